Source: an optimization exercise on an open RTL-to-GDS flow (aim: small area, a short achievable clock period and few clock cycles per item). Production flows keep margins and buffers that such runs may drop.
At most, simulation tests tie the RTL to the original design; equivalence was not proved.
The runs stand in the order in which they began. Some may have run side by side, so a run need not build on the results above it, and the first need not be the original design.
Some runs may be left out. An edit can pass the tests and still lose a function that they never use.
For runs 3, 5, 10 and 11, only the layout was checked, not whether the RTL still works.
Power figures rest on the tool's default switching activity, not on a simulated workload.

[design/flow/run.sh]
#!/bin/bash
# synth_recipe.tcl (not shown) runs the flow's synth.tcl, then flattens the netlist and writes it again
# the make line also repeats each setting of config.mk as NAME=value (left out here)
make -C /OpenROAD-flow-scripts/flow DESIGN_CONFIG=/design/flow/config.mk WORK_HOME=/design/flow/orfs CLKGATE_MAP_FILE= SYNTH_SCRIPT=/design/flow/synth_recipe.tcl finish
[design/flow/design.v]
module subblock_chooser (
    input  wire        clk,
    input  wire        rst,
    input  wire        in_valid,
    output wire        in_ready,
    input  wire        in_first,
    input  wire        in_last,
    input  wire [23:0] in_value,
    input  wire [1:0]  in_hcnt,
    input  wire [23:0] in_hist1,
    input  wire [23:0] in_hist2,
    input  wire [23:0] in_hist3,
    output reg         out_valid,
    input  wire        out_ready,
    output reg  [1:0]  out_mode,
    output reg  [4:0]  out_param,
    output reg  [11:0] out_bits
);
    localparam NK = 25;            
    localparam NC = 4 * NK;        
    reg  signed [23:0] y1, y2, y3;    
    reg         [1:0]  h;             
    reg         [6:0]  cnt;           
    reg                calc;          
    reg         [11:0] acc [0:NC-1];  
    wire take = in_valid && in_ready;
    assign in_ready = !out_valid && !calc;
    wire signed [23:0] hs1 = in_first ? $signed(in_hist1) : y1;
    wire signed [23:0] hs2 = in_first ? $signed(in_hist2) : y2;
    wire signed [23:0] hs3 = in_first ? $signed(in_hist3) : y3;
    wire        [1:0]  he  = in_first ? in_hcnt : h;
    wire signed [28:0] ord1 = hs1;
    wire signed [28:0] ord2 = 2 * hs1 - hs2;
    wire signed [28:0] ord3 = 3 * hs1 - 3 * hs2 + hs3;
    wire signed [28:0] pred0 = 29'sd0;
    wire signed [28:0] pred1 = (he >= 2'd1) ? ord1 : pred0;
    wire signed [28:0] pred2 = (he >= 2'd2) ? ord2 : pred1;
    wire signed [28:0] pred3 = (he >= 2'd3) ? ord3 : pred2;
    wire signed [28:0] xv = $signed(in_value);
    wire signed [28:0] e0 = xv - pred0;
    wire signed [28:0] e1 = xv - pred1;
    wire signed [28:0] e2 = xv - pred2;
    wire signed [28:0] e3 = xv - pred3;
    function [28:0] zigzag(input signed [28:0] e);
        zigzag = {e[27:0], 1'b0} ^ {29{e[28]}};
    endfunction
    wire [28:0] u [0:3];
    assign u[0] = zigzag(e0);
    assign u[1] = zigzag(e1);
    assign u[2] = zigzag(e2);
    assign u[3] = zigzag(e3);
    function [5:0] rice_bits(input [28:0] uu, input integer k);
        reg [28:0] q;
        begin
            q = uu >> k;
            if (q < 24)
                rice_bits = q[5:0] + 6'd1 + k[5:0];
            else
                rice_bits = 6'd48;
        end
    endfunction
    integer p, k;
    always @(posedge clk) begin
        if (rst) begin
            h    <= 2'd0;
            cnt  <= 7'd0;
            calc <= 1'b0;
            y1   <= 24'sd0;
            y2   <= 24'sd0;
            y3   <= 24'sd0;
            for (p = 0; p < NC; p = p + 1)
                acc[p] <= 12'd0;
        end else begin
            calc <= 1'b0;
            if (take) begin
                for (p = 0; p < 4; p = p + 1)
                    for (k = 0; k < NK; k = k + 1)
                        acc[p*NK+k] <= (in_first ? 12'd0 : acc[p*NK+k])
                                       + {6'd0, rice_bits(u[p], k)};
                y1  <= $signed(in_value);
                y2  <= hs1;
                y3  <= hs2;
                h   <= (he == 2'd3) ? 2'd3 : he + 2'd1;
                cnt <= in_first ? 7'd1 : cnt + 7'd1;
                if (in_last)
                    calc <= 1'b1;
            end
        end
    end
    wire [11:0] esc_bits = 12'd8 + 12'd24 * {5'd0, cnt};
    reg [11:0] tr_bits  [0:3][0:31];
    reg [4:0]  tr_param [0:3][0:31];
    reg [11:0] best_bits;
    reg [1:0]  best_mode;
    reg [4:0]  best_param;
    integer lvl, i;
    always @(*) begin
        for (p = 0; p < 4; p = p + 1) begin
            for (i = 0; i < 32; i = i + 1) begin
                if (i < NK) begin
                    tr_bits[p][i]  = acc[p*NK+i] + 12'd8;
                    tr_param[p][i] = i[4:0];
                end else begin
                    tr_bits[p][i]  = (i == NK) ? esc_bits : 12'hFFF;
                    tr_param[p][i] = 5'd31;
                end
            end
            for (lvl = 0; lvl < 5; lvl = lvl + 1) begin
                for (i = 0; i < (16 >> lvl); i = i + 1) begin
                    if (tr_bits[p][2*i+1] < tr_bits[p][2*i]) begin
                        tr_bits[p][i]  = tr_bits[p][2*i+1];
                        tr_param[p][i] = tr_param[p][2*i+1];
                    end else begin
                        tr_bits[p][i]  = tr_bits[p][2*i];
                        tr_param[p][i] = tr_param[p][2*i];
                    end
                end
            end
        end
        best_bits  = tr_bits[0][0];
        best_mode  = 2'd0;
        best_param = tr_param[0][0];
        for (p = 1; p < 4; p = p + 1) begin
            if (tr_bits[p][0] < best_bits) begin
                best_bits  = tr_bits[p][0];
                best_mode  = p[1:0];
                best_param = tr_param[p][0];
            end
        end
    end
    always @(posedge clk) begin
        if (rst) begin
            out_valid <= 1'b0;
            out_mode  <= 2'd0;
            out_param <= 5'd0;
            out_bits  <= 12'd0;
        end else if (calc) begin
            out_valid <= 1'b1;
            out_mode  <= best_mode;
            out_param <= best_param;
            out_bits  <= best_bits;
        end else if (out_valid && out_ready) begin
            out_valid <= 1'b0;
        end
    end
endmodule
[design/flow/config.mk]
export PLATFORM = sky130hd
export DESIGN_NAME = subblock_chooser
export DESIGN_NICKNAME = subblock_chooser
export VERILOG_FILES = /design/flow/design.v
export SDC_FILE = /design/flow/constraint.sdc
export NUM_CORES = 4
export LEC_CHECK = 0
export CAP_MARGIN = 20
export CORE_MARGIN = 2
export CORE_UTILIZATION = 40
export SLEW_MARGIN = 20
[design/flow/constraint.sdc]
create_clock -name core_clock -period 20.0 [get_ports {clk}]
set_input_delay 4.0000 -clock core_clock [delete_from_list [all_inputs] [get_ports {clk}]]
set_output_delay 4.0000 -clock core_clock [all_outputs]
set_load 0.01 [all_outputs]
==> summary.txt, run 1 <==
Final layout
  • Design Area, Final: approximately 0.17 mm²
  • Leading cell types in the layout, fill and taps excluded: nor2_1 (2481), ha_1 (2123), nand2_1 (1873), a21oi_1 (1715), o21ai_0 (1462)
  • Share of cells above drive strength 1: ~5.3%
  • Commonest non-fill, non-tap cell in the layout: nor2_1
  • P&R area growth vs syn: 8.063%
  • Nets: approximately 23000

Timing
  • Max Clk Rate: about 0.054 GHz
  • Count of final hold-check violations: 0
  • Sum Neg Setup Slack: 0 ps
  • Endpoints failing setup: 0
  • Worst-Margin Slew: between 1000 and 1500 ps
  • Final period util: 92.91%
  • Worst Clk Skew: 65.91 ps
  • Fin crit period: 18580 ps
  • Worst slew margin: 21.57%
  • Max Slew Vio Count: 0

Route
  • ANT nets after route: 0
  • Drt first pass iters: 9
  • Wl on met1: 227700 µm
  • Via density: ~5.5
  • Detail Route met3 WL: 20840 µm
  • Routed wl met2: 220800 µm
  • Vias: ~140k
  • Top Metal Used: met5
  • Final WL: 489300 µm
  • DR WL/cell: 18.95 µm
  • Initial DRC count: 10008
  • DR DRC count: 0

Yosys
  • Ys flop type: dfxtp_1
  • Synth Cell Area: 0.1541 mm²
  • Adder-cell share of the synthesized area: between 10% and 20%
  • Post-synthesis compound-gate area fraction: 21.30%
  • #FFs+latches synth: between 1000 and 1500
  • Distinct cell type count after synthesis: roughly 120
  • Main combinational cell family by area after synthesis: simple AND/OR/NAND/NOR gates
  • Simple logic cell fraction of the synthesized area: between 20% and 30%
  • Avg Inst Size Synth: about 7.3 µm²
  • Ys Warns: 4
  • Xor/xnor cell area share of the yosys netlist: 8.026%
  • Ys async rst share: 0%
  • Post-synth EDFFs: 0
  • Register area share after synthesis: 16.91%
  • Mapped Cells: around 21000
  • Mux cell area share after synthesis: 5.042%

Floorplan
  • Die W: between 600 and 700 µm
  • Starting Density: about 40%
  • Die area: roughly 0.39 mm²
  • Ports: 125
  • Core area: between 0.3 and 0.4 mm²
  • Site row count: between 200 and 250
  • Chip height: around 620 µm

Critical path
  • Critical Path Slowest Stage Cell: dfxtp_1
  • CP Max Fanout: 27
  • Worst Path Arrival: 19380 ps
  • CP startpoint kind: flip-flop
  • Crit path kind: flip-flop to flip-flop
  • Largest stage delay, worst path: ~540 ps
  • Setup crit end kind: flip-flop
  • CP most frequent cell: ha_1
  • WP data required: 20800 ps

Clocking
  • CTS Hold Bufs: 0
  • CTS Buf Count: approximately 180
  • CTS tree: built
  • Sink Count: between 1000 and 1500
  • Clk root buf: clkbuf_16
  • CTS max path bufs: 4
  • CTS H-tree lvls: 4
  • Worst-path clk slew: roughly 60 ps
  • Clock latency (worst-skew pair): between 900 and 1000 ps

Global routing
  • Antenna violations before repair: 10
  • Largest net degree at the start of global routing: 210
  • Vias in the first global route: 133884
  • Gr ovfl total: 0
  • First-pass GRT wire length: around 770000 µm
  • Total GRT Usage: between 20% and 30%

Hold path
  • Hold crit path type: flip-flop to flip-flop

Place
  • Placed cell area: approximately 0.16 mm²
  • Buffers on Ports: 124
  • Post-detail-place hpwl: between 300000 and 400000 µm
  • GPL Wtd Cong: 0.9658

Job
  • Max Cap Viol: 0

Status
  • Status: finished clean
[worst max-delay path, delay by kind of cell (launching register included)]
kind / cells / cell delay [ps]
xor+xnor: 1 / 230
flops: 1 / 540
compound gates: 29 / 6770
buf+inv: 7 / 1210
simple gates: 34 / 5030
fa+ha+maj: 9 / 2580
mux: 5 / 2000
[metal layers]
metal,vias to the layer above,track usage (%)
met5,-,0
met4,8,8.849
met3,637,2.206
met2,2639,40.06
met1,67427,32.65
li1,72481,-
[registers in the layout (all words and copies together), names as in the netlist]
signal and flops:
acc 1200, calc 1, cnt 7, h 2, out_bits 12, out_mode 2
out_param 5, out_valid 1, y1 24, y2 24, y3 24
[cells in the mapped netlist, drive strengths merged (17+ instances only)]
cell type / count / area [µm²]
nand3b: 17 / 127.6
buf: 86 / 445.4
a21boi: 31 / 236.5
xnor2: 859 / 7523
nor2b: 785 / 4911
mux2: 257 / 2894
o31ai: 35 / 281.5
o211ai: 72 / 545.5
and3: 278 / 1739
a311oi: 23 / 264.0
and2: 79 / 496.7
fa: 177 / 3543
o311ai: 17 / 156.4
a221oi: 21 / 220.2
a211oi: 236 / 1794
or2: 90 / 563.0
or3: 73 / 461.7
nor2: 2487 / 9335
o21bai: 129 / 972.2
o21a: 129 / 969.7
a2111oi: 27 / 242.7
a21oi: 1725 / 8656
a22oi: 474 / 3558
nand4: 270 / 1689
clkbuf: 1036 / 3894
nor3b: 175 / 1314
ha: 2123 / 26560
a211o: 41 / 359.1
inv: 1420 / 5330
a31oi: 204 / 1295
dfxtp: 1302 / 26070
o2111ai: 19 / 166.4
o211a: 18 / 180.2
nand3: 581 / 2913
mux2i: 485 / 4855
nor4: 30 / 187.7
nand2: 1877 / 7046
nor3: 254 / 1281
and4: 43 / 376.6
xor2: 550 / 4825
nand2b: 374 / 2340
a21o: 560 / 4204
o21ai: 1489 / 7471
[repair_timing]
item / 4_1_cts / 5_1_grt
gates resized for setup: 0 / 80
setup endpoints to repair: 0 / 19
setup buffers: 0 / 6
[worst paths after layout]
path	from	endpoint	slack [ps]	depth (start not counted)
worst min-delay path	y1[23]	y1[23]	450	2
worst max-delay path	acc[22][3]	out_bits[5]	1420	85
worst max register to register	acc[22][3]	out_bits[5]	1420	85
worst min register to register	y1[23]	y1[23]	450	2
[cell families after synthesis]
family / count (synthesis)
simple gates: 7459
compound gates: 5387
buf+inv: 2559
fa+ha+maj: 2304
xor+xnor: 1410
flops: 1302
mux: 743
other cells: 2
[final cells by class]
cell class / count / area (µm²)
Multi-Input combinational cell: 17314 / 118900
Antenna cell: 5 / 12.51
Clock inverter: 91 / 1210
Clock buffer: 239 / 5186
Sequential cell: 1302 / 26070
Fill cell: 39048 / 216300
Timing Repair Buffer: 399 / 3468
Tap cell: 5038 / 6304
Inverter: 1433 / 5383
[metrics by stage]
stage / util [%] / hold WS, ps / instances / worst slack, ps
after floorplan: - / 431.9 / 21173 / 1765
after global placement: 41.72 / 437.8 / 25478 / 743.6
after detailed placement: 41.72 / 444.5 / 25478 / 643.2
after CTS: 43.39 / 453.0 / 25808 / 599.4
after global routing: 43.50 / 474.3 / 25818 / -18.84
final: 43.51 / 452.7 / 25821 / 1418
Testbench counts, summed over its fixed seeds: cycles 73,743, subblocks 1,280.
Power of run 1 is not shown: default switching activity piles up to over one toggle a cycle in this logic, so the estimate is an artifact.
==> inputs of run 2 (changes only) <==
==> design/flow/design.v (replaced) <==
module subblock_chooser (
    input  wire        clk,
    input  wire        rst,
    input  wire        in_valid,
    output wire        in_ready,
    input  wire        in_first,
    input  wire        in_last,
    input  wire [23:0] in_value,
    input  wire [1:0]  in_hcnt,
    input  wire [23:0] in_hist1,
    input  wire [23:0] in_hist2,
    input  wire [23:0] in_hist3,
    output reg         out_valid,
    input  wire        out_ready,
    output reg  [1:0]  out_mode,
    output reg  [4:0]  out_param,
    output reg  [11:0] out_bits
);
    localparam NK = 23;             
    localparam NC = 4 * NK + 1;     
    localparam ESC = NK;            
    reg        rdy;                 
    reg  [1:0] outst;               
    assign in_ready = rdy;
    wire take     = in_valid && rdy;
    wire take_end = take && in_last;
    wire pop      = out_valid && out_ready;
    reg  [1:0] hold;
    wire [1:0] outst_n = outst + {1'b0, take_end} - {1'b0, pop};
    always @(posedge clk) begin
        if (rst) begin
            rdy   <= 1'b1;
            outst <= 2'd0;
            hold  <= 2'd0;
        end else begin
            outst <= outst_n;
            if (take_end)
                hold <= 2'd1;
            else if (hold != 2'd0)
                hold <= hold - 2'd1;
            rdy <= !take_end && (hold == 2'd0) && (outst_n <= 2'd1);
        end
    end
    reg        va, firsta, lasta;
    reg [23:0] xa, y1, y2, y3;
    reg [1:0]  ha;
    always @(posedge clk) begin
        if (rst)
            va <= 1'b0;
        else
            va <= take;
        if (take) begin
            firsta <= in_first;
            lasta  <= in_last;
            xa     <= in_value;
            if (in_first) begin
                y1 <= in_hist1;
                y2 <= in_hist2;
                y3 <= in_hist3;
                ha <= in_hcnt;
            end else begin
                y1 <= xa;
                y2 <= y1;
                y3 <= y2;
                ha <= (ha == 2'd3) ? 2'd3 : ha + 2'd1;
            end
        end
    end
    wire signed [27:0] sx  = $signed(xa);
    wire signed [27:0] sy1 = $signed(y1);
    wire signed [27:0] sy2 = $signed(y2);
    wire signed [27:0] sy3 = $signed(y3);
    wire signed [27:0] d1 = sx - sy1;
    wire signed [27:0] d2 = sx - 2 * sy1 + sy2;
    wire signed [27:0] d3 = sx - 3 * sy1 + 3 * sy2 - sy3;
    wire signed [27:0] e1 = (ha >= 2'd1) ? d1 : sx;
    wire signed [27:0] e2 = (ha >= 2'd2) ? d2 : e1;
    wire signed [27:0] e3 = (ha >= 2'd3) ? d3 : e2;
    wire [23:0] u0n = {xa[22:0], 1'b0} ^ {24{xa[23]}};
    wire [24:0] u1n = {e1[23:0], 1'b0} ^ {25{e1[27]}};
    wire [25:0] u2n = {e2[24:0], 1'b0} ^ {26{e2[27]}};
    wire [26:0] u3n = {e3[25:0], 1'b0} ^ {27{e3[27]}};
    reg        vb, firstb, lastb, keepb;
    reg [23:0] u0;
    reg [24:0] u1;
    reg [25:0] u2;
    reg [26:0] u3;
    always @(posedge clk) begin
        if (rst)
            vb <= 1'b0;
        else
            vb <= va;
        begin
            firstb <= firsta;
            lastb  <= lasta;
            keepb  <= !(va && firsta);
            u0 <= u0n;
            u1 <= u1n;
            u2 <= u2n;
            u3 <= u3n;
        end
    end
    reg [11:0] acc [0:4*NK-1];
    reg [6:0]  cnt;
    wire [26:0] uu [0:3];
    assign uu[0] = {3'd0, u0};
    assign uu[1] = {2'd0, u1};
    assign uu[2] = {1'd0, u2};
    assign uu[3] = u3;
    genvar gp, gk, gb;
    generate
        for (gp = 0; gp < 4; gp = gp + 1) begin : gmode
            wire [27:0] zh;
            assign zh[27] = vb;
            for (gb = 5; gb < 27; gb = gb + 1) begin : gz
                assign zh[gb] = vb & ~|uu[gp][26:gb];
            end
            for (gk = 0; gk < NK; gk = gk + 1) begin : gacc
                wire       sml = zh[gk+5] & !(uu[gp][gk+4] & uu[gp][gk+3]);
                wire [4:0] q   = uu[gp][gk+4:gk];
                wire [5:0] g   = sml ? (6'd47 - gk - {1'b0, q}) : 6'd0;
                wire [11:0] a  = acc[gp*NK+gk];
                wire [6:0] c;
                wire [5:0] slo;
                assign c[0] = 1'b0;
                for (gb = 0; gb < 6; gb = gb + 1) begin : glo
                    assign slo[gb]  = a[gb] ^ g[gb] ^ c[gb];
                    assign c[gb+1]  = (a[gb] & g[gb]) | (a[gb] & c[gb]) | (g[gb] & c[gb]);
                end
                wire [5:0] shi;
                assign shi[0] = a[6] ^ c[6];
                for (gb = 1; gb < 6; gb = gb + 1) begin : ghi
                    assign shi[gb] = a[6+gb] ^ (c[6] & (&a[5+gb:6]));
                end
                always @(posedge clk) begin
                    acc[gp*NK+gk][5:0]  <= keepb ? slo : g;
                    acc[gp*NK+gk][11:6] <= keepb ? shi : 6'd0;
                end
            end
        end
    endgenerate
    always @(posedge clk)
        if (vb)
            cnt <= firstb ? 7'd1 : cnt + 7'd1;
    wire [11:0] esc = {cnt, 4'd0} + {1'b0, cnt, 3'd0};    
    wire [11:0] cv [0:NC-1];
    genvar g;
    generate
        for (g = 0; g < NC; g = g + 1) begin : gcand
            if (g < NK)
                assign cv[g] = ~acc[g];
            else if (g == ESC)
                assign cv[g] = ~esc;
            else
                assign cv[g] = ~acc[g-1];
        end
    endgenerate
    reg          s1, s2, s3, s4;         
    reg [NC-1:0] al1, al2, al3;
    reg [3:0]    m1;
    reg [7:0]    m2;
    reg [11:0]   mn;
    function [NC+1:0] step2(input [NC-1:0] al, input [NC-1:0] bh,
                            input [NC-1:0] bl);
        reg anyh, x, y, anyl;
        begin
            anyh = |(al & ~bh);
            x    = |(al & ~bh & ~bl);
            y    = |(al & ~bl);
            anyl = anyh ? x : y;
            step2 = {!anyh, !anyl, al & ~(bh & {NC{anyh}}) & ~(bl & {NC{anyl}})};
        end
    endfunction
    function [NC:0] step1(input [NC-1:0] al, input [NC-1:0] bh);
        reg anyh;
        begin
            anyh  = |(al & ~bh);
            step1 = {!anyh, al & ~(bh & {NC{anyh}})};
        end
    endfunction
    wire [NC-1:0] bp [0:11];
    genvar gi, gj;
    generate
        for (gj = 0; gj < 12; gj = gj + 1) begin : gplane
            for (gi = 0; gi < NC; gi = gi + 1) begin : gbit
                assign bp[gj][gi] = cv[gi][gj];
            end
        end
    endgenerate
    wire [NC+1:0] r1a = step2({NC{1'b1}}, bp[11], bp[10]);
    wire [NC+1:0] r1b = step2(r1a[NC-1:0], bp[9], bp[8]);
    wire [NC-1:0] al1n = r1b[NC-1:0];
    wire [3:0]    mn1n = {r1a[NC+1:NC], r1b[NC+1:NC]};
    wire [NC+1:0] r2a = step2(al1, bp[7], bp[6]);
    wire [NC+1:0] r2b = step2(r2a[NC-1:0], bp[5], bp[4]);
    wire [NC-1:0] al2n = r2b[NC-1:0];
    wire [3:0]    mn2n = {r2a[NC+1:NC], r2b[NC+1:NC]};
    wire [NC+1:0] r3a = step2(al2, bp[3], bp[2]);
    wire [NC+1:0] r3b = step2(r3a[NC-1:0], bp[1], bp[0]);
    wire [NC-1:0] al3n = r3b[NC-1:0];
    wire [3:0]    mn3n = {r3a[NC+1:NC], r3b[NC+1:NC]};
    integer i;
    always @(posedge clk) begin
        if (rst) begin
            s1 <= 1'b0;
            s2 <= 1'b0;
            s3 <= 1'b0;
            s4 <= 1'b0;
        end else begin
            s1 <= vb && lastb;
            s2 <= s1;
            s3 <= s2;
            s4 <= s3;
        end
        cnt4 <= cnt;
        al1 <= al1n;
        al2 <= al2n;
        al3 <= al3n;
        m1  <= mn1n;
        m2  <= {m1, mn2n};
        mn  <= {m2, mn3n};
    end
    reg [1:0]  pm;
    reg [4:0]  pk;
    always @(*) begin
        pm = 2'd0;
        pk = 5'd0;
        for (i = NC - 1; i >= 0; i = i - 1) begin
            if (al3[i]) begin
                if (i < NK) begin
                    pm = 2'd0;
                    pk = i;
                end else if (i == ESC) begin
                    pm = 2'd0;
                    pk = 5'd31;
                end else begin
                    pm = (i - 1) / NK;
                    pk = (i - 1) % NK;
                end
            end
        end
    end
    reg  [6:0]  cnt4;
    wire [11:0] bits = {cnt4, 5'd0} + {1'b0, cnt4, 4'd0} + mn + 12'd9;
    reg        qv;
    reg [1:0]  qmode;
    reg [4:0]  qparam;
    reg [11:0] qbits;
    always @(posedge clk) begin
        if (rst) begin
            out_valid <= 1'b0;
            qv        <= 1'b0;
        end else begin
            if (!out_valid || out_ready) begin
                if (qv) begin
                    out_valid <= 1'b1;
                    out_mode  <= qmode;
                    out_param <= qparam;
                    out_bits  <= qbits;
                    qv        <= s4;
                    qmode     <= pm;
                    qparam    <= pk;
                    qbits     <= bits;
                end else begin
                    out_valid <= s4;
                    out_mode  <= pm;
                    out_param <= pk;
                    out_bits  <= bits;
                end
            end else if (s4) begin
                qv     <= 1'b1;
                qmode  <= pm;
                qparam <= pk;
                qbits  <= bits;
            end
        end
    end
endmodule
--- a/design/flow/config.mk
+++ b/design/flow/config.mk
@@ -7,5 +7,6 @@
 export LEC_CHECK = 0
 export CAP_MARGIN = 20
 export CORE_MARGIN = 2
-export CORE_UTILIZATION = 40
+export CORE_UTILIZATION = 50
+export PLACE_DENSITY = 0.65
 export SLEW_MARGIN = 20
==> run 2 against run 1 <==
Still clean. Core utilization is 12 points higher. Worst hold slack got worse by 130 ps. Synthesized area is 33% lower. Die area decreased by 46%. Cell area is 32% lower. Cell count is 47% lower. Wire length up 19%. Via count decreased by 32%. Register-to-register slack better by 9300 ps. Fmax up 100%. Synthesized cell count fell by 49%. Critical path type unchanged. Highest routed layer unchanged.
==> summary.txt, run 2 <==
Status
  • Status: finished clean

Critical path
  • Levels on crit path: 15 (-82%)
  • Critical Path Slowest Stage Cell: o211ai_1
  • Worst Path Arrival: 10080 ps (-9300 ps)
  • FF-to-FF setup slack: 10760 ps (+9340 ps)
  • Crit path kind: flip-flop to flip-flop
  • WP data required: 20830 ps (+30 ps)
  • R2r endpoint: al1[4]
  • CP bufs+invs: 3 (-4)
  • Setup crit end kind: flip-flop
  • FF-to-FF path depth: 15 (-82%)
  • Largest stage delay, worst path: 1000 ps (+460 ps)
  • CP delay by family, top: simple AND/OR/NAND/NOR gates
  • Crit-path cells: nor4_2, nand4_1, nor4_4, buf_4, a22o_1, a21oi_4, buf_12, o211ai_1, and4_1, nand4_1, nor4_1, and4_4, mux2_4, buf_4, o221a_2
  • Reg2reg start: acc[39][11]
  • CP Max Fanout: 88 (+230%)
  • CP startpoint kind: flip-flop

Final layout
  • Top reg by flops: acc
  • Fill cell count: 17928 (-54%)
  • Nets: 11956 (-48%)
  • P&R area growth vs syn: 11.01%
  • Leading cell types in the layout, fill and taps excluded: dfxtp_1 (1530), inv_1 (849), nand2_1 (719), and2_1 (696), fa_1 (576)
  • Fin cells: 13688 (-47%)
  • Storage element area: 0.03503 mm² (+34%)
  • Area of the multi-input gates: 0.06239 mm² (-48%)
  • Share of cells above drive strength 1: 9.178% (+3.8 points)
  • Commonest non-fill, non-tap cell in the layout: dfxtp_1
  • Max FFs per register: 1104 (-8.0%)

Yosys
  • Mapped Cells: 10753 (-49%)
  • Post-synth EDFFs: 145 (+145)
  • Synth area leaders: dfxtp_1 (30%), fa_1 (11%), ha_1 (6.2%), and2_1 (4.3%), edfxtp_1 (4.2%)
  • #FFs+latches synth: 1677 (+29%)
  • Count leader, synth: dfxtp_1
  • Synth area leader: dfxtp_1
  • Register area share after synthesis: 34.10% (+17 points)
  • Avg Inst Size Synth: 9.552 µm² (+31%)
  • Ys async rst share: 0% (unchanged)
  • Yosys top cell area share: 29.86% (+13 points)
  • Distinct cell type count after synthesis: 96 (-22%)
  • Synth Cell Area: 0.1027 mm² (-33%)
  • Synth cell count leaders: dfxtp_1 (1532), inv_1 (849), nand2_1 (719)
  • Ys flop type: dfxtp_1
  • Ys Warns: 2 (-2)

Global routing
  • Antenna violations before repair: 95 (+85)
  • Largest net degree at the start of global routing: 246 (+17%)
  • First-pass GRT wire length: 771300 µm (+0.70%)
  • Vias in the first global route: 89812 (-33%)
  • Total GRT Usage: 54.20% (+30 points)
  • Gr ovfl total: 0 (unchanged)

Power
  • VDD IR max: around 0.4 mV
  • Seq pwr share: ~30%
  • Sw power: between 8 and 9 mW
  • Pleak: between 40 and 50 nW
  • Power Internal: about 9.0 mW
  • PD cells: roughly 160 mW/mm²
  • Comb power frac: slightly below 50%
  • Total power: around 18 mW
  • Clk network pwr share: 21.5%
  • Switching Fraction: roughly half

Route
  • Vias: 97659 (-32%)
  • DR WL/cell: 42.72 µm (+130%)
  • Final WL: 584700 µm (+19%)
  • ANT nets after route: 0 (unchanged)
  • Initial DRC count: 17972 (+80%)
  • DR DRC count: 0 (unchanged)
  • Via density: 7.135 (+29%)
  • Drt first pass iters: 17 (+8)

Floorplan
  • Starting Density: 50.26% (+10 points)
  • Chip height: 457.2 µm (-27%)
  • Core area: 0.2044 mm² (-47%)
  • Die W: 457.2 µm (-27%)
  • Site row count: 166 (-27%)
  • Die area: 0.2091 mm² (-46%)
  • Ports: 125 (unchanged)

Clocking
  • Post_cts resized: 0 (unchanged)
  • Clk root buf: clkbuf_16
  • CTS Hold Bufs: 0 (unchanged)
  • CTS Buf Count: 193 (+4.9%)
  • CTS max path bufs: 3 (-1)
  • CTS tree: built
  • Clock latency (worst-skew pair): 940 ps (about the same)
  • Sink Count: 1677 (+29%)
  • CTS H-tree lvls: 4 (unchanged)
  • Worst-path clk slew: 60 ps (about the same)
  • Setup bufs post-CTS: 0 (unchanged)

Place
  • Buffers on Ports: 124 (unchanged)
  • Post-detail-place hpwl: 480200 µm (+28%)
  • # placed instances: 13258 (-48%)
  • GPL Wtd Cong: 1.236 (+28%)

Timing
  • Worst Clk Skew: 63.98 ps (-1.924 ps)
  • Final period util: 46.22% (-47 points)
  • RSZ-0062 raised after global routing: no
  • Endpoints failing setup: 0 (unchanged)
  • Sum Neg Setup Slack: 0 ps (unchanged)
  • Fin crit period: 9244 ps (-9339 ps)
  • Max Clk Rate: 0.1082 GHz (+100%)
  • Worst-Margin Slew: 1311 ps (+137.4 ps)
  • Worst slew margin: 12.05% (-9.5 points)
  • Max Slew Vio Count: 0 (unchanged)
  • Count of final hold-check violations: 0 (unchanged)

Hold path
  • Worst Hold Launch: m2[6]
  • Hold depth: 0 (-2)
  • Hold crit path type: flip-flop to flip-flop
  • Hold path endpoint: mn[10]

Job
  • Max Cap Viol: 0 (unchanged)
[run 2: changes by cell type in the layout (fill, tap and decap cells not counted), sizes merged, moves of 378 or more]
cell,delta
a21oi,-1400
mux2i,-386
ha,-1616
xnor2,-378
a21o,-525
o21ai,-1207
nor2b,-725
inv,-567
nor2,-1930
and2,+619
fa,+399
nand2,-1158
[run 2: worst max-delay path by stage]
stage / start / to / slack [ps]
CTS: acc[39][11] / al1[52] / 11300
floorplan: in_valid / rdy / 12010
global placement: acc[39][11] / al1[7] / 10910
finish: acc[39][11] / al1[4] / 10760
global route: acc[39][11] / al1[52] / 11320
detailed placement: acc[89][11] / al1[4] / 11310
[run 2: power groups by stage]
stage | combinational [mW] | clock, mW | sequential [mW]
finish | 8.75 | 3.87 | 5.36
global route | 9.07 | 3.96 | 5.27
CTS | 8.26 | 3.83 | 5.18
detailed placement | 8.20 | 0 | 5.25
global placement | 8.07 | 0 | 5.23
floorplan | 5.60 | 0 | 4.50
[run 2: cells by family (layout without fill, tap and decap cells)]
family                     after synthesis  count (layout)  synth area share, %
other                                    1              84             0.003651
adders and majority gates             1083            1083                17.40
xor gates and xnor gates               784             784                6.685
and+or+nand+nor                       3202            3202                16.03
muxes                                  252             252                2.671
DFF                                   1677            1677                34.10
buffers and inverters                 1404            1568                5.429
AOI/OAI and AO/OA                     2350            2350                17.68
[run 2: stage by stage]
| stage | setup WS (ps) | utilization [%] | hold WS [ps] | cell area [µm²] |
|---|---|---|---|---|
| 3_3_place_gp | 10910 | 52.30 | 312.0 | 106900 |
| 5_1_grt | 11320 | 55.71 | 331.5 | 113900 |
| 6_report | 10760 | 55.79 | 325.4 | 114000 |
| 2_1_floorplan | 12010 | - | 309.6 | 102800 |
| 4_1_cts | 11300 | 55.64 | 325.5 | 113700 |
| 3_5_place_dp | 11310 | 52.33 | 312.1 | 106900 |
[run 2: cell type report]
cell class	instances	area share (%)
diodes	72	0.1580
multi-input cells	7683	54.72
flip-flops and latches	1677	30.72
repair buffers	349	2.658
clock buffers	276	4.982
well taps	2688	2.950
clock inverters	78	0.9602
inverters	865	2.852
[run 2: worst register-to-register path, cell delays in order, from the launching register on]
cell and delay (ps):
dfxtp_1 520, nor4_2 950, nand4_1 320, nor4_4 780
buf_4 280, a22o_1 680, a21oi_4 130, buf_12 230
o211ai_1 1140, and4_1 420, nand4_1 540, nor4_1 390
and4_4 780, mux2_4 700, buf_4 820, o221a_2 510
[run 2: per-layer routing]
| layer | global-route usage (%) | up-vias | wire length (µm) |
|---|---|---|---|
| met3 | 35.62 | 2206 | 108200 |
| li1 | - | 38259 | - |
| met4 | 36.31 | 66 | 50140 |
| met2 | 67.61 | 8695 | 210900 |
| met1 | 65.99 | 48433 | 213800 |
| met5 | 4.064 | - | 1656 |
Testbench counts for the RTL of run 2, summed over its fixed seeds: cycles 73,803, subblocks 1,280.
==> inputs of run 3 (changes only) <==
==> design/flow/design.v (replaced) <==
module subblock_chooser (
    input  wire        clk,
    input  wire        rst,
    input  wire        in_valid,
    output wire        in_ready,
    input  wire        in_first,
    input  wire        in_last,
    input  wire [23:0] in_value,
    input  wire [1:0]  in_hcnt,
    input  wire [23:0] in_hist1,
    input  wire [23:0] in_hist2,
    input  wire [23:0] in_hist3,
    output reg         out_valid,
    input  wire        out_ready,
    output reg  [1:0]  out_mode,
    output reg  [4:0]  out_param,
    output reg  [11:0] out_bits
);
    localparam NK = 23;             
    localparam NC = 4 * NK + 1;     
    localparam ESC = NK;            
    reg        rdy;                 
    reg  [1:0] outst;               
    assign in_ready = rdy;
    wire take     = in_valid && rdy;
    wire take_end = take && in_last;
    wire pop      = out_valid && out_ready;
    reg  [1:0] hold;
    wire [1:0] hold_n = take ? {in_last, in_first}
                             : (hold != 2'd0) ? hold - 2'd1 : 2'd0;
    wire [1:0] outst_n = outst + {1'b0, take_end} - {1'b0, pop};
    always @(posedge clk) begin
        if (rst) begin
            rdy   <= 1'b1;
            outst <= 2'd0;
            hold  <= 2'd0;
        end else begin
            outst <= outst_n;
            hold  <= hold_n;
            rdy   <= (hold_n == 2'd0) && (outst_n <= 2'd1);
        end
    end
    reg        conv, va, firsta, lasta;
    reg [23:0] xa, y1;
    reg [24:0] t1, t2;
    reg [1:0]  ha;
    wire signed [27:0] sx  = $signed(xa);
    wire signed [27:0] sy1 = $signed(y1);
    wire signed [27:0] st1 = $signed(t1);
    wire signed [27:0] st2 = $signed(t2);
    wire signed [27:0] d1  = sx - sy1;
    always @(posedge clk) begin
        if (rst) begin
            conv <= 1'b0;
            va   <= 1'b0;
        end else begin
            conv <= take && in_first;
            va   <= (take && !in_first) || conv;
        end
        if (take) begin
            xa     <= in_value;
            firsta <= in_first;
            lasta  <= in_last;
        end
        if (take && in_first) begin
            y1 <= in_hist1;
            t1 <= {in_hist2[23], in_hist2};
            t2 <= {in_hist3[23], in_hist3};
            ha <= in_hcnt;
        end else if (conv) begin
            t1 <= $signed(y1) - $signed(t1);
            t2 <= t1 - t2;
        end else if (va) begin
            y1 <= xa;
            t1 <= d1[24:0];
            t2 <= t1;
            ha <= (ha == 2'd3) ? 2'd3 : ha + 2'd1;
        end
    end
    wire signed [27:0] d2 = sx - sy1 - st1;              
    wire signed [27:0] d3 = sx - sy1 - 2 * st1 + st2;    
    wire signed [27:0] e1n = (ha >= 2'd1) ? d1 : sx;
    wire signed [27:0] e2n = (ha >= 2'd2) ? d2 : e1n;
    wire signed [27:0] e3n = (ha >= 2'd3) ? d3 : e2n;
    reg        v1, first1, last1;
    reg [23:0] e0;
    reg [24:0] e1;
    reg [25:0] e2;
    reg [26:0] e3;
    always @(posedge clk) begin
        if (rst)
            v1 <= 1'b0;
        else
            v1 <= va;
        first1 <= firsta;
        last1  <= lasta;
        e0 <= xa;
        e1 <= e1n[24:0];
        e2 <= e2n[25:0];
        e3 <= e3n[26:0];
    end
    wire [26:0] un [0:3];
    assign un[0] = {3'd0, e0[22:0], 1'b0} ^ {3'd0, {24{e0[23]}}};
    assign un[1] = {2'd0, e1[23:0], 1'b0} ^ {2'd0, {25{e1[24]}}};
    assign un[2] = {1'd0, e2[24:0], 1'b0} ^ {1'd0, {26{e2[25]}}};
    assign un[3] = {e3[25:0], 1'b0} ^ {27{e3[26]}};
    reg        vb, firstb, lastb, keepb;
    reg        shb;                 
    reg        rstd, rstd2;         
    reg        s1, s2, s3, s4, s5;  
    reg [26:0] uu  [0:3];
    reg [NK-1:0] sml [0:3];
    genvar gp, gk, gb;
    generate
        for (gp = 0; gp < 4; gp = gp + 1) begin : gsml
            for (gk = 0; gk < NK; gk = gk + 1) begin : gk_
                always @(posedge clk)
                    sml[gp][gk] <= v1 && ~|un[gp][26:gk+5]
                                   && !(un[gp][gk+4] && un[gp][gk+3]);
            end
            always @(posedge clk)
                uu[gp] <= un[gp];
        end
    endgenerate
    always @(posedge clk) begin
        if (rst)
            vb <= 1'b0;
        else
            vb <= v1;
        firstb <= first1;
        lastb  <= last1;
        keepb  <= !(v1 && first1);
        shb    <= (vb && lastb) || s1 || s2 || rst || rstd || rstd2;
        rstd   <= rst;
        rstd2  <= rstd;
    end
    reg [11:0] acc [0:4*NK-1];
    reg [11:0] esc;                 
    generate
        for (gp = 0; gp < 4; gp = gp + 1) begin : gmode
            for (gk = 0; gk < NK; gk = gk + 1) begin : gacc
                wire [4:0] q   = uu[gp][gk+4:gk];
                wire [5:0] g   = sml[gp][gk] ? (6'd47 - gk - {1'b0, q}) : 6'd0;
                wire [11:0] a  = {acc[gp*NK+gk][11:9] & {3{keepb}},
                                  acc[gp*NK+gk][8:0]};
                wire [6:0] c;
                wire [5:0] slo;
                assign c[0] = 1'b0;
                for (gb = 0; gb < 6; gb = gb + 1) begin : glo
                    assign slo[gb]  = a[gb] ^ g[gb] ^ c[gb];
                    assign c[gb+1]  = (a[gb] & g[gb]) | (a[gb] & c[gb]) | (g[gb] & c[gb]);
                end
                wire [5:0] pr;
                wire [5:0] shi;
                assign pr[0] = 1'b1;
                for (gb = 1; gb < 6; gb = gb + 1) begin : gpr
                    assign pr[gb] = pr[gb-1] & a[5+gb];
                end
                for (gb = 0; gb < 6; gb = gb + 1) begin : ghi
                    assign shi[gb] = a[6+gb] ^ (c[6] & pr[gb]);
                end
                wire [11:0] sum = (gk >= 16) ? {1'b0, shi[4:0], slo} : {shi, slo};
                always @(posedge clk) begin
                    acc[gp*NK+gk][11:3] <= shb ? acc[gp*NK+gk][8:0] : sum[11:3];
                    acc[gp*NK+gk][2:0]  <= shb ? 3'd0 : sum[2:0];
                end
            end
        end
    endgenerate
    always @(posedge clk)
        if (vb)
            esc <= firstb ? 12'd24 : esc + 12'd24;
    reg [NC-1:0] al;                
    reg [11:0]   mn;                
    reg [11:0]   esc5;              
    wire [2:0] escq = s1 ? esc[11:9] : s2 ? esc[8:6] : s3 ? esc[5:3] : esc[2:0];
    wire [2:0] cv [0:NC-1];
    genvar g;
    generate
        for (g = 0; g < NC; g = g + 1) begin : gcand
            if (g < NK)
                assign cv[g] = ~acc[g][11:9];
            else if (g == ESC)
                assign cv[g] = ~escq;
            else
                assign cv[g] = ~acc[g-1][11:9];
        end
    endgenerate
    wire [NC-1:0] bp [0:2];
    genvar gi, gj;
    generate
        for (gj = 0; gj < 3; gj = gj + 1) begin : gplane
            for (gi = 0; gi < NC; gi = gi + 1) begin : gbit
                assign bp[gj][gi] = cv[gi][gj];
            end
        end
    endgenerate
    wire [NC-1:0] ali = al | {NC{s1}};
    wire anyh = (s1 && |(~bp[2]))          || |(al & ~bp[2]);
    wire x    = (s1 && |(~bp[2] & ~bp[1])) || |(al & ~bp[2] & ~bp[1]);
    wire y    = (s1 && |(~bp[1]))          || |(al & ~bp[1]);
    wire anyl = anyh ? x : y;
    wire [NC-1:0] alm = ali & ~(bp[2] & {NC{anyh}}) & ~(bp[1] & {NC{anyl}});
    wire any0 = |(alm & ~bp[0]);
    wire [NC-1:0] aln = alm & ~(bp[0] & {NC{any0}});
    integer i;
    always @(posedge clk) begin
        if (rst) begin
            s1 <= 1'b0;
            s2 <= 1'b0;
            s3 <= 1'b0;
            s4 <= 1'b0;
            s5 <= 1'b0;
        end else begin
            s1 <= vb && lastb;
            s2 <= s1;
            s3 <= s2;
            s4 <= s3;
            s5 <= s4;
        end
        esc5 <= esc;
        al <= aln;
        mn <= {mn[8:0], !anyh, !anyl, !any0};
    end
    reg [1:0]  pm;
    reg [4:0]  pk;
    always @(*) begin
        pm = 2'd0;
        pk = 5'd0;
        for (i = NC - 1; i >= 0; i = i - 1) begin
            if (al[i]) begin
                if (i < NK) begin
                    pm = 2'd0;
                    pk = i;
                end else if (i == ESC) begin
                    pm = 2'd0;
                    pk = 5'd31;
                end else begin
                    pm = (i - 1) / NK;
                    pk = (i - 1) % NK;
                end
            end
        end
    end
    wire [11:0] bits = {esc5[10:0], 1'b0} + mn + 12'd9;
    reg        qv;
    reg [1:0]  qmode;
    reg [4:0]  qparam;
    reg [11:0] qbits;
    always @(posedge clk) begin
        if (rst) begin
            out_valid <= 1'b0;
            qv        <= 1'b0;
        end else begin
            if (!out_valid || out_ready) begin
                if (qv) begin
                    out_valid <= 1'b1;
                    out_mode  <= qmode;
                    out_param <= qparam;
                    out_bits  <= qbits;
                    qv        <= s5;
                    qmode     <= pm;
                    qparam    <= pk;
                    qbits     <= bits;
                end else begin
                    out_valid <= s5;
                    out_mode  <= pm;
                    out_param <= pk;
                    out_bits  <= bits;
                end
            end else if (s5) begin
                qv     <= 1'b1;
                qmode  <= pm;
                qparam <= pk;
                qbits  <= bits;
            end
        end
    end
endmodule
==> design/flow/config.mk (replaced) <==
export PLATFORM = sky130hd
export DESIGN_NAME = subblock_chooser
export DESIGN_NICKNAME = subblock_chooser
export VERILOG_FILES = /design/flow/design.v
export SDC_FILE = /design/flow/constraint.sdc
export NUM_CORES = 4
export LEC_CHECK = 0
export CAP_MARGIN = 50
export CORE_MARGIN = 2
export CORE_UTILIZATION = 60
export PLACE_DENSITY = 0.72
export SLEW_MARGIN = 70
==> run 3 against run 2 <==
Global-route usage is 15 points lower. Wire length is 48% lower. Setup slack gained 3300 ps. Die area shrank 27%. Sequential share of layout area increased by 3.1 points. Sequential power is 21% lower. Cell area is 11% lower.
==> summary.txt, run 3 <==
Route
  • Drt first pass iters: 6 (-11)
  • Final WL: 304500 µm (-48%)
  • Via density: 6.183 (-13%)
  • DR DRC count: 0 (unchanged)
  • DR WL/cell: 26.43 µm (-38%)
  • Vias: 71252 (-27%)
  • Initial DRC count: 6894 (-62%)
  • ANT nets after route: 0 (unchanged)

Clocking
  • CTS Hold Bufs: 0 (unchanged)
  • Clock latency (worst-skew pair): 820 ps (-120 ps)
  • Sink Count: 1639 (-2.3%)
  • CTS Buf Count: 174 (-9.8%)
  • CTS H-tree lvls: 4 (unchanged)
  • Clk root buf: clkbuf_16
  • Post_cts resized: 0 (unchanged)
  • CTS max path bufs: 3 (unchanged)
  • Setup bufs post-CTS: 0 (unchanged)
  • Worst-path clk slew: 60 ps (about the same)
  • CTS tree: built

Global routing
  • First-pass GRT wire length: 452400 µm (-41%)
  • Gr ovfl total: 0 (unchanged)
  • Largest net degree at the start of global routing: 82 (-67%)
  • Total GRT Usage: 39.66% (-15 points)
  • Antenna violations before repair: 18 (-81%)
  • Vias in the first global route: 71616 (-20%)

Yosys
  • Ys async rst share: 0% (unchanged)
  • Register area share after synthesis: 38.29% (+4.2 points)
  • Avg Inst Size Synth: 9.590 µm² (+0.40%)
  • Synth Cell Area: 0.08958 mm² (-13%)
  • Count leader, synth: dfxtp_1
  • Synth area leaders: dfxtp_1 (33%), fa_1 (11%), ha_1 (6.5%), edfxtp_1 (5.0%), xnor2_1 (4.0%)
  • Post-synth EDFFs: 149 (+2.8%)
  • Synth area leader: dfxtp_1
  • Ys Warns: 8 (+6)
  • Distinct cell type count after synthesis: 74 (-23%)
  • Yosys top cell area share: 33.30% (+3.4 points)
  • #FFs+latches synth: 1639 (-2.3%)
  • Ys flop type: dfxtp_1
  • Synth cell count leaders: dfxtp_1 (1490), nand2_1 (946), inv_1 (690)
  • Mapped Cells: 9341 (-13%)

Final layout
  • Design Area, Final: 0.1019 mm² (-11%)
  • Nets: 10502 (-12%)
  • Fin cells: 11523 (-16%)
  • Regs by FF count: acc: 1064 flops, uu: 101 flops, al: 93 flops
  • Max FFs per register: 1064 (-3.6%)
  • P&R area growth vs syn: 13.80%
  • Share of cells above drive strength 1: 12.39% (+3.2 points)
  • Leading cell types in the layout, fill and taps excluded: dfxtp_1 (1329), nand2_1 (941), inv_1 (686), o21ai_0 (494), fa_1 (488)
  • Commonest non-fill, non-tap cell in the layout: dfxtp_1
  • Top reg by flops: acc

Critical path
  • Crit path kind: flip-flop to flip-flop
  • CP delay by family, top: compound AO/OA/AOI/OAI gates
  • CP startpoint kind: flip-flop
  • CP bufs+invs: 3 (unchanged)
  • Crit-path cells: inv_1, ha_1, inv_1, fa_1, a21o_1, a21oi_1, nand2b_1, inv_1, o21ai_0, a21oi_1, ha_1, or3_1, o311a_1, o21ai_0, a21oi_1, o41ai_2, o21ai_1, o41ai_4, o21a_1, nor3_1, or4_1, mux2_2
  • Critical Path Slowest Stage Cell: or4_1
  • CP Max Fanout: 4 (-95%)
  • WP data required: 20700 ps (-130 ps)
  • Largest stage delay, worst path: 540 ps (-460 ps)
  • Worst Path Arrival: 6690 ps (-3390 ps)
  • Setup crit end kind: flip-flop

Floorplan
  • Chip height: 390.4 µm (-15%)
  • Starting Density: 60.52% (+10 points)
  • Ports: 125 (unchanged)
  • Die W: 390.4 µm (-15%)
  • Site row count: 141 (-15%)
  • Core area: 0.1480 mm² (-28%)
  • Die area: 0.1524 mm² (-27%)

Timing
  • Count of final hold-check violations: 0 (unchanged)
  • Final period util: 29.93% (-16 points)
  • Worst slew margin: 63.67% (+52 points)
  • Worst Clk Skew: 42.41 ps (-21.57 ps)
  • Max Slew Vio Count: 0 (unchanged)
  • RSZ-0062 raised after global routing: no
  • Sum Neg Setup Slack: 0 ps (unchanged)
  • Fin crit period: 5987 ps (-3257 ps)
  • Endpoints failing setup: 0 (unchanged)
  • Max Clk Rate: 0.1670 GHz (+54%)
  • Worst Slack Setup Final: 14010 ps (+3257 ps)
  • Worst-Margin Slew: 545.0 ps (-766.4 ps)

Status
  • Status: finished clean

Power
  • Seq pwr share: 39.3% (+9.5 points)
  • PD cells: 104.9 mW/mm² (-33%)
  • Switching Fraction: 36.00% (-14 points)
  • Comb power frac: 28.6% (-20 points)
  • Clk network pwr share: 32.0% (+11 points)
  • Pleak: 41.84 nW (-15%)
  • Power Internal: 6.844 mW (-24%)
  • Total power: 10.69 mW (-41%)
  • Sw power: 3.850 mW (-57%)
  • VDD IR max: 0.1252 mV (-69%)

Place
  • Buffers on Ports: 124 (unchanged)
  • GPL Wtd Cong: 1.107 (-10%)
  • Post-detail-place hpwl: 236300 µm (-51%)
  • Placed cell area: 0.09528 mm² (-11%)
  • # placed instances: 11186 (-16%)
  • Pre-CTS setup slack: 13710 ps (+2399 ps)

Job
  • Max Cap Viol: 0 (unchanged)

Hold path
  • Hold crit path type: flip-flop to flip-flop
-- run 3: cell types whose count changed in the layout (fill, tap and decap cells not counted), sizes merged, moves of 88 or more --
cell   delta
o21ai   +228
mux2    +170
o221a   -272
nor2b   +399
nand4   -156
o31ai   -313
nor2    -183
inv     -162
fa       -88
nand2   +227
and2    -373
a22oi   -176
-- run 3: path summary, 6_finish.rpt --
| kind | start | endpoint | slack (ps) | cells after the start |
|---|---|---|---|---|
| max | xa[0] | e3[24] | 14010 | 22 |
| min reg2reg | mn[8] | mn[11] | 350 | 0 |
| min | mn[8] | mn[11] | 350 | 0 |
| max reg2reg | xa[0] | e3[24] | 14010 | 22 |
-- run 3: per-layer routing --
layer / GRT usage [%] / vias up / part of all wire, %
met5: 0 / - / 0.025
met4: 22.46 / 10 / 6.6
met3: 8.622 / 919 / 8.8
met2: 61.52 / 3282 / 44
met1: 51.39 / 34987 / 40
li1: - / 32054 / -
-- run 3: cell type report --
type / instances / area (µm²)
antenna: 3 / 7.507
clock buffer: 241 / 5075
clock inverter: 80 / 1028
fill: 10982 / 46070
inverter: 690 / 2592
multi-input combinational: 6630 / 52870
sequential: 1639 / 34520
tap: 1930 / 2415
timing repair buffer: 310 / 3436
-- run 3: cell families after synthesis --
logic type / after synthesis / synth area share (%)
and+or+nand+nor: 2902 / 16.18
buffers and inverters: 1072 / 4.518
DFF: 1639 / 38.29
xor gates and xnor gates: 651 / 6.365
adders and majority gates: 953 / 17.40
AOI/OAI and AO/OA: 1687 / 11.88
muxes: 437 / 5.359
-- run 3: stage by stage --
step,utilization (%),hold WS (ps)
CTS,68.49,348.1
detailed placement,64.37,336.1
global placement,62.55,323.5
floorplan,-,309.6
global route,68.87,358.2
finish,68.87,347.4
-- run 3: power by group through the flow --
stage / Sequential, mW / Combinational, mW / Clock (mW)
final: 4.21 / 3.06 / 3.43
after CTS: 4.17 / 2.94 / 3.44
after detailed placement: 4.24 / 2.91 / 0
after global routing: 4.22 / 3.29 / 3.58
after floorplan: 3.90 / 1.98 / 0
after global placement: 4.22 / 2.69 / 0
==> inputs of run 4 (changes only) <==
--- a/design/flow/design.v
+++ b/design/flow/design.v
@@ -113,9 +113,14 @@
     genvar gp, gk, gb;
     generate
         for (gp = 0; gp < 4; gp = gp + 1) begin : gsml
+            wire [27:5] zh;
+            assign zh[27] = 1'b1;
+            for (gb = 5; gb < 27; gb = gb + 1) begin : gz
+                assign zh[gb] = ~|un[gp][26:gb];
+            end
             for (gk = 0; gk < NK; gk = gk + 1) begin : gk_
                 always @(posedge clk)
-                    sml[gp][gk] <= v1 && ~|un[gp][26:gk+5]
+                    sml[gp][gk] <= v1 && zh[gk+5]
                                    && !(un[gp][gk+4] && un[gp][gk+3]);
             end
             always @(posedge clk)
==> run 4 against run 3 <==
Still clean on timing, DRC and antenna. Non-clock buffer count is 24 higher. Critical path depth is 3 lower. Clock skew is 11 ps higher. Die area is 2.9% higher. Wire length is 6.9% higher. Core utilization hardly changed. Synthesized cell count is 3.4% higher. Synthesized area is 2.9% higher. Via count is 3.1% higher. Register-to-register slack worse by 610 ps. Sequential share of layout area is 0.083 points lower. Critical endpoint is now al[36]. Largest cell class unchanged.
==> summary.txt, run 4 <==
Timing
  • Fin Hold WS: 359.6 ps (+12.18 ps)
  • Max Slew Vio Count: 0 (unchanged)
  • Sum Neg Setup Slack: 0 ps (unchanged)
  • Final period util: 33.00% (+3.1 points)
  • Worst-Margin Slew: 540.5 ps (-4.463 ps)
  • Max Clk Rate: 0.1515 GHz (-9.3%)
  • Count of final hold-check violations: 0 (unchanged)
  • Worst Clk Skew: 53.61 ps (+11.19 ps)
  • Worst Slack Setup Final: 13400 ps (-613.7 ps)
  • RSZ-0062 raised after global routing: no
  • Endpoints failing setup: 0 (unchanged)
  • Fin crit period: 6600 ps (+613.7 ps)
  • Worst slew margin: 63.97% (+0.30 points)

Place
  • Pre-CTS setup slack: 13740 ps (+30.10 ps)
  • GPL Wtd Cong: 1.116 (+0.78%)
  • Buffers on Ports: 124 (unchanged)
  • Post-detail-place hpwl: 252700 µm (+7.0%)
  • Placed cell area: 0.09784 mm² (+2.7%)

Job
  • Max Cap Viol: 0 (unchanged)

Route
  • DR WL/cell: 27.34 µm (+3.5%)
  • ANT nets after route: 0 (unchanged)
  • DR DRC count: 0 (unchanged)
  • Drt first pass iters: 8 (+2)
  • Vias: 73474 (+3.1%)
  • Via density: 6.170 (-0.22%)
  • Initial DRC count: 7849 (+14%)
  • Final WL: 325600 µm (+6.9%)

Yosys
  • Ys flop type: dfxtp_1
  • Synth area leaders: dfxtp_1 (33%), fa_1 (11%), ha_1 (6.6%), edfxtp_1 (4.9%), mux2_2 (4.0%)
  • Avg Inst Size Synth: 9.550 µm² (-0.42%)
  • Count leader, synth: dfxtp_1
  • #FFs+latches synth: 1681 (+2.6%)
  • Synth cell count leaders: dfxtp_1 (1532), nand2_1 (965), inv_1 (724)
  • Synth area leader: dfxtp_1
  • Mapped Cells: 9657 (+3.4%)
  • Yosys top cell area share: 33.26% (-0.042 points)
  • Synth Cell Area: 0.09222 mm² (+2.9%)
  • Ys async rst share: 0% (unchanged)
  • Ys Warns: 4 (-4)
  • Post-synth EDFFs: 149 (unchanged)
  • Distinct cell type count after synthesis: 76 (+2.7%)
  • Register area share after synthesis: 38.11% (-0.19 points)

Clocking
  • Setup bufs post-CTS: 0 (unchanged)
  • CTS H-tree lvls: 4 (unchanged)
  • Clock latency (worst-skew pair): 850 ps (+30 ps)
  • CTS max path bufs: 3 (unchanged)
  • CTS Buf Count: 177 (+1.7%)
  • Clk root buf: clkbuf_16
  • Post_cts resized: 0 (unchanged)
  • Sink Count: 1681 (+2.6%)
  • CTS Hold Bufs: 0 (unchanged)
  • CTS tree: built
  • Worst-path clk slew: 60 ps (about the same)

Global routing
  • Antenna violations before repair: 24 (+6)
  • First-pass GRT wire length: 479300 µm (+5.9%)
  • Largest net degree at the start of global routing: 77 (-6.1%)
  • Gr ovfl total: 0 (unchanged)
  • Vias in the first global route: 74060 (+3.4%)
  • Total GRT Usage: 41.15% (+1.5 points)

Floorplan
  • Ports: 125 (unchanged)
  • Die W: 396.1 µm (+1.4%)
  • Die area: 0.1569 mm² (+2.9%)
  • Core area: 0.1523 mm² (+2.9%)
  • Site row count: 143 (+1.4%)
  • Chip height: 396.1 µm (+1.4%)
  • Starting Density: 60.57% (about the same)

Final layout
  • Max FFs per register: 1104 (+3.8%)
  • Final core occ: 68.83% (about the same)
  • Commonest non-fill, non-tap cell in the layout: dfxtp_1
  • Design Area, Final: 0.1048 mm² (+2.8%)
  • Nets: 10830 (+3.1%)
  • Top reg by flops: acc
  • Leading cell types in the layout, fill and taps excluded: dfxtp_1 (1338), nand2_1 (962), inv_1 (722), o21ai_0 (518), fa_1 (505)
  • P&R area growth vs syn: 13.64%
  • Share of cells above drive strength 1: 13.05% (+0.66 points)
  • Regs by FF count: acc: 1104 flops, uu: 102 flops, al: 93 flops

Critical path
  • WP data required: 20690 ps (about the same)
  • Critical Path Slowest Stage Cell: clkdlybuf4s50_1
  • CP most frequent cell: buf_4
  • Setup crit end kind: flip-flop
  • CP startpoint kind: flip-flop
  • Largest stage delay, worst path: 580 ps (+40 ps)
  • Crit-path cells: a22o_1, a221oi_1, clkdlybuf4s50_1, nand4_1, a2111oi_2, a31oi_1, or4_2, buf_8, nand2_4, buf_4, buf_4, o211ai_1, nand4_1, nor4_2, buf_4, nand2_8, buf_8, buf_12, a211oi_1
  • Crit path kind: flip-flop to flip-flop
  • Worst Path Arrival: 7290 ps (+600 ps)
  • CP Max Fanout: 30 (+26)

Power
  • Pleak: 43.16 nW (+3.2%)
  • VDD IR max: 0.08880 mV (-29%)
  • PD cells: 104.5 mW/mm² (-0.34%)

Status
  • Status: finished clean

Hold path
  • Hold crit path type: flip-flop to flip-flop
## run 4: cell types whose count changed in the layout (fill, tap and decap cells not counted), moves of 20 or more
cell and change:
a211oi_2 +34, inv_1 +36, nand2_1 +21, buf_4 +20
o21ai_0 +24, o21a_1 -28, a211oi_1 -22, xor2_1 +23
nor2b_1 +33, ha_1 +22, dfxtp_2 +33, nor2_1 +54
## run 4: cell type report
cell class	count	area [µm²]
multi-input cells	6814	54310
fillers	11231	47460
flip-flops and latches	1681	35400
clock buffers	238	5076
repair buffers	334	3575
inverters	725	2724
well taps	2030	2540
clock inverters	77	1147
diodes	10	25.02
## run 4: cell families after synthesis
logic type / share of synthesized area [%]
flip-flops: 38.11
AND/OR/NAND/NOR: 16.41
multiplexers: 5.180
XOR/XNOR: 6.363
adder cells (fa/ha/maj): 17.58
AO/OA/AOI/OAI: 11.53
buffers and inverters: 4.823
## run 4: path summary, 6_finish.rpt
| check | from | endpoint | slack [ps] | cells past startpoint |
|---|---|---|---|---|
| worst min register to register | firsta | first1 | 360 | 0 |
| worst max-delay path | acc[35][11] | al[36] | 13400 | 19 |
| worst min-delay path | firsta | first1 | 360 | 0 |
| worst max register to register | acc[35][11] | al[36] | 13400 | 19 |
## run 4: metrics by stage
stage                     power [mW]  cells
final                          10.96  11909
after global routing           11.34  11899
after CTS                      10.81  11883
after detailed placement       7.305  11568
after global placement         7.071  11487
after floorplan                5.987   9657
## run 4: where the power goes
group          internal (mW)  switching (mW)
Sequential              3.72           0.616
Combinational           1.21            1.88
Clock                   2.05            1.48
Total                   6.98            3.97
## run 4: routing by layer
layer / part of all wire, % / wire [µm] / up-vias / track usage, %
li1: - / - / 32869 / -
met1: 39 / 128200 / 36258 / 52.29
met2: 44 / 142500 / 3438 / 63.16
met3: 9.1 / 29640 / 891 / 9.403
met4: 7.7 / 25110 / 18 / 26.58
met5: 0.042 / 136 / - / 0
## run 4: critical path: cells and delay by family, from the launching register on
family                 cells  cell delay (ps)
AND/OR/NAND/NOR            6             1850
AO/OA/AOI/OAI              6             1540
flip-flops                 1              450
buffers and inverters      7             2510
Testbench counts for the RTL of run 4, summed over its fixed seeds: cycles 75,117, subblocks 1,280.
==> inputs of run 5 (changes only) <==
--- a/design/flow/design.v
+++ b/design/flow/design.v
@@ -49,6 +49,8 @@
     wire signed [27:0] st1 = $signed(t1);
     wire signed [27:0] st2 = $signed(t2);
     wire signed [27:0] d1  = sx - sy1;
+    wire [24:0] c12 = $signed(y1) - $signed(t1);    
+    wire [24:0] c23 = t1 - t2;                      
     always @(posedge clk) begin
         if (rst) begin
             conv <= 1'b0;
@@ -63,25 +65,25 @@
             lasta  <= in_last;
         end
         if (take && in_first) begin
-            y1 <= in_hist1;
+            y1 <= (in_hcnt != 2'd0) ? in_hist1 : 24'd0;
             t1 <= {in_hist2[23], in_hist2};
             t2 <= {in_hist3[23], in_hist3};
             ha <= in_hcnt;
         end else if (conv) begin
-            t1 <= $signed(y1) - $signed(t1);
-            t2 <= t1 - t2;
+            t1 <= (ha >= 2'd2) ? c12 : 25'd0;
+            t2 <= (ha == 2'd3) ? c23 : (ha == 2'd2) ? c12 : 25'd0;
         end else if (va) begin
             y1 <= xa;
-            t1 <= d1[24:0];
-            t2 <= t1;
+            t1 <= (ha != 2'd0) ? d1[24:0] : 25'd0;
+            t2 <= (ha == 2'd3) ? t1 : (ha == 2'd1) ? d1[24:0] : (ha == 2'd2) ? t1 : 25'd0;
             ha <= (ha == 2'd3) ? 2'd3 : ha + 2'd1;
         end
     end
     wire signed [27:0] d2 = sx - sy1 - st1;              
     wire signed [27:0] d3 = sx - sy1 - 2 * st1 + st2;    
-    wire signed [27:0] e1n = (ha >= 2'd1) ? d1 : sx;
-    wire signed [27:0] e2n = (ha >= 2'd2) ? d2 : e1n;
-    wire signed [27:0] e3n = (ha >= 2'd3) ? d3 : e2n;
+    wire signed [27:0] e1n = d1;
+    wire signed [27:0] e2n = d2;
+    wire signed [27:0] e3n = d3;
     reg        v1, first1, last1;
     reg [23:0] e0;
     reg [24:0] e1;
==> run 5 against run 4 <==
Worst hold slack worse by 27 ps. Cell count down 2.5%. Synthesized cell count decreased by 3.0%.
==> summary.txt, run 5 <==
Critical path
  • CP Max Fanout: 37 (+23%)
  • Largest stage delay, worst path: 680 ps (+100 ps)
  • Setup crit end: al[65]
  • CP startpoint kind: flip-flop
  • FF-to-FF setup slack: 14070 ps (+670 ps)
  • CP most frequent cell: nor4_2
  • Setup crit end kind: flip-flop
  • R2r endpoint: al[65]
  • Reg2reg start: acc[11][11]
  • CP bufs+invs: 8 (+1)
  • WP data required: 20710 ps (+20 ps)
  • Crit-path cells: nor4_2, nand4_1, clkbuf_4, nor4_2, a21oi_1, nor4_2, a2111oi_4, buf_6, buf_6, buf_12, o21ai_1, o22ai_1, a2111oi_2, buf_1, buf_4, nand4_1, or4_4, buf_8, buf_12, a21boi_0
  • Worst Path Arrival: 6640 ps (-650 ps)
  • Crit path kind: flip-flop to flip-flop
  • FF-to-FF path depth: 20 (+1)
  • CP startpoint: acc[11][11]
  • Critical Path Slowest Stage Cell: or4_4
  • CP delay by family, top: simple AND/OR/NAND/NOR gates
  • Levels on crit path: 20 (+1)

Route
  • Initial DRC count: 6293 (-20%)
  • Final WL: 293900 µm (-9.7%)
  • Via density: 6.028 (-2.3%)
  • Vias: 70010 (-4.7%)
  • DR DRC count: 0 (unchanged)
  • ANT nets after route: 0 (unchanged)
  • Drt first pass iters: 6 (-2)
  • DR WL/cell: 25.30 µm (-7.4%)

Floorplan
  • Ports: 125 (unchanged)
  • Site row count: 143 (unchanged)
  • Die area: 0.1556 mm² (-0.81%)
  • Chip height: 394.4 µm (-0.41%)
  • Starting Density: 60.28% (-0.29 points)
  • Core area: 0.1517 mm² (-0.35%)
  • Die W: 394.4 µm (-0.41%)

Timing
  • Endpoints failing setup: 0 (unchanged)
  • Fin crit period: 5928 ps (-672.3 ps)
  • Worst Slack Setup Final: 14070 ps (+672.3 ps)
  • Max Slew Vio Count: 0 (unchanged)
  • Count of final hold-check violations: 0 (unchanged)
  • Worst slew margin: 64.81% (+0.84 points)
  • Worst-Margin Slew: 527.2 ps (-13.34 ps)
  • Final period util: 29.64% (-3.4 points)
  • Max Clk Rate: 0.1687 GHz (+11%)
  • Worst Clk Skew: 42.67 ps (-10.93 ps)
  • Sum Neg Setup Slack: 0 ps (unchanged)
  • Fin Hold WS: 332.8 ps (-26.81 ps)
  • RSZ-0062 raised after global routing: no

Yosys
  • Synth Cell Area: 0.09146 mm² (-0.82%)
  • Post-synth EDFFs: 149 (unchanged)
  • Synth area leaders: dfxtp_1 (34%), fa_1 (11%), ha_1 (6.7%), edfxtp_1 (4.9%), mux2_2 (4.5%)
  • Simple logic cell fraction of the synthesized area: 15.81% (-0.60 points)
  • Yosys top cell area share: 33.53% (+0.28 points)
  • Ys Warns: 4 (unchanged)
  • Synth area leader: dfxtp_1
  • Ys async rst share: 0% (unchanged)
  • Adder-cell share of the synthesized area: 17.73% (+0.15 points)
  • Mux cell area share after synthesis: 5.547% (+0.37 points)
  • Mapped Cells: 9368 (-3.0%)
  • Ys flop type: dfxtp_1
  • Post-synthesis compound-gate area fraction: 11.53% (about the same)
  • Distinct cell type count after synthesis: 81 (+6.6%)
  • Avg Inst Size Synth: 9.763 µm² (+2.2%)
  • Register area share after synthesis: 38.42% (+0.32 points)
  • Count leader, synth: dfxtp_1
  • Synth cell count leaders: dfxtp_1 (1532), nand2_1 (861), inv_1 (644)
  • Main combinational cell family by area after synthesis: adder cells
  • #FFs+latches synth: 1681 (unchanged)
  • Xor/xnor cell area share of the yosys netlist: 6.473% (+0.11 points)

Global routing
  • Vias in the first global route: 70527 (-4.8%)
  • Gr ovfl total: 0 (unchanged)
  • Antenna violations before repair: 10 (-58%)
  • Total GRT Usage: 37.59% (-3.6 points)
  • M2 GR Usage: 58.57% (-4.6 points)
  • GRT met1 Usage: 48.31% (-4.0 points)
  • Largest net degree at the start of global routing: 79 (+2.6%)
  • Busiest grt layer: met2
  • First-pass GRT wire length: 441600 µm (-7.9%)
  • Met3 usage: 8.646% (-0.76 points)

Clocking
  • CTS tree: built
  • Clock latency (worst-skew pair): 820 ps (-30 ps)
  • Worst-path clk slew: 60 ps (about the same)
  • Post_cts resized: 0 (unchanged)
  • CTS Hold Bufs: 0 (unchanged)
  • CTS H-tree lvls: 4 (unchanged)
  • Sink Count: 1681 (unchanged)
  • Setup bufs post-CTS: 0 (unchanged)
  • CTS max path bufs: 3 (unchanged)
  • Clk root buf: clkbuf_16
  • CTS Buf Count: 179 (+1.1%)

Final layout
  • Share of cells above drive strength 1: 13.85% (+0.80 points)
  • Fill cell count: 11568 (+3.0%)
  • Commonest non-fill, non-tap cell in the layout: dfxtp_1
  • Design Area, Final: 0.1039 mm² (-0.85%)
  • Area of the multi-input gates: 0.05398 mm² (-0.61%)
  • Nets: 10534 (-2.7%)
  • Top reg by flops: acc
  • P&R area growth vs syn: 13.61% (about the same)
  • Max FFs per register: 1104 (unchanged)
  • Fin cells: 11614 (-2.5%)
  • Leading cell types in the layout, fill and taps excluded: dfxtp_1 (1342), nand2_1 (859), inv_1 (643), fa_1 (505), o21ai_0 (500)
  • Storage element area: 0.03540 mm² (about the same)
  • Final core occ: 68.49% (-0.34 points)
  • Regs by FF count: acc: 1104 flops, uu: 102 flops, al: 93 flops

Power
  • Pleak: 42.56 nW (-1.4%)
  • Total power: 10.67 mW (-2.6%)
  • VDD IR max: 0.1058 mV (+19%)
  • PD cells: 102.7 mW/mm² (-1.8%)

Hold path
  • Hold crit path type: flip-flop to flip-flop
  • Worst Hold Launch: last1

Place
  • Post-detail-place hpwl: 229300 µm (-9.3%)
  • Pre-CTS setup slack: 13870 ps (+131.6 ps)
  • # placed instances: 11267 (-2.6%)
  • Placed cell area: 0.09716 mm² (-0.69%)
  • GPL Wtd Cong: 1.128 (+1.0%)
  • Buffers on Ports: 124 (unchanged)

Status
  • Status: finished clean

Job
  • Max Cap Viol: 0 (unchanged)
run 5: changes by cell type in the layout (fill, tap and decap cells not counted), moves of 41 or more:
| cell | previous run | this run |
|---|---|---|
| nand2_1 | 962 | 859 |
| a21oi_1 | 376 | 281 |
| inv_1 | 722 | 643 |
| o22a_1 | 72 | 146 |
| nor2_1 | 422 | 352 |
| a21oi_2 | 0 | 61 |
| o22ai_1 | 82 | 23 |
| a31oi_1 | 51 | 10 |
| mux2_2 | 326 | 367 |
run 5: logic make-up (layout without fill, tap and decap cells):
logic type / after synthesis / in the layout
buffers and inverters: 1074 / 1287
muxes: 461 / 461
DFF: 1681 / 1681
AOI/OAI and AO/OA: 1618 / 1618
adders and majority gates: 993 / 993
xor gates and xnor gates: 676 / 676
other: 0 / 3
and+or+nand+nor: 2865 / 2865
run 5: worst reg2reg max path, stage by stage (launching register included):
cell and delay, ps:
dfxtp_1 440, nor4_2 400, nand4_1 300, clkbuf_4 290, nor4_2 370, a21oi_1 200
nor4_2 340, a2111oi_4 110, buf_6 220, buf_6 250, buf_12 190, o21ai_1 210
o22ai_1 210, a2111oi_2 450, buf_1 200, buf_4 130, nand4_1 140, or4_4 680
buf_8 260, buf_12 220, a21boi_0 210
run 5: power by group:
group / internal, mW / total [mW] / switching (mW) / leakage [nW]
logic: 1.19 / 2.88 / 1.70 / 25.6
registers: 3.73 / 4.35 / 0.621 / 13.9
clock network: 2.00 / 3.44 / 1.44 / 2.99
run 5: layer usage:
layer	up-vias	wire length, µm
li1	32033	-
met1	34266	118400
met2	2850	130400
met3	845	25010
met5	-	105
met4	16	19990
run 5: cell type report:
cell class	count	area share (%)
clock inverter	58	0.7441
timing repair buffer	315	3.341
tap	2030	2.444
antenna	3	0.007225
clock buffer	267	5.105
inverter	647	2.338
multi-input combinational	6613	51.95
sequential	1681	34.07
run 5: how the worst min path moves through the flow:
stage / endpoint / slack, ps / cells after the start
6_report: lastb / 330 / 0
5_1_grt: lastb / 330 / 0
4_1_cts: lastb / 330 / 0
3_5_place_dp: lastb / 320 / 0
3_3_place_gp: lastb / 320 / 0
2_1_floorplan: lastb / 310 / 0
==> inputs of run 6 (changes only) <==
--- a/design/flow/design.v
+++ b/design/flow/design.v
@@ -25,9 +25,9 @@
     wire take     = in_valid && rdy;
     wire take_end = take && in_last;
     wire pop      = out_valid && out_ready;
-    reg  [1:0] hold;
-    wire [1:0] hold_n = take ? {in_last, in_first}
-                             : (hold != 2'd0) ? hold - 2'd1 : 2'd0;
+    reg  [2:0] hold;
+    wire [2:0] hold_n = take ? ((in_first && in_last) ? 3'd4 : {1'b0, in_last, in_first})
+                             : (hold != 3'd0) ? hold - 3'd1 : 3'd0;
     wire [1:0] outst_n = outst + {1'b0, take_end} - {1'b0, pop};
     always @(posedge clk) begin
         if (rst) begin
@@ -37,10 +37,10 @@
         end else begin
             outst <= outst_n;
             hold  <= hold_n;
-            rdy   <= (hold_n == 2'd0) && (outst_n <= 2'd1);
-        end
-    end
-    reg        conv, va, firsta, lasta;
+            rdy   <= (hold_n == 3'd0) && (outst_n <= 2'd1);
+        end
+    end
+    reg        conv, conv2, va, firsta, lasta;
     reg [23:0] xa, y1;
     reg [24:0] t1, t2;
     reg [1:0]  ha;
@@ -53,11 +53,13 @@
     wire [24:0] c23 = t1 - t2;                      
     always @(posedge clk) begin
         if (rst) begin
-            conv <= 1'b0;
-            va   <= 1'b0;
-        end else begin
-            conv <= take && in_first;
-            va   <= (take && !in_first) || conv;
+            conv  <= 1'b0;
+            conv2 <= 1'b0;
+            va    <= 1'b0;
+        end else begin
+            conv  <= take && in_first;
+            conv2 <= conv && lasta;
+            va    <= (take && !in_first) || (conv && !lasta) || conv2;
         end
         if (take) begin
             xa     <= in_value;
@@ -202,14 +204,17 @@
             end
         end
     endgenerate
-    wire [NC-1:0] ali = al | {NC{s1}};
-    wire anyh = (s1 && |(~bp[2]))          || |(al & ~bp[2]);
-    wire x    = (s1 && |(~bp[2] & ~bp[1])) || |(al & ~bp[2] & ~bp[1]);
-    wire y    = (s1 && |(~bp[1]))          || |(al & ~bp[1]);
+    wire anyh = |(al & ~bp[2]);
+    wire x    = |(al & ~bp[2] & ~bp[1]);
+    wire y    = |(al & ~bp[1]);
     wire anyl = anyh ? x : y;
-    wire [NC-1:0] alm = ali & ~(bp[2] & {NC{anyh}}) & ~(bp[1] & {NC{anyl}});
-    wire any0 = |(alm & ~bp[0]);
-    wire [NC-1:0] aln = alm & ~(bp[0] & {NC{any0}});
+    wire z00  = |(al & ~bp[2] & ~bp[1] & ~bp[0]);
+    wire z01  = |(al & ~bp[2] &  bp[1] & ~bp[0]);
+    wire z10  = |(al &  bp[2] & ~bp[1] & ~bp[0]);
+    wire z11  = |(al &  bp[2] &  bp[1] & ~bp[0]);
+    wire any0 = anyh ? (anyl ? z00 : z01) : (anyl ? z10 : z11);
+    wire [NC-1:0] aln = al & ~(bp[2] & {NC{anyh}}) & ~(bp[1] & {NC{anyl}})
+                           & ~(bp[0] & {NC{any0}});
     integer i;
     always @(posedge clk) begin
         if (rst) begin
@@ -226,7 +231,7 @@
             s5 <= s4;
         end
         esc5 <= esc;
-        al <= aln;
+        al <= (s1 || s2 || s3 || s4) ? aln : {NC{1'b1}};
         mn <= {mn[8:0], !anyh, !anyl, !any0};
     end
     reg [1:0]  pm;
==> run 6 against run 5 <==
Power rose by 0.49%. Worst hold slack worse by 3.1 ps. Critical path depth shrank 19. Largest cell class unchanged. Largest power group unchanged.
==> summary.txt, run 6 <==
Status
  • Status: finished clean

Route
  • ANT nets after route: 0 (unchanged)
  • DR WL/cell: 26.21 µm (+3.6%)
  • Drt first pass iters: 8 (+2)
  • Initial DRC count: 7751 (+23%)
  • Final WL: 315500 µm (+7.4%)
  • DR DRC count: 0 (unchanged)
  • Vias: 74309 (+6.1%)
  • Via density: 6.172 (+2.4%)

Global routing
  • Largest net degree at the start of global routing: 83 (+5.1%)
  • Total GRT Usage: 39.32% (+1.7 points)
  • Antenna violations before repair: 15 (+5)
  • Vias in the first global route: 73453 (+4.1%)
  • First-pass GRT wire length: 465500 µm (+5.4%)
  • Gr ovfl total: 0 (unchanged)

Floorplan
  • Site row count: 145 (+1.4%)
  • Core area: 0.1557 mm² (+2.6%)
  • Starting Density: 60.23% (about the same)
  • Chip height: 399.3 µm (+1.2%)
  • Die area: 0.1594 mm² (+2.5%)
  • Ports: 125 (unchanged)
  • Die W: 399.3 µm (+1.2%)

Place
  • GPL Wtd Cong: 1.118 (-0.83%)
  • Placed cell area: 0.09964 mm² (+2.6%)
  • Post-detail-place hpwl: 246200 µm (+7.4%)
  • Pre-CTS setup slack: 13480 ps (-389.8 ps)
  • Buffers on Ports: 124 (unchanged)

Yosys
  • Ys async rst share: 0% (unchanged)
  • #FFs+latches synth: 1683 (+0.12%)
  • Post-synth EDFFs: 149 (unchanged)
  • Mapped Cells: 9815 (+4.8%)
  • Ys flop type: dfxtp_1
  • Synth area leader: dfxtp_1
  • Synth cell count leaders: dfxtp_1 (1534), nand2_1 (902), inv_1 (605)
  • Avg Inst Size Synth: 9.552 µm² (-2.2%)
  • Register area share after synthesis: 37.53% (-0.89 points)
  • Ys Warns: 4 (unchanged)
  • Synth Cell Area: 0.09375 mm² (+2.5%)
  • Synth area leaders: dfxtp_1 (33%), fa_1 (11%), ha_1 (6.5%), edfxtp_1 (4.8%), mux2_2 (4.4%)
  • Distinct cell type count after synthesis: 87 (+7.4%)
  • Yosys top cell area share: 32.76% (-0.77 points)
  • Count leader, synth: dfxtp_1

Final layout
  • Leading cell types in the layout, fill and taps excluded: dfxtp_1 (1315), nand2_1 (899), inv_1 (605), o21ai_0 (590), fa_1 (505)
  • Design Area, Final: 0.1065 mm² (+2.5%)
  • Share of cells above drive strength 1: 13.41% (-0.44 points)
  • Top reg by flops: acc
  • Max FFs per register: 1104 (unchanged)
  • P&R area growth vs syn: 13.58% (about the same)
  • Nets: 10925 (+3.7%)
  • Commonest non-fill, non-tap cell in the layout: dfxtp_1
  • Regs by FF count: acc: 1104 flops, uu: 102 flops, al: 93 flops

Power
  • Total power: 10.72 mW (+0.49%)
  • PD cells: 100.7 mW/mm² (-1.9%)
  • Seq pwr share: 38.7% (-2.1 points)
  • Power Internal: 6.991 mW (+1.2%)
  • Switching Fraction: 34.78% (-0.43 points)
  • Pleak: 43.81 nW (+2.9%)
  • Clk network pwr share: 32.7% (+0.5 points)
  • Comb power frac: 28.6% (+1.6 points)
  • VDD IR max: 0.09611 mV (-9.2%)
  • Sw power: 3.729 mW (-0.73%)

Timing
  • Fin crit period: 5807 ps (-121.3 ps)
  • Worst Clk Skew: 43.23 ps (+0.5595 ps)
  • Final period util: 29.03% (-0.61 points)
  • Max Clk Rate: 0.1722 GHz (+2.1%)
  • Count of final hold-check violations: 0 (unchanged)
  • Worst-Margin Slew: 546.9 ps (+19.71 ps)
  • Endpoints failing setup: 0 (unchanged)
  • Max Slew Vio Count: 0 (unchanged)
  • Worst slew margin: 63.34% (-1.5 points)
  • Sum Neg Setup Slack: 0 ps (unchanged)
  • Worst Slack Setup Final: 14190 ps (+121.3 ps)
  • RSZ-0062 raised after global routing: no

Clocking
  • CTS tree: built
  • Post_cts resized: 0 (unchanged)
  • CTS Buf Count: 179 (unchanged)
  • Clock latency (worst-skew pair): 860 ps (+40 ps)
  • Setup bufs post-CTS: 0 (unchanged)
  • CTS Hold Bufs: 0 (unchanged)
  • CTS H-tree lvls: 4 (unchanged)
  • CTS max path bufs: 3 (unchanged)
  • Sink Count: 1683 (+0.12%)
  • Clk root buf: clkbuf_16
  • Worst-path clk slew: 60 ps (about the same)

Critical path
  • Crit path kind: flip-flop to output port
  • Setup crit end kind: output port
  • Worst Path Arrival: 1810 ps (-4830 ps)
  • Critical Path Slowest Stage Cell: clkdlybuf4s50_1
  • CP bufs+invs: 1 (-7)
  • CP Max Fanout: 1 (-97%)
  • Largest stage delay, worst path: 610 ps (-70 ps)
  • CP delay by family, top: buffers and inverters
  • WP data required: 16000 ps (-4710 ps)
  • CP startpoint kind: flip-flop
  • Crit-path cells: clkdlybuf4s50_1

Hold path
  • Hold crit path type: flip-flop to flip-flop

Job
  • Max Cap Viol: 0 (unchanged)
==> run 6: layout make-up <==
class,instances,area [µm²]
antenna,5,12.51
clock buffer,270,5448
clock inverter,59,805.8
fill,11821,49180
inverter,608,2283
multi-input combinational,6987,55950
sequential,1683,35490
tap,2058,2575
timing repair buffer,369,3928
==> run 6: worst paths after layout <==
path,from,end,slack [ps],cells after the start
setup / recovery,out_bits[2],out_bits[2],14190,1
hold / removal,last1,lastb,330,0
setup reg to reg,xa[0],e2[23],14520,22
hold reg to reg,last1,lastb,330,0
==> run 6: kinds of logic (layout without fill, tap and decap cells) <==
| group | Yosys count | count (layout) | share of synthesized area, % |
|---|---|---|---|
| multiplexers | 450 | 450 | 5.292 |
| flip-flops | 1683 | 1683 | 37.53 |
| buffers and inverters | 1145 | 1306 | 4.611 |
| AND/OR/NAND/NOR | 3271 | 3271 | 18.13 |
| XOR/XNOR | 674 | 674 | 6.297 |
| other | 0 | 5 | 0 |
| adder cells (fa/ha/maj) | 993 | 993 | 17.30 |
| AO/OA/AOI/OAI | 1599 | 1599 | 10.85 |
==> run 6: power groups by stage <==
| stage | clock network, mW | registers, mW | logic [mW] |
|---|---|---|---|
| final | 3.51 | 4.15 | 3.06 |
| after detailed placement | 0 | 4.20 | 2.94 |
| after global routing | 3.67 | 4.18 | 3.31 |
| after global placement | 0 | 4.19 | 2.66 |
| after floorplan | 0 | 3.94 | 1.95 |
| after CTS | 3.54 | 4.13 | 2.98 |
==> run 6: layer usage <==
layer / vias up / global-route usage, % / part of all wire (%)
li1: 33696 / - / -
met1: 36286 / 51.66 / 41
met2: 3472 / 58.26 / 43
met3: 851 / 10.58 / 10
met4: 4 / 23.03 / 6.8
met5: - / 0 / 0.0092
==> run 6: per-stage QoR <==
step	util, %	hold slack (ps)	cells
3_3_place_gp	62.15	315.1	11612
5_1_grt	68.40	347.6	12034
3_5_place_dp	64.01	313.4	11697
6_report	68.41	329.7	12039
4_1_cts	68.03	329.5	12026
2_1_floorplan	-	309.6	9815
Testbench counts for the RTL of run 6, summed over its fixed seeds: cycles 75,117, subblocks 1,280.
==> inputs of run 7 (changes only) <==
--- a/design/flow/config.mk
+++ b/design/flow/config.mk
@@ -8,5 +8,7 @@
 export CAP_MARGIN = 50
 export CORE_MARGIN = 2
 export CORE_UTILIZATION = 60
+export CTS_CLUSTER_DIAMETER = 100
+export CTS_CLUSTER_SIZE = 30
 export PLACE_DENSITY = 0.72
 export SLEW_MARGIN = 70
==> run 7 against run 6 <==
Still clean. Die area stayed put. Global-route usage shrank 0.90 points. Setup slack got worse by 12 ps. Power decreased by 15%. Cell area is 3.8% lower. Largest cell class unchanged. Largest power group unchanged.
==> summary.txt, run 7 <==
Global routing
  • First-pass GRT wire length: 456100 µm (-2.0%)
  • Gr ovfl total: 0 (unchanged)
  • Met3 usage: 9.603% (-0.98 points)
  • Total GRT Usage: 38.43% (-0.90 points)
  • GRT met1 Usage: 51.21% (-0.45 points)
  • Vias in the first global route: 71531 (-2.6%)
  • M2 GR Usage: 57.28% (-0.98 points)
  • Busiest grt layer: met2
  • Antenna violations before repair: 14 (-1)
  • Largest net degree at the start of global routing: 83 (unchanged)

Place
  • Pre-CTS setup slack: 13480 ps (unchanged)
  • # placed instances: 11697 (unchanged)
  • Post-detail-place hpwl: 246200 µm (unchanged)
  • GPL Wtd Cong: 1.118 (unchanged)
  • Placed cell area: 0.09964 mm² (unchanged)
  • Buffers on Ports: 124 (unchanged)

Clocking
  • Sink Count: 1683 (unchanged)
  • CTS Hold Bufs: 0 (unchanged)
  • Setup bufs post-CTS: 0 (unchanged)
  • Post_cts resized: 0 (unchanged)
  • CTS Buf Count: 72 (-60%)
  • CTS max path bufs: 3 (unchanged)
  • Clk root buf: clkbuf_16
  • Clock latency (worst-skew pair): 760 ps (-100 ps)
  • CTS tree: built
  • Worst-path clk slew: 110 ps (+50 ps)
  • CTS H-tree lvls: 3 (-1)

Floorplan
  • Starting Density: 60.23% (unchanged)
  • Die area: 0.1594 mm² (unchanged)
  • Chip height: 399.3 µm (unchanged)
  • Ports: 125 (unchanged)
  • Core area: 0.1557 mm² (unchanged)
  • Die W: 399.3 µm (unchanged)
  • Site row count: 145 (unchanged)

Route
  • Vias: 72905 (-1.9%)
  • DR DRC count: 0 (unchanged)
  • Initial DRC count: 7835 (+1.1%)
  • Via density: 6.172 (about the same)
  • Drt first pass iters: 9 (+1)
  • Final WL: 308700 µm (-2.1%)
  • DR WL/cell: 26.14 µm (-0.27%)
  • ANT nets after route: 0 (unchanged)

Timing
  • RSZ-0062 raised after global routing: no
  • Worst Slack Setup Final: 14180 ps (-12.30 ps)
  • Count of final hold-check violations: 0 (unchanged)
  • Final period util: 29.10% (+0.062 points)
  • Max Clk Rate: 0.1719 GHz (-0.21%)
  • Worst Clk Skew: 43.53 ps (+0.2923 ps)
  • Fin Hold WS: 334.0 ps (+4.295 ps)
  • Max Slew Vio Count: 0 (unchanged)
  • Fin crit period: 5819 ps (+12.30 ps)
  • Worst-Margin Slew: 510.3 ps (-36.60 ps)
  • Endpoints failing setup: 0 (unchanged)
  • Worst slew margin: 65.94% (+2.6 points)
  • Sum Neg Setup Slack: 0 ps (unchanged)

Final layout
  • Fin cells: 11812 (-1.9%)
  • Fill cell count: 12395 (+4.9%)
  • Share of cells above drive strength 1: 11.66% (-1.7 points)
  • P&R area growth vs syn: 9.261%
  • Max FFs per register: 1104 (unchanged)
  • Commonest non-fill, non-tap cell in the layout: dfxtp_1
  • Nets: 10820 (-0.96%)
  • Regs by FF count: acc: 1104 flops, uu: 102 flops, al: 93 flops
  • Top reg by flops: acc
  • Design Area, Final: 0.1024 mm² (-3.8%)
  • Leading cell types in the layout, fill and taps excluded: dfxtp_1 (1316), nand2_1 (899), inv_1 (605), o21ai_0 (590), fa_1 (505)

Power
  • VDD IR max: 0.07576 mV (-21%)
  • PD cells: 88.54 mW/mm² (-12%)
  • Pleak: 41.79 nW (-4.6%)

Yosys
  • Distinct cell type count after synthesis: 87 (unchanged)
  • Ys Warns: 4 (unchanged)
  • Synth Cell Area: 0.09375 mm² (unchanged)
  • Synth cell count leaders: dfxtp_1 (1534), nand2_1 (902), inv_1 (605)
  • Avg Inst Size Synth: 9.552 µm² (unchanged)
  • Post-synth EDFFs: 149 (unchanged)
  • Register area share after synthesis: 37.53% (unchanged)
  • #FFs+latches synth: 1683 (unchanged)
  • Synth area leader: dfxtp_1
  • Synth area leaders: dfxtp_1 (33%), fa_1 (11%), ha_1 (6.5%), edfxtp_1 (4.8%), mux2_2 (4.4%)
  • Count leader, synth: dfxtp_1
  • Ys async rst share: 0% (unchanged)
  • Ys flop type: dfxtp_1
  • Yosys top cell area share: 32.76% (unchanged)
  • Mapped Cells: 9815 (unchanged)

Critical path
  • FF-to-FF path depth: 23 (+4.5%)
  • CP startpoint kind: input pin
  • Worst Path Arrival: 6230 ps (+4420 ps)
  • Setup crit end kind: flip-flop
  • CP Max Fanout: 50 (+49)
  • WP data required: 20410 ps (+4410 ps)
  • Crit path kind: input pin to flip-flop

Hold path
  • Hold crit path type: flip-flop to flip-flop
  • Hold depth: 0 (unchanged)

Job
  • Max Cap Viol: 0 (unchanged)

Status
  • Status: finished clean
==> run 7: cell types whose count changed in the layout (fill, tap and decap cells not counted), moves of 3 or more <==
cell | before | now
inv_12 | 0 | 3
clkinv_8 | 5 | 2
clkbuf_8 | 54 | 2
clkbuf_16 | 184 | 74
clkinvlp_4 | 3 | 0
bufinv_16 | 13 | 0
inv_16 | 2 | 5
clkinv_2 | 27 | 1
clkbuf_1 | 34 | 7
==> run 7: metrics by stage <==
| stage | util, % | total power, mW |
|---|---|---|
| after floorplan | - | 5.895 |
| after global placement | 62.15 | 6.851 |
| after detailed placement | 64.01 | 7.144 |
| after CTS | 65.42 | 8.995 |
| after global routing | 65.79 | 9.474 |
| final | 65.80 | 9.069 |
==> run 7: cell type report <==
cell class / instances / area (µm²) / share of cell area [%]
Antenna cell: 6 / 15.01 / 0.01466
Sequential cell: 1683 / 35480 / 34.64
Clock inverter: 18 / 315.3 / 0.3078
Timing Repair Buffer: 371 / 3940 / 3.847
Multi-Input combinational cell: 6987 / 55940 / 54.62
Tap cell: 2058 / 2575 / 2.514
Clock buffer: 81 / 1878 / 1.833
Inverter: 608 / 2283 / 2.229
==> run 7: routing by layer <==
metal  part of all wire [%]  wire, µm
met4                    6.6     20230
met2                     42    131200
met1                     41    126800
met3                    9.9     30450
met5                  0.018        56
==> run 7: power breakdown <==
part           internal [mW]  total, mW  leakage (nW)  switching, mW
logic                   1.23       3.04          26.8           1.81
clock network          0.713       1.89          1.06           1.17
registers               3.70       4.14          13.9          0.446
total                   5.64       9.07          41.8           3.43
==> run 7: worst max-delay path, cell delays in order <==
cell	delay, ps
clkdlybuf4s50_1	610
and3_2	250
buf_8	180
buf_12	250
nor2_2	140
nand2_2	270
clkbuf_8	430
==> run 7: logic make-up after synthesis <==
logic type                 Yosys count  synth area share, %
xor gates and xnor gates           674                6.297
AOI/OAI and AO/OA                 1599                10.85
DFF                               1683                37.53
adders and majority gates          993                17.30
and+or+nand+nor                   3271                18.13
buffers and inverters             1145                4.611
muxes                              450                5.292
==> run 7: worst paths after layout <==
check                start      to  slack [ps]
setup / recovery  in_first   t1[1]       14180
hold / removal       last1   lastb         330
setup reg to reg     xa[0]  e2[23]       14530
hold reg to reg      last1   lastb         330
==> inputs of run 8 (changes only) <==
--- a/design/flow/config.mk
+++ b/design/flow/config.mk
@@ -8,7 +8,7 @@
 export CAP_MARGIN = 50
 export CORE_MARGIN = 2
 export CORE_UTILIZATION = 60
-export CTS_CLUSTER_DIAMETER = 100
-export CTS_CLUSTER_SIZE = 30
+export CTS_CLUSTER_DIAMETER = 80
+export CTS_CLUSTER_SIZE = 22
 export PLACE_DENSITY = 0.72
 export SLEW_MARGIN = 70
==> run 8 against run 7 <==
Sequential power hardly changed. Combinational power barely moved. Critical path depth unchanged. Still clean on timing, DRC and antenna. Largest cell class unchanged. Highest routed layer unchanged. Clock-buffer cell count rose by 39. Largest power group unchanged. Synthesized cell count is the same.
==> summary.txt, run 8 <==
Power
  • Total power: 9.543 mW (+5.2%)
  • Pleak: 42.35 nW (+1.3%)
  • PD cells: 92.12 mW/mm² (+4.0%)
  • VDD IR max: 0.07674 mV (+1.3%)

Clocking
  • Clock latency (worst-skew pair): 780 ps (+20 ps)
  • Clk root buf: clkbuf_16
  • CTS tree: built
  • CTS max path bufs: 3 (unchanged)
  • CTS Buf Count: 103 (+43%)
  • CTS Hold Bufs: 0 (unchanged)
  • Post_cts resized: 0 (unchanged)
  • Sink Count: 1683 (unchanged)
  • Setup bufs post-CTS: 0 (unchanged)
  • CTS H-tree lvls: 3 (unchanged)
  • Worst-path clk slew: 80 ps (-30 ps)

Status
  • Status: finished clean

Final layout
  • Share of cells above drive strength 1: 12.22% (+0.56 points)
  • Max FFs per register: 1104 (unchanged)
  • Leading cell types in the layout, fill and taps excluded: dfxtp_1 (1318), nand2_1 (899), inv_1 (605), o21ai_0 (590), fa_1 (505)
  • Top reg by flops: acc
  • P&R area growth vs syn: 10.50%
  • Nets: 10851 (+0.29%)
  • Final core occ: 66.55% (+0.75 points)
  • Regs by FF count: acc: 1104 flops, uu: 102 flops, al: 93 flops
  • Fill cell count: 12221 (-1.4%)
  • Commonest non-fill, non-tap cell in the layout: dfxtp_1

Place
  • GPL Wtd Cong: 1.118 (unchanged)
  • Post-detail-place hpwl: 246200 µm (unchanged)
  • Buffers on Ports: 124 (unchanged)

Timing
  • Worst-Margin Slew: 511.3 ps (+1.058 ps)
  • Count of final hold-check violations: 0 (unchanged)
  • Max Slew Vio Count: 0 (unchanged)
  • RSZ-0062 raised after global routing: no
  • Fin crit period: 5810 ps (-8.700 ps)
  • Worst Clk Skew: 33.29 ps (-10.23 ps)
  • Final period util: 29.05% (-0.044 points)
  • Endpoints failing setup: 0 (unchanged)
  • Worst slew margin: 65.73% (-0.21 points)
  • Sum Neg Setup Slack: 0 ps (unchanged)
  • Max Clk Rate: 0.1721 GHz (+0.15%)

Job
  • Max Cap Viol: 0 (unchanged)

Floorplan
  • Ports: 125 (unchanged)
  • Core area: 0.1557 mm² (unchanged)
  • Chip height: 399.3 µm (unchanged)
  • Die area: 0.1594 mm² (unchanged)
  • Starting Density: 60.23% (unchanged)
  • Site row count: 145 (unchanged)
  • Die W: 399.3 µm (unchanged)

Global routing
  • Antenna violations before repair: 13 (-1)
  • Largest net degree at the start of global routing: 83 (unchanged)
  • First-pass GRT wire length: 458200 µm (+0.44%)
  • Gr ovfl total: 0 (unchanged)
  • Vias in the first global route: 72017 (+0.68%)
  • Total GRT Usage: 38.61% (+0.18 points)

Route
  • Initial DRC count: 7664 (-2.2%)
  • ANT nets after route: 0 (unchanged)
  • DR DRC count: 0 (unchanged)
  • Via density: 6.210 (+0.61%)
  • Vias: 73794 (+1.2%)
  • DR WL/cell: 26.17 µm (+0.14%)
  • Drt first pass iters: 10 (+1)
  • Final WL: 311000 µm (+0.74%)

Critical path
  • Critical Path Slowest Stage Cell: clkdlybuf4s50_1
  • Crit-path cells: clkdlybuf4s50_1, and3_2, buf_8, buf_12, nor2_2, nand2_2, clkbuf_8
  • Setup crit end kind: flip-flop
  • CP bufs+invs: 4 (unchanged)
  • Crit path kind: input pin to flip-flop
  • Largest stage delay, worst path: 600 ps (about the same)
  • CP Max Fanout: 50 (unchanged)
  • WP data required: 20420 ps (about the same)
  • Worst Path Arrival: 6230 ps (about the same)
  • CP startpoint kind: input pin
  • CP delay by family, top: buffers and inverters

Yosys
  • Ys Warns: 4 (unchanged)
  • Post-synthesis compound-gate area fraction: 10.85% (unchanged)
  • Distinct cell type count after synthesis: 87 (unchanged)
  • Yosys top cell area share: 32.76% (unchanged)
  • Ys flop type: dfxtp_1
  • Synth area leader: dfxtp_1
  • Synth Cell Area: 0.09375 mm² (unchanged)
  • Mapped Cells: 9815 (unchanged)
  • Avg Inst Size Synth: 9.552 µm² (unchanged)
  • Ys async rst share: 0% (unchanged)
  • Main combinational cell family by area after synthesis: simple AND/OR/NAND/NOR gates
  • Synth area leaders: dfxtp_1 (33%), fa_1 (11%), ha_1 (6.5%), edfxtp_1 (4.8%), mux2_2 (4.4%)
  • Register area share after synthesis: 37.53% (unchanged)
  • Count leader, synth: dfxtp_1
  • Xor/xnor cell area share of the yosys netlist: 6.297% (unchanged)
  • Simple logic cell fraction of the synthesized area: 18.13% (unchanged)
  • Adder-cell share of the synthesized area: 17.30% (unchanged)
  • Synth cell count leaders: dfxtp_1 (1534), nand2_1 (902), inv_1 (605)
  • #FFs+latches synth: 1683 (unchanged)
  • Mux cell area share after synthesis: 5.292% (unchanged)
  • Post-synth EDFFs: 149 (unchanged)

Hold path
  • Hold crit path type: flip-flop to flip-flop
## run 8: cell families (layout without fill, tap and decap cells)
kind of cell	after synthesis	after routing
flops	1683	1683
xor+xnor	674	674
mux	450	450
buf+inv	1145	1148
simple gates	3271	3271
compound gates	1599	1599
fa+ha+maj	993	993
other cells	0	7
## run 8: cell type report
type	instances	area, µm²	share of cell area [%]
antenna	7	17.52	0.01691
sequential	1683	35480	34.25
timing repair buffer	371	3938	3.801
multi-input combinational	6987	55930	53.99
tap	2058	2575	2.486
inverter	608	2283	2.204
clock inverter	49	633.1	0.6111
clock buffer	120	2744	2.649
## run 8: metal layers
metal / track usage [%] / share of wire, %
met3: 9.106 / 10
met2: 57.54 / 42
met5: 0 / 0.011
met1: 51.68 / 41
met4: 21.55 / 6.6
## run 8: final timing paths
check / startpoint / to / slack, ps / cells past startpoint
max: in_first / t1[10] / 14190 / 7
min: last1 / lastb / 330 / 0
max reg2reg: xa[0] / e2[23] / 14450 / 22
min reg2reg: last1 / lastb / 330 / 0
## run 8: through the flow
| stage | cells | cell area [µm²] | hold WS [ps] | worst slack (ps) |
|---|---|---|---|---|
| 2_1_floorplan | 9815 | 93750 | 309.6 | 13020 |
| 3_3_place_gp | 11612 | 96740 | 315.1 | 13050 |
| 3_5_place_dp | 11697 | 99640 | 313.4 | 13480 |
| 4_1_cts | 11866 | 103000 | 330.6 | 14220 |
| 5_1_grt | 11876 | 103600 | 346.3 | 14120 |
| 6_report | 11883 | 103600 | 330.7 | 14190 |
## run 8: worst register-to-register path, stage by stage (launching register included)
cell      delay (ps)
edfxtp_1         390
inv_1             90
ha_2             240
inv_1            100
fa_1             410
a21o_1           170
a21oi_1          330
o21ai_0          200
and2_1           230
o21a_1           190
nor2_1           200
xnor2_2          200
ha_1             380
or4_1            490
o21ai_0          130
a211oi_1         120
a31oi_1          310
a21oi_1          200
o41ai_4          320
buf_1            180
o221ai_1         180
a21oi_1          240
xnor2_1          160
## run 8: report_power, final
part / total, mW / internal [mW] / switching [mW]
Combinational: 3.05 / 1.23 / 1.82
Clock: 2.35 / 1.05 / 1.30
Sequential: 4.14 / 3.69 / 0.448
==> inputs of run 9 (changes only) <==
--- a/design/flow/config.mk
+++ b/design/flow/config.mk
@@ -5,10 +5,10 @@
 export SDC_FILE = /design/flow/constraint.sdc
 export NUM_CORES = 4
 export LEC_CHECK = 0
-export CAP_MARGIN = 50
+export CAP_MARGIN = 30
 export CORE_MARGIN = 2
 export CORE_UTILIZATION = 60
 export CTS_CLUSTER_DIAMETER = 80
 export CTS_CLUSTER_SIZE = 22
 export PLACE_DENSITY = 0.72
-export SLEW_MARGIN = 70
+export SLEW_MARGIN = 45
==> run 9 against run 8 <==
Critical path depth shrank 1. Still clean. Wire length is 1.3% lower. Register-to-register slack is essentially flat. Clock power is essentially flat.
==> summary.txt, run 9 <==
Floorplan
  • Core area: 0.1557 mm² (unchanged)
  • Ports: 125 (unchanged)
  • Die W: 399.3 µm (unchanged)
  • Chip height: 399.3 µm (unchanged)
  • Starting Density: 60.23% (unchanged)
  • Die area: 0.1594 mm² (unchanged)
  • Site row count: 145 (unchanged)

Yosys
  • Register area share after synthesis: 37.53% (unchanged)
  • Avg Inst Size Synth: 9.552 µm² (unchanged)
  • Synth cell count leaders: dfxtp_1 (1534), nand2_1 (902), inv_1 (605)
  • Mapped Cells: 9815 (unchanged)
  • Yosys top cell area share: 32.76% (unchanged)
  • Synth area leaders: dfxtp_1 (33%), fa_1 (11%), ha_1 (6.5%), edfxtp_1 (4.8%), mux2_2 (4.4%)
  • Ys Warns: 4 (unchanged)
  • Count leader, synth: dfxtp_1
  • Synth area leader: dfxtp_1
  • #FFs+latches synth: 1683 (unchanged)
  • Ys flop type: dfxtp_1
  • Synth Cell Area: 0.09375 mm² (unchanged)
  • Ys async rst share: 0% (unchanged)
  • Post-synth EDFFs: 149 (unchanged)
  • Distinct cell type count after synthesis: 87 (unchanged)

Final layout
  • Max FFs per register: 1104 (unchanged)
  • Nets: 10763 (-0.81%)
  • Leading cell types in the layout, fill and taps excluded: dfxtp_1 (1524), nand2_1 (899), inv_1 (605), o21ai_0 (601), fa_1 (505)
  • Share of cells above drive strength 1: 7.877% (-4.3 points)
  • Regs by FF count: acc: 1104 flops, uu: 102 flops, al: 93 flops
  • Top reg by flops: acc
  • Commonest non-fill, non-tap cell in the layout: dfxtp_1
  • P&R area growth vs syn: 7.290%

Power
  • Pleak: 41.28 nW (-2.5%)
  • Total power: 9.294 mW (-2.6%)
  • VDD IR max: 0.09274 mV (+21%)
  • PD cells: 92.40 mW/mm² (+0.30%)

Timing
  • Max Slew Vio Count: 0 (unchanged)
  • Sum Neg Setup Slack: 0 ps (unchanged)
  • Worst slew margin: 34.28% (-31 points)
  • Count of final hold-check violations: 0 (unchanged)
  • Fin crit period: 6310 ps (+500.0 ps)
  • Worst-Margin Slew: 976.8 ps (+465.5 ps)
  • Worst Clk Skew: 62.25 ps (+28.96 ps)
  • RSZ-0062 raised after global routing: no
  • Endpoints failing setup: 0 (unchanged)
  • Max Clk Rate: 0.1585 GHz (-7.9%)
  • Final period util: 31.55% (+2.5 points)

Route
  • Via density: 6.176 (-0.55%)
  • ANT nets after route: 0 (unchanged)
  • DR WL/cell: 26.05 µm (-0.48%)
  • Initial DRC count: 7711 (+0.61%)
  • Final WL: 307100 µm (-1.3%)
  • Vias: 72806 (-1.3%)
  • DR DRC count: 0 (unchanged)
  • Drt first pass iters: 8 (-2)

Critical path
  • CP most frequent cell: buf_4
  • WP data required: 20410 ps (about the same)
  • Worst Path Arrival: 6720 ps (+490 ps)
  • Crit path kind: input pin to flip-flop
  • CP Max Fanout: 69 (+38%)
  • Crit-path cells: clkdlybuf4s50_1, and3_2, buf_4, nor2_1, nand2_2, buf_4
  • CP bufs+invs: 3 (-1)
  • Setup crit end kind: flip-flop
  • FF-to-FF setup slack: 14450 ps (about the same)
  • CP startpoint kind: input pin
  • CP delay by family, top: buffers and inverters
  • Largest stage delay, worst path: 610 ps (about the same)
  • Critical Path Slowest Stage Cell: clkdlybuf4s50_1

Status
  • Status: finished clean

Clocking
  • CTS max path bufs: 3 (unchanged)
  • CTS Buf Count: 102 (-0.97%)
  • Sink Count: 1683 (unchanged)
  • Post_cts resized: 0 (unchanged)
  • CTS tree: built
  • Worst-path clk slew: 90 ps (about the same)
  • Clock latency (worst-skew pair): 790 ps (about the same)
  • CTS H-tree lvls: 3 (unchanged)
  • CTS Hold Bufs: 0 (unchanged)
  • Setup bufs post-CTS: 0 (unchanged)
  • Clk root buf: clkbuf_16

Job
  • Max Cap Viol: 0 (unchanged)

Hold path
  • Hold crit path type: flip-flop to flip-flop

Global routing
  • Gr ovfl total: 0 (unchanged)
  • Largest net degree at the start of global routing: 211 (+150%)
  • First-pass GRT wire length: 453200 µm (-1.1%)
  • Antenna violations before repair: 14 (+1)
  • Total GRT Usage: 38.20% (-0.40 points)
  • Vias in the first global route: 71179 (-1.2%)

Place
  • Post-detail-place hpwl: 240500 µm (-2.3%)
  • GPL Wtd Cong: 1.118 (unchanged)
  • Buffers on Ports: 124 (unchanged)
run 9: cell counts after synthesis:
No cell type changed its count.
run 9: power breakdown:
group	switching, mW	leakage, nW	internal [mW]
sequential	0.449	13.9	3.69
clock	1.27	1.63	1.07
combinational	1.71	25.8	1.11
run 9: kinds of logic after synthesis:
logic type | synth area share [%]
simple gates | 18.13
flops | 37.53
compound gates | 10.85
buf+inv | 4.611
fa+ha+maj | 17.30
xor+xnor | 6.297
mux | 5.292
run 9: final timing paths:
path              cells past startpoint  startpoint  endpoint
hold reg to reg                       0      firsta    first1
hold / removal                        0      firsta    first1
setup reg to reg                     22       xa[0]    e2[24]
setup / recovery                      6    in_first     t2[5]
run 9: cell type report:
type | instances | area (µm²)
flip-flops and latches | 1683 | 35210
well taps | 2058 | 2575
fillers | 12590 | 55080
clock buffers | 114 | 2641
repair buffers | 284 | 2594
inverters | 608 | 2282
clock inverters | 49 | 698.2
multi-input cells | 6987 | 54570
diodes | 6 | 15.01
run 9: per-stage QoR:
stage	hold slack, ps	setup WS (ps)	util [%]	instances	cell area, µm²
2_1_floorplan	309.6	13020	-	9815	93750
3_3_place_gp	315.1	13050	62.15	11612	96740
3_5_place_dp	313.5	12970	62.36	11615	97070
4_1_cts	328.6	13770	64.51	11778	100400
5_1_grt	342.9	13600	64.61	11784	100600
6_report	332.3	13690	64.62	11789	100600
run 9: layer usage:
layer	wire length, µm	GRT usage, %
met1	126900	51.60
met2	130100	56.96
met3	30220	8.515
met4	19780	20.87
met5	52	0
==> inputs of run 10 (changes only) <==
--- a/design/flow/design.v
+++ b/design/flow/design.v
@@ -41,6 +41,7 @@
         end
     end
     reg        conv, conv2, va, firsta, lasta;
+    reg        inblk;               
     reg [23:0] xa, y1;
     reg [24:0] t1, t2;
     reg [1:0]  ha;
@@ -56,17 +57,20 @@
             conv  <= 1'b0;
             conv2 <= 1'b0;
             va    <= 1'b0;
+            inblk <= 1'b0;
         end else begin
             conv  <= take && in_first;
             conv2 <= conv && lasta;
             va    <= (take && !in_first) || (conv && !lasta) || conv2;
-        end
-        if (take) begin
+            if (take)
+                inblk <= !in_last;
+        end
+        if (rdy) begin
             xa     <= in_value;
             firsta <= in_first;
             lasta  <= in_last;
         end
-        if (take && in_first) begin
+        if (rdy && !inblk) begin
             y1 <= (in_hcnt != 2'd0) ? in_hist1 : 24'd0;
             t1 <= {in_hist2[23], in_hist2};
             t2 <= {in_hist3[23], in_hist3};
--- a/design/flow/config.mk
+++ b/design/flow/config.mk
@@ -5,10 +5,10 @@
 export SDC_FILE = /design/flow/constraint.sdc
 export NUM_CORES = 4
 export LEC_CHECK = 0
-export CAP_MARGIN = 30
+export CAP_MARGIN = 50
 export CORE_MARGIN = 2
 export CORE_UTILIZATION = 60
 export CTS_CLUSTER_DIAMETER = 80
 export CTS_CLUSTER_SIZE = 22
 export PLACE_DENSITY = 0.72
-export SLEW_MARGIN = 45
+export SLEW_MARGIN = 70
==> run 10 against run 9 <==
Largest power group unchanged. Critical path type is now flip-flop to output port. Non-clock buffer count grew 18. Worst hold slack gained 31 ps. Register-to-register slack gained 610 ps. Synthesized area grew 0.79%. Largest cell class unchanged. Core utilization grew 1.5 points. Clock-buffer cell count grew 2. Clock skew grew 10 ps. Power grew 15%. Combinational power grew 48%.
==> summary.txt, run 10 <==
Status
  • Status: finished clean

Job
  • Max Cap Viol: 0 (unchanged)

Route
  • Initial DRC count: 7186 (-6.8%)
  • Drt first pass iters: 8 (unchanged)
  • Final WL: 303000 µm (-1.3%)
  • Vias: 73441 (+0.87%)
  • DR DRC count: 0 (unchanged)
  • Via density: 6.197 (+0.34%)
  • DR WL/cell: 25.57 µm (-1.8%)
  • ANT nets after route: 0 (unchanged)

Timing
  • RSZ-0062 raised after global routing: no
  • Sum Neg Setup Slack: 0 ps (unchanged)
  • Count of final hold-check violations: 0 (unchanged)
  • Max Slew Vio Count: 0 (unchanged)
  • Fin crit period: 5831 ps (-479.3 ps)
  • Worst Clk Skew: 72.55 ps (+10.30 ps)
  • Worst-Margin Slew: 516.8 ps (-460.0 ps)
  • Endpoints failing setup: 0 (unchanged)
  • Final period util: 29.15% (-2.4 points)
  • Max Clk Rate: 0.1715 GHz (+8.2%)
  • Worst slew margin: 65.42% (+31 points)

Yosys
  • Synth cell count leaders: dfxtp_1 (1535), nand2_1 (891), inv_1 (614)
  • Avg Inst Size Synth: 9.566 µm² (+0.16%)
  • Xor/xnor cell area share of the yosys netlist: 6.192% (-0.10 points)
  • Ys async rst share: 0% (unchanged)
  • Synth area leaders: dfxtp_1 (33%), fa_1 (11%), ha_1 (6.5%), edfxtp_1 (4.7%), mux2_2 (4.3%)
  • Ys Warns: 4 (unchanged)
  • #FFs+latches synth: 1684 (+0.059%)
  • Post-synthesis compound-gate area fraction: 11.60% (+0.75 points)
  • Mapped Cells: 9877 (+0.63%)
  • Adder-cell share of the synthesized area: 17.16% (-0.14 points)
  • Count leader, synth: dfxtp_1
  • Register area share after synthesis: 37.26% (-0.27 points)
  • Distinct cell type count after synthesis: 90 (+3.4%)
  • Yosys top cell area share: 32.52% (-0.24 points)
  • Synth area leader: dfxtp_1
  • Mux cell area share after synthesis: 5.281% (-0.011 points)
  • Main combinational cell family by area after synthesis: simple AND/OR/NAND/NOR gates
  • Synth Cell Area: 0.09449 mm² (+0.79%)
  • Simple logic cell fraction of the synthesized area: 17.87% (-0.25 points)
  • Post-synth EDFFs: 149 (unchanged)
  • Ys flop type: dfxtp_1

Final layout
  • Leading cell types in the layout, fill and taps excluded: dfxtp_1 (1268), nand2_1 (889), inv_1 (613), o21ai_0 (572), fa_1 (505)
  • Fill cell count: 12471 (-0.95%)
  • Regs by FF count: acc: 1104 flops, uu: 102 flops, al: 93 flops
  • Nets: 10827 (+0.59%)
  • Max FFs per register: 1104 (unchanged)
  • P&R area growth vs syn: 9.356%
  • Top reg by flops: acc
  • Share of cells above drive strength 1: 12.10% (+4.2 points)
  • Commonest non-fill, non-tap cell in the layout: dfxtp_1
  • Final core occ: 66.07% (+1.5 points)

Global routing
  • Met3 usage: 7.637% (-0.88 points)
  • GRT met1 Usage: 49.33% (-2.3 points)
  • Total GRT Usage: 37.26% (-0.94 points)
  • Busiest grt layer: met2
  • Largest net degree at the start of global routing: 81 (-62%)
  • Vias in the first global route: 72384 (+1.7%)
  • First-pass GRT wire length: 453500 µm (about the same)
  • M2 GR Usage: 57.57% (+0.61 points)
  • Antenna violations before repair: 10 (-4)
  • Gr ovfl total: 0 (unchanged)

Clocking
  • CTS H-tree lvls: 3 (unchanged)
  • CTS tree: built
  • Sink Count: 1684 (+0.059%)
  • Clk root buf: clkbuf_16
  • Post_cts resized: 0 (unchanged)
  • Setup bufs post-CTS: 0 (unchanged)
  • CTS Hold Bufs: 0 (unchanged)
  • CTS Buf Count: 98 (-3.9%)
  • Clock latency (worst-skew pair): 790 ps (about the same)
  • CTS max path bufs: 3 (unchanged)
  • Worst-path clk slew: 90 ps (about the same)

Power
  • Pleak: 41.84 nW (+1.4%)
  • VDD IR max: 0.09665 mV (+4.2%)
  • PD cells: 103.8 mW/mm² (+12%)
  • Total power: 10.73 mW (+15%)

Hold path
  • Hold crit path type: flip-flop to flip-flop

Floorplan
  • Ports: 125 (unchanged)
  • Chip height: 400.8 µm (+0.39%)
  • Die area: 0.1607 mm² (+0.78%)
  • Die W: 400.8 µm (+0.39%)
  • Core area: 0.1564 mm² (+0.47%)
  • Starting Density: 60.42% (+0.19 points)
  • Site row count: 145 (unchanged)

Critical path
  • Crit path kind: flip-flop to output port
  • WP data required: 16000 ps (-4410 ps)
  • Largest stage delay, worst path: 580 ps (-30 ps)
  • Critical Path Slowest Stage Cell: clkdlybuf4s50_1
  • Worst Path Arrival: 1830 ps (-4890 ps)
  • FF-to-FF setup slack: 15060 ps (+610 ps)
  • CP startpoint kind: flip-flop
  • CP delay by family, top: buffers and inverters
  • Setup crit end kind: output port
  • Crit-path cells: clkdlybuf4s50_1
  • CP Max Fanout: 10 (-86%)
  • CP bufs+invs: 1 (-2)

Place
  • Post-detail-place hpwl: 238900 µm (-0.70%)
  • Buffers on Ports: 124 (unchanged)
  • GPL Wtd Cong: 1.083 (-3.2%)
-- run 10: changes by cell type after synthesis, moves of 23 or more --
cell      delta
a22oi_1     +36
o21ai_1     +31
o21ai_0     -23
a221oi_1    -24
nor2_1     -122
a21oi_1     +73
-- run 10: power breakdown --
part,switching [mW],internal (mW),leakage [nW],total [mW]
registers,0.542,3.76,14.0,4.30
logic,2.44,1.73,26.4,4.17
clock network,1.24,1.02,1.51,2.26
-- run 10: layout make-up --
| class | instances | area (µm²) | area share (%) |
|---|---|---|---|
| diodes | 3 | 7.507 | 0.007265 |
| well taps | 2058 | 2575 | 2.492 |
| inverters | 616 | 2315 | 2.240 |
| repair buffers | 302 | 3278 | 3.173 |
| clock inverters | 44 | 630.6 | 0.6103 |
| clock buffers | 116 | 2540 | 2.458 |
| multi-input cells | 7028 | 56420 | 54.60 |
| flip-flops and latches | 1684 | 35560 | 34.42 |
-- run 10: stage by stage --
stage               setup slack [ps]  hold slack, ps  std cells  cell area, µm²
floorplan                      14220           309.6       9877           94490
global placement               13820           341.7      11602           97040
detailed placement             14140           345.9      11681           99730
CTS                            14110           364.4      11841          102900
global route                   14110           369.3      11848          103300
finish                         14170           363.4      11851          103300
-- run 10: cell families (layout without fill, tap and decap cells) --
kind of cell | after synthesis | count (layout)
AO/OA/AOI/OAI | 1729 | 1729
XOR/XNOR | 668 | 668
adder cells (fa/ha/maj) | 993 | 993
buffers and inverters | 1165 | 1078
flip-flops | 1684 | 1684
multiplexers | 453 | 453
other | 0 | 3
AND/OR/NAND/NOR | 3185 | 3185
-- run 10: worst paths after layout --
check,start,end,cells after the start
worst max-delay path,rdy,in_ready,1
worst min-delay path,mn[5],mn[8],0
worst max register to register,xa[0],e2[23],18
worst min register to register,mn[5],mn[8],0
-- run 10: layer usage --
layer  wire (µm)  share of wire, %
met4       19390               6.4
met2      133000                44
met3       27370               9.0
met5          41             0.014
met1      123200                41
==> inputs of run 11 (changes only) <==
--- a/design/flow/config.mk
+++ b/design/flow/config.mk
@@ -5,10 +5,10 @@
 export SDC_FILE = /design/flow/constraint.sdc
 export NUM_CORES = 4
 export LEC_CHECK = 0
-export CAP_MARGIN = 50
+export CAP_MARGIN = 30
 export CORE_MARGIN = 2
 export CORE_UTILIZATION = 60
 export CTS_CLUSTER_DIAMETER = 80
 export CTS_CLUSTER_SIZE = 22
 export PLACE_DENSITY = 0.72
-export SLEW_MARGIN = 70
+export SLEW_MARGIN = 45
==> run 11 against run 10 <==
Still clean on timing, DRC and antenna. Via count is 0.80% lower. Cell area is 2.6% lower. First-iteration DRC count is 1.3% higher. Register-to-register slack worse by 290 ps. Combinational power is 5% lower. Sequential power hardly changed. Critical endpoint unchanged. Largest cell class unchanged. Largest power group unchanged.
==> summary.txt, run 11 <==
Critical path
  • WP data required: 16000 ps (about the same)
  • Crit path kind: flip-flop to output port
  • Worst Path Arrival: 2090 ps (+260 ps)
  • Largest stage delay, worst path: 660 ps (+80 ps)
  • Crit-path cells: clkdlybuf4s50_1
  • CP bufs+invs: 1 (unchanged)
  • Critical Path Slowest Stage Cell: dfxtp_4
  • CP startpoint kind: flip-flop
  • Setup crit end kind: output port
  • CP delay by family, top: flip-flops
  • CP Max Fanout: 31 (+21)

Hold path
  • Hold crit path type: flip-flop to flip-flop

Yosys
  • Ys flop type: dfxtp_1
  • Synth cell count leaders: dfxtp_1 (1535), nand2_1 (891), inv_1 (614)
  • Yosys top cell area share: 32.52% (unchanged)
  • Avg Inst Size Synth: 9.566 µm² (unchanged)
  • Synth area leader: dfxtp_1
  • Mapped Cells: 9877 (unchanged)
  • Register area share after synthesis: 37.26% (unchanged)
  • Count leader, synth: dfxtp_1
  • Synth Cell Area: 0.09449 mm² (unchanged)
  • Post-synth EDFFs: 149 (unchanged)
  • Ys async rst share: 0% (unchanged)
  • #FFs+latches synth: 1684 (unchanged)
  • Distinct cell type count after synthesis: 90 (unchanged)
  • Ys Warns: 4 (unchanged)
  • Synth area leaders: dfxtp_1 (33%), fa_1 (11%), ha_1 (6.5%), edfxtp_1 (4.7%), mux2_2 (4.3%)

Route
  • DR DRC count: 0 (unchanged)
  • DR WL/cell: 25.61 µm (+0.18%)
  • Initial DRC count: 7282 (+1.3%)
  • Drt first pass iters: 7 (-1)
  • Vias: 72850 (-0.80%)
  • Via density: 6.193 (about the same)
  • ANT nets after route: 0 (unchanged)
  • Final WL: 301300 µm (-0.56%)

Clocking
  • Clk root buf: clkbuf_16
  • Sink Count: 1684 (unchanged)
  • CTS H-tree lvls: 3 (unchanged)
  • Worst-path clk slew: 90 ps (about the same)
  • Clock latency (worst-skew pair): 780 ps (about the same)
  • Setup bufs post-CTS: 0 (unchanged)
  • CTS Hold Bufs: 0 (unchanged)
  • CTS max path bufs: 3 (unchanged)
  • CTS Buf Count: 97 (-1.0%)
  • CTS tree: built
  • Post_cts resized: 0 (unchanged)

Floorplan
  • Die area: 0.1607 mm² (unchanged)
  • Core area: 0.1564 mm² (unchanged)
  • Site row count: 145 (unchanged)
  • Starting Density: 60.42% (unchanged)
  • Chip height: 400.8 µm (unchanged)
  • Die W: 400.8 µm (unchanged)
  • Ports: 125 (unchanged)

Timing
  • Count of final hold-check violations: 0 (unchanged)
  • Fin crit period: 6095 ps (+263.6 ps)
  • Worst Clk Skew: 47.70 ps (-24.85 ps)
  • Max Clk Rate: 0.1641 GHz (-4.3%)
  • Max Slew Vio Count: 0 (unchanged)
  • Worst slew margin: 36.35% (-29 points)
  • Final period util: 30.47% (+1.3 points)
  • RSZ-0062 raised after global routing: no
  • Sum Neg Setup Slack: 0 ps (unchanged)
  • Endpoints failing setup: 0 (unchanged)
  • Fin Hold WS: 347.7 ps (-15.77 ps)
  • Worst-Margin Slew: 947.5 ps (+430.7 ps)

Place
  • Buffers on Ports: 124 (unchanged)
  • Post-detail-place hpwl: 234200 µm (-1.9%)
  • GPL Wtd Cong: 1.083 (unchanged)

Job
  • Max Cap Viol: 0 (unchanged)

Global routing
  • Vias in the first global route: 71482 (-1.2%)
  • First-pass GRT wire length: 449600 µm (-0.87%)
  • Total GRT Usage: 36.95% (-0.32 points)
  • Largest net degree at the start of global routing: 158 (+95%)
  • Gr ovfl total: 0 (unchanged)
  • Antenna violations before repair: 10 (unchanged)

Final layout
  • Share of cells above drive strength 1: 7.236% (-4.9 points)
  • Fill cell count: 12797 (+2.6%)
  • Commonest non-fill, non-tap cell in the layout: dfxtp_1
  • Max FFs per register: 1104 (unchanged)
  • Regs by FF count: acc: 1104 flops, uu: 102 flops, al: 93 flops
  • Nets: 10744 (-0.77%)
  • Leading cell types in the layout, fill and taps excluded: dfxtp_1 (1523), nand2_1 (890), inv_1 (614), o21ai_0 (579), fa_1 (505)
  • P&R area growth vs syn: 6.472%
  • Top reg by flops: acc

Status
  • Status: finished clean

Power
  • PD cells: 104.9 mW/mm² (+1.0%)
  • Pleak: 40.94 nW (-2.2%)
  • VDD IR max: 0.09689 mV (+0.25%)
[run 11: metrics by stage]
step | power, mW | util [%] | std cells | cell area (µm²) | worst slack [ps]
3_3_place_gp | 8.117 | 62.05 | 11602 | 97040 | 13820
3_5_place_dp | 8.237 | 62.23 | 11605 | 97330 | 13880
2_1_floorplan | 6.994 | - | 9877 | 94490 | 14220
5_1_grt | 11.09 | 64.32 | 11759 | 100600 | 13810
4_1_cts | 10.50 | 64.28 | 11758 | 100500 | 13840
6_report | 10.55 | 64.33 | 11764 | 100600 | 13910
[run 11: cells by family after synthesis]
group / after synthesis / synth area share, %
XOR/XNOR: 668 / 6.192
AO/OA/AOI/OAI: 1729 / 11.60
multiplexers: 453 / 5.281
flip-flops: 1684 / 37.26
adder cells (fa/ha/maj): 993 / 17.16
AND/OR/NAND/NOR: 3185 / 17.87
buffers and inverters: 1165 / 4.641
[run 11: worst paths after layout]
| kind | from | end | slack, ps | depth (start not counted) |
|---|---|---|---|---|
| setup / recovery | rdy | in_ready | 13910 | 1 |
| hold / removal | mn[1] | mn[4] | 350 | 0 |
| setup reg to reg | xa[0] | e2[23] | 14770 | 18 |
| hold reg to reg | mn[1] | mn[4] | 350 | 0 |
[run 11: routing by layer]
metal / wire length (µm) / vias to the layer above / GRT usage (%) / share of wire, %
met4: 19620 / 12 / 20.27 / 6.5
met5: 66 / - / 0 / 0.022
li1: - / 33481 / - / -
met1: 123500 / 35712 / 48.57 / 41
met3: 26490 / 715 / 8.203 / 8.8
met2: 131600 / 2930 / 56.69 / 44
[run 11: layout make-up]
cell class / count / area, µm² / share of cell area (%)
multi-input combinational: 7028 / 55160 / 54.83
sequential: 1684 / 35230 / 35.02
tap: 2058 / 2575 / 2.560
clock buffer: 112 / 2557 / 2.542
inverter: 616 / 2312 / 2.298
timing repair buffer: 220 / 2126 / 2.113
clock inverter: 41 / 636.9 / 0.6330
antenna: 5 / 12.51 / 0.01244
[run 11: power breakdown]
part / total, mW / switching (mW) / internal [mW]
Sequential: 4.29 / 0.543 / 3.75
Combinational: 3.98 / 2.36 / 1.62
Clock: 2.28 / 1.23 / 1.05
Total: 10.6 / 4.14 / 6.42
==> inputs of run 12 (changes only) <==
--- a/design/flow/design.v
+++ b/design/flow/design.v
@@ -22,10 +22,11 @@
     reg        rdy;                 
     reg  [1:0] outst;               
     assign in_ready = rdy;
-    wire take     = in_valid && rdy;
+    reg  [2:0] hold;
+    wire       rdyc = (hold == 3'd0) && (outst <= 2'd1);
+    wire take     = in_valid && rdyc;
     wire take_end = take && in_last;
     wire pop      = out_valid && out_ready;
-    reg  [2:0] hold;
     wire [2:0] hold_n = take ? ((in_first && in_last) ? 3'd4 : {1'b0, in_last, in_first})
                              : (hold != 3'd0) ? hold - 3'd1 : 3'd0;
     wire [1:0] outst_n = outst + {1'b0, take_end} - {1'b0, pop};
@@ -65,12 +66,12 @@
             if (take)
                 inblk <= !in_last;
         end
-        if (rdy) begin
+        if (rdyc) begin
             xa     <= in_value;
             firsta <= in_first;
             lasta  <= in_last;
         end
-        if (rdy && !inblk) begin
+        if (rdyc && !inblk) begin
             y1 <= (in_hcnt != 2'd0) ? in_hist1 : 24'd0;
             t1 <= {in_hist2[23], in_hist2};
             t2 <= {in_hist3[23], in_hist3};
--- a/design/flow/config.mk
+++ b/design/flow/config.mk
@@ -5,10 +5,10 @@
 export SDC_FILE = /design/flow/constraint.sdc
 export NUM_CORES = 4
 export LEC_CHECK = 0
-export CAP_MARGIN = 30
+export CAP_MARGIN = 50
 export CORE_MARGIN = 2
 export CORE_UTILIZATION = 60
 export CTS_CLUSTER_DIAMETER = 80
 export CTS_CLUSTER_SIZE = 22
 export PLACE_DENSITY = 0.72
-export SLEW_MARGIN = 45
+export SLEW_MARGIN = 70
==> run 12 against run 11 <==
Fmax is 7.4% higher. Global-route usage is 2.8 points higher. Critical path depth stayed put. Cell area is 3.3% higher. Highest routed layer unchanged. Critical path type unchanged. Still clean on timing, DRC and antenna. Non-clock buffer count is 183 higher. Combinational power is about 10% higher. Synthesized area is 0.60% lower. Clock power is 7% higher. First-iteration DRC count hardly changed. Sequential share of layout area is 0.89 points lower. Synthesized cell count is 0.54% lower. Via count is 1.4% higher.
==> summary.txt, run 12 <==
Clocking
  • Sink Count: 1684 (unchanged)
  • Clock latency (worst-skew pair): 800 ps (+20 ps)
  • CTS tree: built
  • Post_cts resized: 0 (unchanged)
  • CTS Buf Count: 104 (+7.2%)
  • Worst-path clk slew: 90 ps (about the same)
  • CTS max path bufs: 3 (unchanged)
  • Setup bufs post-CTS: 0 (unchanged)
  • CTS Hold Bufs: 0 (unchanged)
  • CTS H-tree lvls: 3 (unchanged)
  • Clk root buf: clkbuf_16

Final layout
  • Regs by FF count: acc: 1104 flops, uu: 102 flops, al: 93 flops
  • Leading cell types in the layout, fill and taps excluded: dfxtp_1 (1331), nand2_1 (892), inv_1 (603), o21ai_0 (560), fa_1 (505)
  • Share of cells above drive strength 1: 12.64% (+5.4 points)
  • P&R area growth vs syn: 10.69%
  • Nets: 10894 (+1.4%)
  • Max FFs per register: 1104 (unchanged)
  • Commonest non-fill, non-tap cell in the layout: dfxtp_1
  • Top reg by flops: acc
  • Final core occ: 66.71% (+2.4 points)

Route
  • Vias: 73856 (+1.4%)
  • Drt first pass iters: 6 (-1)
  • Initial DRC count: 7279 (-0.041%)
  • Final WL: 321500 µm (+6.7%)
  • Via density: 6.186 (-0.11%)
  • ANT nets after route: 0 (unchanged)
  • DR DRC count: 0 (unchanged)
  • DR WL/cell: 26.92 µm (+5.1%)

Yosys
  • Count leader, synth: dfxtp_1
  • Distinct cell type count after synthesis: 88 (-2.2%)
  • Post-synth EDFFs: 149 (unchanged)
  • Register area share after synthesis: 37.48% (+0.23 points)
  • Avg Inst Size Synth: 9.560 µm² (about the same)
  • #FFs+latches synth: 1684 (unchanged)
  • Ys async rst share: 0% (unchanged)
  • Yosys top cell area share: 32.72% (+0.20 points)
  • Ys Warns: 4 (unchanged)
  • Ys flop type: dfxtp_1
  • Mapped Cells: 9824 (-0.54%)
  • Synth area leaders: dfxtp_1 (33%), fa_1 (11%), ha_1 (6.5%), edfxtp_1 (4.8%), mux2_2 (4.4%)
  • Synth area leader: dfxtp_1
  • Synth Cell Area: 0.09392 mm² (-0.60%)
  • Synth cell count leaders: dfxtp_1 (1535), nand2_1 (895), inv_1 (607)

Place
  • GPL Wtd Cong: 1.076 (-0.56%)
  • Post-detail-place hpwl: 253000 µm (+8.0%)
  • Buffers on Ports: 124 (unchanged)

Timing
  • Worst slew margin: 64.78% (+28 points)
  • Count of final hold-check violations: 0 (unchanged)
  • RSZ-0062 raised after global routing: no
  • Max Clk Rate: 0.1762 GHz (+7.4%)
  • Final period util: 28.38% (-2.1 points)
  • Fin crit period: 5677 ps (-418.0 ps)
  • Worst-Margin Slew: 525.4 ps (-422.1 ps)
  • Endpoints failing setup: 0 (unchanged)
  • Worst Clk Skew: 66.89 ps (+19.19 ps)
  • Max Slew Vio Count: 0 (unchanged)
  • Sum Neg Setup Slack: 0 ps (unchanged)

Critical path
  • CP Max Fanout: 1 (-97%)
  • Reg2reg start: xa[0]
  • WP data required: 16000 ps (about the same)
  • FF-to-FF setup slack: 14750 ps (-20 ps)
  • CP startpoint: out_bits[3]
  • Critical Path Slowest Stage Cell: clkdlybuf4s50_1
  • Setup crit end: out_bits[3]
  • CP bufs+invs: 1 (unchanged)
  • Setup crit end kind: output port
  • R2r endpoint: e2[25]
  • CP startpoint kind: flip-flop
  • Worst Path Arrival: 1680 ps (-410 ps)
  • Levels on crit path: 1 (unchanged)
  • Crit-path cells: clkdlybuf4s50_1
  • CP delay by family, top: buffers and inverters
  • Largest stage delay, worst path: 570 ps (-90 ps)
  • Crit path kind: flip-flop to output port
  • FF-to-FF path depth: 22 (+4)

Global routing
  • Vias in the first global route: 72898 (+2.0%)
  • GRT met1 Usage: 51.83% (+3.3 points)
  • Busiest grt layer: met2
  • Gr ovfl total: 0 (unchanged)
  • First-pass GRT wire length: 469900 µm (+4.5%)
  • Total GRT Usage: 39.79% (+2.8 points)
  • Largest net degree at the start of global routing: 76 (-52%)
  • Met3 usage: 8.234% (+0.031 points)
  • M2 GR Usage: 61.51% (+4.8 points)
  • Antenna violations before repair: 10 (unchanged)

Power
  • Pleak: 42.53 nW (+3.9%)
  • PD cells: 106.9 mW/mm² (+1.9%)
  • VDD IR max: 0.1221 mV (+26%)

Hold path
  • Hold crit path type: flip-flop to flip-flop

Floorplan
  • Core area: 0.1558 mm² (-0.35%)
  • Chip height: 399.6 µm (-0.30%)
  • Starting Density: 60.26% (-0.16 points)
  • Site row count: 145 (unchanged)
  • Die W: 399.6 µm (-0.30%)
  • Ports: 125 (unchanged)
  • Die area: 0.1597 mm² (-0.60%)

Status
  • Status: finished clean

Job
  • Max Cap Viol: 0 (unchanged)
[run 12: cell type report]
class	count	area, µm²
timing repair buffer	403	3950
fill	11850	51880
tap	2058	2575
clock inverter	61	875.8
inverter	609	2291
sequential	1684	35480
antenna	8	20.02
clock buffer	122	2741
multi-input combinational	6995	56030
[run 12: how the worst min path moves through the flow]
stage / startpoint / depth (start not counted) / end / slack (ps)
after floorplan: last1 / 0 / lastb / 310
after global placement: last1 / 0 / lastb / 320
after detailed placement: last1 / 0 / lastb / 320
after CTS: last1 / 0 / lastb / 320
after global routing: last1 / 0 / lastb / 320
final: last1 / 0 / lastb / 330
[run 12: cells by family (layout without fill, tap and decap cells)]
family          count (synthesis)  count (layout)  synth area share, %
simple gates                 3297            3297                18.28
flops                        1684            1684                37.48
compound gates               1577            1577                10.76
buf+inv                      1145            1195                4.599
fa+ha+maj                     993             993                17.27
xor+xnor                      673             673                6.276
mux                           455             455                5.334
other cells                     0               8                    0
[run 12: per-layer routing]
metal	vias up	share of wire [%]
li1	33553	-
met1	36259	40
met2	3247	44
met3	789	8.6
met4	8	7.0
met5	-	0.016
[run 12: stage by stage]
step / total power [mW] / cells / hold slack, ps / area [µm²] / setup slack (ps)
finish: 11.12 / 11940 / 325.8 / 104000 / 14320
global placement: 8.175 / 11633 / 317.2 / 97040 / 13880
global route: 11.62 / 11934 / 320.5 / 103900 / 14260
floorplan: 6.992 / 9824 / 309.6 / 93920 / 14330
detailed placement: 8.535 / 11741 / 315.6 / 99840 / 14120
CTS: 10.96 / 11924 / 322.6 / 103500 / 14280
[run 12: power by group]
part | internal, mW | switching, mW
logic | 1.78 | 2.60
clock network | 1.15 | 1.30
registers | 3.77 | 0.510
Testbench counts for the RTL of run 12, summed over its fixed seeds: cycles 75,117, subblocks 1,280.
==> inputs of run 13 (changes only) <==
--- a/design/flow/config.mk
+++ b/design/flow/config.mk
@@ -5,10 +5,10 @@
 export SDC_FILE = /design/flow/constraint.sdc
 export NUM_CORES = 4
 export LEC_CHECK = 0
-export CAP_MARGIN = 50
+export CAP_MARGIN = 30
 export CORE_MARGIN = 2
 export CORE_UTILIZATION = 60
 export CTS_CLUSTER_DIAMETER = 80
 export CTS_CLUSTER_SIZE = 22
 export PLACE_DENSITY = 0.72
-export SLEW_MARGIN = 70
+export SLEW_MARGIN = 45
==> run 13 against run 12 <==
Still clean on timing, DRC and antenna. Sequential share of layout area increased by 0.75 points. Wire length shrank 1.0%. Synthesized cell count stayed put. Global-route usage shrank 0.38 points. Power shrank 2.7%. Via count down 0.60%. First-iteration DRC count increased by 2.1%. Clock skew decreased by 1.0 ps. Fmax is 0.36% lower. Non-clock buffer count fell by 110. Largest power group is now sequential cells.
==> summary.txt, run 13 <==
Status
  • Status: finished clean

Critical path
  • WP data required: 16000 ps (about the same)
  • Critical Path Slowest Stage Cell: clkdlybuf4s50_1
  • R2r endpoint: e2[23]
  • Crit path kind: flip-flop to output port
  • Setup crit end kind: output port
  • Largest stage delay, worst path: 580 ps (about the same)
  • Crit-path cells: clkdlybuf4s50_1
  • Worst Path Arrival: 1700 ps (+20 ps)
  • CP Max Fanout: 1 (unchanged)
  • Reg2reg start: xa[0]
  • CP startpoint kind: flip-flop
  • CP bufs+invs: 1 (unchanged)
  • FF-to-FF path depth: 22 (unchanged)
  • FF-to-FF setup slack: 14370 ps (-380 ps)
  • CP delay by family, top: buffers and inverters

Yosys
  • Post-synth EDFFs: 149 (unchanged)
  • Synth area leaders: dfxtp_1 (33%), fa_1 (11%), ha_1 (6.5%), edfxtp_1 (4.8%), mux2_2 (4.4%)
  • Distinct cell type count after synthesis: 88 (unchanged)
  • Synth Cell Area: 0.09392 mm² (unchanged)
  • Ys async rst share: 0% (unchanged)
  • Synth cell count leaders: dfxtp_1 (1535), nand2_1 (895), inv_1 (607)
  • Count leader, synth: dfxtp_1
  • Ys flop type: dfxtp_1
  • Register area share after synthesis: 37.48% (unchanged)
  • Ys Warns: 4 (unchanged)
  • Mapped Cells: 9824 (unchanged)
  • Avg Inst Size Synth: 9.560 µm² (unchanged)
  • Yosys top cell area share: 32.72% (unchanged)
  • Synth area leader: dfxtp_1
  • #FFs+latches synth: 1684 (unchanged)

Timing
  • Worst Clk Skew: 65.87 ps (-1.018 ps)
  • Final period util: 28.48% (+0.10 points)
  • Worst-Margin Slew: 916.3 ps (+390.9 ps)
  • Worst slew margin: 38.39% (-26 points)
  • Sum Neg Setup Slack: 0 ps (unchanged)
  • Max Clk Rate: 0.1755 GHz (-0.36%)
  • Count of final hold-check violations: 0 (unchanged)
  • Fin crit period: 5697 ps (+20.40 ps)
  • Endpoints failing setup: 0 (unchanged)
  • RSZ-0062 raised after global routing: no
  • Max Slew Vio Count: 0 (unchanged)
  • Fin Hold WS: 331.3 ps (+5.488 ps)

Global routing
  • Antenna violations before repair: 11 (+1)
  • Gr ovfl total: 0 (unchanged)
  • Total GRT Usage: 39.41% (-0.38 points)
  • Largest net degree at the start of global routing: 133 (+75%)
  • Vias in the first global route: 71981 (-1.3%)
  • First-pass GRT wire length: 465200 µm (-1.0%)

Place
  • Post-detail-place hpwl: 249300 µm (-1.5%)
  • GPL Wtd Cong: 1.076 (unchanged)
  • Buffers on Ports: 124 (unchanged)

Final layout
  • Share of cells above drive strength 1: 8.163% (-4.5 points)
  • Commonest non-fill, non-tap cell in the layout: dfxtp_1
  • Nets: 10784 (-1.0%)
  • P&R area growth vs syn: 7.533%
  • Final core occ: 64.80% (-1.9 points)
  • Max FFs per register: 1104 (unchanged)
  • Regs by FF count: acc: 1104 flops, uu: 102 flops, al: 93 flops
  • Top reg by flops: acc
  • Leading cell types in the layout, fill and taps excluded: dfxtp_1 (1525), nand2_1 (893), inv_1 (607), o21ai_0 (568), fa_1 (505)

Clocking
  • Worst-path clk slew: 90 ps (about the same)
  • Clock latency (worst-skew pair): 800 ps (about the same)
  • Setup bufs post-CTS: 0 (unchanged)
  • Clk root buf: clkbuf_16
  • CTS Buf Count: 104 (unchanged)
  • CTS max path bufs: 3 (unchanged)
  • Post_cts resized: 0 (unchanged)
  • CTS tree: built
  • Sink Count: 1684 (unchanged)
  • CTS Hold Bufs: 0 (unchanged)
  • CTS H-tree lvls: 3 (unchanged)

Route
  • Drt first pass iters: 8 (+2)
  • DR WL/cell: 26.90 µm (about the same)
  • Vias: 73416 (-0.60%)
  • Via density: 6.208 (+0.36%)
  • DR DRC count: 0 (unchanged)
  • ANT nets after route: 0 (unchanged)
  • Initial DRC count: 7429 (+2.1%)
  • Final WL: 318100 µm (-1.0%)

Floorplan
  • Die W: 399.6 µm (unchanged)
  • Die area: 0.1597 mm² (unchanged)
  • Core area: 0.1558 mm² (unchanged)
  • Chip height: 399.6 µm (unchanged)
  • Starting Density: 60.26% (unchanged)
  • Ports: 125 (unchanged)
  • Site row count: 145 (unchanged)

Hold path
  • Hold depth: 0 (unchanged)
  • Hold crit path type: flip-flop to flip-flop
  • Hold path endpoint: lastb
  • Worst Hold Launch: last1

Power
  • PD cells: 107.1 mW/mm² (+0.20%)
  • Pleak: 41.43 nW (-2.6%)
  • VDD IR max: 0.09794 mV (-20%)

Job
  • Max Cap Viol: 0 (unchanged)
run 13: changes by cell type in the layout (fill, tap and decap cells not counted), moves of 16 or more:
cell / before / now
buf_12: 27 / 3
buf_8: 23 / 0
xor2_2: 37 / 4
nor4_1: 36 / 53
xor2_1: 199 / 243
dfxtp_1: 1331 / 1525
buf_1: 16 / 0
buf_2: 42 / 0
dfxtp_2: 196 / 7
xnor2_1: 403 / 420
run 13: metrics by stage:
stage,area (µm²),total power [mW],worst slack (ps),std cells
global route,101000,11.33,14000,11821
detailed placement,97340,8.338,13920,11637
floorplan,93920,6.992,14330,9824
global placement,97040,8.175,13880,11633
finish,101000,10.82,14300,11826
CTS,100900,10.74,14260,11819
run 13: cells by family after synthesis:
group,share of synthesized area (%)
and+or+nand+nor,18.28
DFF,37.48
AOI/OAI and AO/OA,10.76
buffers and inverters,4.599
adders and majority gates,17.27
xor gates and xnor gates,6.276
muxes,5.334
run 13: metal layers:
layer  routed length [µm]  track usage (%)  share of wire [%]  vias up
met3                26710            7.774                8.4      776
li1                     -                -                  -    33358
met1               129000            51.53                 41    36029
met5                   27                0             0.0085        -
met2               140400            60.87                 44     3249
met4                22000            22.74                6.9        4
run 13: final cells by class:
| class | instances | area [µm²] |
|---|---|---|
| antenna | 5 | 12.51 |
| sequential | 1684 | 35220 |
| clock buffer | 123 | 2796 |
| timing repair buffer | 293 | 2669 |
| multi-input combinational | 6995 | 54660 |
| inverter | 609 | 2288 |
| clock inverter | 59 | 764.5 |
| tap | 2058 | 2575 |
| fill | 12189 | 54850 |
run 13: worst max path at each step:
stage	from	endpoint	slack [ps]	depth (start not counted)
2_1_floorplan	out_ready	qbits[0]	14330	3
3_3_place_gp	out_ready	rdy	13880	7
3_5_place_dp	out_ready	rdy	13920	7
4_1_cts	out_bits[1]	out_bits[1]	14260	1
5_1_grt	xa[0]	e2[25]	14000	22
6_report	out_bits[1]	out_bits[1]	14300	1
run 13: power by group:
group          switching [mW]  internal (mW)
sequential              0.511           3.77
combinational            2.49           1.64
clock                    1.31           1.11
total                    4.30           6.52
==> inputs of run 14 (changes only) <==
--- a/design/flow/config.mk
+++ b/design/flow/config.mk
@@ -5,10 +5,10 @@
 export SDC_FILE = /design/flow/constraint.sdc
 export NUM_CORES = 4
 export LEC_CHECK = 0
-export CAP_MARGIN = 30
+export CAP_MARGIN = 20
 export CORE_MARGIN = 2
 export CORE_UTILIZATION = 60
 export CTS_CLUSTER_DIAMETER = 80
 export CTS_CLUSTER_SIZE = 22
 export PLACE_DENSITY = 0.72
-export SLEW_MARGIN = 45
+export SLEW_MARGIN = 20
==> run 14 against run 13 <==
Still clean. Fmax down 2.0%. Sequential power hardly changed. Clock power about the same. First-iteration DRC count down 5.1%. Setup slack got worse by 120 ps. Power down 0.47%. Critical path type is now flip-flop to flip-flop. Critical endpoint is now e2[25]. Highest routed layer unchanged.
==> summary.txt, run 14 <==
Critical path
  • WP data required: 20730 ps (+4730 ps)
  • Worst Path Arrival: 6550 ps (+4850 ps)
  • Setup crit end kind: flip-flop
  • CP startpoint kind: flip-flop
  • CP Max Fanout: 6 (+5)
  • Crit path kind: flip-flop to flip-flop

Yosys
  • Yosys top cell area share: 32.72% (unchanged)
  • Count leader, synth: dfxtp_1
  • Post-synth EDFFs: 149 (unchanged)
  • Register area share after synthesis: 37.48% (unchanged)
  • Ys async rst share: 0% (unchanged)
  • Synth area leaders: dfxtp_1 (33%), fa_1 (11%), ha_1 (6.5%), edfxtp_1 (4.8%), mux2_2 (4.4%)
  • Ys flop type: dfxtp_1
  • #FFs+latches synth: 1684 (unchanged)
  • Synth cell count leaders: dfxtp_1 (1535), nand2_1 (895), inv_1 (607)
  • Avg Inst Size Synth: 9.560 µm² (unchanged)
  • Ys Warns: 4 (unchanged)
  • Mapped Cells: 9824 (unchanged)
  • Synth Cell Area: 0.09392 mm² (unchanged)
  • Synth area leader: dfxtp_1
  • Distinct cell type count after synthesis: 88 (unchanged)

Global routing
  • Antenna violations before repair: 14 (+3)
  • First-pass GRT wire length: 463600 µm (-0.34%)
  • Busiest grt layer: met2
  • Total GRT Usage: 39.36% (-0.048 points)
  • GRT met1 Usage: 51.21% (-0.32 points)
  • Gr ovfl total: 0 (unchanged)
  • Met3 usage: 8.755% (+0.98 points)
  • Largest net degree at the start of global routing: 235 (+77%)
  • Vias in the first global route: 71502 (-0.67%)
  • M2 GR Usage: 60.46% (-0.41 points)

Timing
  • Fin crit period: 5812 ps (+115.3 ps)
  • Max Clk Rate: 0.1720 GHz (-2.0%)
  • Max Slew Vio Count: 0 (unchanged)
  • Worst Clk Skew: 59.75 ps (-6.121 ps)
  • Fin Hold WS: 328.8 ps (-2.478 ps)
  • Sum Neg Setup Slack: 0 ps (unchanged)
  • RSZ-0062 raised after global routing: no
  • Worst slew margin: 20.31% (-18 points)
  • Endpoints failing setup: 0 (unchanged)
  • Final period util: 29.06% (+0.58 points)
  • Count of final hold-check violations: 0 (unchanged)
  • Worst-Margin Slew: 1195 ps (+279.0 ps)

Job
  • Max Cap Viol: 0 (unchanged)

Final layout
  • Design Area, Final: 0.1006 mm² (-0.38%)
  • Commonest non-fill, non-tap cell in the layout: dfxtp_1
  • Final core occ: 64.56% (-0.25 points)
  • Top reg by flops: acc
  • Leading cell types in the layout, fill and taps excluded: dfxtp_1 (1530), nand2_1 (893), inv_1 (607), o21ai_0 (571), fa_1 (505)
  • Share of cells above drive strength 1: 7.723% (-0.44 points)
  • Nets: 10777 (-0.065%)
  • P&R area growth vs syn: 7.121%
  • Max FFs per register: 1104 (unchanged)
  • Fill cell count: 12294 (+0.86%)
  • Regs by FF count: acc: 1104 flops, uu: 102 flops, al: 93 flops

Place
  • Buffers on Ports: 124 (unchanged)
  • Placed cell area: 0.09707 mm² (-0.28%)
  • GPL Wtd Cong: 1.076 (unchanged)
  • Post-detail-place hpwl: 248700 µm (-0.23%)

Route
  • Drt first pass iters: 6 (-2)
  • ANT nets after route: 0 (unchanged)
  • Via density: 6.169 (-0.62%)
  • DR WL/cell: 26.83 µm (-0.25%)
  • DR DRC count: 0 (unchanged)
  • Final WL: 317100 µm (-0.34%)
  • Vias: 72891 (-0.72%)
  • Initial DRC count: 7050 (-5.1%)

Power
  • PD cells: 107.0 mW/mm² (about the same)
  • Pleak: 41.25 nW (-0.45%)
  • Comb power frac: 38.0% (about the same)
  • Sw power: 4.261 mW (-1.0%)
  • Switching Fraction: 39.57% (-0.21 points)
  • Power Internal: 6.507 mW (-0.12%)
  • Seq pwr share: 39.8% (+0.3 points)
  • Total power: 10.77 mW (-0.47%)
  • VDD IR max: 0.1045 mV (+6.7%)
  • Clk network pwr share: 22.3% (about the same)

Clocking
  • CTS Buf Count: 102 (-1.9%)
  • Setup bufs post-CTS: 0 (unchanged)
  • Worst-path clk slew: 90 ps (about the same)
  • CTS max path bufs: 3 (unchanged)
  • Sink Count: 1684 (unchanged)
  • Clk root buf: clkbuf_16
  • Clock latency (worst-skew pair): 810 ps (about the same)
  • Post_cts resized: 0 (unchanged)
  • CTS Hold Bufs: 0 (unchanged)
  • CTS tree: built
  • CTS H-tree lvls: 3 (unchanged)

Hold path
  • Hold crit path type: flip-flop to flip-flop

Floorplan
  • Site row count: 145 (unchanged)
  • Die W: 399.6 µm (unchanged)
  • Chip height: 399.6 µm (unchanged)
  • Core area: 0.1558 mm² (unchanged)
  • Ports: 125 (unchanged)
  • Die area: 0.1597 mm² (unchanged)
  • Starting Density: 60.26% (unchanged)

Status
  • Status: finished clean
==> run 14: routing by layer <==
metal  up-vias  routed length [µm]
li1      33313                   -
met1     35734              128000
met2      3123              139300
met3       713               27930
met4         8               21770
met5         -                  54
==> run 14: path summary, 6_finish.rpt <==
path	slack [ps]	cells after the start	endpoint	from
setup reg to reg	14190	22	e2[25]	xa[0]
hold reg to reg	330	0	lastb	last1
setup / recovery	14190	22	e2[25]	xa[0]
hold / removal	330	0	lastb	last1
==> run 14: power by group through the flow <==
stage / Combinational [mW] / Clock, mW / Sequential (mW)
after floorplan: 2.94 / 0 / 4.05
after global placement: 3.84 / 0 / 4.33
after detailed placement: 3.98 / 0 / 4.34
after CTS: 4.01 / 2.42 / 4.26
after global routing: 4.46 / 2.54 / 4.31
final: 4.09 / 2.40 / 4.28
==> run 14: layout make-up <==
type	instances	area, µm²	share of cell area, %
diodes	7	17.52	0.01741
clock buffers	123	2721	2.705
clock inverters	51	790.8	0.7860
inverters	609	2286	2.272
multi-input cells	6995	54490	54.16
flip-flops and latches	1684	35220	35.00
well taps	2058	2575	2.559
repair buffers	288	2507	2.492
==> run 14: cell families after synthesis <==
logic type / Yosys count / synth area share, %
AO/OA/AOI/OAI: 1577 / 10.76
XOR/XNOR: 673 / 6.276
adder cells (fa/ha/maj): 993 / 17.27
buffers and inverters: 1145 / 4.599
flip-flops: 1684 / 37.48
multiplexers: 455 / 5.334
AND/OR/NAND/NOR: 3297 / 18.28
==> run 14: per-stage QoR <==
stage	cells	setup WS (ps)
final	11815	14190
after CTS	11808	14250
after global placement	11633	13880
after global routing	11809	13770
after detailed placement	11634	13840
after floorplan	9824	14330
==> run 14: worst max-delay path, stage by stage (launching register included) <==
cell and delay [ps]:
edfxtp_1 420, inv_1 190, ha_1 210, inv_1 80
fa_1 400, a21oi_1 250, nand4b_1 180, a21boi_0 190
a2111oi_0 690, buf_4 250, o21ba_2 160, xnor2_1 300
ha_1 420, a21o_1 210, a21o_1 180, nor3_1 200
nand4b_1 180, o211ai_1 290, a31oi_1 180, and2_1 200
o21ai_0 260, a21oi_1 150, o22ai_1 140
==> inputs of run 15 (changes only) <==
==> design/flow/config.mk (replaced) <==
export PLATFORM = sky130hd
export DESIGN_NAME = subblock_chooser
export DESIGN_NICKNAME = subblock_chooser
export VERILOG_FILES = /design/flow/design.v
export SDC_FILE = /design/flow/constraint.sdc
export NUM_CORES = 4
export LEC_CHECK = 0
export CAP_MARGIN = 30
export CORE_MARGIN = 2
export CORE_UTILIZATION = 65
export CTS_CLUSTER_DIAMETER = 80
export CTS_CLUSTER_SIZE = 22
export PLACE_DENSITY = 0.78
export SLEW_MARGIN = 45
==> run 15 against run 14 <==
Worst hold slack gained 36 ps. Power shrank 0.99%. Core utilization up 5.3 points. Setup slack gained 85 ps. Combinational power rose by 1%. Highest routed layer unchanged.
==> summary.txt, run 15 <==
Clocking
  • CTS H-tree lvls: 3 (unchanged)
  • Clk root buf: clkbuf_16
  • CTS Hold Bufs: 0 (unchanged)
  • Setup bufs post-CTS: 0 (unchanged)
  • CTS tree: built
  • CTS Buf Count: 97 (-4.9%)
  • CTS max path bufs: 3 (unchanged)
  • Worst-path clk slew: 100 ps (about the same)
  • Post_cts resized: 0 (unchanged)
  • Sink Count: 1684 (unchanged)
  • Clock latency (worst-skew pair): 790 ps (-20 ps)

Critical path
  • Worst Path Arrival: 1730 ps (-4820 ps)
  • Critical Path Slowest Stage Cell: clkdlybuf4s50_1
  • Largest stage delay, worst path: 560 ps (-130 ps)
  • CP Max Fanout: 3 (-3)
  • Crit-path cells: clkdlybuf4s50_1
  • WP data required: 16000 ps (-4730 ps)
  • FF-to-FF setup slack: 14400 ps (+210 ps)
  • R2r endpoint: e2[25]
  • CP bufs+invs: 1 (-2)
  • FF-to-FF path depth: 22 (unchanged)
  • Crit path kind: flip-flop to output port
  • CP delay by family, top: buffers and inverters
  • Reg2reg start: xa[0]
  • CP startpoint kind: flip-flop
  • Setup crit end kind: output port

Global routing
  • Antenna violations before repair: 24 (+10)
  • First-pass GRT wire length: 478300 µm (+3.2%)
  • Largest net degree at the start of global routing: 170 (-28%)
  • Gr ovfl total: 0 (unchanged)
  • Vias in the first global route: 74127 (+3.7%)
  • Total GRT Usage: 43.90% (+4.5 points)

Timing
  • Worst Clk Skew: 43.18 ps (-16.57 ps)
  • RSZ-0062 raised after global routing: no
  • Worst-Margin Slew: 942.9 ps (-252.5 ps)
  • Final period util: 28.64% (-0.43 points)
  • Max Clk Rate: 0.1746 GHz (+1.5%)
  • Sum Neg Setup Slack: 0 ps (unchanged)
  • Worst slew margin: 36.56% (+16 points)
  • Max Slew Vio Count: 0 (unchanged)
  • Fin crit period: 5727 ps (-85.20 ps)
  • Endpoints failing setup: 0 (unchanged)
  • Count of final hold-check violations: 0 (unchanged)

Route
  • Drt first pass iters: 6 (unchanged)
  • Final WL: 327600 µm (+3.3%)
  • DR DRC count: 0 (unchanged)
  • ANT nets after route: 0 (unchanged)
  • Detail Route met3 WL: 33650 µm (+20%)
  • Wl on met1: 123300 µm (-3.7%)
  • Initial DRC count: 8429 (+20%)
  • Vias: 74930 (+2.8%)
  • Top Metal Used: met5
  • Via density: 6.443 (+4.4%)
  • Routed wl met2: 144100 µm (+3.5%)
  • DR WL/cell: 28.17 µm (+5.0%)

Hold path
  • Hold crit path type: flip-flop to flip-flop
  • Hold depth: 0 (unchanged)
  • Hold path endpoint: rstd2
  • Worst Hold Launch: rstd

Final layout
  • Design Area, Final: 0.1002 mm² (-0.40%)
  • Share of cells above drive strength 1: 7.608% (-0.12 points)
  • P&R area growth vs syn: 6.694%
  • Commonest non-fill, non-tap cell in the layout: dfxtp_1
  • Regs by FF count: acc: 1104 flops, uu: 102 flops, al: 93 flops
  • Top reg by flops: acc
  • Max FFs per register: 1104 (unchanged)
  • Nets: 10754 (-0.21%)
  • Leading cell types in the layout, fill and taps excluded: dfxtp_1 (1522), nand2_1 (892), inv_1 (607), o21ai_0 (570), fa_1 (505)

Yosys
  • Distinct cell type count after synthesis: 88 (unchanged)
  • #FFs+latches synth: 1684 (unchanged)
  • Ys Warns: 4 (unchanged)
  • Register area share after synthesis: 37.48% (unchanged)
  • Synth Cell Area: 0.09392 mm² (unchanged)
  • Synth area leader: dfxtp_1
  • Ys flop type: dfxtp_1
  • Synth area leaders: dfxtp_1 (33%), fa_1 (11%), ha_1 (6.5%), edfxtp_1 (4.8%), mux2_2 (4.4%)
  • Ys async rst share: 0% (unchanged)
  • Mapped Cells: 9824 (unchanged)
  • Post-synth EDFFs: 149 (unchanged)
  • Synth cell count leaders: dfxtp_1 (1535), nand2_1 (895), inv_1 (607)
  • Avg Inst Size Synth: 9.560 µm² (unchanged)
  • Count leader, synth: dfxtp_1
  • Yosys top cell area share: 32.72% (unchanged)

Floorplan
  • Starting Density: 65.46% (+5.2 points)
  • Core area: 0.1435 mm² (-7.9%)
  • Ports: 125 (unchanged)
  • Chip height: 384.1 µm (-3.9%)
  • Site row count: 139 (-4.1%)
  • Die area: 0.1475 mm² (-7.6%)
  • Die W: 384.1 µm (-3.9%)

Status
  • Status: finished clean

Place
  • Post-detail-place hpwl: 251500 µm (+1.1%)
  • Buffers on Ports: 124 (unchanged)
  • GPL Wtd Cong: 1.117 (+3.7%)
  • Placed cell area: 0.09690 mm² (-0.18%)

Power
  • VDD IR max: 0.1137 mV (+8.8%)
  • Pleak: 41.13 nW (-0.30%)
  • PD cells: 106.4 mW/mm² (-0.59%)

Job
  • Max Cap Viol: 0 (unchanged)
run 15: cell count changes in the layout (fill, tap and decap cells not counted), sizes merged:
cell | previous run | this run
clkinv | 20 | 23
bufinv | 9 | 4
buf | 164 | 143
diode | 7 | 12
inv | 626 | 619
clkbuf | 123 | 122
clkinvlp | 5 | 0
run 15: stage by stage:
stage / std cells / setup WS [ps] / hold WS (ps) / total power [mW] / util (%)
6_report: 11629 / 14270 / 364.5 / 10.66 / 69.84
5_1_grt: 11618 / 14130 / 372.6 / 11.12 / 69.82
4_1_cts: 11613 / 14270 / 362.0 / 10.52 / 69.71
3_5_place_dp: 11457 / 13870 / 347.1 / 8.301 / 67.53
3_3_place_gp: 11452 / 13860 / 341.8 / 8.098 / 67.35
2_1_floorplan: 9824 / 14330 / 309.6 / 6.992 / -
run 15: where the power goes:
group	switching [mW]	leakage [nW]	total, mW	internal, mW
clock network	1.24	1.52	2.24	0.996
logic	2.49	25.7	4.13	1.64
registers	0.528	13.9	4.29	3.77
total	4.26	41.1	10.7	6.40
run 15: cells by family (layout without fill, tap and decap cells):
logic type,count (synthesis),count (layout),share of synthesized area (%)
AOI/OAI and AO/OA,1577,1577,10.76
other,0,12,0
xor gates and xnor gates,673,673,6.276
DFF,1684,1684,37.48
buffers and inverters,1145,1035,4.599
and+or+nand+nor,3297,3297,18.28
adders and majority gates,993,993,17.27
muxes,455,455,5.334
run 15: cell type report:
class | count | area (µm²)
flip-flops and latches | 1684 | 35230
inverters | 609 | 2288
diodes | 12 | 30.03
multi-input cells | 6995 | 54630
repair buffers | 270 | 2519
well taps | 1903 | 2381
clock buffers | 119 | 2581
clock inverters | 37 | 544.3
fillers | 10003 | 43280
run 15: how the worst max path moves through the flow:
stage	start	end	slack, ps	cells past startpoint
finish	out_valid	out_valid	14270	1
global route	xa[0]	e2[25]	14130	22
CTS	out_valid	out_valid	14270	1
detailed placement	out_ready	rdy	13870	7
global placement	out_ready	rdy	13860	7
floorplan	out_ready	qbits[0]	14330	3
run 15: worst register-to-register path: cells and delay by family, from the launching register on:
| kind | cells | cell delay [ps] |
|---|---|---|
| XOR/XNOR | 1 | 280 |
| flip-flops | 1 | 400 |
| AO/OA/AOI/OAI | 11 | 2580 |
| AND/OR/NAND/NOR | 4 | 790 |
| adder cells (fa/ha/maj) | 3 | 1010 |
| buffers and inverters | 3 | 480 |
run 15: layer usage:
metal / vias to the layer above / global-route usage, %
met2: 3986 / 67.95
met1: 36650 / 53.98
met4: 24 / 28.59
met3: 983 / 11.95
li1: 33287 / -
met5: - / 0
==> inputs of run 16 (changes only) <==
--- a/design/flow/config.mk
+++ b/design/flow/config.mk
@@ -5,10 +5,11 @@
 export SDC_FILE = /design/flow/constraint.sdc
 export NUM_CORES = 4
 export LEC_CHECK = 0
+export ABC_AREA = 1
 export CAP_MARGIN = 30
 export CORE_MARGIN = 2
-export CORE_UTILIZATION = 65
+export CORE_UTILIZATION = 60
 export CTS_CLUSTER_DIAMETER = 80
 export CTS_CLUSTER_SIZE = 22
-export PLACE_DENSITY = 0.78
+export PLACE_DENSITY = 0.72
 export SLEW_MARGIN = 45
==> run 16 against run 15 <==
Still clean. Fmax decreased by 8.0%. Synthesized area decreased by 2.6%. Synthesized cell count increased by 18%. Sequential share of layout area increased by 0.70 points. Sequential power about the same. Global-route usage decreased by 8.2 points. Clock power increased by 4%.
==> summary.txt, run 16 <==
Status
  • Status: finished clean

Critical path
  • FF-to-FF setup slack: 13770 ps (-630 ps)
  • Worst Path Arrival: 6730 ps (+5000 ps)
  • Critical Path Slowest Stage Cell: dfxtp_1
  • Largest stage delay, worst path: 400 ps (-160 ps)
  • Setup crit end kind: flip-flop
  • Crit path kind: flip-flop to flip-flop
  • CP startpoint kind: flip-flop
  • FF-to-FF path depth: 89 (+300%)
  • Reg2reg start: al[90]
  • CP Max Fanout: 4 (+1)
  • CP most frequent cell: nand2_1
  • WP data required: 20510 ps (+4510 ps)
  • R2r endpoint: out_param[0]

Place
  • Buffers on Ports: 124 (unchanged)
  • Post-detail-place hpwl: 219100 µm (-13%)
  • GPL Wtd Cong: 1.093 (-2.1%)

Clocking
  • Clock latency (worst-skew pair): 770 ps (-20 ps)
  • Setup bufs post-CTS: 0 (unchanged)
  • Post_cts resized: 0 (unchanged)
  • CTS H-tree lvls: 3 (unchanged)
  • CTS Hold Bufs: 0 (unchanged)
  • CTS max path bufs: 3 (unchanged)
  • CTS tree: built
  • CTS Buf Count: 103 (+6.2%)
  • Clk root buf: clkbuf_16
  • Worst-path clk slew: 90 ps (about the same)
  • Sink Count: 1684 (unchanged)

Route
  • DR WL/cell: 20.45 µm (-27%)
  • Via density: 5.616 (-13%)
  • Drt first pass iters: 9 (+3)
  • Vias: 76634 (+2.3%)
  • Final WL: 279100 µm (-15%)
  • Initial DRC count: 7391 (-12%)
  • DR DRC count: 0 (unchanged)
  • ANT nets after route: 0 (unchanged)

Final layout
  • Regs by FF count: acc: 1104 flops, uu: 102 flops, al: 93 flops
  • Share of cells above drive strength 1: 3.057% (-4.6 points)
  • Storage element area: 0.03522 mm² (about the same)
  • Fill cell count: 13327 (+33%)
  • Area of the multi-input gates: 0.04866 mm² (-11%)
  • Leading cell types in the layout, fill and taps excluded: nand2_1 (2859), inv_1 (1662), dfxtp_1 (1531), nor2_1 (975), o21ai_0 (659)
  • Nets: 12640 (+18%)
  • P&R area growth vs syn: 7.374%
  • Final core occ: 64.73% (-5.1 points)
  • Max FFs per register: 1104 (unchanged)
  • Top reg by flops: acc
  • Commonest non-fill, non-tap cell in the layout: nand2_1

Yosys
  • Count leader, synth: nand2_1
  • Avg Inst Size Synth: 7.880 µm² (-18%)
  • Mapped Cells: 11608 (+18%)
  • Synth area leader: dfxtp_1
  • Synth area leaders: dfxtp_1 (34%), nand2_1 (12%), fa_1 (11%), inv_1 (6.8%), ha_1 (6.7%)
  • #FFs+latches synth: 1684 (unchanged)
  • Ys flop type: dfxtp_1
  • Yosys top cell area share: 33.60% (+0.88 points)
  • Synth Cell Area: 0.09147 mm² (-2.6%)
  • Post-synth EDFFs: 149 (unchanged)
  • Ys Warns: 4 (unchanged)
  • Ys async rst share: 0% (unchanged)
  • Distinct cell type count after synthesis: 51 (-42%)
  • Synth cell count leaders: nand2_1 (2863), inv_1 (1665), dfxtp_1 (1535)
  • Register area share after synthesis: 38.49% (+1.0 points)

Timing
  • Sum Neg Setup Slack: 0 ps (unchanged)
  • RSZ-0062 raised after global routing: no
  • Worst slew margin: 39.52% (+3.0 points)
  • Fin Hold WS: 344.2 ps (-20.28 ps)
  • Max Clk Rate: 0.1606 GHz (-8.0%)
  • Worst Clk Skew: 40.50 ps (-2.683 ps)
  • Count of final hold-check violations: 0 (unchanged)
  • Endpoints failing setup: 0 (unchanged)
  • Final period util: 31.14% (+2.5 points)
  • Fin crit period: 6228 ps (+501.0 ps)
  • Max Slew Vio Count: 0 (unchanged)
  • Worst-Margin Slew: 900.2 ps (-42.66 ps)

Global routing
  • Largest net degree at the start of global routing: 118 (-31%)
  • Total GRT Usage: 35.71% (-8.2 points)
  • Gr ovfl total: 0 (unchanged)
  • Vias in the first global route: 74456 (+0.44%)
  • First-pass GRT wire length: 433100 µm (-9.5%)
  • Antenna violations before repair: 9 (-63%)

Hold path
  • Hold depth: 0 (unchanged)
  • Hold crit path type: flip-flop to flip-flop
  • Worst Hold Launch: last1
  • Hold path endpoint: lastb

Floorplan
  • Ports: 125 (unchanged)
  • Die area: 0.1556 mm² (+5.5%)
  • Core area: 0.1517 mm² (+5.7%)
  • Starting Density: 60.29% (-5.2 points)
  • Site row count: 143 (+2.9%)
  • Chip height: 394.4 µm (+2.7%)
  • Die W: 394.4 µm (+2.7%)

Power
  • PD cells: 117.7 mW/mm² (+11%)
  • VDD IR max: 0.1500 mV (+32%)
  • Pleak: 44.12 nW (+7.3%)

Job
  • Max Cap Viol: 0 (unchanged)
-- run 16: layout make-up --
type	instances	area share [%]
Clock inverter	56	0.6637
Clock buffer	118	2.745
Multi-Input combinational cell	7821	49.55
Tap cell	2030	2.586
Sequential cell	1684	35.86
Antenna cell	3	0.007644
Timing Repair Buffer	193	1.908
Inverter	1740	6.687
-- run 16: where the power goes --
group / leakage [nW] / total (mW) / switching (mW) / internal, mW
Combinational: 28.6 / 4.94 / 3.34 / 1.61
Clock: 1.62 / 2.33 / 1.28 / 1.05
Sequential: 13.9 / 4.28 / 0.462 / 3.82
Total: 44.1 / 11.6 / 5.08 / 6.48
-- run 16: per-layer routing --
metal / track usage, % / part of all wire, %
met5: 0 / 0.018
met1: 47.72 / 42
met2: 56.08 / 44
met3: 6.788 / 8.1
met4: 16.80 / 5.6
-- run 16: worst max-delay path by stage --
stage | slack (ps) | startpoint | cells after the start | endpoint
after CTS | 13990 | al[90] | 89 | out_param[0]
after detailed placement | 13530 | rst | 5 | qparam[0]
after global placement | 13270 | rst | 5 | qbits[5]
after floorplan | 14230 | rst | 4 | qbits[0]
final | 13770 | al[90] | 89 | out_param[0]
after global routing | 13110 | al[90] | 89 | out_param[0]
-- run 16: critical path, delay by kind of cell, from the launching register on --
| family | cells | cell delay, ps |
|---|---|---|
| simple gates | 88 | 5440 |
| flops | 1 | 400 |
| buf+inv | 1 | 80 |
-- run 16: through the flow --
stage | cells | power [mW] | worst slack (ps) | area, µm²
floorplan | 11608 | 7.322 | 14230 | 91470
global placement | 13463 | 9.111 | 13270 | 94460
detailed placement | 13466 | 9.197 | 13530 | 94740
CTS | 13640 | 11.52 | 13990 | 98090
global route | 13642 | 12.16 | 13110 | 98210
finish | 13645 | 11.56 | 13770 | 98210
-- run 16: kinds of logic after synthesis --
logic type                 synth area share, %
and+or+nand+nor                          22.26
buffers and inverters                    8.674
DFF                                      38.49
AOI/OAI and AO/OA                        8.941
adders and majority gates                17.73
xor gates and xnor gates                 3.907
==> inputs of run 17 (changes only) <==
--- a/design/flow/config.mk
+++ b/design/flow/config.mk
@@ -6,10 +6,10 @@
 export NUM_CORES = 4
 export LEC_CHECK = 0
 export ABC_AREA = 1
-export CAP_MARGIN = 30
+export CAP_MARGIN = 50
 export CORE_MARGIN = 2
 export CORE_UTILIZATION = 60
 export CTS_CLUSTER_DIAMETER = 80
 export CTS_CLUSTER_SIZE = 22
 export PLACE_DENSITY = 0.72
-export SLEW_MARGIN = 45
+export SLEW_MARGIN = 70
==> run 17 against run 16 <==
Wire length is 0.77% higher. Critical path type unchanged. Critical endpoint unchanged. Clock power hardly changed. Non-clock buffer count is 92 higher. Largest cell class unchanged.
==> summary.txt, run 17 <==
Status
  • Status: finished clean

Global routing
  • Largest net degree at the start of global routing: 71 (-40%)
  • Gr ovfl total: 0 (unchanged)
  • Total GRT Usage: 36.05% (+0.33 points)
  • Antenna violations before repair: 8 (-1)
  • Vias in the first global route: 75332 (+1.2%)
  • First-pass GRT wire length: 437800 µm (+1.1%)

Floorplan
  • Die W: 394.4 µm (unchanged)
  • Core area: 0.1517 mm² (unchanged)
  • Ports: 125 (unchanged)
  • Die area: 0.1556 mm² (unchanged)
  • Site row count: 143 (unchanged)
  • Chip height: 394.4 µm (unchanged)
  • Starting Density: 60.29% (unchanged)

Clocking
  • CTS max path bufs: 3 (unchanged)
  • CTS Buf Count: 102 (-0.97%)
  • Clock latency (worst-skew pair): 770 ps (about the same)
  • CTS H-tree lvls: 3 (unchanged)
  • Post_cts resized: 0 (unchanged)
  • Clk root buf: clkbuf_16
  • CTS Hold Bufs: 0 (unchanged)
  • Worst-path clk slew: 90 ps (about the same)
  • CTS tree: built
  • Setup bufs post-CTS: 0 (unchanged)
  • Sink Count: 1684 (unchanged)

Route
  • Vias: 77276 (+0.84%)
  • DR WL/cell: 20.48 µm (+0.11%)
  • DR DRC count: 0 (unchanged)
  • Drt first pass iters: 9 (unchanged)
  • ANT nets after route: 0 (unchanged)
  • Initial DRC count: 7205 (-2.5%)
  • Final WL: 281200 µm (+0.77%)
  • Via density: 5.626 (+0.18%)

Final layout
  • Share of cells above drive strength 1: 5.315% (+2.3 points)
  • P&R area growth vs syn: 10.25%
  • Max FFs per register: 1104 (unchanged)
  • Commonest non-fill, non-tap cell in the layout: nand2_1
  • Leading cell types in the layout, fill and taps excluded: nand2_1 (2859), inv_1 (1657), dfxtp_1 (1500), nor2_1 (969), o21ai_0 (657)
  • Design Area, Final: 0.1008 mm² (+2.7%)
  • Nets: 12731 (+0.72%)
  • Top reg by flops: acc
  • Regs by FF count: acc: 1104 flops, uu: 102 flops, al: 93 flops
  • Fill cell count: 12977 (-2.6%)

Timing
  • Max Slew Vio Count: 0 (unchanged)
  • Endpoints failing setup: 0 (unchanged)
  • Sum Neg Setup Slack: 0 ps (unchanged)
  • Worst slew margin: 66.23% (+27 points)
  • Worst-Margin Slew: 502.7 ps (-397.5 ps)
  • RSZ-0062 raised after global routing: no
  • Fin crit period: 6294 ps (+65.50 ps)
  • Final period util: 31.47% (+0.33 points)
  • Count of final hold-check violations: 0 (unchanged)
  • Worst Clk Skew: 33.35 ps (-7.144 ps)
  • Max Clk Rate: 0.1589 GHz (-1.0%)

Yosys
  • Synth Cell Area: 0.09147 mm² (unchanged)
  • Synth area leader: dfxtp_1
  • Avg Inst Size Synth: 7.880 µm² (unchanged)
  • #FFs+latches synth: 1684 (unchanged)
  • Register area share after synthesis: 38.49% (unchanged)
  • Ys async rst share: 0% (unchanged)
  • Distinct cell type count after synthesis: 51 (unchanged)
  • Ys Warns: 4 (unchanged)
  • Post-synth EDFFs: 149 (unchanged)
  • Synth area leaders: dfxtp_1 (34%), nand2_1 (12%), fa_1 (11%), inv_1 (6.8%), ha_1 (6.7%)
  • Mapped Cells: 11608 (unchanged)
  • Yosys top cell area share: 33.60% (unchanged)
  • Synth cell count leaders: nand2_1 (2863), inv_1 (1665), dfxtp_1 (1535)
  • Ys flop type: dfxtp_1
  • Count leader, synth: nand2_1

Critical path
  • Setup crit end kind: flip-flop
  • FF-to-FF path depth: 89 (unchanged)
  • CP Max Fanout: 4 (unchanged)
  • Reg2reg start: al[90]
  • WP data required: 20510 ps (about the same)
  • Worst Path Arrival: 6810 ps (+80 ps)
  • FF-to-FF setup slack: 13710 ps (-70 ps)
  • CP most frequent cell: nand2_1
  • R2r endpoint: out_param[0]
  • Crit path kind: flip-flop to flip-flop
  • Largest stage delay, worst path: 400 ps (about the same)
  • Critical Path Slowest Stage Cell: dfxtp_1
  • CP startpoint kind: flip-flop

Hold path
  • Worst Hold Launch: last1
  • Hold crit path type: flip-flop to flip-flop
  • Hold path endpoint: lastb
  • Hold depth: 0 (unchanged)

Power
  • VDD IR max: 0.2119 mV (+41%)
  • Pleak: 45.08 nW (+2.2%)
  • PD cells: 118.2 mW/mm² (+0.41%)
  • Total power: 11.92 mW (+3.1%)

Place
  • Placed cell area: 0.09724 mm² (+2.6%)
  • Post-detail-place hpwl: 223700 µm (+2.1%)
  • GPL Wtd Cong: 1.093 (unchanged)
  • Buffers on Ports: 124 (unchanged)

Job
  • Max Cap Viol: 0 (unchanged)
-- run 17: cell types whose count changed in the layout (fill, tap and decap cells not counted), sizes merged, moves of 2 or more --
cell	change
buf	+89
inv	-2
clkbuf	+5
clkinv	-2
-- run 17: routing by layer --
metal	wire (µm)	GRT usage (%)	up-vias
met2	124600	56.73	2948
met1	117300	48.29	36783
met4	16160	16.95	6
met5	41	0	-
met3	23140	6.511	611
li1	-	-	36928
-- run 17: critical path: cells and delay by family, from the launching register on --
| kind | cells | cell delay, ps |
|---|---|---|
| buffers and inverters | 1 | 80 |
| DFF | 1 | 400 |
| and+or+nand+nor | 88 | 5540 |
-- run 17: how the worst max path moves through the flow --
stage	from	endpoint	slack, ps	depth (start not counted)
after global routing	al[90]	out_param[0]	13220	89
after floorplan	rst	qbits[0]	14230	4
after detailed placement	rst	qparam[0]	13900	7
final	al[90]	out_param[0]	13710	89
after global placement	rst	qbits[5]	13270	5
after CTS	al[90]	out_param[0]	13980	89
-- run 17: area by class of cell --
class                           count  area (µm²)  share of cell area [%]
Clock inverter                     52       596.8                  0.5918
Antenna cell                        2       5.005                0.004963
Multi-Input combinational cell   7821       49920                   49.50
Tap cell                         2030        2540                   2.519
Timing Repair Buffer              285        3247                   3.220
Sequential cell                  1684       35260                   34.96
Clock buffer                      121        2695                   2.673
Inverter                         1740        6585                   6.530
-- run 17: logic make-up (layout without fill, tap and decap cells) --
logic type / Yosys count / count (layout) / synth area share (%)
compound gates: 1460 / 1460 / 8.941
xor+xnor: 408 / 408 / 3.907
fa+ha+maj: 993 / 993 / 17.73
buf+inv: 2103 / 2198 / 8.674
flops: 1684 / 1684 / 38.49
other cells: 0 / 2 / 0
simple gates: 4960 / 4960 / 22.26
-- run 17: per-stage QoR --
step	utilization [%]	std cells	setup WS (ps)	hold slack (ps)
4_1_cts	66.26	13725	13980	341.0
2_1_floorplan	-	11608	14230	309.6
6_report	66.46	13735	13710	347.6
3_3_place_gp	62.26	13463	13270	320.0
3_5_place_dp	64.09	13552	13900	317.9
5_1_grt	66.46	13733	13220	359.9
-- run 17: power breakdown --
group	switching, mW	internal [mW]	total (mW)
clock	1.27	1.03	2.30
combinational	3.50	1.82	5.33
sequential	0.462	3.82	4.29
total	5.24	6.67	11.9

afterwards: timing with drivers on the ports:
The results above use ideal ports. As a check the final layouts listed here were re-extracted and re-timed, cells and wires unchanged.
Step 1, drivers: a clkbuf_16 drives clk and a buf_2 each remaining input, both assumed.
Step 2 also shifts input and output timing later by t, the mid clock arrival at the registers, as if the neighbouring blocks saw the same clock.
Slacks: no drivers / after step 1 / after step 2; pairs: no drivers / after step 1.
run | t, ns | slack for setup (ns) | worst register clock-pin slew, ns
run 1 | 1.014 | 1.418 / 1.418 / 0.868 | 0.07 / 0.07
run 2 | 1.018 | 10.756 / 10.756 / 10.756 | 0.07 / 0.07
run 3 | 0.893 | 14.013 / 14.013 / 13.885 | 0.07 / 0.07
run 4 | 0.912 | 13.400 / 13.400 / 13.400 | 0.07 / 0.07
run 5 | 0.883 | 14.072 / 14.072 / 13.885 | 0.07 / 0.07
run 6 | 0.918 | 14.193 / 14.114 / 13.420 | 0.07 / 0.07
run 7 | 0.813 | 14.181 / 14.199 / 13.423 | 0.12 / 0.12
run 8 | 0.847 | 14.190 / 14.174 / 13.402 | 0.10 / 0.10
run 9 | 0.846 | 13.690 / 13.749 / 12.903 | 0.10 / 0.10
run 10 | 0.839 | 14.169 / 14.086 / 14.120 | 0.10 / 0.10
run 11 | 0.835 | 13.905 / 13.822 / 13.815 | 0.09 / 0.09
run 12 | 0.847 | 14.323 / 14.241 / 14.147 | 0.11 / 0.11
run 13 | 0.859 | 14.303 / 14.218 / 13.859 | 0.10 / 0.10
run 14 | 0.865 | 14.188 / 14.188 / 13.850 | 0.10 / 0.10
run 15 | 0.849 | 14.273 / 14.191 / 13.755 | 0.10 / 0.10
run 16 | 0.845 | 13.772 / 13.772 / 13.533 | 0.10 / 0.10
run 17 | 0.844 | 13.706 / 13.706 / 13.706 | 0.10 / 0.10
After both steps every run listed still meets setup and hold. The setup slack of run 8, which loses most, moves by -0.016 ns with the drivers and by -0.788 ns with both steps.
